This design comes from an exercise in tuning for small area, a short achievable clock period and few clock cycles per item on the open sky130 flow, not from production work.
At most, simulation tests tie the RTL to the original design; equivalence was not proved.
Runs are listed by start time; runs that overlapped did not see each other's results, and the first one shown may already differ from the original design.
Some runs may be left out. An edit can pass the tests and still lose a function that they never use.
For runs 2 to 6, 8, 10, 12 and 13, only the layout was checked, not whether the RTL still works.
Power figures rest on the tool's default switching activity, not on a simulated workload.

==> design.v <==
module segdec (
    input  wire        clk,
    input  wire        rst,
    input  wire        hdr_valid,
    output wire        hdr_ready,
    input  wire [63:0] hdr_tag,
    input  wire [3:0]  hdr_kind,
    input  wire [9:0]  hdr_len,
    input  wire [31:0] hdr_check,
    input  wire        din_valid,
    output wire        din_ready,
    input  wire [63:0] din_data,
    output reg         dout_valid,
    output reg  [71:0] dout_data,
    output reg         res_valid,
    output reg         res_check_ok,
    output reg         res_decode_ok
);
    localparam [1:0] S_IDLE = 2'd0, S_WORK = 2'd1, S_DONE = 2'd2;
    localparam [3:0] KIND_STATIC = 4'h1, KIND_RAW = 4'h3;
    localparam [1:0] K_RUN = 2'd0, K_DELTA = 2'd1, K_SET = 2'd2;
    function [31:0] crc_bytes;
        input [31:0] crc_in;
        input [63:0] d;
        input [3:0]  n;
        integer b, k;
        reg [31:0] c;
        begin
            c = crc_in;
            for (b = 0; b < 8; b = b + 1) begin
                if (b < n) begin
                    c = c ^ {24'd0, d[8*b +: 8]};
                    for (k = 0; k < 8; k = k + 1)
                        c = c[0] ? ((c >> 1) ^ 32'h82F63B78) : (c >> 1);
                end
            end
            crc_bytes = c;
        end
    endfunction
    reg  [1:0]   state;
    reg  [3:0]   kind;
    reg  [31:0]  check;
    reg  [31:0]  crc;
    reg  [9:0]   bytes_left;    
    reg  [127:0] bitbuf;        
    reg  [7:0]   bitcnt;        
    reg  [9:0]   nvals;         
    reg  [8:0]   prev;          
    reg  [9:0]   run_left;      
    reg          err;
    reg  [62:0]  lanes;         
    reg  [2:0]   lane;
    wire final_in = (bytes_left == 10'd0);
    wire [3:0] beat_bytes = (bytes_left >= 10'd8) ? 4'd8 : bytes_left[3:0];
    assign hdr_ready = (state == S_IDLE);
    assign din_ready = (state == S_WORK) && !final_in && (bitcnt <= 8'd64);
    wire hdr_fire = hdr_valid && hdr_ready;
    wire din_fire = din_valid && din_ready;
    reg [63:0] din_masked;
    integer mb;
    always @(*) begin
        for (mb = 0; mb < 8; mb = mb + 1)
            din_masked[8*mb +: 8] = (mb < beat_bytes) ? din_data[8*mb +: 8] : 8'd0;
    end
    reg [3:0]  code_len;
    reg [3:0]  xbits;
    reg [1:0]  tkind;
    reg signed [10:0] tbase;
    always @(*) begin
        code_len = 4'd2; xbits = 4'd0; tkind = K_SET; tbase = 11'sd0;
        if (bitbuf[0] == 1'b0) begin
            if (bitbuf[1] == 1'b0) begin                        
                code_len = 4'd2; tkind = K_SET; tbase = 11'sd0; xbits = 4'd0;
            end else if (bitbuf[2] == 1'b0) begin               
                code_len = 4'd3; tkind = K_RUN; tbase = 11'sd1; xbits = 4'd0;
            end else begin                                      
                code_len = 4'd3; tkind = K_DELTA; tbase = 11'sd1; xbits = 4'd0;
            end
        end else if (bitbuf[1] == 1'b0) begin
            if (bitbuf[2] == 1'b0) begin                        
                code_len = 4'd3; tkind = K_DELTA; tbase = -11'sd1; xbits = 4'd0;
            end else if (bitbuf[3] == 1'b0) begin               
                code_len = 4'd4; tkind = K_RUN; tbase = 11'sd2; xbits = 4'd0;
            end else begin                                      
                code_len = 4'd4; tkind = K_RUN; tbase = 11'sd3; xbits = 4'd1;
            end
        end else if (bitbuf[2] == 1'b0) begin
            case ({bitbuf[3], bitbuf[4]})
                2'b00: begin code_len = 4'd5; tkind = K_RUN;   tbase = 11'sd5;  xbits = 4'd2; end
                2'b01: begin code_len = 4'd5; tkind = K_RUN;   tbase = 11'sd9;  xbits = 4'd3; end
                2'b10: begin code_len = 4'd5; tkind = K_DELTA; tbase = 11'sd2;  xbits = 4'd0; end
                default: begin code_len = 4'd5; tkind = K_DELTA; tbase = -11'sd2; xbits = 4'd0; end
            endcase
        end else begin
            case ({bitbuf[3], bitbuf[4], bitbuf[5]})
                3'b000: begin code_len = 4'd6; tkind = K_SET;   tbase = 11'sd0;   xbits = 4'd9; end
                3'b001: begin code_len = 4'd6; tkind = K_RUN;   tbase = 11'sd17;  xbits = 4'd4; end
                3'b010: begin code_len = 4'd6; tkind = K_RUN;   tbase = 11'sd257; xbits = 4'd8; end
                3'b011: begin code_len = 4'd6; tkind = K_DELTA; tbase = 11'sd3;   xbits = 4'd1; end
                3'b100: begin code_len = 4'd6; tkind = K_DELTA; tbase = -11'sd4;  xbits = 4'd1; end
                3'b101: begin
                    if (bitbuf[6] == 1'b0) begin                
                        code_len = 4'd7; tkind = K_RUN; tbase = 11'sd33; xbits = 4'd5;
                    end else begin                              
                        code_len = 4'd7; tkind = K_DELTA; tbase = 11'sd5; xbits = 4'd2;
                    end
                end
                3'b110: begin
                    if (bitbuf[6] == 1'b0) begin                
                        code_len = 4'd7; tkind = K_DELTA; tbase = -11'sd8; xbits = 4'd2;
                    end else if (bitbuf[7] == 1'b0) begin       
                        code_len = 4'd8; tkind = K_RUN; tbase = 11'sd65; xbits = 4'd6;
                    end else begin                              
                        code_len = 4'd8; tkind = K_RUN; tbase = 11'sd129; xbits = 4'd7;
                    end
                end
                default: begin
                    if (bitbuf[6] == 1'b0) begin
                        if (bitbuf[7] == 1'b0) begin            
                            code_len = 4'd8; tkind = K_DELTA; tbase = 11'sd9; xbits = 4'd3;
                        end else begin                          
                            code_len = 4'd8; tkind = K_DELTA; tbase = -11'sd16; xbits = 4'd3;
                        end
                    end else begin
                        code_len = 4'd9; xbits = (bitbuf[7] ? 4'd5 : 4'd4); tkind = K_DELTA;
                        case ({bitbuf[7], bitbuf[8]})
                            2'b00: tbase = 11'sd17;
                            2'b01: tbase = -11'sd32;
                            2'b10: tbase = 11'sd33;
                            default: tbase = -11'sd64;
                        endcase
                    end
                end
            endcase
        end
    end
    wire [4:0]   tok_bits   = {1'b0, code_len} + {1'b0, xbits};
    wire [127:0] after_code = bitbuf >> code_len;
    wire [8:0]   xmask      = ~(9'h1FF << xbits);
    wire [8:0]   xval       = after_code[8:0] & xmask;
    wire signed [11:0] tok_sum = ((tkind == K_DELTA) ? $signed({3'b000, prev}) : 12'sd0)
                               + {tbase[10], tbase} + $signed({3'b000, xval});
    wire [9:0]  run_cnt   = tok_sum[9:0];
    wire        val_ok    = (tok_sum >= 12'sd0) && (tok_sum <= 12'sd511);
    wire        run_ok    = ({1'b0, nvals} + {1'b0, run_cnt}) <= 11'd512;
    reg         emit;
    reg  [8:0]  emit_val;
    reg  [4:0]  consume;
    reg         set_err;
    reg         take_run;
    reg         new_prev;
    always @(*) begin
        emit     = 1'b0;
        emit_val = prev;
        consume  = 5'd0;
        set_err  = 1'b0;
        take_run = 1'b0;
        new_prev = 1'b0;
        if (state == S_WORK && !err) begin
            if (nvals == 10'd512) begin
                if (bitcnt >= 8'd8)
                    set_err = 1'b1;
            end else if (kind == KIND_RAW) begin
                if (bitcnt >= 8'd9) begin
                    emit     = 1'b1;
                    emit_val = bitbuf[8:0];
                    consume  = 5'd9;
                end
            end else if (run_left != 10'd0) begin
                emit = 1'b1;
            end else if (bitcnt >= 8'd15 || final_in) begin
                if ({3'b000, tok_bits} > bitcnt) begin
                    set_err = 1'b1;                  
                end else if (tkind == K_RUN) begin
                    if (run_ok) begin
                        emit     = 1'b1;
                        consume  = tok_bits;
                        take_run = 1'b1;
                    end else begin
                        set_err = 1'b1;              
                    end
                end else begin
                    if (val_ok) begin
                        emit     = 1'b1;
                        emit_val = tok_sum[8:0];
                        consume  = tok_bits;
                        new_prev = 1'b1;
                    end else begin
                        set_err = 1'b1;              
                    end
                end
            end
        end
    end
    wire [127:0] buf_shifted = bitbuf >> consume;
    wire [7:0]   cnt_shifted = bitcnt - {3'b000, consume};
    always @(posedge clk) begin
        dout_valid <= 1'b0;
        res_valid  <= 1'b0;
        if (rst) begin
            state <= S_IDLE;
        end else begin
            case (state)
                S_IDLE: begin
                    if (hdr_fire) begin
                        state      <= S_WORK;
                        kind       <= hdr_kind;
                        check      <= hdr_check;
                        crc        <= crc_bytes(32'hFFFFFFFF, hdr_tag, 4'd8);
                        bytes_left <= hdr_len;
                        bitbuf     <= 128'd0;
                        bitcnt     <= 8'd0;
                        nvals      <= 10'd0;
                        prev       <= 9'd0;
                        run_left   <= 10'd0;
                        lane       <= 3'd0;
                        err        <= !((hdr_kind == KIND_STATIC) ||
                                        (hdr_kind == KIND_RAW && hdr_len == 10'd576));
                    end
                end
                S_WORK: begin
                    if (err || set_err) begin
                        bitbuf <= 128'd0;
                        bitcnt <= 8'd0;
                    end else if (din_fire) begin
                        bitbuf <= buf_shifted | ({64'd0, din_masked} << cnt_shifted);
                        bitcnt <= cnt_shifted + {1'b0, beat_bytes, 3'b000};
                    end else begin
                        bitbuf <= buf_shifted;
                        bitcnt <= cnt_shifted;
                    end
                    if (din_fire) begin
                        crc        <= crc_bytes(crc, din_data, beat_bytes);
                        bytes_left <= bytes_left - {6'd0, beat_bytes};
                    end
                    if (set_err)
                        err <= 1'b1;
                    if (take_run)
                        run_left <= run_cnt - 10'd1;
                    else if (emit && run_left != 10'd0)
                        run_left <= run_left - 10'd1;
                    if (new_prev)
                        prev <= emit_val;
                    if (emit) begin
                        nvals <= nvals + 10'd1;
                        if (lane == 3'd7) begin
                            dout_valid <= 1'b1;
                            dout_data  <= {emit_val, lanes};
                        end else begin
                            lanes[9*lane +: 9] <= emit_val;
                        end
                        lane <= lane + 3'd1;
                    end
                    if (final_in && (err || (nvals == 10'd512 && bitcnt < 8'd8 && bitbuf == 128'd0)))
                        state <= S_DONE;
                    else if (final_in && nvals == 10'd512 && !set_err)
                        err <= 1'b1;                 
                end
                default: begin
                    res_valid     <= 1'b1;
                    res_check_ok  <= ((crc ^ 32'hFFFFFFFF) == check);
                    res_decode_ok <= !err;
                    state         <= S_IDLE;
                end
            endcase
        end
    end
endmodule
==> run.sh <==
#!/bin/bash
# synth_recipe.tcl (not shown) runs the flow's synth.tcl, then flattens the netlist and writes it again
# the make line also repeats each setting of config.mk as NAME=value (left out here)
make -C /OpenROAD-flow-scripts/flow DESIGN_CONFIG=/design/flow/config.mk WORK_HOME=/design/flow/orfs CLKGATE_MAP_FILE= SYNTH_SCRIPT=/design/flow/synth_recipe.tcl finish
==> config.mk <==
export PLATFORM = sky130hd
export DESIGN_NAME = segdec
export DESIGN_NICKNAME = segdec
export VERILOG_FILES = /design/flow/design.v
export SDC_FILE = /design/flow/constraint.sdc
export NUM_CORES = 4
export LEC_CHECK = 0
export CAP_MARGIN = 20
export CORE_MARGIN = 2
export CORE_UTILIZATION = 40
export SLEW_MARGIN = 20
==> constraint.sdc <==
create_clock -name core_clock -period 13.5 [get_ports {clk}]
set_input_delay 2.7000 -clock core_clock [delete_from_list [all_inputs] [get_ports {clk}]]
set_output_delay 2.7000 -clock core_clock [all_outputs]
set_load 0.01 [all_outputs]
==> impl_metrics.toml, run 1 <==
[status]
status = "finished clean"

[clock_network]
clk_path_buf_depth = 3
clkLatencyLatePin_ns = 0.65
clockRootBuffer = "clkbuf_16"
cts_made_buffers = 47
cts.reportedPaths.clkPinSlew_ns = 0.06
cts_hold_buf = 0
clock_sinks = 388
cts_tree = "built"
htree_levels = 2

[die]
fp.dieW_um = 351
num_rows = 127
design.core.area_mm2 = 0.120
die_h_um = 351
die-area_mm2 = 0.123
initial_utilization_pct = 40.3
pin_count = 256

[global_routing]
grt_max_degree = 146
grt_usage_pct = 29.1
grt_first_pass_wirelength_mm = 268
antenna_found_initial = 9
grt_pass1_vias = 40400
grt-ovfl-total = 0

[sta]
fin_crit_sh_pct = 97.5
relSlewSlack_pct = 15.1
fin_worst_skew_ns = 0.0658
tightest_slew_ns = 1.26
period_needed_ns = 13.16
hold_ws_ns = 0.412
max_freq_ghz = 0.0760
slew_violations = 0
setup_viol = 0
hold_viol = 0

[synth]
synth-compound-area-share_pct = 12.2
synth_area_leader_cell = "edfxtp_1"
synth_area_leaders = "edfxtp_1 (24%), xnor2_1 (16%), mux2i_1 (13%), xor2_1 (5.3%), nand2_1 (4.8%)"
ys_warn_count = 1
ys_seq_elements = 388
ys.flop_type = "edfxtp_1"
synth_edf_count = 384
syn_area_per_cell_um2 = 9.14
yosysTopAreaCellShare_pct = 23.9
synth_area_mm2 = 0.0482
synth_mux_area_share_pct = 14.6
synthXorXnorAreaFrac_pct = 32.1
netlist_instances = 5270
synth.distinct_cells = 92
ys_seq_area_share_pct = 24.1
synth_simple_gate_area_share_pct = 11.9
synthAdderAreaFrac_pct = 1.96
synth_comb_area_leader = "XOR/XNOR gates"
synth_nets = 5515
async_reset_ff_share_pct = 0

[drt]
drc_errors = 0
antenna_left = 0
vias = 41600
first_pass_iters = 8
wl_per_cell_um = 24.6
vias_per_cell = 5.59
drt_iter0_drc = 4383
drt-total-wl_mm = 183

[place]
io_buffers = 255
post-dp-hpwl_mm = 147
place.gp.congestion = 1.01

[worst_setup_path]
crit_arrival_ns = 13.52
crit_start = "din_data[6]"
cp-start-kind = "input pin"
timing.rr.start = "bitbuf[4]$_SDFFCE_PP0P_"
crit_fanout = 7
path_common_cell = "xnor3_1"
critical_path.slowest_cell = "xnor3_1"
worstPathRequired_ns = 13.85
worst_setup_path_end_kind = "flip-flop"
crit_path_max_incr_delay_ns = 0.63
path_class = "in2reg"

[min_path]
holdCritPathClass = "reg2reg"
worstHoldStart = "lanes[27]$_DFFE_PP_"

[cells_and_area]
final_cell_mix = "xnor2_1 (884), mux2i_1 (618), nand2_1 (611), buf_4 (531), nor2_1 (403)"
final_common_cell = "xnor2_1"
fillers = 11500
multi_input_area_mm2 = 0.0355
regArea_mm2 = 0.0116
num_antenna_cells = 0
fin_nets = 6039
area_growth_pct = 19.8
drive_gt1_share_pct = 15.3

[job]
cap_violations = 0
flip-flops by register name, indices dropped and copies added, names as in the netlist, 2 cells and up:
name        cells
dout_data      72
lane            3
lanes          63
bitbuf        128
crc            32
kind            4
run_left       10
bitcnt          8
state           2
nvals          10
bytes_left     10
prev            9
check          32
Yosys cell counts (75+ instances only):
| master | instances |
|---|---|
| xnor2_1 | 897 |
| nor2_1 | 409 |
| mux2i_1 | 620 |
| a21oi_1 | 314 |
| nand2_1 | 616 |
| o21ai_0 | 265 |
| clkbuf_1 | 230 |
| a31oi_1 | 112 |
| buf_1 | 77 |
| xnor3_1 | 91 |
| inv_1 | 75 |
| edfxtp_1 | 384 |
| xor2_1 | 291 |
through the flow:
stage / instances / utilization (%) / setup TNS, ns / setup slack, ns / instance area, um2
finish: 7444 / 48.2 / 0 / 0.335 / 57700
CTS: 7440 / 48.1 / 0 / 0.171 / 57500
floorplan: 5270 / - / -0.00637 / -0.00637 / 48200
detailed placement: 7353 / 46.7 / -8.42 / -0.470 / 55900
global placement: 7352 / 46.7 / -5.44 / -0.395 / 55900
global route: 7444 / 48.2 / -0.0933 / -0.0367 / 57700
worst paths after layout:
path                                                  to  slack, ns  depth (start not counted)
worst max-delay path                   crc[21]$_DFFE_PP_       0.34                         40
worst min register to register   dout_data[27]$_DFFE_PP_       0.41                          0
worst max register to register  bitbuf[59]$_SDFFCE_PP0P_       1.41                         49
worst min-delay path             dout_data[27]$_DFFE_PP_       0.41                          0
cell families after synthesis:
logic type,after synthesis
multiplexers,674
buffers and inverters,401
other,1
adder cells (fa/ha/maj),67
AO/OA/AOI/OAI,975
AND/OR/NAND/NOR,1336
flip-flops,388
XOR/XNOR,1428
routing by layer:
layer / global-route usage, % / up-vias / wire, um
met3: 3.93 / 296 / 12200
met2: 47.4 / 1550 / 84900
met5: 0 / - / 38
li1: - / 19600 / -
met4: 10.6 / 6 / 7430
met1: 39.3 / 20100 / 78900
what timing repair did:
action | in CTS | in global routing
setup buffers | 0 | 3
setup endpoints to repair | 0 | 27
resized for setup | 0 | 22
worst max-delay path, delay by kind of cell:
kind,cells,cell delay [ns]
AO/OA/AOI/OAI,3,0.61
XOR/XNOR,24,7.13
buffers and inverters,7,1.71
multiplexers,4,1.03
AND/OR/NAND/NOR,2,0.30
layout make-up:
| cell class | count | share of cell area (%) |
|---|---|---|
| sequential | 388 | 20.1 |
| multi-input combinational | 4481 | 61.5 |
| inverter | 82 | 0.538 |
| timing repair buffer | 794 | 11.6 |
| clock buffer | 61 | 2.22 |
| clock inverter | 26 | 0.559 |
| tap | 1612 | 3.50 |
Testbench counts, summed over its fixed seeds: cycles 165,128, segments 320.
Power of run 1 is left out: the tool's default activity adds up to more than one toggle a clock period on the data nets, which glitch-free logic cannot reach.
==> run 2: changes to the inputs <==
==> design.v (replaced) <==
module segdec (
    input  wire        clk,
    input  wire        rst,
    input  wire        hdr_valid,
    output wire        hdr_ready,
    input  wire [63:0] hdr_tag,
    input  wire [3:0]  hdr_kind,
    input  wire [9:0]  hdr_len,
    input  wire [31:0] hdr_check,
    input  wire        din_valid,
    output wire        din_ready,
    input  wire [63:0] din_data,
    output reg         dout_valid,
    output reg  [71:0] dout_data,
    output reg         res_valid,
    output wire        res_check_ok,
    output wire        res_decode_ok
);
    localparam [1:0] I_IDLE = 2'd0, I_TAG = 2'd1, I_HDR = 2'd2, I_DATA = 2'd3;
    function [31:0] crc8;
        input [31:0] c;
        input [7:0]  d;
        integer k;
        reg [31:0] t;
        begin
            t = c ^ {24'd0, d};
            for (k = 0; k < 8; k = k + 1)
                t = t[0] ? ((t >> 1) ^ 32'h82F63B78) : (t >> 1);
            crc8 = t;
        end
    endfunction
    reg  [1:0]  ist;
    reg  [2:0]  bidx;         
    reg  [31:0] crc;
    reg  [31:0] check;
    reg         chk_ok;
    reg         cmp;          
    reg  [9:0]  blft;         
    reg         in_done;      
    reg         busy;         
    reg         raw;
    reg         err;
    reg  [6:0]  beats;        
    reg  [2:0]  lane;         
    reg  [8:0]  prev;
    reg         in_run;
    reg  [9:0]  rm;           
    reg  [23:0] w;            
    reg  [4:0]  cnt;          
    wire room = (cnt <= 5'd16) || err || (beats == 7'd0);
    wire in_data = (ist == I_DATA);
    wire last_byte = (bidx == 3'd7) || (blft == 10'd1);
    assign hdr_ready = (ist == I_HDR) && !busy;
    assign din_ready = in_data && last_byte && room;
    wire hdr_fire = hdr_valid && hdr_ready;
    wire adv = in_data && din_valid && room;
    wire tag_step = hdr_valid && ((ist == I_IDLE) || (ist == I_TAG));
    wire [7:0]  dbyte = din_data[8*bidx +: 8];
    wire [7:0]  tbyte = hdr_tag[8*bidx +: 8];
    wire [7:0]  cbyte = in_data ? dbyte : tbyte;
    wire [31:0] crc_in = (ist == I_IDLE) ? 32'hFFFFFFFF : crc;
    wire [31:0] crc_nx = crc8(crc_in, cbyte);
    reg  [3:0]  clen;
    reg  [3:0]  xb;
    reg         t_run;        
    reg         t_set;        
    reg  [9:0]  db;           
    reg         cin;
    always @(*) begin
        clen = 4'd2; xb = 4'd0; t_run = 1'b0; t_set = 1'b0; db = 10'd0; cin = 1'b0;
        casez ({w[0], w[1], w[2], w[3], w[4], w[5], w[6], w[7], w[8]})
            9'b00???????: begin clen = 4'd2; t_set = 1'b1; end
            9'b010??????: begin clen = 4'd3; t_run = 1'b1; db = 10'd0; end
            9'b011??????: begin clen = 4'd3; db = 10'd0; cin = 1'b1; end
            9'b100??????: begin clen = 4'd3; db = 10'h3FF; end
            9'b1010?????: begin clen = 4'd4; t_run = 1'b1; db = 10'd1; end
            9'b1011?????: begin clen = 4'd4; t_run = 1'b1; db = 10'd2; xb = 4'd1; end
            9'b11000????: begin clen = 4'd5; t_run = 1'b1; db = 10'd4; xb = 4'd2; end
            9'b11001????: begin clen = 4'd5; t_run = 1'b1; db = 10'd8; xb = 4'd3; end
            9'b11010????: begin clen = 4'd5; db = 10'd1; cin = 1'b1; end
            9'b11011????: begin clen = 4'd5; db = 10'h3FE; end
            9'b111000???: begin clen = 4'd6; t_set = 1'b1; xb = 4'd9; end
            9'b111001???: begin clen = 4'd6; t_run = 1'b1; db = 10'd16; xb = 4'd4; end
            9'b111010???: begin clen = 4'd6; t_run = 1'b1; db = 10'd256; xb = 4'd8; end
            9'b111011???: begin clen = 4'd6; db = 10'd2; cin = 1'b1; xb = 4'd1; end
            9'b111100???: begin clen = 4'd6; db = 10'h3FC; xb = 4'd1; end
            9'b1111010??: begin clen = 4'd7; t_run = 1'b1; db = 10'd32; xb = 4'd5; end
            9'b1111011??: begin clen = 4'd7; db = 10'd4; cin = 1'b1; xb = 4'd2; end
            9'b1111100??: begin clen = 4'd7; db = 10'h3F8; xb = 4'd2; end
            9'b11111010?: begin clen = 4'd8; t_run = 1'b1; db = 10'd64; xb = 4'd6; end
            9'b11111011?: begin clen = 4'd8; t_run = 1'b1; db = 10'd128; xb = 4'd7; end
            9'b11111100?: begin clen = 4'd8; db = 10'd8; cin = 1'b1; xb = 4'd3; end
            9'b11111101?: begin clen = 4'd8; db = 10'h3F0; xb = 4'd3; end
            9'b111111100: begin clen = 4'd9; db = 10'd16; cin = 1'b1; xb = 4'd4; end
            9'b111111101: begin clen = 4'd9; db = 10'h3E0; xb = 4'd4; end
            9'b111111110: begin clen = 4'd9; db = 10'd32; cin = 1'b1; xb = 4'd5; end
            default:      begin clen = 4'd9; db = 10'h3C0; xb = 4'd5; end
        endcase
    end
    wire [4:0]  tok_bits = {1'b0, clen} + {1'b0, xb};
    wire        tok_fit  = (tok_bits <= cnt);
    wire [8:0]  xsh      = w[clen +: 9];
    wire [8:0]  xval     = xsh & ~(9'h1FF << xb);
    wire [9:0]  dx       = db | {1'b0, xval};
    wire [10:0] pv       = t_set ? 11'd0 : {2'b00, prev};
    wire [10:0] v        = pv + {dx[9], dx} + {10'd0, cin};
    wire        val_ok   = (v[10:9] == 2'b00);
    wire act    = busy && !err && (beats != 7'd0);
    wire go_raw = raw && (cnt >= 5'd9);
    wire go_tok = !raw && tok_fit;
    wire go     = act && (in_run || go_raw || go_tok);
    wire tokrun = !in_run && !raw && t_run;
    wire isrun  = in_run || tokrun;
    wire [9:0]  fill_m = in_run ? rm : (tokrun ? dx : 10'd0);
    wire [9:0]  s      = fill_m + {7'd0, lane};
    wire        bdone  = (s >= 10'd7);
    wire [8:0]  val    = isrun ? prev : (raw ? w[8:0] : v[8:0]);
    wire [4:0]  consume = (!act || in_run) ? 5'd0 : raw ? (go_raw ? 5'd9 : 5'd0)
                                             : (tok_fit ? tok_bits : 5'd0);
    wire [7:0]  abyte  = adv ? dbyte : 8'd0;
    wire [31:0] wins   = {8'd0, w} | ({24'd0, abyte} << cnt);
    wire [31:0] wsh    = wins >> consume;
    wire [4:0]  cnt_in = cnt + (adv ? 5'd8 : 5'd0);
    integer i;
    always @(posedge clk) begin
        dout_valid <= 1'b0;
        res_valid  <= 1'b0;
        if (rst) begin
            ist   <= I_IDLE;
            bidx  <= 3'd0;
            busy  <= 1'b0;
            cmp   <= 1'b0;
        end else begin
            case (ist)
                I_IDLE, I_TAG: if (tag_step) begin
                    crc  <= crc_nx;
                    bidx <= bidx + 3'd1;
                    ist  <= (bidx == 3'd7 && ist == I_TAG) ? I_HDR : I_TAG;
                end
                I_HDR: if (hdr_fire) begin
                    ist   <= I_DATA;
                    bidx  <= 3'd0;
                end
                default: if (adv) begin
                    crc  <= crc_nx;
                    bidx <= bidx + 3'd1;
                    blft <= blft - 10'd1;
                    if (blft == 10'd1) begin
                        ist  <= I_IDLE;
                        bidx <= 3'd0;
                        cmp  <= 1'b1;
                    end
                end
            endcase
            if (cmp) begin
                cmp     <= 1'b0;
                chk_ok  <= (crc == ~check);
                in_done <= 1'b1;
            end
            if (hdr_fire) begin
                check   <= hdr_check;
                blft    <= hdr_len;
                busy    <= 1'b1;
                in_done <= 1'b0;
                raw     <= (hdr_kind == 4'h3);
                err     <= !((hdr_kind == 4'h1) || (hdr_kind == 4'h3 && hdr_len == 10'd576));
                beats   <= 7'd64;
                lane    <= 3'd0;
                prev    <= 9'd0;
                in_run  <= 1'b0;
                w       <= 24'd0;
                cnt     <= 5'd0;
            end else if (busy) begin
                w   <= wsh[23:0];
                cnt <= cnt_in - consume;
                if (act && !in_run && !raw && !tok_fit && blft == 10'd0)
                    err <= 1'b1;                     
                if (go && tokrun && (s[9:3] >= beats))
                    err <= 1'b1;                     
                if (go && !isrun && !raw && !val_ok)
                    err <= 1'b1;                     
                if (adv && beats == 7'd0)
                    err <= 1'b1;                     
                if (go) begin
                    for (i = 0; i < 8; i = i + 1)
                        if (i >= lane && (s[9:3] != 7'd0 || i <= s[2:0]))
                            dout_data[9*i +: 9] <= val;
                    dout_valid <= bdone;
                    if (bdone) begin
                        beats <= beats - 7'd1;
                        lane  <= 3'd0;
                    end else begin
                        lane  <= s[2:0] + 3'd1;
                    end
                    in_run <= isrun && (s >= 10'd8);
                    rm     <= s - 10'd8;
                    if (!isrun && !raw)
                        prev <= v[8:0];
                end
                if (in_done && (err || beats == 7'd0)) begin
                    busy      <= 1'b0;
                    res_valid <= 1'b1;
                end
            end
        end
    end
    assign res_check_ok  = chk_ok;
    assign res_decode_ok = !err && (cnt < 5'd8) && (w[6:0] == 7'd0);
endmodule
==> run 2 against run 1 <==
Maximum frequency is 67% higher; worst hold slack better by 0.024 ns; register-to-register slack better by 4.2 ns; global-route usage is 6.0 points lower; via count is 68% lower; worst setup slack better by 5.3 ns; critical path type is now reg2reg; still clean on timing, DRC and antenna; synthesized cell count is 71% lower; synthesized area is 68% lower; sequential share of layout area is 13 points higher; count of clock-buffer cells in the layout is 32 lower; cell count is 69% lower.
==> impl_metrics.toml, run 2 <==
[place]
io_buffers = 255
placed_cell_area_mm2 = 0.0185
post-dp-hpwl_mm = 37.0
place.gp.congestion = 0.941
dp_slack_ns = 5.76

[synth]
syn_area_per_cell_um2 = 10.0
synthTopCellsByCount = "edfxtp_1 (209), nor2_1 (164), a21oi_1 (121)"
yosysMostFrequentCell = "edfxtp_1"
ys_seq_area_share_pct = 41.5
ys_warn_count = 1
async_reset_ff_share_pct = 0
ys.flop_type = "edfxtp_1"
synth_area_leaders = "edfxtp_1 (40%), mux4_2 (5.9%), xnor2_1 (5.9%), nor2_1 (4.0%), a21oi_1 (3.9%)"
synth_area_mm2 = 0.0155
yosysTopAreaCellShare_pct = 40.4
ys_seq_elements = 218
netlist_instances = 1548
synth_area_leader_cell = "edfxtp_1"
synth.distinct_cells = 100
synth_edf_count = 209
synth_nets = 1771

[sta]
rsz0062_at_grt = "false"
timing.final.ws_setup_ns = 5.59
relSlewSlack_pct = 26.0
max_freq_ghz = 0.126
tightest_slew_ns = 1.11
hold_viol = 0
fin_tns_setup_ns = 0
fin_crit_sh_pct = 58.6
period_needed_ns = 7.91
slew_violations = 0
setup_viol = 0
fin_worst_skew_ns = 0.0160

[clock_network]
cts_tree = "built"
clockRootBuffer = "clkbuf_16"
ctsResizeCount = 0
htree_levels = 1
clkLatencyLatePin_ns = 0.55
clock_sinks = 218
clk_path_buf_depth = 3
cts_hold_buf = 0
cts_setup_buffers = 0
cts_made_buffers = 25
cts.reportedPaths.clkPinSlew_ns = 0.07

[worst_setup_path]
worst_setup_path_end_kind = "flip-flop"
timing.rr.start = "w[1]$_SDFFCE_PP0P_"
crit_start = "w[1]$_SDFFCE_PP0P_"
r2r_end = "cnt[4]$_SDFFCE_PP0P_"
reg2reg_depth = 23
r2r_setup_slack_ns = 5.59
path_class = "reg2reg"
crit_arrival_ns = 8.19
endpoint = "cnt[4]$_SDFFCE_PP0P_"
cp-start-kind = "flip-flop"
worstPathRequired_ns = 13.79
crit_fanout = 32

[status]
status = "finished clean"

[die]
fp.dieW_um = 201
die-area_mm2 = 0.0405
pin_count = 256
die_h_um = 201
num_rows = 72
initial_utilization_pct = 40.4
design.core.area_mm2 = 0.0385

[drt]
vias_per_cell = 5.73
antenna_left = 0
vias = 13200
first_pass_iters = 5
wl_per_cell_um = 20.8
drt_iter0_drc = 1042
drt-total-wl_mm = 47.8
drc_errors = 0

[cells_and_area]
top_register = "dout_data"
num_antenna_cells = 0
area_growth_pct = 24.4
largest_register_ffs = 72
final_common_cell = "clkdlybuf4s50_1"
final_core_util_pct = 50.3
final_cell_mix = "clkdlybuf4s50_1 (255), edfxtp_1 (209), nor2_1 (162), a21oi_1 (121), nand2_1 (114)"
multi_input_area_mm2 = 0.00846
regArea_mm2 = 0.00646
drive_gt1_share_pct = 9.00
finish.instance_area_mm2 = 0.0193
fillers = 3499
fin_nets = 1981
largestRegisters = "dout_data (72), check (32), crc (32)"

[power_and_ir_drop]
switchingPower_uw = 755
internal_power_uw = 1650
seq_power_share_pct = 39.1
finalPower_uw = 2400
ir_drop_mv = 0.105
leakage_uw = 0.00675
powerDensity_mw_per_mm2 = 124
combPwrFrac_pct = 32.2
sw_frac_of_total_pct = 31.4
power_frac_clock_pct = 28.7

[global_routing]
grt_usage_pct = 23.1
grt_pass1_vias = 12900
grt-ovfl-total = 0
grt_first_pass_wirelength_mm = 73.7
grt_max_degree = 42
antenna_found_initial = 0

[min_path]
holdCritPathClass = "reg2reg"

[job]
cap_violations = 0
==> run 2: cell count changes after synthesis, moves of 178 or more <==
cell      delta
clkbuf_1   -178
nand2_1    -502
xor2_1     -257
nor2_1     -245
xnor2_1    -792
a21oi_1    -193
mux2i_1    -585
o21ai_0    -197
==> run 2: layout make-up <==
| type | instances | share of cell area, % |
|---|---|---|
| Timing Repair Buffer | 276 | 14.0 |
| Tap cell | 518 | 3.35 |
| Multi-Input combinational cell | 1176 | 43.7 |
| Sequential cell | 218 | 33.4 |
| Clock inverter | 17 | 0.977 |
| Clock buffer | 29 | 3.31 |
| Inverter | 61 | 1.18 |
==> run 2: kinds of logic after synthesis <==
group,count (synthesis),share of synthesized area (%)
xor+xnor,146,8.71
compound gates,425,17.8
mux,92,9.38
flops,218,41.5
simple gates,467,14.3
fa+ha+maj,46,3.98
buf+inv,154,4.24
==> run 2: routing by layer <==
metal	GRT usage (%)	wire length, um
met4	8.70	1700
met5	0	0
met1	29.3	19500
met2	39.5	23000
met3	4.00	3520
==> run 2: how the worst min path moves through the flow <==
stage | cells past startpoint | slack, ns | startpoint | end
finish | 1 | 0.44 | cmp$_SDFF_PP0_ | cmp$_SDFF_PP0_
global placement | 1 | 0.41 | cmp$_SDFF_PP0_ | cmp$_SDFF_PP0_
global route | 1 | 0.46 | cmp$_SDFF_PP0_ | cmp$_SDFF_PP0_
floorplan | 1 | 0.39 | cmp$_SDFF_PP0_ | cmp$_SDFF_PP0_
detailed placement | 1 | 0.43 | cmp$_SDFF_PP0_ | cmp$_SDFF_PP0_
CTS | 1 | 0.43 | cmp$_SDFF_PP0_ | cmp$_SDFF_PP0_
==> run 2: power groups by stage <==
stage               clock [uW]  sequential [uW]  combinational, uW
floorplan                    0              916                598
global placement             0              952                764
detailed placement           0              951                776
CTS                        708              939                779
global route               736              945                852
finish                     691              939                774
==> run 2: worst max-delay path, stage by stage, from the launching register on <==
cell,delay (ns)
edfxtp_1,1.00
nand4_1,0.51
nor2_1,0.36
nor2_4,0.16
inv_2,0.22
ha_1,0.21
inv_1,0.05
fa_1,0.49
inv_1,0.06
ha_1,0.28
nor2b_1,0.13
o21a_1,0.16
o21a_1,0.16
o21a_1,0.18
o22ai_1,0.29
and3_1,0.84
clkinv_1,0.99
ha_1,0.61
ha_1,0.23
a21o_1,0.18
a21oi_1,0.16
xnor2_1,0.15
xnor2_1,0.13
nor2_1,0.05
==> run 2: through the flow <==
stage	cells	hold WS [ns]
after floorplan	1548	0.392
after global placement	2249	0.407
after detailed placement	2249	0.426
after CTS	2295	0.435
after global routing	2295	0.458
final	2295	0.436
==> run 3: changes to the inputs <==
--- a/config.mk
+++ b/config.mk
@@ -7,5 +7,7 @@
 export LEC_CHECK = 0
 export CAP_MARGIN = 20
 export CORE_MARGIN = 2
-export CORE_UTILIZATION = 40
+export CORE_UTILIZATION = 60
+export GPL_TIMING_DRIVEN = 1
+export SETUP_SLACK_MARGIN = 5
 export SLEW_MARGIN = 20
==> run 3 against run 2 <==
Non-clock buffer count unchanged; sequential cell count unchanged; sequential share of layout area up 0.62 points; cell count down 8.4%; utilization up 25 points; synthesized area unchanged; combinational power up 1%; via count up 4.3%; still clean; largest cell class unchanged; worst setup slack better by 0.12 ns; design area down 1.8%; synthesized cell count unchanged; power down 3.1%.
==> impl_metrics.toml, run 3 <==
[status]
status = "finished clean"

[sta]
period_needed_ns = 7.79
setup_viol = 0
rsz0062_at_grt = "false"
fin_crit_sh_pct = 57.7
hold_ws_ns = 0.437
slew_violations = 0
tightest_slew_ns = 1.13
relSlewSlack_pct = 24.5
max_freq_ghz = 0.128
fin_worst_skew_ns = 0.0188
hold_viol = 0
fin_tns_setup_ns = 0

[place]
place_inst = 2059
io_buffers = 255
place.gp.congestion = 0.962
post-dp-hpwl_mm = 36.2

[global_routing]
antenna_found_initial = 1
grt_usage_pct = 34.5
grt_pass1_vias = 13200
grt-ovfl-total = 0
grt_first_pass_wirelength_mm = 72.1
grt_max_degree = 42

[min_path]
hold_path_depth = 1
holdCritPathClass = "reg2reg"
holdPathEnd = "cmp$_SDFF_PP0_"
worstHoldStart = "cmp$_SDFF_PP0_"

[worst_setup_path]
reg2reg_depth = 23
crit_fanout = 32
worst_setup_path_end_kind = "flip-flop"
crit_arrival_ns = 8.07
path_class = "reg2reg"
worstPathRequired_ns = 13.78
timing.rr.start = "w[1]$_SDFFCE_PP0P_"
r2r_end = "cnt[4]$_SDFFCE_PP0P_"
r2r_setup_slack_ns = 5.71
cp-start-kind = "flip-flop"

[clock_network]
clkLatencyLatePin_ns = 0.54
ctsResizeCount = 0
htree_levels = 1
cts_tree = "built"
cts_setup_buffers = 0
clock_sinks = 218
clk_path_buf_depth = 3
cts.reportedPaths.clkPinSlew_ns = 0.06
cts_made_buffers = 24
cts_hold_buf = 0
clockRootBuffer = "clkbuf_16"

[cells_and_area]
final_cell_mix = "clkdlybuf4s50_1 (255), edfxtp_1 (209), nor2_1 (162), a21oi_1 (121), nand2_1 (114)"
top_register = "dout_data"
largest_register_ffs = 72
final_core_util_pct = 74.9
final_common_cell = "clkdlybuf4s50_1"
largestRegisters = "dout_data (72), check (32), crc (32)"
area_growth_pct = 22.1
drive_gt1_share_pct = 8.47
fin_nets = 1980
final_cells = 2103

[synth]
synth_area_mm2 = 0.0155
ys_seq_area_share_pct = 41.5
yosysTopAreaCellShare_pct = 40.4
synth_area_leaders = "edfxtp_1 (40%), mux4_2 (5.9%), xnor2_1 (5.9%), nor2_1 (4.0%), a21oi_1 (3.9%)"
synth_nets = 1771
ys_warn_count = 1
synthTopCellsByCount = "edfxtp_1 (209), nor2_1 (164), a21oi_1 (121)"
synth_edf_count = 209
yosysMostFrequentCell = "edfxtp_1"
ys_seq_elements = 218
synth.distinct_cells = 100
netlist_instances = 1548
syn_area_per_cell_um2 = 10.0
async_reset_ff_share_pct = 0
synth_area_leader_cell = "edfxtp_1"
ys.flop_type = "edfxtp_1"

[die]
fp.dieW_um = 165
die-area_mm2 = 0.0272
num_rows = 58
pin_count = 256
die_h_um = 165
initial_utilization_pct = 61.4
design.core.area_mm2 = 0.0253

[power_and_ir_drop]
finalPower_uw = 2330
powerDensity_mw_per_mm2 = 123
ir_drop_mv = 0.130
leakage_uw = 0.00669

[drt]
drt_iter0_drc = 1609
drc_errors = 0
wl_per_cell_um = 22.5
vias = 13700
drt-total-wl_mm = 47.4
first_pass_iters = 6
vias_per_cell = 6.52
antenna_left = 0

[job]
cap_violations = 0
-- run 3: cell counts after synthesis --
No cell type changed its count.
-- run 3: cell families after synthesis --
logic type	synth area share, %
buf+inv	4.24
xor+xnor	8.71
fa+ha+maj	3.98
compound gates	17.8
flops	41.5
mux	9.38
simple gates	14.3
-- run 3: how the worst max path moves through the flow --
| stage | from | end | slack (ns) | depth (start not counted) |
|---|---|---|---|---|
| final | w[1]$_SDFFCE_PP0P_ | cnt[4]$_SDFFCE_PP0P_ | 5.71 | 23 |
| after detailed placement | w[1]$_SDFFCE_PP0P_ | cnt[4]$_SDFFCE_PP0P_ | 5.95 | 23 |
| after global placement | w[1]$_SDFFCE_PP0P_ | cnt[4]$_SDFFCE_PP0P_ | 6.19 | 23 |
| after global routing | w[1]$_SDFFCE_PP0P_ | cnt[4]$_SDFFCE_PP0P_ | 5.15 | 23 |
| after CTS | w[1]$_SDFFCE_PP0P_ | cnt[4]$_SDFFCE_PP0P_ | 5.92 | 23 |
| after floorplan | w[1]$_SDFFCE_PP0P_ | dout_data[0]$_DFFE_PP_ | 7.23 | 22 |
-- run 3: routing by layer --
metal | wire (um) | vias up | global-route usage [%]
met5 | 0 | - | 0
li1 | - | 6207 | -
met2 | 23600 | 768 | 59.3
met4 | 2210 | 0 | 15.5
met1 | 17700 | 6619 | 43.4
met3 | 3870 | 122 | 5.15
-- run 3: worst max-delay path, stage by stage (launching register included) --
cell      delay, ns
edfxtp_1       0.98
nand4_1        0.50
nor2_1         0.36
nor2_4         0.15
inv_2          0.22
ha_1           0.21
inv_1          0.06
fa_1           0.48
inv_1          0.06
ha_1           0.29
nor2b_1        0.15
o21a_1         0.16
o21a_1         0.16
o21a_1         0.18
o22ai_1        0.26
and3_1         0.82
clkinv_1       0.94
ha_1           0.59
ha_1           0.23
a21o_1         0.18
a21oi_1        0.16
xnor2_1        0.16
xnor2_1        0.14
nor2_1         0.06
-- run 3: final cells by class --
cell class | count | area (um2)
well taps | 330 | 413
repair buffers | 276 | 2710
clock buffers | 33 | 634
clock inverters | 8 | 72.6
fillers | 1786 | 6350
diodes | 1 | 2.50
inverters | 61 | 229
flip-flops and latches | 218 | 6460
multi-input cells | 1176 | 8460
-- run 3: power breakdown --
part	internal (uW)	switching, uW
combinational	377	406
sequential	868	66.9
clock	346	265
total	1590	739
-- run 3: metrics by stage --
step	area, um2	setup slack (ns)
after detailed placement	18200	5.95
after CTS	19000	5.92
after floorplan	15500	7.23
after global routing	19000	5.15
after global placement	18200	6.19
final	19000	5.71
==> run 4: changes to the inputs <==
--- a/config.mk
+++ b/config.mk
@@ -5,9 +5,9 @@
 export SDC_FILE = /design/flow/constraint.sdc
 export NUM_CORES = 4
 export LEC_CHECK = 0
-export CAP_MARGIN = 20
+export CAP_MARGIN = 50
 export CORE_MARGIN = 2
 export CORE_UTILIZATION = 60
 export GPL_TIMING_DRIVEN = 1
 export SETUP_SLACK_MARGIN = 5
-export SLEW_MARGIN = 20
+export SLEW_MARGIN = 70
==> run 4 against run 3 <==
Sequential share of layout area down 1.4 points; via count increased by 1.2%; combinational power grew 7.7%; power rose by 3.5%; highest routed layer unchanged; worst setup slack better by 0.96 ns; count of clock-buffer cells in the layout shrank 4; clock skew down 0.0085 ns; synthesized area is the same; synthesized cell count is the same; critical path type unchanged; clock power increased by 3.8%; maximum frequency increased by 14%; worst hold slack worse by 0.0064 ns.
==> impl_metrics.toml, run 4 <==
[status]
status = "finished clean"

[power_and_ir_drop]
switchingPower_uw = 779
combPwrFrac_pct = 35.0
seq_power_share_pct = 38.7
sw_frac_of_total_pct = 32.3
powerDensity_mw_per_mm2 = 122
finalPower_uw = 2410
internal_power_uw = 1630
ir_drop_mv = 0.117
leakage_uw = 0.00698
power_frac_clock_pct = 26.3

[global_routing]
grt_first_pass_wirelength_mm = 74.4
grt_max_degree = 42
grt-ovfl-total = 0
antenna_found_initial = 2
grt_usage_pct = 35.5
grt_pass1_vias = 13500

[synth]
ys.flop_type = "edfxtp_1"
yosysMostFrequentCell = "edfxtp_1"
synth_edf_count = 209
yosysTopAreaCellShare_pct = 40.4
synthTopCellsByCount = "edfxtp_1 (209), nor2_1 (164), a21oi_1 (121)"
ys_seq_elements = 218
ys_seq_area_share_pct = 41.5
synth_area_leaders = "edfxtp_1 (40%), mux4_2 (5.9%), xnor2_1 (5.9%), nor2_1 (4.0%), a21oi_1 (3.9%)"
async_reset_ff_share_pct = 0
netlist_instances = 1548
synth.distinct_cells = 100
synth_area_leader_cell = "edfxtp_1"
synth_nets = 1771
ys_warn_count = 1
synth_area_mm2 = 0.0155
syn_area_per_cell_um2 = 10.0

[clock_network]
cts.reportedPaths.clkPinSlew_ns = 0.06
cts_made_buffers = 24
clock_sinks = 218
cts_hold_buf = 0
clkLatencyLatePin_ns = 0.53
clockRootBuffer = "clkbuf_16"
ctsResizeCount = 0
htree_levels = 1
cts_tree = "built"
cts_setup_buffers = 0
clk_path_buf_depth = 3

[drt]
drt_iter0_drc = 1811
route.met3.wl_mm = 4.06
drt-total-wl_mm = 48.7
first_pass_iters = 9
drc_errors = 0
antenna_left = 0
wl_per_cell_um = 22.7
top_layer = "met4"
vias_per_cell = 6.45
routed-wl-met2_mm = 24.5
vias = 13900
drt-met1-wl_mm = 17.9

[sta]
max_freq_ghz = 0.146
tightest_slew_ns = 0.477
timing.final.ws_setup_ns = 6.67
rsz0062_at_grt = "false"
slew_violations = 0
relSlewSlack_pct = 68.1
setup_viol = 0
fin_tns_setup_ns = 0
hold_viol = 0
fin_crit_sh_pct = 50.6
period_needed_ns = 6.83
fin_worst_skew_ns = 0.0102

[worst_setup_path]
cpLargestDelayFamily = "compound AO/OA/AOI/OAI gates"
worst-path-buf-inv = 5
critical_path.slowest_cell = "edfxtp_1"
path_common_cell = "o21ai_0"
worst_setup_path_end_kind = "flip-flop"
worstPathRequired_ns = 13.80
path_class = "reg2reg"
crit_arrival_ns = 7.13
cp-start-kind = "flip-flop"
crit_fanout = 14
crit_path_max_incr_delay_ns = 0.54

[cells_and_area]
final_common_cell = "clkdlybuf4s50_1"
regArea_mm2 = 0.00646
largestRegisters = "dout_data (72), check (32), crc (32)"
top_register = "dout_data"
multi_input_area_mm2 = 0.00897
area_growth_pct = 27.6
drive_gt1_share_pct = 15.1
final_cell_mix = "clkdlybuf4s50_1 (255), edfxtp_1 (209), nor2_1 (156), nand2_1 (114), a21oi_1 (106)"
fin_nets = 2026
largest_register_ffs = 72
fillers = 1676

[place]
place.gp.congestion = 0.962
dp_slack_ns = 6.88
post-dp-hpwl_mm = 37.3
io_buffers = 255

[die]
initial_utilization_pct = 61.4
pin_count = 256
design.core.area_mm2 = 0.0253
fp.dieW_um = 165
num_rows = 58
die_h_um = 165
die-area_mm2 = 0.0272

[min_path]
holdCritPathClass = "reg2reg"

[job]
cap_violations = 0
[run 4: worst paths after layout]
path	cells past startpoint	startpoint	end	slack, ns
setup reg to reg	29	w[5]$_SDFFCE_PP0P_	err$_SDFFCE_PN1P_	6.67
hold / removal	1	cmp$_SDFF_PP0_	cmp$_SDFF_PP0_	0.43
setup / recovery	29	w[5]$_SDFFCE_PP0P_	err$_SDFFCE_PN1P_	6.67
hold reg to reg	1	cmp$_SDFF_PP0_	cmp$_SDFF_PP0_	0.43
[run 4: area by class of cell]
| type | count | share of cell area, % |
|---|---|---|
| Clock inverter | 13 | 0.599 |
| Sequential cell | 218 | 32.6 |
| Timing Repair Buffer | 322 | 15.1 |
| Tap cell | 330 | 2.08 |
| Antenna cell | 2 | 0.0252 |
| Multi-Input combinational cell | 1176 | 45.2 |
| Clock buffer | 29 | 3.12 |
| Inverter | 61 | 1.20 |
[run 4: kinds of logic (layout without fill, tap and decap cells)]
family / count (synthesis) / in the layout / synth area share (%)
and+or+nand+nor: 467 / 467 / 14.3
AOI/OAI and AO/OA: 425 / 425 / 17.8
DFF: 218 / 218 / 41.5
buffers and inverters: 154 / 425 / 4.24
xor gates and xnor gates: 146 / 146 / 8.71
muxes: 92 / 92 / 9.38
adders and majority gates: 46 / 46 / 3.98
other: 0 / 2 / 0
[run 4: layer usage]
| layer | vias up | global-route usage (%) |
|---|---|---|
| met1 | 6617 | 44.3 |
| met3 | 136 | 4.92 |
| met4 | 0 | 15.3 |
| met2 | 815 | 61.8 |
| li1 | 6308 | - |
| met5 | - | 0 |
[run 4: through the flow]
stage / instances / util [%] / hold WS [ns] / cell area [um2]
floorplan: 1548 / - / 0.392 / 15500
global placement: 2059 / 72.0 / 0.402 / 18200
detailed placement: 2100 / 74.6 / 0.411 / 18900
CTS: 2142 / 77.5 / 0.429 / 19600
global route: 2151 / 78.3 / 0.445 / 19800
finish: 2151 / 78.3 / 0.431 / 19800
[run 4: power groups by stage]
stage / Combinational, uW / Sequential [uW] / Clock [uW]
2_1_floorplan: 598 / 916 / 0
3_3_place_gp: 753 / 944 / 0
3_5_place_dp: 803 / 945 / 0
4_1_cts: 818 / 930 / 639
5_1_grt: 906 / 938 / 661
6_report: 844 / 933 / 634
[run 4: worst reg2reg max path, delay by kind of cell (launching register included)]
kind / cells / cell delay (ns)
DFF: 1 / 0.54
and+or+nand+nor: 7 / 1.54
xor gates and xnor gates: 1 / 0.20
buffers and inverters: 5 / 1.05
AOI/OAI and AO/OA: 14 / 2.69
adders and majority gates: 2 / 0.58
==> run 5: changes to the inputs <==
==> design.v (replaced) <==
module segdec (
    input  wire        clk,
    input  wire        rst,
    input  wire        hdr_valid,
    output wire        hdr_ready,
    input  wire [63:0] hdr_tag,
    input  wire [3:0]  hdr_kind,
    input  wire [9:0]  hdr_len,
    input  wire [31:0] hdr_check,
    input  wire        din_valid,
    output wire        din_ready,
    input  wire [63:0] din_data,
    output reg         dout_valid,
    output reg  [71:0] dout_data,
    output reg         res_valid,
    output wire        res_check_ok,
    output wire        res_decode_ok
);
    localparam [1:0] I_IDLE = 2'd0, I_TAG = 2'd1, I_HDR = 2'd2, I_DATA = 2'd3;
    function [31:0] crc8;
        input [31:0] c;
        input [7:0]  d;
        integer k;
        reg [31:0] t;
        begin
            t = c ^ {24'd0, d};
            for (k = 0; k < 8; k = k + 1)
                t = t[0] ? ((t >> 1) ^ 32'h82F63B78) : (t >> 1);
            crc8 = t;
        end
    endfunction
    reg  [1:0]  ist;
    reg  [2:0]  bidx;         
    reg  [31:0] crc;
    reg  [31:0] check;
    reg         chk_ok;
    reg  [9:0]  blft;         
    reg         in_done;      
    reg  [7:0]  bq;
    reg         bq_v;
    reg         bq_tag;       
    reg         bq_first;     
    reg         bq_last;      
    reg         busy;         
    reg         raw;
    reg         err;
    reg  [6:0]  beats;        
    reg  [2:0]  lane;         
    reg  [8:0]  prev;
    reg         in_run;
    reg  [9:0]  rm;           
    reg  [23:0] w;            
    reg  [4:0]  cnt;          
    wire room    = (cnt <= 5'd16) || err || (beats == 7'd0);
    wire bq_go   = bq_v && (bq_tag || room);
    wire bq_free = !bq_v || bq_go;
    wire in_data = (ist == I_DATA);
    wire last_byte = (bidx == 3'd7) || (blft == 10'd1);
    assign hdr_ready = (ist == I_HDR) && !busy;
    assign din_ready = in_data && last_byte && bq_free;
    wire hdr_fire = hdr_valid && hdr_ready;
    wire adv      = in_data && din_valid && bq_free;
    wire tag_take = hdr_valid && !ist[1] && bq_free;
    wire [7:0]  dbyte  = din_data[8*bidx +: 8];
    wire [7:0]  tbyte  = hdr_tag[8*bidx +: 8];
    wire [31:0] crc_nx = crc8(bq_first ? 32'hFFFFFFFF : crc, bq);
    reg  [3:0]  clen;
    reg  [3:0]  xb;
    reg         t_run;        
    reg         t_set;        
    reg  [9:0]  db;           
    reg         cin;
    reg  [4:0]  tbits;        
    always @(*) begin
        clen = 4'd2; xb = 4'd0; tbits = 5'd2; t_run = 1'b0; t_set = 1'b0; db = 10'd0; cin = 1'b0;
        casez ({w[0], w[1], w[2], w[3], w[4], w[5], w[6], w[7], w[8]})
            9'b00???????: begin clen = 4'd2; t_set = 1'b1; tbits = 5'd2; end
            9'b010??????: begin clen = 4'd3; t_run = 1'b1; db = 10'd0; tbits = 5'd3; end
            9'b011??????: begin clen = 4'd3; db = 10'd0; cin = 1'b1; tbits = 5'd3; end
            9'b100??????: begin clen = 4'd3; db = 10'h3FF; tbits = 5'd3; end
            9'b1010?????: begin clen = 4'd4; t_run = 1'b1; db = 10'd1; tbits = 5'd4; end
            9'b1011?????: begin clen = 4'd4; t_run = 1'b1; db = 10'd2; xb = 4'd1; tbits = 5'd5; end
            9'b11000????: begin clen = 4'd5; t_run = 1'b1; db = 10'd4; xb = 4'd2; tbits = 5'd7; end
            9'b11001????: begin clen = 4'd5; t_run = 1'b1; db = 10'd8; xb = 4'd3; tbits = 5'd8; end
            9'b11010????: begin clen = 4'd5; db = 10'd1; cin = 1'b1; tbits = 5'd5; end
            9'b11011????: begin clen = 4'd5; db = 10'h3FE; tbits = 5'd5; end
            9'b111000???: begin clen = 4'd6; t_set = 1'b1; xb = 4'd9; tbits = 5'd15; end
            9'b111001???: begin clen = 4'd6; t_run = 1'b1; db = 10'd16; xb = 4'd4; tbits = 5'd10; end
            9'b111010???: begin clen = 4'd6; t_run = 1'b1; db = 10'd256; xb = 4'd8; tbits = 5'd14; end
            9'b111011???: begin clen = 4'd6; db = 10'd2; cin = 1'b1; xb = 4'd1; tbits = 5'd7; end
            9'b111100???: begin clen = 4'd6; db = 10'h3FC; xb = 4'd1; tbits = 5'd7; end
            9'b1111010??: begin clen = 4'd7; t_run = 1'b1; db = 10'd32; xb = 4'd5; tbits = 5'd12; end
            9'b1111011??: begin clen = 4'd7; db = 10'd4; cin = 1'b1; xb = 4'd2; tbits = 5'd9; end
            9'b1111100??: begin clen = 4'd7; db = 10'h3F8; xb = 4'd2; tbits = 5'd9; end
            9'b11111010?: begin clen = 4'd8; t_run = 1'b1; db = 10'd64; xb = 4'd6; tbits = 5'd14; end
            9'b11111011?: begin clen = 4'd8; t_run = 1'b1; db = 10'd128; xb = 4'd7; tbits = 5'd15; end
            9'b11111100?: begin clen = 4'd8; db = 10'd8; cin = 1'b1; xb = 4'd3; tbits = 5'd11; end
            9'b11111101?: begin clen = 4'd8; db = 10'h3F0; xb = 4'd3; tbits = 5'd11; end
            9'b111111100: begin clen = 4'd9; db = 10'd16; cin = 1'b1; xb = 4'd4; tbits = 5'd13; end
            9'b111111101: begin clen = 4'd9; db = 10'h3E0; xb = 4'd4; tbits = 5'd13; end
            9'b111111110: begin clen = 4'd9; db = 10'd32; cin = 1'b1; xb = 4'd5; tbits = 5'd14; end
            default:      begin clen = 4'd9; db = 10'h3C0; xb = 4'd5; tbits = 5'd14; end
        endcase
    end
    wire        tok_fit  = (tbits <= cnt);
    wire [8:0]  xsh      = w[clen +: 9];
    wire [8:0]  xval     = xsh & ~(9'h1FF << xb);
    wire [9:0]  dx       = db | {1'b0, xval};
    wire [10:0] pv       = t_set ? 11'd0 : {2'b00, prev};
    wire [10:0] v        = pv + {dx[9], dx} + {10'd0, cin};
    wire        val_ok   = (v[10:9] == 2'b00);
    wire act    = busy && !err && (beats != 7'd0);
    wire go_raw = raw && (cnt >= 5'd9);
    wire go_tok = !raw && tok_fit;
    wire go     = act && (in_run || go_raw || go_tok);
    wire tokrun = !in_run && !raw && t_run;
    wire isrun  = in_run || tokrun;
    wire [9:0]  fill_m = in_run ? rm : (tokrun ? dx : 10'd0);
    wire [3:0]  lo     = {1'b0, fill_m[2:0]} + {1'b0, lane};
    wire        ge8    = (fill_m[9:3] != 7'd0) || lo[3];       
    wire        bdone  = ge8 || (lo[2:0] == 3'd7);             
    wire [9:0]  s      = fill_m + {7'd0, lane};
    wire [8:0]  val    = isrun ? prev : (raw ? w[8:0] : v[8:0]);
    wire        cons   = act && !in_run && (raw ? (cnt >= 5'd9) : tok_fit);
    wire [4:0]  camt   = raw ? 5'd9 : tbits;
    wire        app    = bq_go && !bq_tag;
    wire [7:0]  abyte  = app ? bq : 8'd0;
    wire [23:0] wins   = w | ({16'd0, abyte} << cnt);
    wire [23:0] wsh    = wins >> camt;
    wire [4:0]  cnt_in = cnt + (app ? 5'd8 : 5'd0);
    integer i;
    wire fin = busy && in_done && (err || beats == 7'd0);
    always @(posedge clk) begin
        if (rst) begin
            ist        <= I_IDLE;
            bidx       <= 3'd0;
            busy       <= 1'b0;
            bq_v       <= 1'b0;
            dout_valid <= 1'b0;
            res_valid  <= 1'b0;
        end else begin
            dout_valid <= go && bdone;
            res_valid  <= fin;
            if (hdr_fire)
                busy <= 1'b1;
            else if (fin)
                busy <= 1'b0;
            if (tag_take || adv)
                bq_v <= 1'b1;
            else if (bq_free)
                bq_v <= 1'b0;
            case (ist)
                I_IDLE, I_TAG: if (tag_take) begin
                    bidx <= bidx + 3'd1;
                    ist  <= (bidx == 3'd7) ? I_HDR : I_TAG;
                end
                I_HDR: if (hdr_fire)
                    ist  <= I_DATA;
                default: if (adv) begin
                    bidx <= bidx + 3'd1;
                    if (blft == 10'd1) begin
                        ist  <= I_IDLE;
                        bidx <= 3'd0;
                    end
                end
            endcase
        end
    end
    always @(posedge clk) begin
        if (bq_go) begin
            crc <= crc_nx;
            if (bq_last) begin
                chk_ok  <= (crc_nx == ~check);
                in_done <= 1'b1;
            end
        end
        if (tag_take) begin
            bq       <= tbyte;
            bq_tag   <= 1'b1;
            bq_first <= (ist == I_IDLE);
            bq_last  <= 1'b0;
        end
        if (adv) begin
            bq       <= dbyte;
            bq_tag   <= 1'b0;
            bq_first <= 1'b0;
            bq_last  <= (blft == 10'd1);
            blft     <= blft - 10'd1;
        end
        if (hdr_fire) begin
            check   <= hdr_check;
            blft    <= hdr_len;
            in_done <= 1'b0;
            raw     <= (hdr_kind == 4'h3);
            err     <= !((hdr_kind == 4'h1) || (hdr_kind == 4'h3 && hdr_len == 10'd576));
            beats   <= 7'd64;
            lane    <= 3'd0;
            prev    <= 9'd0;
            in_run  <= 1'b0;
            w       <= 24'd0;
            cnt     <= 5'd0;
        end else if (busy) begin
            w   <= cons ? wsh : wins;
            cnt <= cnt_in - (cons ? camt : 5'd0);
            if (act && !in_run && !raw && !tok_fit && blft == 10'd0 && !(bq_v && !bq_tag))
                err <= 1'b1;                     
            if (go && tokrun && (s[9:3] >= beats))
                err <= 1'b1;                     
            if (go && !isrun && !raw && !val_ok)
                err <= 1'b1;                     
            if (app && beats == 7'd0)
                err <= 1'b1;                     
            if (go) begin
                for (i = 0; i < 8; i = i + 1)
                    if (i >= lane && (ge8 || i <= lo[2:0]))
                        dout_data[9*i +: 9] <= val;
                if (bdone) begin
                    beats <= beats - 7'd1;
                    lane  <= 3'd0;
                end else begin
                    lane  <= s[2:0] + 3'd1;
                end
                in_run <= isrun && ge8;
                rm     <= s - 10'd8;
                if (!isrun && !raw)
                    prev <= v[8:0];
            end
        end
    end
    assign res_check_ok  = chk_ok;
    assign res_decode_ok = !err && (cnt < 5'd8) && (w[6:0] == 7'd0);
endmodule
==> config.mk (replaced) <==
export PLATFORM = sky130hd
export DESIGN_NAME = segdec
export DESIGN_NICKNAME = segdec
export VERILOG_FILES = /design/flow/design.v
export SDC_FILE = /design/flow/constraint.sdc
export NUM_CORES = 4
export LEC_CHECK = 0
export ABC_CLOCK_PERIOD_IN_PS = 4000
export CAP_MARGIN = 20
export CORE_MARGIN = 2
export CORE_UTILIZATION = 60
export SETUP_SLACK_MARGIN = 5
export SLEW_MARGIN = 20
==> run 5 against run 4 <==
Sequential power decreased by 4.1%; via count grew 8.8%; largest power group unchanged; clock skew is 0.0061 ns higher; clock power rose by 12%.
==> impl_metrics.toml, run 5 <==
[min_path]
holdCritPathClass = "reg2reg"

[power_and_ir_drop]
ir_drop_mv = 0.100
leakage_uw = 0.00742
finalPower_uw = 2490
powerDensity_mw_per_mm2 = 124

[sta]
tightest_slew_ns = 1.07
hold_viol = 0
fin_worst_skew_ns = 0.0163
period_needed_ns = 6.70
fin_tns_setup_ns = 0
setup_viol = 0
fin_crit_sh_pct = 49.6
rsz0062_at_grt = "false"
slew_violations = 0
max_freq_ghz = 0.149
relSlewSlack_pct = 28.4

[die]
die_h_um = 170
initial_utilization_pct = 61.3
fp.dieW_um = 170
pin_count = 256
design.core.area_mm2 = 0.0270
die-area_mm2 = 0.0289
num_rows = 60

[synth]
async_reset_ff_share_pct = 0
synthXorXnorAreaFrac_pct = 10.4
synth_area_mm2 = 0.0166
ys_warn_count = 1
synth-compound-area-share_pct = 17.4
ys_seq_elements = 229
ys_seq_area_share_pct = 37.8
syn_area_per_cell_um2 = 9.96
synth_nets = 1884
ys.flop_type = "edfxtp_1"
synth_comb_area_leader = "compound AO/OA/AOI/OAI gates"
synth_edf_count = 168
yosysTopAreaCellShare_pct = 30.5
yosysMostFrequentCell = "edfxtp_1"
synth.distinct_cells = 97
synth_area_leader_cell = "edfxtp_1"
synth_simple_gate_area_share_pct = 14.7
synth_mux_area_share_pct = 11.6
netlist_instances = 1663
synthAdderAreaFrac_pct = 3.48
synth_area_leaders = "edfxtp_1 (30%), dfxtp_1 (7.4%), mux4_2 (6.1%), xnor2_1 (5.9%), mux2i_1 (4.7%)"
synthTopCellsByCount = "edfxtp_1 (168), nor2_1 (151), nand2_1 (120)"

[worst_setup_path]
path_common_cell = "a21o_1"
crit_path_max_incr_delay_ns = 0.59
crit_fanout = 41
cp-start-kind = "flip-flop"
critical_path.slowest_cell = "a311oi_1"
reg2reg_depth = 29
r2r_end = "err$_SDFFCE_PN1P_"
crit_arrival_ns = 7.02
worst_setup_path_end_kind = "flip-flop"
path_class = "reg2reg"
r2r_setup_slack_ns = 6.80
endpoint = "err$_SDFFCE_PN1P_"
timing.rr.start = "w[4]$_SDFFE_PP0P_"
worstPathRequired_ns = 13.82
crit_start = "w[4]$_SDFFE_PP0P_"

[cells_and_area]
largest_register_ffs = 72
final_common_cell = "clkdlybuf4s50_1"
top_register = "dout_data"
area_growth_pct = 21.6
fin_nets = 2082
drive_gt1_share_pct = 9.73
final_cell_mix = "clkdlybuf4s50_1 (255), edfxtp_1 (168), nor2_1 (151), nand2_1 (120), xnor2_1 (111)"
largestRegisters = "dout_data (72), check (32), crc (32)"

[clock_network]
clk_path_buf_depth = 3
cts_hold_buf = 0
cts_setup_buffers = 0
cts_tree = "built"
ctsResizeCount = 0
clockRootBuffer = "clkbuf_16"
htree_levels = 1
clkLatencyLatePin_ns = 0.55
cts_made_buffers = 26
cts.reportedPaths.clkPinSlew_ns = 0.06
clock_sinks = 229

[global_routing]
grt_pass1_vias = 14700
grt_first_pass_wirelength_mm = 85.8
antenna_found_initial = 1
grt_max_degree = 62
grt-ovfl-total = 0
grt_usage_pct = 38.3

[place]
io_buffers = 255
post-dp-hpwl_mm = 39.7
place.gp.congestion = 0.980

[drt]
drt-total-wl_mm = 55.6
wl_per_cell_um = 25.0
drc_errors = 0
vias_per_cell = 6.79
first_pass_iters = 6
antenna_left = 0
vias = 15100
drt_iter0_drc = 1954

[status]
status = "finished clean"

[job]
cap_violations = 0
## run 5: cell count changes after synthesis, moves of 11 or more
cell      before  now
a21oi_1      121   83
buf_2         19   33
dfxtp_1        9   61
edfxtp_1     209  168
mux2i_1       35   77
nand2b_1      16   27
nand3_1       21   35
nor2_1       164  151
o21ai_0       68   85
o21ai_1       26    4
## run 5: cells by family (layout without fill, tap and decap cells)
| kind of cell | after synthesis | count (layout) |
|---|---|---|
| buffers and inverters | 179 | 396 |
| multiplexers | 134 | 134 |
| other | 0 | 1 |
| XOR/XNOR | 164 | 164 |
| adder cells (fa/ha/maj) | 43 | 43 |
| flip-flops | 229 | 229 |
| AND/OR/NAND/NOR | 494 | 494 |
| AO/OA/AOI/OAI | 420 | 420 |
## run 5: worst min path at each step
stage,from,endpoint,slack [ns],cells after the start
6_report,w[17]$_SDFFE_PP0P_,w[17]$_SDFFE_PP0P_,0.46,2
5_1_grt,w[20]$_SDFFE_PP0P_,w[20]$_SDFFE_PP0P_,0.50,2
4_1_cts,w[17]$_SDFFE_PP0P_,w[17]$_SDFFE_PP0P_,0.46,2
3_5_place_dp,w[17]$_SDFFE_PP0P_,w[17]$_SDFFE_PP0P_,0.45,2
3_3_place_gp,w[17]$_SDFFE_PP0P_,w[17]$_SDFFE_PP0P_,0.45,2
2_1_floorplan,w[17]$_SDFFE_PP0P_,w[17]$_SDFFE_PP0P_,0.44,2
## run 5: layout make-up
cell class | instances | area, um2
Fill cell | 1846 | 6890
Multi-Input combinational cell | 1255 | 9560
Inverter | 62 | 235
Antenna cell | 1 | 2.50
Clock inverter | 19 | 180
Sequential cell | 229 | 6270
Clock buffer | 28 | 678
Timing Repair Buffer | 287 | 2790
Tap cell | 341 | 427
## run 5: layer usage
metal,share of wire [%],GRT usage (%),up-vias
met2,46,61.2,1074
met3,11,6.95,156
met1,39,52.9,7257
li1,-,-,6605
met4,3.7,13.3,2
met5,0.022,0,-
## run 5: critical path, delay by kind of cell, from the launching register on
family	cells	cell delay, ns
AO/OA/AOI/OAI	16	3.61
AND/OR/NAND/NOR	6	1.06
adder cells (fa/ha/maj)	3	0.85
buffers and inverters	3	0.50
flip-flops	1	0.32
multiplexers	1	0.13
## run 5: where the power goes
part	internal, uW	switching (uW)
clock network	405	307
logic	405	476
registers	842	53.5
total	1650	836
## run 5: per-stage QoR
stage,area [um2],std cells,setup WS [ns],utilization [%],hold slack (ns)
floorplan,16600,1663,7.85,-,0.435
global placement,19300,2173,6.98,71.3,0.448
detailed placement,19300,2173,6.90,71.3,0.452
CTS,20100,2220,6.88,74.4,0.462
global route,20100,2221,6.36,74.5,0.504
finish,20100,2222,6.80,74.5,0.465
==> run 6: changes to the inputs <==
==> flow/run.sh (new file) <==
#!/bin/bash
set -uo pipefail
MARGIN=$(cat flow/margin.txt)
bash standard.sh SETUP_SLACK_MARGIN="$MARGIN" finish > standard_flow.log 2>&1
status=$?
cp -f orfs/logs/*/segdec/base/*.log . 2>/dev/null || true
exit $status
==> flow/margin.txt (new file) <==
8
==> standard.sh (new file) <==
#!/bin/bash
# synth_recipe.tcl (not shown) runs the flow's synth.tcl, then flattens the netlist and writes it again
# the make line also repeats each setting of config.mk as NAME=value (left out here)
make -C /OpenROAD-flow-scripts/flow DESIGN_CONFIG=/design/flow/config.mk WORK_HOME=/design/flow/orfs CLKGATE_MAP_FILE= SYNTH_SCRIPT=/design/flow/synth_recipe.tcl "${@:-finish}"
==> config.mk (replaced) <==
export PLATFORM = sky130hd
export DESIGN_NAME = segdec
export DESIGN_NICKNAME = segdec
export VERILOG_FILES = /design/flow/design.v
export SDC_FILE = /design/flow/constraint.sdc
export NUM_CORES = 4
export LEC_CHECK = 0
export CAP_MARGIN = 50
export CORE_MARGIN = 2
export CORE_UTILIZATION = 60
export SLEW_MARGIN = 70
removed: run.sh
==> run 6 against run 5 <==
Worst hold slack better by 0.015 ns; utilization is 6.0 points higher; sequential power is 0.9% lower; clock skew hardly changed; synthesized cell count stayed put; wire length is 10% higher; worst setup slack better by 1.2 ns; first-iteration DRC count is 28% higher; design area is 8.0% higher; highest routed layer is now met4.
==> impl_metrics.toml, run 6 <==
[worst_setup_path]
path_class = "reg2out"
r2r_setup_slack_ns = 8.03
crit_path_max_incr_delay_ns = 0.63
critical_path.slowest_cell = "clkdlybuf4s50_1"
worstPathRequired_ns = 10.80
crit_arrival_ns = 2.85
cp-start-kind = "flip-flop"
worst_setup_path_end_kind = "output port"
path_cells = "buf_4 -> bufbuf_16 -> or2_2 -> nand4b_1 -> nor3_1 -> clkdlybuf4s50_1"
crit_fanout = 18

[global_routing]
grt_usage_pct = 39.7
grt-ovfl-total = 0
busiest_layer = "met2"
grt.met3_usage_pct = 8.42
met2_usage_pct = 62.3
grt_first_pass_wirelength_mm = 88.7
grt_pass1_vias = 15000
antenna_found_initial = 1
grt_max_degree = 56
grt_use_met1_pct = 53.9

[synth]
yosysMostFrequentCell = "edfxtp_1"
synth.distinct_cells = 97
ys_seq_area_share_pct = 37.8
ys.flop_type = "edfxtp_1"
netlist_instances = 1663
ys_seq_elements = 229
syn_area_per_cell_um2 = 9.96
synth_nets = 1884
synth_area_leaders = "edfxtp_1 (30%), dfxtp_1 (7.4%), mux4_2 (6.1%), xnor2_1 (5.9%), mux2i_1 (4.7%)"
synth_edf_count = 168
async_reset_ff_share_pct = 0
synthTopCellsByCount = "edfxtp_1 (168), nor2_1 (151), nand2_1 (120)"
synth_area_mm2 = 0.0166
synth_area_leader_cell = "edfxtp_1"
yosysTopAreaCellShare_pct = 30.5
ys_warn_count = 1

[cells_and_area]
final_common_cell = "clkdlybuf4s50_1"
fin_nets = 2158
final_core_util_pct = 80.5
finish.instance_area_mm2 = 0.0218
final_cells = 2298
drive_gt1_share_pct = 19.3
area_growth_pct = 31.4
final_cell_mix = "clkdlybuf4s50_1 (255), edfxtp_1 (168), nor2_1 (144), nand2_1 (117), xnor2_1 (96)"
largestRegisters = "dout_data (72), check (32), crc (32)"
largest_register_ffs = 72
top_register = "dout_data"

[place]
placed_cell_area_mm2 = 0.0199
io_buffers = 255
post-dp-hpwl_mm = 41.5
place_inst = 2200
place.gp.congestion = 0.975

[sta]
fin_crit_sh_pct = 41.1
fin_tns_setup_ns = 0
rsz0062_at_grt = "true"
relSlewSlack_pct = 66.6
setup_viol = 0
hold_viol = 0
period_needed_ns = 5.55
tightest_slew_ns = 0.496
fin_worst_skew_ns = 0.0163
slew_violations = 0
max_freq_ghz = 0.180

[die]
initial_utilization_pct = 61.3
num_rows = 60
design.core.area_mm2 = 0.0270
die-area_mm2 = 0.0289
fp.dieW_um = 170
die_h_um = 170
pin_count = 256

[drt]
vias = 16000
first_pass_iters = 8
antenna_left = 0
drt_iter0_drc = 2507
wl_per_cell_um = 26.7
drc_errors = 0
drt-total-wl_mm = 61.3
vias_per_cell = 6.96

[clock_network]
cts_tree = "built"
cts.reportedPaths.clkPinSlew_ns = 0.06
cts_hold_buf = 0
cts_made_buffers = 25
clock_sinks = 229
clkLatencyLatePin_ns = 0.56
clockRootBuffer = "clkbuf_16"
clk_path_buf_depth = 3
htree_levels = 1

[power_and_ir_drop]
ir_drop_mv = 0.101
leakage_uw = 0.00809
powerDensity_mw_per_mm2 = 119

[job]
cap_violations = 0

[min_path]
holdCritPathClass = "reg2reg"

[status]
status = "finished clean"
==> run 6: where the power goes <==
| part | leakage (uW) | total (uW) | internal, uW | switching (uW) |
|---|---|---|---|---|
| Clock | 0.000413 | 727 | 407 | 320 |
| Sequential | 0.00209 | 887 | 840 | 46.6 |
| Combinational | 0.00559 | 967 | 439 | 528 |
==> run 6: kinds of logic after synthesis <==
kind of cell,share of synthesized area (%)
AOI/OAI and AO/OA,17.4
adders and majority gates,3.48
xor gates and xnor gates,10.4
and+or+nand+nor,14.7
DFF,37.8
muxes,11.6
buffers and inverters,4.65
==> run 6: final timing paths <==
kind / start / end / depth (start not counted)
max reg2reg: w[8]$_SDFFE_PP0P_ / err$_SDFFCE_PN1P_ / 26
max: w[3]$_SDFFE_PP0P_ / res_decode_ok / 6
min: w[23]$_SDFFE_PP0P_ / w[23]$_SDFFE_PP0P_ / 2
min reg2reg: w[23]$_SDFFE_PP0P_ / w[23]$_SDFFE_PP0P_ / 2
==> run 6: per-layer routing <==
layer  share of wire [%]  vias up
li1                    -     6762
met1                  37     7577
met2                  45     1351
met3                  12      297
met4                 5.4        0
met5                   0        -
==> run 6: critical path: cells and delay by family, from the launching register on <==
family,cells,cell delay (ns)
buffers and inverters,3,1.05
flip-flops,1,0.36
AND/OR/NAND/NOR,3,0.87
==> run 6: final cells by class <==
class	instances	area (um2)
clock buffers	33	696
multi-input cells	1255	10300
diodes	1	2.50
inverters	62	235
flip-flops and latches	229	6300
repair buffers	364	3660
fillers	1521	5270
well taps	341	427
clock inverters	13	150
==> run 6: repair_timing <==
item | in CTS | in global routing
cloned | 2 | 5
gates resized for setup | 37 | 42
setup buffers | 10 | 25
pin swaps | 6 | 17
endpoints found under the setup margin | 4 | 4
==> run 6: metrics by stage <==
step	hold slack, ns	power, uW	setup WS [ns]
5_1_grt	0.503	2640	7.90
3_5_place_dp	0.467	1780	7.17
2_1_floorplan	0.435	1520	8.02
3_3_place_gp	0.452	1700	7.01
4_1_cts	0.479	2510	7.93
6_report	0.479	2580	7.95
==> run 7: changes to the inputs <==
--- a/design.v
+++ b/design.v
@@ -14,7 +14,7 @@
     output reg  [71:0] dout_data,
     output reg         res_valid,
     output wire        res_check_ok,
-    output wire        res_decode_ok
+    output reg         res_decode_ok
 );
     localparam [1:0] I_IDLE = 2'd0, I_TAG = 2'd1, I_HDR = 2'd2, I_DATA = 2'd3;
     function [31:0] crc8;
@@ -35,6 +35,7 @@
     reg  [31:0] check;
     reg         chk_ok;
     reg  [9:0]  blft;         
+    reg         last_byte;    
     reg         in_done;      
     reg  [7:0]  bq;
     reg         bq_v;
@@ -48,15 +49,15 @@
     reg  [2:0]  lane;         
     reg  [8:0]  prev;
     reg         in_run;
-    reg  [9:0]  rm;           
+    reg  [8:0]  rm;           
     reg  [23:0] w;            
     reg  [4:0]  cnt;          
     wire room    = (cnt <= 5'd16) || err || (beats == 7'd0);
     wire bq_go   = bq_v && (bq_tag || room);
     wire bq_free = !bq_v || bq_go;
     wire in_data = (ist == I_DATA);
-    wire last_byte = (bidx == 3'd7) || (blft == 10'd1);
-    assign hdr_ready = (ist == I_HDR) && !busy;
+    wire fin;
+    assign hdr_ready = (ist == I_HDR) && (!busy || fin);
     assign din_ready = in_data && last_byte && bq_free;
     wire hdr_fire = hdr_valid && hdr_ready;
     wire adv      = in_data && din_valid && bq_free;
@@ -115,11 +116,11 @@
     wire go     = act && (in_run || go_raw || go_tok);
     wire tokrun = !in_run && !raw && t_run;
     wire isrun  = in_run || tokrun;
-    wire [9:0]  fill_m = in_run ? rm : (tokrun ? dx : 10'd0);
+    wire [8:0]  fill_m = in_run ? rm : (tokrun ? dx[8:0] : 9'd0);
     wire [3:0]  lo     = {1'b0, fill_m[2:0]} + {1'b0, lane};
-    wire        ge8    = (fill_m[9:3] != 7'd0) || lo[3];       
+    wire        ge8    = (fill_m[8:3] != 6'd0) || lo[3];       
     wire        bdone  = ge8 || (lo[2:0] == 3'd7);             
-    wire [9:0]  s      = fill_m + {7'd0, lane};
+    wire [8:0]  s      = fill_m + {6'd0, lane};
     wire [8:0]  val    = isrun ? prev : (raw ? w[8:0] : v[8:0]);
     wire        cons   = act && !in_run && (raw ? (cnt >= 5'd9) : tok_fit);
     wire [4:0]  camt   = raw ? 5'd9 : tbits;
@@ -129,7 +130,7 @@
     wire [23:0] wsh    = wins >> camt;
     wire [4:0]  cnt_in = cnt + (app ? 5'd8 : 5'd0);
     integer i;
-    wire fin = busy && in_done && (err || beats == 7'd0);
+    assign fin = busy && in_done && (err || beats == 7'd0);
     always @(posedge clk) begin
         if (rst) begin
             ist        <= I_IDLE;
@@ -186,10 +187,14 @@
             bq_first <= 1'b0;
             bq_last  <= (blft == 10'd1);
             blft     <= blft - 10'd1;
-        end
+            last_byte <= (bidx == 3'd6) || (blft == 10'd2);
+        end
+        if (fin)
+            res_decode_ok <= !err && (cnt < 5'd8) && (w[6:0] == 7'd0);
         if (hdr_fire) begin
             check   <= hdr_check;
             blft    <= hdr_len;
+            last_byte <= (hdr_len == 10'd1);
             in_done <= 1'b0;
             raw     <= (hdr_kind == 4'h3);
             err     <= !((hdr_kind == 4'h1) || (hdr_kind == 4'h3 && hdr_len == 10'd576));
@@ -204,7 +209,7 @@
             cnt <= cnt_in - (cons ? camt : 5'd0);
             if (act && !in_run && !raw && !tok_fit && blft == 10'd0 && !(bq_v && !bq_tag))
                 err <= 1'b1;                     
-            if (go && tokrun && (s[9:3] >= beats))
+            if (go && isrun && ge8 && beats == 7'd1)
                 err <= 1'b1;                     
             if (go && !isrun && !raw && !val_ok)
                 err <= 1'b1;                     
@@ -221,12 +226,11 @@
                     lane  <= s[2:0] + 3'd1;
                 end
                 in_run <= isrun && ge8;
-                rm     <= s - 10'd8;
+                rm     <= s - 9'd8;
                 if (!isrun && !raw)
                     prev <= v[8:0];
             end
         end
     end
     assign res_check_ok  = chk_ok;
-    assign res_decode_ok = !err && (cnt < 5'd8) && (w[6:0] == 7'd0);
 endmodule
==> run.sh (new file) <==
#!/bin/bash
# synth_recipe.tcl (not shown) runs the flow's synth.tcl, then flattens the netlist and writes it again
# the make line also repeats each setting of config.mk as NAME=value (left out here)
make -C /OpenROAD-flow-scripts/flow DESIGN_CONFIG=/design/flow/config.mk WORK_HOME=/design/flow/orfs CLKGATE_MAP_FILE= SYNTH_SCRIPT=/design/flow/synth_recipe.tcl finish
--- a/config.mk
+++ b/config.mk
@@ -7,5 +7,6 @@
 export LEC_CHECK = 0
 export CAP_MARGIN = 50
 export CORE_MARGIN = 2
-export CORE_UTILIZATION = 60
+export CORE_UTILIZATION = 55
+export SETUP_SLACK_MARGIN = 5
 export SLEW_MARGIN = 70
removed: flow/run.sh
removed: flow/margin.txt
removed: standard.sh
==> run 7 against run 6 <==
Still clean on timing, DRC and antenna; design area shrank 5.0%; worst setup slack lost 0.32 ns; combinational power grew 9.6%; die area grew 4.5%; first-iteration DRC count shrank 42%; clock skew grew 0.00070 ns; highest routed layer unchanged.
==> impl_metrics.toml, run 7 <==
[status]
status = "finished clean"

[sta]
slew_violations = 0
timing.final.ws_setup_ns = 7.63
fin_crit_sh_pct = 43.4
setup_viol = 0
hold_viol = 0
rsz0062_at_grt = "false"
relSlewSlack_pct = 65.4
fin_worst_skew_ns = 0.0170
max_freq_ghz = 0.170
tightest_slew_ns = 0.513
fin_tns_setup_ns = 0
period_needed_ns = 5.87

[synth]
synthTopCellsByCount = "edfxtp_1 (169), nor2_1 (147), nand2_1 (108)"
synth-compound-area-share_pct = 14.4
synth_area_leader_cell = "edfxtp_1"
synth.distinct_cells = 94
synth_mux_area_share_pct = 13.6
synth_nets = 1763
yosysTopAreaCellShare_pct = 32.0
synth_area_mm2 = 0.0159
syn_area_per_cell_um2 = 10.3
synth_edf_count = 169
ys.flop_type = "edfxtp_1"
synthAdderAreaFrac_pct = 3.31
netlist_instances = 1546
synthXorXnorAreaFrac_pct = 11.1
synth_comb_area_leader = "compound AO/OA/AOI/OAI gates"
yosysMostFrequentCell = "edfxtp_1"
synth_area_leaders = "edfxtp_1 (32%), dfxtp_1 (7.7%), mux4_2 (6.1%), mux2i_1 (5.8%), xnor2_1 (5.6%)"
synth_simple_gate_area_share_pct = 14.0
async_reset_ff_share_pct = 0
ys_seq_elements = 230
ys_seq_area_share_pct = 39.6
ys_warn_count = 1

[cells_and_area]
fin_nets = 2001
drive_gt1_share_pct = 16.7
final_cells = 2189
largest_register_ffs = 72
final_common_cell = "clkdlybuf4s50_1"
final_cell_mix = "clkdlybuf4s50_1 (254), edfxtp_1 (169), nor2_1 (135), nand2_1 (106), xnor2_1 (95)"
largestRegisters = "dout_data (72), check (32), crc (32)"
area_growth_pct = 30.2
fillers = 2090
top_register = "dout_data"

[global_routing]
antenna_found_initial = 2
grt_max_degree = 51
grt_pass1_vias = 13600
grt-ovfl-total = 0
grt_usage_pct = 32.1
grt_first_pass_wirelength_mm = 76.8

[worst_setup_path]
reg2reg_depth = 24
cp-start-kind = "flip-flop"
cp.depth = 8
crit_fanout = 7
path_class = "reg2out"
worst-path-buf-inv = 3
crit_arrival_ns = 3.17
crit_path_max_incr_delay_ns = 0.56
cpLargestDelayFamily = "simple AND/OR/NAND/NOR gates"
worst_setup_path_end_kind = "output port"
critical_path.slowest_cell = "clkdlybuf4s50_1"
worstPathRequired_ns = 10.80
path_cells = "nor4_2 -> buf_1 -> a31oi_4 -> clkbuf_4 -> nand3b_1 -> nand2_1 -> and3b_1 -> clkdlybuf4s50_1"

[place]
io_buffers = 255
dp_slack_ns = 7.73
place.gp.congestion = 0.955
post-dp-hpwl_mm = 36.5
place_inst = 2134

[drt]
first_pass_iters = 5
vias = 13700
antenna_left = 0
drc_errors = 0
vias_per_cell = 6.24
wl_per_cell_um = 22.4
drt_iter0_drc = 1463
drt-total-wl_mm = 49.1

[die]
pin_count = 256
num_rows = 62
fp.dieW_um = 174
die-area_mm2 = 0.0302
die_h_um = 174
design.core.area_mm2 = 0.0285
initial_utilization_pct = 55.6

[job]
cap_violations = 0

[power_and_ir_drop]
ir_drop_mv = 0.0930
leakage_uw = 0.00732
powerDensity_mw_per_mm2 = 131
finalPower_uw = 2710

[clock_network]
cts_made_buffers = 25
cts_setup_buffers = 0
clockRootBuffer = "clkbuf_16"
cts_tree = "built"
ctsResizeCount = 0
clkLatencyLatePin_ns = 0.53
htree_levels = 1
clk_path_buf_depth = 3
cts.reportedPaths.clkPinSlew_ns = 0.07
cts_hold_buf = 0
clock_sinks = 230

[min_path]
hold_path_depth = 2
holdCritPathClass = "reg2reg"
[run 7: worst register-to-register path, cell delays in order, from the launching register on]
cell	delay, ns
dfxtp_2	0.51
buf_4	0.33
or3b_2	0.52
o311ai_0	0.18
nand4b_1	0.26
and3_1	0.29
inv_1	0.06
ha_1	0.22
nor2b_1	0.13
o21a_1	0.16
o21ai_0	0.30
a2111oi_4	0.13
buf_1	0.15
a311oi_2	0.18
buf_4	0.36
o21ai_1	0.23
inv_2	0.25
fa_1	0.45
inv_1	0.07
ha_1	0.25
a21oi_1	0.18
xnor2_1	0.13
nand2_1	0.08
xnor2_1	0.15
nor2_1	0.05
[run 7: cells by family (layout without fill, tap and decap cells)]
family / Yosys count / in the layout
compound gates: 353 / 353
buf+inv: 152 / 409
xor+xnor: 162 / 162
simple gates: 454 / 454
mux: 156 / 156
other cells: 0 / 2
fa+ha+maj: 39 / 39
flops: 230 / 230
[run 7: per-layer routing]
metal	share of wire [%]	wire length (um)	track usage, %	vias to the layer above
met5	0	0	0	-
met4	4.0	1990	12.2	0
met3	9.1	4490	5.75	123
met2	47	23100	52.8	770
met1	40	19500	42.6	6540
li1	-	-	-	6225
[run 7: per-stage QoR]
step	instance area [um2]	hold WS [ns]	utilization (%)
floorplan	15900	0.435	-
global placement	18700	0.454	65.7
detailed placement	19600	0.460	68.5
CTS	20400	0.472	71.6
global route	20700	0.495	72.4
finish	20700	0.473	72.4
[run 7: cell type report]
cell class              count  area (um2)  share of cell area (%)
inverters                  51         195                   0.944
clock buffers              32         682                    3.30
multi-input cells        1164        9790                    47.3
well taps                 384         480                    2.32
clock inverters            14         193                   0.932
flip-flops and latches    230        6320                    30.6
repair buffers            312        3010                    14.6
diodes                      2        5.00                  0.0242
[run 7: worst paths after layout]
check	start	end	slack [ns]
hold reg to reg	prev[5]$_SDFFE_PP0P_	prev[5]$_SDFFE_PP0P_	0.47
setup / recovery	beats[2]$_SDFFE_PP0P_	hdr_ready	7.63
setup reg to reg	w[5]$_SDFFE_PP0P_	cnt[4]$_SDFFE_PP0P_	7.75
hold / removal	prev[5]$_SDFFE_PP0P_	prev[5]$_SDFFE_PP0P_	0.47
[run 7: power by group]
part / internal (uW) / leakage, uW / switching (uW)
logic: 494 / 0.00488 / 568
clock network: 436 / 0.000410 / 299
registers: 852 / 0.00204 / 59.7
Testbench counts for the RTL of run 7, summed over its fixed seeds: cycles 40,864, segments 320.
==> run 8: changes to the inputs <==
--- a/design.v
+++ b/design.v
@@ -46,13 +46,14 @@
     reg         raw;
     reg         err;
     reg  [6:0]  beats;        
+    reg         bz;           
     reg  [2:0]  lane;         
     reg  [8:0]  prev;
     reg         in_run;
     reg  [8:0]  rm;           
     reg  [23:0] w;            
     reg  [4:0]  cnt;          
-    wire room    = (cnt <= 5'd16) || err || (beats == 7'd0);
+    wire room    = (cnt <= 5'd16) || err || bz;
     wire bq_go   = bq_v && (bq_tag || room);
     wire bq_free = !bq_v || bq_go;
     wire in_data = (ist == I_DATA);
@@ -110,7 +111,7 @@
     wire [10:0] pv       = t_set ? 11'd0 : {2'b00, prev};
     wire [10:0] v        = pv + {dx[9], dx} + {10'd0, cin};
     wire        val_ok   = (v[10:9] == 2'b00);
-    wire act    = busy && !err && (beats != 7'd0);
+    wire act    = busy && !err && !bz;
     wire go_raw = raw && (cnt >= 5'd9);
     wire go_tok = !raw && tok_fit;
     wire go     = act && (in_run || go_raw || go_tok);
@@ -130,7 +131,7 @@
     wire [23:0] wsh    = wins >> camt;
     wire [4:0]  cnt_in = cnt + (app ? 5'd8 : 5'd0);
     integer i;
-    assign fin = busy && in_done && (err || beats == 7'd0);
+    assign fin = busy && in_done && (err || bz);
     always @(posedge clk) begin
         if (rst) begin
             ist        <= I_IDLE;
@@ -189,6 +190,9 @@
             blft     <= blft - 10'd1;
             last_byte <= (bidx == 3'd6) || (blft == 10'd2);
         end
+        for (i = 0; i < 8; i = i + 1)
+            if (i >= lane)
+                dout_data[9*i +: 9] <= val;
         if (fin)
             res_decode_ok <= !err && (cnt < 5'd8) && (w[6:0] == 7'd0);
         if (hdr_fire) begin
@@ -199,6 +203,7 @@
             raw     <= (hdr_kind == 4'h3);
             err     <= !((hdr_kind == 4'h1) || (hdr_kind == 4'h3 && hdr_len == 10'd576));
             beats   <= 7'd64;
+            bz      <= 1'b0;
             lane    <= 3'd0;
             prev    <= 9'd0;
             in_run  <= 1'b0;
@@ -213,14 +218,12 @@
                 err <= 1'b1;                     
             if (go && !isrun && !raw && !val_ok)
                 err <= 1'b1;                     
-            if (app && beats == 7'd0)
+            if (app && bz)
                 err <= 1'b1;                     
             if (go) begin
-                for (i = 0; i < 8; i = i + 1)
-                    if (i >= lane && (ge8 || i <= lo[2:0]))
-                        dout_data[9*i +: 9] <= val;
                 if (bdone) begin
                     beats <= beats - 7'd1;
+                    bz    <= (beats == 7'd1);
                     lane  <= 3'd0;
                 end else begin
                     lane  <= s[2:0] + 3'd1;
==> flow/run.sh (new file) <==
#!/bin/bash
set -uo pipefail
MARGIN=$(cat flow/margin.txt)
bash standard.sh SETUP_SLACK_MARGIN="$MARGIN" finish > standard_flow.log 2>&1
status=$?
cp -f orfs/logs/*/segdec/base/*.log . 2>/dev/null || true
exit $status
==> flow/margin.txt (new file) <==
9
==> standard.sh (new file) <==
#!/bin/bash
# synth_recipe.tcl (not shown) runs the flow's synth.tcl, then flattens the netlist and writes it again
# the make line also repeats each setting of config.mk as NAME=value (left out here)
make -C /OpenROAD-flow-scripts/flow DESIGN_CONFIG=/design/flow/config.mk WORK_HOME=/design/flow/orfs CLKGATE_MAP_FILE= SYNTH_SCRIPT=/design/flow/synth_recipe.tcl "${@:-finish}"
--- a/config.mk
+++ b/config.mk
@@ -7,6 +7,6 @@
 export LEC_CHECK = 0
 export CAP_MARGIN = 50
 export CORE_MARGIN = 2
-export CORE_UTILIZATION = 55
-export SETUP_SLACK_MARGIN = 5
+export CORE_UTILIZATION = 50
+export CTS_BUF_LIST = sky130_fd_sc_hd__clkbuf_4 sky130_fd_sc_hd__clkbuf_8
 export SLEW_MARGIN = 70
removed: run.sh
==> run 8 against run 7 <==
Combinational power grew 25%; sequential power is 0.5% higher; sequential cell count grew 1; critical path type unchanged.
==> impl_metrics.toml, run 8 <==
[global_routing]
grt_max_degree = 56
grt_first_pass_wirelength_mm = 74.8
grt_pass1_vias = 13100
antenna_found_initial = 0
grt-ovfl-total = 0
grt_usage_pct = 30.3

[drt]
first_pass_iters = 8
drt_iter0_drc = 1242
wl_per_cell_um = 22.1
vias_per_cell = 6.05
drc_errors = 0
antenna_left = 0
vias = 13300
drt-total-wl_mm = 48.7

[worst_setup_path]
r2r_end = "cnt[4]$_SDFFE_PP0P_"
endpoint = "din_ready"
crit_path_max_incr_delay_ns = 0.57
worst_setup_path_end_kind = "output port"
r2r_setup_slack_ns = 8.85
crit_start = "err$_SDFFCE_PN1P_"
reg2reg_depth = 22
cpLargestDelayFamily = "simple AND/OR/NAND/NOR gates"
cp.depth = 5
worstPathRequired_ns = 10.80
path_class = "reg2out"
path_cells = "or4b_4 -> nor2_4 -> nand2_2 -> and4_1 -> buf_2"
crit_arrival_ns = 2.10
critical_path.slowest_cell = "or4b_4"
cp-start-kind = "flip-flop"
worst-path-buf-inv = 1
crit_fanout = 2
timing.rr.start = "w[3]$_SDFFE_PP0P_"

[job]
cap_violations = 0

[die]
num_rows = 63
design.core.area_mm2 = 0.0298
fp.dieW_um = 178
pin_count = 256
die_h_um = 178
die-area_mm2 = 0.0318
initial_utilization_pct = 51.0

[clock_network]
clockRootBuffer = "clkbuf_8"
cts_made_buffers = 42
htree_levels = 2
clkLatencyLatePin_ns = 0.59
cts_tree = "built"
cts.reportedPaths.clkPinSlew_ns = 0.06
clock_sinks = 231
clk_path_buf_depth = 3

[synth]
synthXorXnorAreaFrac_pct = 11.3
yosysMostFrequentCell = "edfxtp_1"
ys.flop_type = "edfxtp_1"
synth_simple_gate_area_share_pct = 13.6
synthAdderAreaFrac_pct = 3.29
synth-compound-area-share_pct = 14.5
synth_nets = 1688
synth_comb_area_leader = "compound AO/OA/AOI/OAI gates"
synthTopCellsByCount = "edfxtp_1 (160), nor2_1 (145), nand2_1 (128)"
yosysTopAreaCellShare_pct = 31.6
ys_seq_elements = 231
synth.distinct_cells = 87
async_reset_ff_share_pct = 0
synth_edf_count = 160
ys_seq_area_share_pct = 41.0
synth_mux_area_share_pct = 12.4
synth_area_leaders = "edfxtp_1 (32%), dfxtp_1 (9.4%), mux4_2 (6.8%), xnor2_1 (6.2%), mux2i_1 (4.3%)"
netlist_instances = 1473
synth_area_mm2 = 0.0152
synth_area_leader_cell = "edfxtp_1"
ys_warn_count = 1
syn_area_per_cell_um2 = 10.3

[sta]
tightest_slew_ns = 0.509
fin_crit_sh_pct = 35.6
setup_viol = 0
rsz0062_at_grt = "true"
timing.final.ws_setup_ns = 8.70
slew_violations = 0
fin_tns_setup_ns = 0
period_needed_ns = 4.80
relSlewSlack_pct = 65.1
max_freq_ghz = 0.208
fin_worst_skew_ns = 0.0444
hold_viol = 0
hold_ws_ns = 0.461

[cells_and_area]
final_core_util_pct = 69.1
num_antenna_cells = 0
fillers = 2305
final_cell_mix = "clkdlybuf4s50_1 (253), edfxtp_1 (160), nor2_1 (135), nand2_1 (122), xnor2_1 (94)"
top_register = "dout_data"
fin_nets = 1992
largestRegisters = "dout_data (72), check (32), crc (32)"
drive_gt1_share_pct = 23.5
largest_register_ffs = 72
final_common_cell = "clkdlybuf4s50_1"
area_growth_pct = 35.6

[place]
dp_slack_ns = 7.62
io_buffers = 255
place.gp.congestion = 1.04
post-dp-hpwl_mm = 35.0

[power_and_ir_drop]
finalPower_uw = 2930
ir_drop_mv = 0.0933
powerDensity_mw_per_mm2 = 142
leakage_uw = 0.00777

[status]
status = "finished clean"

[min_path]
holdCritPathClass = "reg2reg"
==> run 8: per-layer routing <==
layer,part of all wire (%),track usage [%]
met1,43,41.9
met4,3.3,9.65
met5,0.10,1.44
met2,46,48.5
met3,8.2,5.18
==> run 8: worst min path at each step <==
stage                               start  slack (ns)               endpoint  cells past startpoint
floorplan           beats[5]$_SDFFE_PP0P_        0.42  beats[5]$_SDFFE_PP0P_                      1
global placement    beats[5]$_SDFFE_PP0P_        0.44  beats[5]$_SDFFE_PP0P_                      1
detailed placement  beats[5]$_SDFFE_PP0P_        0.45  beats[5]$_SDFFE_PP0P_                      1
CTS                 beats[5]$_SDFFE_PP0P_        0.46  beats[5]$_SDFFE_PP0P_                      1
global route        beats[4]$_SDFFE_PP0P_        0.48  beats[4]$_SDFFE_PP0P_                      1
finish              beats[5]$_SDFFE_PP0P_        0.46  beats[5]$_SDFFE_PP0P_                      1
==> run 8: cell type report <==
class	count	area (um2)	share of cell area (%)
Tap cell	390	488	2.37
Timing Repair Buffer	362	3530	17.1
Inverter	43	171	0.832
Sequential cell	231	6280	30.5
Clock inverter	22	168	0.814
Multi-Input combinational cell	1097	9270	45.0
Clock buffer	56	702	3.41
==> run 8: worst reg2reg max path: stages (launching register included) <==
cell and delay, ns:
dfxtp_4 0.37, buf_12 0.15, and2_2 0.24, a221oi_2 0.29, buf_2 0.18, nand4_1 0.18
buf_4 0.21, nand3_2 0.09, ha_1 0.25, and4_1 0.24, a2111oi_4 0.37, buf_2 0.20
a31oi_4 0.05, nand2_4 0.16, nor2_4 0.06, inv_4 0.11, fa_1 0.43, ha_1 0.33
a21oi_1 0.16, xor2_1 0.17, nand2_1 0.08, xnor2_1 0.18, nor2_1 0.06
==> run 8: power breakdown <==
group / leakage, uW / internal [uW] / switching [uW]
combinational: 0.00513 / 625 / 692
sequential: 0.00219 / 860 / 57.6
clock: 0.000455 / 381 / 310
total: 0.00777 / 1870 / 1060
==> run 8: per-stage QoR <==
| stage | std cells | instance area (um2) |
|---|---|---|
| global placement | 2040 | 18000 |
| finish | 2201 | 20600 |
| global route | 2201 | 20600 |
| CTS | 2180 | 20000 |
| detailed placement | 2068 | 18600 |
| floorplan | 1473 | 15200 |
==> run 8: cells by family after synthesis <==
| family | Yosys count |
|---|---|
| AND/OR/NAND/NOR | 434 |
| XOR/XNOR | 166 |
| flip-flops | 231 |
| adder cells (fa/ha/maj) | 37 |
| multiplexers | 128 |
| buffers and inverters | 145 |
| AO/OA/AOI/OAI | 332 |
==> run 8: timing repair <==
action | 4_1_cts | 5_1_grt
resized for setup | 63 | 60
cloned | 3 | 1
hold buffers | 0 | 0
setup buffers | 31 | 15
endpoints found under the setup margin | 101 | 52
pin swaps | 18 | 29
==> run 9: changes to the inputs <==
--- a/design.v
+++ b/design.v
@@ -46,14 +46,13 @@
     reg         raw;
     reg         err;
     reg  [6:0]  beats;        
-    reg         bz;           
     reg  [2:0]  lane;         
     reg  [8:0]  prev;
     reg         in_run;
     reg  [8:0]  rm;           
     reg  [23:0] w;            
     reg  [4:0]  cnt;          
-    wire room    = (cnt <= 5'd16) || err || bz;
+    wire room    = (cnt <= 5'd16) || err || (beats == 7'd0);
     wire bq_go   = bq_v && (bq_tag || room);
     wire bq_free = !bq_v || bq_go;
     wire in_data = (ist == I_DATA);
@@ -111,7 +110,7 @@
     wire [10:0] pv       = t_set ? 11'd0 : {2'b00, prev};
     wire [10:0] v        = pv + {dx[9], dx} + {10'd0, cin};
     wire        val_ok   = (v[10:9] == 2'b00);
-    wire act    = busy && !err && !bz;
+    wire act    = busy && !err && (beats != 7'd0);
     wire go_raw = raw && (cnt >= 5'd9);
     wire go_tok = !raw && tok_fit;
     wire go     = act && (in_run || go_raw || go_tok);
@@ -131,7 +130,7 @@
     wire [23:0] wsh    = wins >> camt;
     wire [4:0]  cnt_in = cnt + (app ? 5'd8 : 5'd0);
     integer i;
-    assign fin = busy && in_done && (err || bz);
+    assign fin = busy && in_done && (err || beats == 7'd0);
     always @(posedge clk) begin
         if (rst) begin
             ist        <= I_IDLE;
@@ -203,7 +202,6 @@
             raw     <= (hdr_kind == 4'h3);
             err     <= !((hdr_kind == 4'h1) || (hdr_kind == 4'h3 && hdr_len == 10'd576));
             beats   <= 7'd64;
-            bz      <= 1'b0;
             lane    <= 3'd0;
             prev    <= 9'd0;
             in_run  <= 1'b0;
@@ -218,12 +216,11 @@
                 err <= 1'b1;                     
             if (go && !isrun && !raw && !val_ok)
                 err <= 1'b1;                     
-            if (app && bz)
+            if (app && beats == 7'd0)
                 err <= 1'b1;                     
             if (go) begin
                 if (bdone) begin
                     beats <= beats - 7'd1;
-                    bz    <= (beats == 7'd1);
                     lane  <= 3'd0;
                 end else begin
                     lane  <= s[2:0] + 3'd1;
--- a/config.mk
+++ b/config.mk
@@ -8,5 +8,4 @@
 export CAP_MARGIN = 50
 export CORE_MARGIN = 2
 export CORE_UTILIZATION = 50
-export CTS_BUF_LIST = sky130_fd_sc_hd__clkbuf_4 sky130_fd_sc_hd__clkbuf_8
 export SLEW_MARGIN = 70
==> run 9 against run 8 <==
Combinational power increased by 15%; register-to-register slack got worse by 0.12 ns; highest routed layer is now met4; sequential power increased by 13%; count of clock-buffer cells in the layout decreased by 24; critical path depth increased by 4; utilization increased by 3.1 points; critical path type unchanged; global-route usage increased by 1.8 points; maximum frequency decreased by 3.1%; synthesized cell count decreased by 1.4%.
==> impl_metrics.toml, run 9 <==
[clock_network]
cts_hold_buf = 0
clk_path_buf_depth = 3
htree_levels = 1
cts_tree = "built"
clock_sinks = 230
clkLatencyLatePin_ns = 0.55
clockRootBuffer = "clkbuf_16"
cts.reportedPaths.clkPinSlew_ns = 0.06
cts_made_buffers = 26

[synth]
syn_area_per_cell_um2 = 10.5
synth_edf_count = 160
netlist_instances = 1453
synth_area_leaders = "edfxtp_1 (32%), dfxtp_1 (9.2%), mux4_2 (6.8%), xnor2_1 (5.6%), mux2i_1 (4.3%)"
ys_seq_elements = 230
yosysMostFrequentCell = "edfxtp_1"
ys_seq_area_share_pct = 40.9
synth_area_leader_cell = "edfxtp_1"
synth.distinct_cells = 95
ys.flop_type = "edfxtp_1"
yosysTopAreaCellShare_pct = 31.6
async_reset_ff_share_pct = 0
synthTopCellsByCount = "edfxtp_1 (160), nor2_1 (145), nand2_1 (108)"
synth_nets = 1669
ys_warn_count = 1
synth_area_mm2 = 0.0152

[sta]
rsz0062_at_grt = "true"
relSlewSlack_pct = 67.9
fin_tns_setup_ns = 0
tightest_slew_ns = 0.478
max_freq_ghz = 0.202
fin_worst_skew_ns = 0.0301
period_needed_ns = 4.96
slew_violations = 0
hold_viol = 0
setup_viol = 0
fin_crit_sh_pct = 36.7

[worst_setup_path]
cp-start-kind = "flip-flop"
crit_fanout = 4
crit_arrival_ns = 2.26
worstPathRequired_ns = 10.80
path_class = "reg2out"
worst_setup_path_end_kind = "output port"

[cells_and_area]
final_cell_mix = "clkdlybuf4s50_1 (252), edfxtp_1 (160), nor2_1 (133), nand2_1 (100), buf_4 (94)"
largest_register_ffs = 72
final_core_util_pct = 72.3
fin_nets = 2041
drive_gt1_share_pct = 26.9
final_common_cell = "clkdlybuf4s50_1"
largestRegisters = "dout_data (72), check (32), crc (32)"
top_register = "dout_data"
area_growth_pct = 41.8
num_antenna_cells = 0
final_cells = 2235

[place]
place_inst = 2055
post-dp-hpwl_mm = 36.4
place.gp.congestion = 1.03
io_buffers = 255

[min_path]
holdCritPathClass = "reg2reg"

[global_routing]
grt_pass1_vias = 13300
grt-ovfl-total = 0
grt_max_degree = 60
grt_first_pass_wirelength_mm = 78.5
antenna_found_initial = 0
grt_usage_pct = 32.1

[die]
design.core.area_mm2 = 0.0298
num_rows = 63
pin_count = 256
die_h_um = 178
initial_utilization_pct = 51.0
die-area_mm2 = 0.0318
fp.dieW_um = 178

[power_and_ir_drop]
internal_power_uw = 2110
seq_power_share_pct = 31.5
combPwrFrac_pct = 46.3
leakage_uw = 0.00802
switchingPower_uw = 1170
sw_frac_of_total_pct = 35.8
power_frac_clock_pct = 22.2
powerDensity_mw_per_mm2 = 152
ir_drop_mv = 0.0866
finalPower_uw = 3280

[drt]
drc_errors = 0
wl_per_cell_um = 24.0
vias = 13900
drt-total-wl_mm = 53.7
routed-wl-met2_mm = 24.9
drt-met1-wl_mm = 21.7
top_layer = "met4"
drt_iter0_drc = 1527
antenna_left = 0
first_pass_iters = 6
route.met3.wl_mm = 4.86
vias_per_cell = 6.23

[job]
cap_violations = 0

[status]
status = "finished clean"
## run 9: cell types whose count changed after synthesis, moves of 11 or more
cell,delta
buf_2,+11
nand2_1,-20
a221o_1,+11
clkbuf_1,-26
o21ai_0,-14
## run 9: per-layer routing
metal	vias to the layer above	GRT usage, %
li1	6190	-
met1	6701	44.4
met2	819	52.3
met3	205	4.60
met4	0	10.1
met5	-	0
## run 9: cell type report
| type | instances | area, um2 |
|---|---|---|
| repair buffers | 440 | 4400 |
| well taps | 390 | 488 |
| fillers | 2142 | 8260 |
| clock inverters | 16 | 166 |
| clock buffers | 32 | 704 |
| multi-input cells | 1091 | 9370 |
| flip-flops and latches | 230 | 6260 |
| inverters | 36 | 144 |
## run 9: path summary, 6_finish.rpt
check                           depth (start not counted)                   from               endpoint  slack [ns]
worst max-delay path                                    9  beats[3]$_SDFFE_PP0P_              din_ready        8.54
worst min-delay path                                    1  beats[6]$_SDFFE_PP1P_  beats[6]$_SDFFE_PP1P_        0.47
worst min register to register                          1  beats[6]$_SDFFE_PP1P_  beats[6]$_SDFFE_PP1P_        0.47
worst max register to register                         22      w[2]$_SDFFE_PP0P_      err$_SDFFCE_PN1P_        8.73
## run 9: through the flow
stage / worst slack, ns / hold slack (ns) / cell area, um2
after floorplan: 8.96 / 0.434 / 15200
after global placement: 7.83 / 0.450 / 18000
after detailed placement: 7.93 / 0.463 / 18600
after CTS: 8.61 / 0.478 / 20500
after global routing: 8.48 / 0.490 / 21500
final: 8.54 / 0.473 / 21500
## run 9: cells by family after synthesis
| group | count (synthesis) | share of synthesized area (%) |
|---|---|---|
| AND/OR/NAND/NOR | 427 | 13.6 |
| AO/OA/AOI/OAI | 333 | 15.2 |
| flip-flops | 230 | 40.9 |
| XOR/XNOR | 162 | 10.6 |
| buffers and inverters | 132 | 3.73 |
| multiplexers | 131 | 12.6 |
| adder cells (fa/ha/maj) | 38 | 3.38 |
## run 9: timing repair
| item | 4_1_cts | 5_1_grt |
|---|---|---|
| pin swaps | 25 | 54 |
| gates resized for setup | 99 | 107 |
| setup buffers | 80 | 37 |
| setup endpoints to repair | 105 | 69 |
| cloned | 3 | 5 |
## run 9: power groups by stage
| stage | Sequential (uW) | Clock (uW) | Combinational [uW] |
|---|---|---|---|
| floorplan | 1040 | 0 | 841 |
| global placement | 1040 | 0 | 1240 |
| detailed placement | 1050 | 0 | 1310 |
| CTS | 1030 | 731 | 1410 |
| global route | 1050 | 763 | 1620 |
| finish | 1040 | 728 | 1520 |
## run 9: worst max-delay path, stage by stage (launching register included)
cell and delay [ns]:
dfxtp_2 0.33, nor4_2 0.28, buf_4 0.19, a31oi_1 0.08, buf_4 0.15, buf_4 0.12
buf_6 0.12, nand3_4 0.09, and4_4 0.25, buf_6 0.11
Testbench counts for the RTL of run 9, summed over its fixed seeds: cycles 40,864, segments 320.
==> run 10: changes to the inputs <==
--- a/design.v
+++ b/design.v
@@ -46,13 +46,14 @@
     reg         raw;
     reg         err;
     reg  [6:0]  beats;        
+    reg         bz;           
     reg  [2:0]  lane;         
     reg  [8:0]  prev;
     reg         in_run;
     reg  [8:0]  rm;           
     reg  [23:0] w;            
     reg  [4:0]  cnt;          
-    wire room    = (cnt <= 5'd16) || err || (beats == 7'd0);
+    wire room    = (cnt <= 5'd16) || err || bz;
     wire bq_go   = bq_v && (bq_tag || room);
     wire bq_free = !bq_v || bq_go;
     wire in_data = (ist == I_DATA);
@@ -103,17 +104,17 @@
             default:      begin clen = 4'd9; db = 10'h3C0; xb = 4'd5; tbits = 5'd14; end
         endcase
     end
-    wire        tok_fit  = (tbits <= cnt);
     wire [8:0]  xsh      = w[clen +: 9];
     wire [8:0]  xval     = xsh & ~(9'h1FF << xb);
     wire [9:0]  dx       = db | {1'b0, xval};
     wire [10:0] pv       = t_set ? 11'd0 : {2'b00, prev};
     wire [10:0] v        = pv + {dx[9], dx} + {10'd0, cin};
     wire        val_ok   = (v[10:9] == 2'b00);
-    wire act    = busy && !err && (beats != 7'd0);
-    wire go_raw = raw && (cnt >= 5'd9);
-    wire go_tok = !raw && tok_fit;
-    wire go     = act && (in_run || go_raw || go_tok);
+    wire [4:0]  camt   = raw ? 5'd9 : tbits;
+    wire [5:0]  diff   = {1'b0, cnt} - {1'b0, camt};
+    wire        fit    = !diff[5];
+    wire act    = busy && !err && !bz;
+    wire go     = act && (in_run || fit);
     wire tokrun = !in_run && !raw && t_run;
     wire isrun  = in_run || tokrun;
     wire [8:0]  fill_m = in_run ? rm : (tokrun ? dx[8:0] : 9'd0);
@@ -122,15 +123,14 @@
     wire        bdone  = ge8 || (lo[2:0] == 3'd7);             
     wire [8:0]  s      = fill_m + {6'd0, lane};
     wire [8:0]  val    = isrun ? prev : (raw ? w[8:0] : v[8:0]);
-    wire        cons   = act && !in_run && (raw ? (cnt >= 5'd9) : tok_fit);
-    wire [4:0]  camt   = raw ? 5'd9 : tbits;
+    wire        cons   = act && !in_run && fit;
     wire        app    = bq_go && !bq_tag;
     wire [7:0]  abyte  = app ? bq : 8'd0;
     wire [23:0] wins   = w | ({16'd0, abyte} << cnt);
     wire [23:0] wsh    = wins >> camt;
     wire [4:0]  cnt_in = cnt + (app ? 5'd8 : 5'd0);
     integer i;
-    assign fin = busy && in_done && (err || beats == 7'd0);
+    assign fin = busy && in_done && (err || bz);
     always @(posedge clk) begin
         if (rst) begin
             ist        <= I_IDLE;
@@ -202,6 +202,7 @@
             raw     <= (hdr_kind == 4'h3);
             err     <= !((hdr_kind == 4'h1) || (hdr_kind == 4'h3 && hdr_len == 10'd576));
             beats   <= 7'd64;
+            bz      <= 1'b0;
             lane    <= 3'd0;
             prev    <= 9'd0;
             in_run  <= 1'b0;
@@ -209,18 +210,19 @@
             cnt     <= 5'd0;
         end else if (busy) begin
             w   <= cons ? wsh : wins;
-            cnt <= cnt_in - (cons ? camt : 5'd0);
-            if (act && !in_run && !raw && !tok_fit && blft == 10'd0 && !(bq_v && !bq_tag))
+            cnt <= cons ? (diff[4:0] + (app ? 5'd8 : 5'd0)) : cnt_in;
+            if (act && !in_run && !raw && !fit && blft == 10'd0 && !(bq_v && !bq_tag))
                 err <= 1'b1;                     
             if (go && isrun && ge8 && beats == 7'd1)
                 err <= 1'b1;                     
             if (go && !isrun && !raw && !val_ok)
                 err <= 1'b1;                     
-            if (app && beats == 7'd0)
+            if (app && bz)
                 err <= 1'b1;                     
             if (go) begin
                 if (bdone) begin
                     beats <= beats - 7'd1;
+                    bz    <= (beats == 7'd1);
                     lane  <= 3'd0;
                 end else begin
                     lane  <= s[2:0] + 3'd1;
--- a/config.mk
+++ b/config.mk
@@ -8,4 +8,5 @@
 export CAP_MARGIN = 50
 export CORE_MARGIN = 2
 export CORE_UTILIZATION = 50
+export CTS_BUF_LIST = sky130_fd_sc_hd__clkbuf_4 sky130_fd_sc_hd__clkbuf_8
 export SLEW_MARGIN = 70
==> run 10 against run 9 <==
Via count decreased by 4.8%; non-clock buffer count decreased by 60; utilization decreased by 2.9 points; wire length decreased by 11%; power decreased by 6.2%; first-iteration DRC count decreased by 24%; sequential cell count increased by 1; synthesized cell count increased by 1.8%; combinational power decreased by 9%; global-route usage decreased by 2.6 points; worst hold slack got worse by 0.012 ns.
==> impl_metrics.toml, run 10 <==
[status]
status = "finished clean"

[synth]
ys_seq_elements = 231
ys_seq_area_share_pct = 40.8
synth_area_mm2 = 0.0153
ys.flop_type = "edfxtp_1"
syn_area_per_cell_um2 = 10.3
synth_area_leader_cell = "edfxtp_1"
synthTopCellsByCount = "edfxtp_1 (160), nor2_1 (140), nand2_1 (107)"
ys_warn_count = 1
synth.distinct_cells = 102
synth_nets = 1689
async_reset_ff_share_pct = 0
yosysMostFrequentCell = "edfxtp_1"
netlist_instances = 1479
synth_edf_count = 160
yosysTopAreaCellShare_pct = 31.5
synth_area_leaders = "edfxtp_1 (31%), dfxtp_1 (9.3%), mux4_2 (6.5%), xnor2_1 (5.5%), nor2_1 (3.4%)"

[sta]
setup_viol = 0
fin_worst_skew_ns = 0.0231
hold_viol = 0
max_freq_ghz = 0.206
relSlewSlack_pct = 70.2
fin_tns_setup_ns = 0
tightest_slew_ns = 0.447
rsz0062_at_grt = "true"
fin_crit_sh_pct = 35.9
period_needed_ns = 4.85
slew_violations = 0

[cells_and_area]
finish.instance_area_mm2 = 0.0207
multi_input_area_mm2 = 0.00909
fin_nets = 2013
top_register = "dout_data"
final_cell_mix = "clkdlybuf4s50_1 (252), edfxtp_1 (160), nor2_1 (123), nand2_1 (102), xnor2_1 (84)"
final_core_util_pct = 69.4
area_growth_pct = 35.8
drive_gt1_share_pct = 24.3
regArea_mm2 = 0.00627
num_antenna_cells = 0
largest_register_ffs = 72
final_common_cell = "clkdlybuf4s50_1"
final_cells = 2225
largestRegisters = "dout_data (72), check (32), crc (32)"
fillers = 2278

[worst_setup_path]
reg2reg_depth = 23
worstPathRequired_ns = 10.80
r2r_setup_slack_ns = 8.82
crit_fanout = 2
crit_path_max_incr_delay_ns = 0.56
r2r_end = "rm[7]$_DFFE_PP_"
crit_arrival_ns = 2.15
cp-start-kind = "flip-flop"
path_class = "reg2out"
critical_path.slowest_cell = "or4b_4"
crit_start = "err$_SDFFCE_PN1P_"
timing.rr.start = "w[3]$_SDFFE_PP0P_"
worst-path-buf-inv = 1
cpLargestDelayFamily = "simple AND/OR/NAND/NOR gates"
path_cells = "or4b_4 -> nor2_4 -> nand2_2 -> and4_1 -> buf_2"
worst_setup_path_end_kind = "output port"

[clock_network]
cts_tree = "built"
clock_sinks = 231
cts_hold_buf = 0
clkLatencyLatePin_ns = 0.56
htree_levels = 2
clk_path_buf_depth = 3
clockRootBuffer = "clkbuf_8"
cts_made_buffers = 41
cts.reportedPaths.clkPinSlew_ns = 0.06

[place]
io_buffers = 255
place.gp.congestion = 0.947
place_inst = 2069
placed_cell_area_mm2 = 0.0185
post-dp-hpwl_mm = 33.8

[die]
die_h_um = 179
design.core.area_mm2 = 0.0299
die-area_mm2 = 0.0319
pin_count = 256
num_rows = 63
initial_utilization_pct = 51.1
fp.dieW_um = 179

[min_path]
hold_path_depth = 2
holdPathEnd = "prev[2]$_SDFFE_PP0P_"
holdCritPathClass = "reg2reg"
worstHoldStart = "prev[2]$_SDFFE_PP0P_"

[power_and_ir_drop]
power_frac_clock_pct = 22.4
sw_frac_of_total_pct = 35.1
internal_power_uw = 2000
switchingPower_uw = 1080
ir_drop_mv = 0.0818
leakage_uw = 0.00778
powerDensity_mw_per_mm2 = 149
finalPower_uw = 3080
combPwrFrac_pct = 44.8
seq_power_share_pct = 32.8

[drt]
drt-total-wl_mm = 47.7
antenna_left = 0
drc_errors = 0
vias_per_cell = 5.96
first_pass_iters = 5
vias = 13300
wl_per_cell_um = 21.4
drt_iter0_drc = 1160

[global_routing]
grt_max_degree = 55
grt_first_pass_wirelength_mm = 73.0
grt-ovfl-total = 0
grt_usage_pct = 29.6
grt_pass1_vias = 13000
antenna_found_initial = 1

[job]
cap_violations = 0
==> run 10: changes by cell type after synthesis, moves of 7 or more <==
cell	change
o21ai_0	+24
inv_1	+15
mux2i_1	-13
o21ai_1	+13
buf_6	+11
buf_2	-9
a21oi_1	+7
o21bai_1	+7
==> run 10: final cells by class <==
| type | count | area share [%] |
|---|---|---|
| Multi-Input combinational cell | 1096 | 43.9 |
| Sequential cell | 231 | 30.3 |
| Timing Repair Buffer | 380 | 18.3 |
| Clock buffer | 61 | 3.72 |
| Tap cell | 390 | 2.35 |
| Inverter | 53 | 1.01 |
| Clock inverter | 14 | 0.495 |
==> run 10: how the worst max path moves through the flow <==
stage / endpoint / slack [ns] / cells after the start
4_1_cts: din_ready / 8.63 / 5
3_3_place_gp: err$_SDFFCE_PN1P_ / 7.00 / 13
6_report: din_ready / 8.65 / 5
3_5_place_dp: err$_SDFFCE_PN1P_ / 8.10 / 22
5_1_grt: dout_data[35]$_DFFE_PP_ / 8.60 / 23
2_1_floorplan: prev[0]$_SDFFE_PP0P_ / 9.01 / 20
==> run 10: metrics by stage <==
step / worst slack, ns / hold WS [ns]
floorplan: 9.01 / 0.436
global placement: 7.00 / 0.445
detailed placement: 8.10 / 0.457
CTS: 8.63 / 0.462
global route: 8.60 / 0.491
finish: 8.65 / 0.462
==> run 10: worst reg2reg max path, cell delays in order, from the launching register on <==
cell and delay [ns]:
dfxtp_4 0.35, buf_12 0.12, and4_4 0.21, a211oi_4 0.31, buf_6 0.17, mux2i_1 0.09
and3_1 0.17, a31o_2 0.22, a221o_1 0.29, a2bb2oi_2 0.21, o221a_4 0.23, buf_4 0.14
a22o_1 0.13, ha_2 0.18, inv_1 0.05, fa_2 0.33, inv_1 0.06, a21o_1 0.15
nand2_1 0.08, xor2_1 0.16, ha_2 0.23, nor4_2 0.41, o31ai_2 0.13, o41ai_2 0.07
==> run 10: kinds of logic after synthesis <==
group | share of synthesized area [%]
AO/OA/AOI/OAI | 14.8
XOR/XNOR | 11.1
adder cells (fa/ha/maj) | 2.82
buffers and inverters | 4.68
flip-flops | 40.8
multiplexers | 11.3
AND/OR/NAND/NOR | 14.5
==> run 10: power by group through the flow <==
| stage | Sequential, uW | Combinational, uW | Clock, uW |
|---|---|---|---|
| 2_1_floorplan | 1010 | 846 | 0 |
| 3_3_place_gp | 1020 | 1180 | 0 |
| 3_5_place_dp | 1020 | 1230 | 0 |
| 4_1_cts | 1010 | 1310 | 703 |
| 5_1_grt | 1020 | 1480 | 733 |
| 6_report | 1010 | 1380 | 689 |
==> run 10: metal layers <==
layer  wire, um  global-route usage [%]  part of all wire [%]
met3       4670                    7.76                   9.8
met4       1570                    11.4                   3.3
met5          0                       0                     0
met2      21300                    44.7                    45
met1      20200                    40.7                    42
==> run 10: timing repair <==
| action | CTS | global route |
|---|---|---|
| pin swaps | 28 | 38 |
| setup endpoints to repair | 100 | 85 |
| gates cloned | 5 | 1 |
| setup buffers | 47 | 25 |
| gates resized for setup | 70 | 53 |
==> run 11: changes to the inputs <==
--- a/design.v
+++ b/design.v
@@ -53,7 +53,7 @@
     reg  [8:0]  rm;           
     reg  [23:0] w;            
     reg  [4:0]  cnt;          
-    wire room    = (cnt <= 5'd16) || err || bz;
+    reg  room;                
     wire bq_go   = bq_v && (bq_tag || room);
     wire bq_free = !bq_v || bq_go;
     wire in_data = (ist == I_DATA);
@@ -129,6 +129,7 @@
     wire [23:0] wins   = w | ({16'd0, abyte} << cnt);
     wire [23:0] wsh    = wins >> camt;
     wire [4:0]  cnt_in = cnt + (app ? 5'd8 : 5'd0);
+    wire [4:0]  cnt_nx = cons ? (diff[4:0] + (app ? 5'd8 : 5'd0)) : cnt_in;
     integer i;
     assign fin = busy && in_done && (err || bz);
     always @(posedge clk) begin
@@ -208,9 +209,11 @@
             in_run  <= 1'b0;
             w       <= 24'd0;
             cnt     <= 5'd0;
+            room    <= 1'b1;
         end else if (busy) begin
             w   <= cons ? wsh : wins;
-            cnt <= cons ? (diff[4:0] + (app ? 5'd8 : 5'd0)) : cnt_in;
+            cnt  <= cnt_nx;
+            room <= (cnt_nx <= 5'd16) || err || bz;
             if (act && !in_run && !raw && !fit && blft == 10'd0 && !(bq_v && !bq_tag))
                 err <= 1'b1;                     
             if (go && isrun && ge8 && beats == 7'd1)
==> run 11 against run 10 <==
Register-to-register slack gained 0.22 ns; via count grew 5.9%; critical path depth is the same; largest cell class unchanged; largest power group is now registers; highest routed layer is now met5.
==> impl_metrics.toml, run 11 <==
[status]
status = "finished clean"

[sta]
slew_violations = 0
max_freq_ghz = 0.224
fin_worst_skew_ns = 0.0216
tightest_slew_ns = 0.478
relSlewSlack_pct = 67.7
hold_viol = 0
fin_tns_setup_ns = 0
rsz0062_at_grt = "true"
period_needed_ns = 4.47
setup_viol = 0
timing.final.ws_setup_ns = 9.03
fin_crit_sh_pct = 33.1

[cells_and_area]
top_register = "dout_data"
area_growth_pct = 36.7
largestRegisters = "dout_data (72), check (32), crc (32)"
finish.instance_area_mm2 = 0.0208
final_cell_mix = "clkdlybuf4s50_1 (252), edfxtp_1 (160), nor2_1 (139), nand2_1 (129), xnor2_1 (96)"
final_common_cell = "clkdlybuf4s50_1"
drive_gt1_share_pct = 23.6
largest_register_ffs = 72
fillers = 2232
fin_nets = 2075

[synth]
ys.flop_type = "edfxtp_1"
synth.distinct_cells = 80
yosysTopAreaCellShare_pct = 31.5
yosysMostFrequentCell = "edfxtp_1"
ys_seq_area_share_pct = 41.0
synth_area_leaders = "edfxtp_1 (32%), dfxtp_1 (9.5%), mux4_2 (6.2%), xnor2_1 (6.1%), nor2_1 (3.7%)"
async_reset_ff_share_pct = 0
synth_nets = 1749
synth_area_mm2 = 0.0152
synth_edf_count = 160
syn_area_per_cell_um2 = 9.90
synth_area_leader_cell = "edfxtp_1"
synthTopCellsByCount = "edfxtp_1 (160), nor2_1 (151), nand2_1 (132)"
netlist_instances = 1539
ys_seq_elements = 232
ys_warn_count = 1

[min_path]
holdCritPathClass = "reg2reg"

[place]
placed_cell_area_mm2 = 0.0187
io_buffers = 255
place.gp.congestion = 0.994
post-dp-hpwl_mm = 36.5
dp_slack_ns = 8.11

[power_and_ir_drop]
ir_drop_mv = 0.0731
leakage_uw = 0.00780
powerDensity_mw_per_mm2 = 115

[global_routing]
grt_first_pass_wirelength_mm = 76.1
grt_usage_pct = 31.1
antenna_found_initial = 3
grt_max_degree = 39
grt_pass1_vias = 13400
grt-ovfl-total = 0

[clock_network]
clock_sinks = 232
clockRootBuffer = "clkbuf_8"
htree_levels = 2
cts_made_buffers = 41
cts.reportedPaths.clkPinSlew_ns = 0.06
clk_path_buf_depth = 3
clkLatencyLatePin_ns = 0.56
cts_hold_buf = 0
cts_tree = "built"

[drt]
first_pass_iters = 8
antenna_left = 0
vias = 14000
drt-total-wl_mm = 51.1
wl_per_cell_um = 22.3
vias_per_cell = 6.13
drt_iter0_drc = 1536
drc_errors = 0

[worst_setup_path]
worst-path-buf-inv = 2
worst_setup_path_end_kind = "output port"
cpLargestDelayFamily = "simple AND/OR/NAND/NOR gates"
critical_path.slowest_cell = "or3_4"
path_class = "reg2out"
crit_path_max_incr_delay_ns = 0.39
crit_fanout = 3
crit_arrival_ns = 1.77
worstPathRequired_ns = 10.80
path_cells = "inv_2 -> or3_4 -> and3_4 -> and2_4 -> buf_6"
cp-start-kind = "flip-flop"

[die]
design.core.area_mm2 = 0.0298
die-area_mm2 = 0.0319
num_rows = 63
die_h_um = 179
pin_count = 256
initial_utilization_pct = 51.1
fp.dieW_um = 179

[job]
cap_violations = 0
[run 11: kinds of logic after synthesis]
kind of cell / share of synthesized area [%]
AOI/OAI and AO/OA: 15.7
buffers and inverters: 3.71
muxes: 11.4
adders and majority gates: 2.83
and+or+nand+nor: 14.7
DFF: 41.0
xor gates and xnor gates: 10.7
[run 11: power by group]
part	switching (uW)	leakage (uW)	internal (uW)	total (uW)
clock	306	0.000484	414	720
sequential	34.4	0.00220	845	879
combinational	419	0.00511	381	800
total	759	0.00780	1640	2400
[run 11: through the flow]
step	cells	power [uW]	util, %	hold WS (ns)
2_1_floorplan	1539	1410	-	0.432
3_3_place_gp	2117	1610	60.7	0.442
3_5_place_dp	2136	1650	62.6	0.446
4_1_cts	2233	2380	67.4	0.455
5_1_grt	2287	2510	69.9	0.486
6_report	2288	2400	69.9	0.456
[run 11: cell type report]
cell class              count  area (um2)  share of cell area (%)
clock buffers              64         787                    3.78
clock inverters            11         128                   0.613
multi-input cells        1167        9170                    44.1
inverters                  48         194                   0.931
diodes                      1        2.50                  0.0120
flip-flops and latches    232        6290                    30.2
well taps                 390         488                    2.34
repair buffers            375        3760                    18.0
[run 11: routing by layer]
metal / global-route usage, % / vias up / wire, um / share of wire (%)
met2: 48.9 / 824 / 22900 / 45
li1: - / 6358 / - / -
met3: 6.22 / 187 / 5030 / 9.9
met1: 43.0 / 6663 / 21100 / 41
met4: 10.4 / 4 / 1980 / 3.9
met5: 0 / - / 23 / 0.045
[run 11: worst reg2reg max path, stage by stage (launching register included)]
cell and delay (ns):
dfxtp_4 0.37, buf_4 0.14, nor2b_1 0.26, nand2_1 0.19, nor3_4 0.28, a21oi_1 0.15, o311ai_0 0.14, a31oi_1 0.22
o31ai_2 0.43, a22o_1 0.19, ha_1 0.23, a21oi_4 0.10, and3_1 0.20, o2bb2ai_2 0.13, or2_2 0.31, ha_4 0.18
or4_4 0.53, nand3_2 0.08, xnor2_1 0.06
[run 11: timing repair]
action                                  in CTS  in global routing
gates cloned                                 4                  4
endpoints found under the setup margin     114                 65
setup buffers                               18                 46
pin swaps                                    8                 28
gates resized for setup                     77                 53
[run 11: final timing paths]
check / to / from / slack, ns / cells after the start
min: prev[6]$_SDFFE_PP0P_ / prev[6]$_SDFFE_PP0P_ / 0.46 / 2
min reg2reg: prev[6]$_SDFFE_PP0P_ / prev[6]$_SDFFE_PP0P_ / 0.46 / 2
max reg2reg: rm[7]$_DFFE_PP_ / w[2]$_SDFFE_PP0P_ / 9.04 / 18
max: din_ready / bq_v$_SDFFE_PP0P_ / 9.03 / 5
Testbench counts for the RTL of run 11, summed over its fixed seeds: cycles 40,864, segments 320.
==> run 12: changes to the inputs <==
--- a/design.v
+++ b/design.v
@@ -48,7 +48,13 @@
     reg  [6:0]  beats;        
     reg         bz;           
     reg  [2:0]  lane;         
-    reg  [8:0]  prev;
+    reg  [8:0]  prev;         
+    reg  [2:0]  lane_d;       
+    reg         bd1;          
+    reg  [1:0]  vhi;          
+    reg         vchk;         
+    wire        errp = vchk && (vhi != 2'b00);
+    integer i;
     reg         in_run;
     reg  [8:0]  rm;           
     reg  [23:0] w;            
@@ -73,35 +79,36 @@
     reg  [9:0]  db;           
     reg         cin;
     reg  [4:0]  tbits;        
+    reg  [15:0] tboh;         
     always @(*) begin
-        clen = 4'd2; xb = 4'd0; tbits = 5'd2; t_run = 1'b0; t_set = 1'b0; db = 10'd0; cin = 1'b0;
+        clen = 4'd2; xb = 4'd0; tbits = 5'd2; tboh = 16'h0004; t_run = 1'b0; t_set = 1'b0; db = 10'd0; cin = 1'b0;
         casez ({w[0], w[1], w[2], w[3], w[4], w[5], w[6], w[7], w[8]})
-            9'b00???????: begin clen = 4'd2; t_set = 1'b1; tbits = 5'd2; end
-            9'b010??????: begin clen = 4'd3; t_run = 1'b1; db = 10'd0; tbits = 5'd3; end
-            9'b011??????: begin clen = 4'd3; db = 10'd0; cin = 1'b1; tbits = 5'd3; end
-            9'b100??????: begin clen = 4'd3; db = 10'h3FF; tbits = 5'd3; end
-            9'b1010?????: begin clen = 4'd4; t_run = 1'b1; db = 10'd1; tbits = 5'd4; end
-            9'b1011?????: begin clen = 4'd4; t_run = 1'b1; db = 10'd2; xb = 4'd1; tbits = 5'd5; end
-            9'b11000????: begin clen = 4'd5; t_run = 1'b1; db = 10'd4; xb = 4'd2; tbits = 5'd7; end
-            9'b11001????: begin clen = 4'd5; t_run = 1'b1; db = 10'd8; xb = 4'd3; tbits = 5'd8; end
-            9'b11010????: begin clen = 4'd5; db = 10'd1; cin = 1'b1; tbits = 5'd5; end
-            9'b11011????: begin clen = 4'd5; db = 10'h3FE; tbits = 5'd5; end
-            9'b111000???: begin clen = 4'd6; t_set = 1'b1; xb = 4'd9; tbits = 5'd15; end
-            9'b111001???: begin clen = 4'd6; t_run = 1'b1; db = 10'd16; xb = 4'd4; tbits = 5'd10; end
-            9'b111010???: begin clen = 4'd6; t_run = 1'b1; db = 10'd256; xb = 4'd8; tbits = 5'd14; end
-            9'b111011???: begin clen = 4'd6; db = 10'd2; cin = 1'b1; xb = 4'd1; tbits = 5'd7; end
-            9'b111100???: begin clen = 4'd6; db = 10'h3FC; xb = 4'd1; tbits = 5'd7; end
-            9'b1111010??: begin clen = 4'd7; t_run = 1'b1; db = 10'd32; xb = 4'd5; tbits = 5'd12; end
-            9'b1111011??: begin clen = 4'd7; db = 10'd4; cin = 1'b1; xb = 4'd2; tbits = 5'd9; end
-            9'b1111100??: begin clen = 4'd7; db = 10'h3F8; xb = 4'd2; tbits = 5'd9; end
-            9'b11111010?: begin clen = 4'd8; t_run = 1'b1; db = 10'd64; xb = 4'd6; tbits = 5'd14; end
-            9'b11111011?: begin clen = 4'd8; t_run = 1'b1; db = 10'd128; xb = 4'd7; tbits = 5'd15; end
-            9'b11111100?: begin clen = 4'd8; db = 10'd8; cin = 1'b1; xb = 4'd3; tbits = 5'd11; end
-            9'b11111101?: begin clen = 4'd8; db = 10'h3F0; xb = 4'd3; tbits = 5'd11; end
-            9'b111111100: begin clen = 4'd9; db = 10'd16; cin = 1'b1; xb = 4'd4; tbits = 5'd13; end
-            9'b111111101: begin clen = 4'd9; db = 10'h3E0; xb = 4'd4; tbits = 5'd13; end
-            9'b111111110: begin clen = 4'd9; db = 10'd32; cin = 1'b1; xb = 4'd5; tbits = 5'd14; end
-            default:      begin clen = 4'd9; db = 10'h3C0; xb = 4'd5; tbits = 5'd14; end
+            9'b00???????: begin clen = 4'd2; t_set = 1'b1; tbits = 5'd2; tboh = 16'h0004; end
+            9'b010??????: begin clen = 4'd3; t_run = 1'b1; db = 10'd0; tbits = 5'd3; tboh = 16'h0008; end
+            9'b011??????: begin clen = 4'd3; db = 10'd0; cin = 1'b1; tbits = 5'd3; tboh = 16'h0008; end
+            9'b100??????: begin clen = 4'd3; db = 10'h3FF; tbits = 5'd3; tboh = 16'h0008; end
+            9'b1010?????: begin clen = 4'd4; t_run = 1'b1; db = 10'd1; tbits = 5'd4; tboh = 16'h0010; end
+            9'b1011?????: begin clen = 4'd4; t_run = 1'b1; db = 10'd2; xb = 4'd1; tbits = 5'd5; tboh = 16'h0020; end
+            9'b11000????: begin clen = 4'd5; t_run = 1'b1; db = 10'd4; xb = 4'd2; tbits = 5'd7; tboh = 16'h0080; end
+            9'b11001????: begin clen = 4'd5; t_run = 1'b1; db = 10'd8; xb = 4'd3; tbits = 5'd8; tboh = 16'h0100; end
+            9'b11010????: begin clen = 4'd5; db = 10'd1; cin = 1'b1; tbits = 5'd5; tboh = 16'h0020; end
+            9'b11011????: begin clen = 4'd5; db = 10'h3FE; tbits = 5'd5; tboh = 16'h0020; end
+            9'b111000???: begin clen = 4'd6; t_set = 1'b1; xb = 4'd9; tbits = 5'd15; tboh = 16'h8000; end
+            9'b111001???: begin clen = 4'd6; t_run = 1'b1; db = 10'd16; xb = 4'd4; tbits = 5'd10; tboh = 16'h0400; end
+            9'b111010???: begin clen = 4'd6; t_run = 1'b1; db = 10'd256; xb = 4'd8; tbits = 5'd14; tboh = 16'h4000; end
+            9'b111011???: begin clen = 4'd6; db = 10'd2; cin = 1'b1; xb = 4'd1; tbits = 5'd7; tboh = 16'h0080; end
+            9'b111100???: begin clen = 4'd6; db = 10'h3FC; xb = 4'd1; tbits = 5'd7; tboh = 16'h0080; end
+            9'b1111010??: begin clen = 4'd7; t_run = 1'b1; db = 10'd32; xb = 4'd5; tbits = 5'd12; tboh = 16'h1000; end
+            9'b1111011??: begin clen = 4'd7; db = 10'd4; cin = 1'b1; xb = 4'd2; tbits = 5'd9; tboh = 16'h0200; end
+            9'b1111100??: begin clen = 4'd7; db = 10'h3F8; xb = 4'd2; tbits = 5'd9; tboh = 16'h0200; end
+            9'b11111010?: begin clen = 4'd8; t_run = 1'b1; db = 10'd64; xb = 4'd6; tbits = 5'd14; tboh = 16'h4000; end
+            9'b11111011?: begin clen = 4'd8; t_run = 1'b1; db = 10'd128; xb = 4'd7; tbits = 5'd15; tboh = 16'h8000; end
+            9'b11111100?: begin clen = 4'd8; db = 10'd8; cin = 1'b1; xb = 4'd3; tbits = 5'd11; tboh = 16'h0800; end
+            9'b11111101?: begin clen = 4'd8; db = 10'h3F0; xb = 4'd3; tbits = 5'd11; tboh = 16'h0800; end
+            9'b111111100: begin clen = 4'd9; db = 10'd16; cin = 1'b1; xb = 4'd4; tbits = 5'd13; tboh = 16'h2000; end
+            9'b111111101: begin clen = 4'd9; db = 10'h3E0; xb = 4'd4; tbits = 5'd13; tboh = 16'h2000; end
+            9'b111111110: begin clen = 4'd9; db = 10'd32; cin = 1'b1; xb = 4'd5; tbits = 5'd14; tboh = 16'h4000; end
+            default:      begin clen = 4'd9; db = 10'h3C0; xb = 4'd5; tbits = 5'd14; tboh = 16'h4000; end
         endcase
     end
     wire [8:0]  xsh      = w[clen +: 9];
@@ -112,8 +119,13 @@
     wire        val_ok   = (v[10:9] == 2'b00);
     wire [4:0]  camt   = raw ? 5'd9 : tbits;
     wire [5:0]  diff   = {1'b0, cnt} - {1'b0, camt};
-    wire        fit    = !diff[5];
-    wire act    = busy && !err && !bz;
+    reg  [15:0] cge;          
+    integer k;
+    always @(*)
+        for (k = 0; k < 16; k = k + 1)
+            cge[k] = (cnt >= k);
+    wire        fit    = raw ? cge[9] : ((tboh & cge) != 16'd0);
+    wire act    = busy && !err && !errp && !bz;
     wire go     = act && (in_run || fit);
     wire tokrun = !in_run && !raw && t_run;
     wire isrun  = in_run || tokrun;
@@ -122,7 +134,6 @@
     wire        ge8    = (fill_m[8:3] != 6'd0) || lo[3];       
     wire        bdone  = ge8 || (lo[2:0] == 3'd7);             
     wire [8:0]  s      = fill_m + {6'd0, lane};
-    wire [8:0]  val    = isrun ? prev : (raw ? w[8:0] : v[8:0]);
     wire        cons   = act && !in_run && fit;
     wire        app    = bq_go && !bq_tag;
     wire [7:0]  abyte  = app ? bq : 8'd0;
@@ -130,18 +141,19 @@
     wire [23:0] wsh    = wins >> camt;
     wire [4:0]  cnt_in = cnt + (app ? 5'd8 : 5'd0);
     wire [4:0]  cnt_nx = cons ? (diff[4:0] + (app ? 5'd8 : 5'd0)) : cnt_in;
-    integer i;
-    assign fin = busy && in_done && (err || bz);
+    assign fin = busy && in_done && (err || errp || bz);
     always @(posedge clk) begin
         if (rst) begin
             ist        <= I_IDLE;
             bidx       <= 3'd0;
             busy       <= 1'b0;
             bq_v       <= 1'b0;
+            bd1        <= 1'b0;
             dout_valid <= 1'b0;
             res_valid  <= 1'b0;
         end else begin
-            dout_valid <= go && bdone;
+            bd1        <= go && bdone;
+            dout_valid <= bd1;
             res_valid  <= fin;
             if (hdr_fire)
                 busy <= 1'b1;
@@ -191,10 +203,11 @@
             last_byte <= (bidx == 3'd6) || (blft == 10'd2);
         end
         for (i = 0; i < 8; i = i + 1)
-            if (i >= lane)
-                dout_data[9*i +: 9] <= val;
+            if (i >= lane_d)
+                dout_data[9*i +: 9] <= prev;
+        lane_d <= lane;
         if (fin)
-            res_decode_ok <= !err && (cnt < 5'd8) && (w[6:0] == 7'd0);
+            res_decode_ok <= !err && !errp && (cnt < 5'd8) && (w[6:0] == 7'd0);
         if (hdr_fire) begin
             check   <= hdr_check;
             blft    <= hdr_len;
@@ -206,6 +219,7 @@
             bz      <= 1'b0;
             lane    <= 3'd0;
             prev    <= 9'd0;
+            vchk    <= 1'b0;
             in_run  <= 1'b0;
             w       <= 24'd0;
             cnt     <= 5'd0;
@@ -218,8 +232,9 @@
                 err <= 1'b1;                     
             if (go && isrun && ge8 && beats == 7'd1)
                 err <= 1'b1;                     
-            if (go && !isrun && !raw && !val_ok)
-                err <= 1'b1;                     
+            if (errp)
+                err <= 1'b1;                     
+            vchk <= go && !isrun && !raw;
             if (app && bz)
                 err <= 1'b1;                     
             if (go) begin
@@ -232,8 +247,10 @@
                 end
                 in_run <= isrun && ge8;
                 rm     <= s - 9'd8;
-                if (!isrun && !raw)
-                    prev <= v[8:0];
+                if (!isrun) begin
+                    prev <= raw ? w[8:0] : v[8:0];
+                    vhi  <= v[10:9];
+                end
             end
         end
     end
==> run 12 against run 11 <==
Register-to-register slack improved by 0.05 ns; combinational power increased by 3.4%; critical path type unchanged; sequential power increased by 3.2%; worst setup slack got worse by 0.025 ns; still clean; design area decreased by 0.47%.
==> impl_metrics.toml, run 12 <==
[die]
die-area_mm2 = 0.0326
die_h_um = 181
num_rows = 64
design.core.area_mm2 = 0.0307
pin_count = 256
initial_utilization_pct = 50.8
fp.dieW_um = 181

[clock_network]
cts.reportedPaths.clkPinSlew_ns = 0.06
clkLatencyLatePin_ns = 0.59
cts_hold_buf = 0
clock_sinks = 239
clk_path_buf_depth = 3
clockRootBuffer = "clkbuf_8"
cts_tree = "built"
cts_made_buffers = 43
htree_levels = 2

[place]
io_buffers = 255
post-dp-hpwl_mm = 38.2
place.gp.congestion = 0.974
dp_slack_ns = 8.32

[worst_setup_path]
worst_setup_path_end_kind = "output port"
timing.rr.start = "w[4]$_SDFFE_PP0P_"
worstPathRequired_ns = 10.80
crit_start = "vhi[0]$_DFFE_PP_"
cp-start-kind = "flip-flop"
reg2reg_depth = 20
critical_path.slowest_cell = "edfxtp_1"
crit_arrival_ns = 1.79
path_common_cell = "nand2_1"
crit_fanout = 2
r2r_setup_slack_ns = 9.09
crit_path_max_incr_delay_ns = 0.41
cpLargestDelayFamily = "simple AND/OR/NAND/NOR gates"
path_class = "reg2out"
r2r_end = "rm[7]$_DFFE_PP_"
cp.depth = 6
path_cells = "o21ai_4 -> nand2_2 -> nand2_1 -> nand2_1 -> and3b_1 -> buf_6"
worst-path-buf-inv = 1

[sta]
tightest_slew_ns = 0.467
period_needed_ns = 4.49
timing.final.ws_setup_ns = 9.01
fin_tns_setup_ns = 0
fin_crit_sh_pct = 33.3
max_freq_ghz = 0.223
hold_viol = 0
slew_violations = 0
relSlewSlack_pct = 68.9
rsz0062_at_grt = "true"
setup_viol = 0
fin_worst_skew_ns = 0.0285

[min_path]
hold_path_depth = 0
holdPathEnd = "lane_d[0]$_DFF_P_"
worstHoldStart = "lane[0]$_SDFFE_PP0P_"
holdCritPathClass = "reg2reg"

[drt]
first_pass_iters = 6
wl_per_cell_um = 23.3
drc_errors = 0
vias_per_cell = 6.12
vias = 13700
antenna_left = 0
drt_iter0_drc = 1704
drt-total-wl_mm = 52.2

[cells_and_area]
top_register = "dout_data"
multi_input_area_mm2 = 0.00926
final_cell_mix = "clkdlybuf4s50_1 (252), edfxtp_1 (162), nor2_1 (129), nand2_1 (120), xnor2_1 (91)"
largest_register_ffs = 72
drive_gt1_share_pct = 20.9
final_common_cell = "clkdlybuf4s50_1"
area_growth_pct = 33.0
regArea_mm2 = 0.00645
largestRegisters = "dout_data (72), check (32), crc (32)"
fillers = 2420
fin_nets = 2021

[synth]
synth_mux_area_share_pct = 11.8
synth.distinct_cells = 96
synth_area_leaders = "edfxtp_1 (31%), dfxtp_1 (9.9%), mux4_2 (6.8%), xnor2_1 (5.8%), mux2i_1 (3.7%)"
ys_seq_elements = 239
synth_nets = 1736
ys_seq_area_share_pct = 41.1
ys_warn_count = 1
synthXorXnorAreaFrac_pct = 10.3
synth_comb_area_leader = "compound AO/OA/AOI/OAI gates"
synth_area_leader_cell = "edfxtp_1"
ys.flop_type = "edfxtp_1"
yosysMostFrequentCell = "edfxtp_1"
async_reset_ff_share_pct = 0
synth-compound-area-share_pct = 16.0
yosysTopAreaCellShare_pct = 31.2
netlist_instances = 1524
synth_simple_gate_area_share_pct = 13.8
synthAdderAreaFrac_pct = 2.97
synth_edf_count = 162
syn_area_per_cell_um2 = 10.2
synthTopCellsByCount = "edfxtp_1 (162), nor2_1 (143), nand2_1 (126)"
synth_area_mm2 = 0.0156

[power_and_ir_drop]
powerDensity_mw_per_mm2 = 119
leakage_uw = 0.00758
ir_drop_mv = 0.0912

[global_routing]
grt_max_degree = 46
grt-ovfl-total = 0
grt_usage_pct = 31.3
grt_pass1_vias = 13600
antenna_found_initial = 1
grt_first_pass_wirelength_mm = 79.9

[status]
status = "finished clean"

[job]
cap_violations = 0
==> run 12: final cells by class <==
class / instances / area share [%]
repair buffers: 343 / 16.6
well taps: 396 / 2.39
multi-input cells: 1141 / 44.7
diodes: 1 / 0.0121
inverters: 41 / 0.761
clock buffers: 70 / 4.17
flip-flops and latches: 239 / 31.1
clock inverters: 7 / 0.332
==> run 12: cell families after synthesis <==
kind of cell | after synthesis
mux | 123
xor+xnor | 167
flops | 239
simple gates | 450
fa+ha+maj | 34
buf+inv | 144
compound gates | 367
==> run 12: where the power goes <==
group	total [uW]	leakage, uW	switching [uW]	internal [uW]
registers	907	0.00215	41.7	866
logic	827	0.00493	432	395
clock network	738	0.000498	314	424
==> run 12: what timing repair did <==
item | CTS | global route
setup buffers | 11 | 9
setup endpoints to repair | 24 | 21
cloned | 3 | 2
gates resized for setup | 56 | 29
pin swaps | 7 | 8
hold endpoints to repair | 0 | 0
==> run 12: worst max-delay path by stage <==
stage / end / slack (ns)
after CTS: hdr_ready / 8.98
after detailed placement: rm[7]$_DFFE_PP_ / 8.32
after global routing: rm[7]$_DFFE_PP_ / 8.92
final: hdr_ready / 9.01
after floorplan: bq[0]$_DFFE_PP_ / 9.00
after global placement: beats[5]$_SDFFE_PP0P_ / 8.03
==> run 12: per-stage QoR <==
stage          hold WS (ns)  util [%]  std cells  power, uW  instance area [um2]
2_1_floorplan         0.355         -       1524       1470                15600
3_3_place_gp          0.407      59.9       2097       1660                18400
3_5_place_dp          0.404      62.2       2133       1720                19100
4_1_cts               0.431      66.5       2224       2480                20400
5_1_grt               0.436      67.6       2237       2580                20700
6_report              0.441      67.6       2238       2470                20700
==> run 12: per-layer routing <==
layer  track usage [%]  routed length, um
met5                 0                 58
met4              8.90               1330
met1              45.2              22800
met2              48.6              23700
met3              5.68               4260
==> run 13: changes to the inputs <==
==> flow/margin.txt (replaced) <==
10
==> run 13 against run 12 <==
Wire length grew 6.5%; first-iteration DRC count shrank 0.94%; design area grew 7.4%; sequential share of layout area shrank 2.0 points; critical path type unchanged; largest power group is now combinational cells; via count grew 5.9%; non-clock buffer count grew 91; sequential cell count is the same; utilization grew 5.0 points; count of clock-buffer cells in the layout shrank 4; highest routed layer unchanged; global-route usage grew 0.91 points; worst setup slack lost 0.047 ns; critical endpoint unchanged; power grew 7.0%; still clean on timing, DRC and antenna.
==> impl_metrics.toml, run 13 <==
[die]
die-area_mm2 = 0.0326
num_rows = 64
fp.dieW_um = 181
pin_count = 256
die_h_um = 181
initial_utilization_pct = 50.8
design.core.area_mm2 = 0.0307

[drt]
route.met3.wl_mm = 5.03
drt_iter0_drc = 1688
drt-met1-wl_mm = 22.7
vias = 14500
routed-wl-met2_mm = 25.8
antenna_left = 0
drc_errors = 0
vias_per_cell = 6.22
first_pass_iters = 6
drt-total-wl_mm = 55.6
wl_per_cell_um = 23.9
top_layer = "met5"

[sta]
fin_tns_setup_ns = 0
rsz0062_at_grt = "true"
slew_violations = 0
timing.final.ws_setup_ns = 8.96
fin_crit_sh_pct = 33.6
setup_viol = 0
hold_viol = 0
max_freq_ghz = 0.220
relSlewSlack_pct = 62.1
tightest_slew_ns = 0.566
period_needed_ns = 4.54
fin_worst_skew_ns = 0.0376

[place]
place_inst = 2123
dp_slack_ns = 8.39
post-dp-hpwl_mm = 37.3
place.gp.congestion = 0.962
io_buffers = 255

[worst_setup_path]
path_class = "reg2out"
crit_path_max_incr_delay_ns = 0.42
path_cells = "o21ai_4 -> nand2_2 -> nand2_1 -> nand2_1 -> and3b_2 -> buf_6"
crit_arrival_ns = 1.84
cpLargestDelayFamily = "simple AND/OR/NAND/NOR gates"
worstPathRequired_ns = 10.80
worst_setup_path_end_kind = "output port"
path_common_cell = "nand2_1"
cp-start-kind = "flip-flop"
worst-path-buf-inv = 1
critical_path.slowest_cell = "edfxtp_1"
crit_fanout = 2

[synth]
synth_edf_count = 162
yosysMostFrequentCell = "edfxtp_1"
synth_area_mm2 = 0.0156
ys_seq_elements = 239
ys.flop_type = "edfxtp_1"
netlist_instances = 1524
yosysTopAreaCellShare_pct = 31.2
syn_area_per_cell_um2 = 10.2
synth_nets = 1736
ys_seq_area_share_pct = 41.1
synth_area_leader_cell = "edfxtp_1"
synthTopCellsByCount = "edfxtp_1 (162), nor2_1 (143), nand2_1 (126)"
synth.distinct_cells = 96
synth_area_leaders = "edfxtp_1 (31%), dfxtp_1 (9.9%), mux4_2 (6.8%), xnor2_1 (5.8%), mux2i_1 (3.7%)"
async_reset_ff_share_pct = 0
ys_warn_count = 1

[power_and_ir_drop]
leakage_uw = 0.00830
powerDensity_mw_per_mm2 = 119
ir_drop_mv = 0.0961

[cells_and_area]
num_antenna_cells = 0
largestRegisters = "dout_data (72), check (32), crc (32)"
fin_nets = 2113
final_common_cell = "clkdlybuf4s50_1"
largest_register_ffs = 72
final_core_util_pct = 72.6
top_register = "dout_data"
drive_gt1_share_pct = 34.4
final_cells = 2331
final_cell_mix = "clkdlybuf4s50_1 (169), edfxtp_1 (162), nor2_1 (122), nand2_1 (111), buf_4 (98)"
area_growth_pct = 42.9

[clock_network]
cts_tree = "built"
cts.reportedPaths.clkPinSlew_ns = 0.07
cts_hold_buf = 0
htree_levels = 2
clockRootBuffer = "clkbuf_8"
clock_sinks = 239
clkLatencyLatePin_ns = 0.59
clk_path_buf_depth = 3
cts_made_buffers = 42

[global_routing]
grt_first_pass_wirelength_mm = 82.3
antenna_found_initial = 3
grt_pass1_vias = 14100
grt-ovfl-total = 0
grt_usage_pct = 32.3
grt_max_degree = 78

[min_path]
holdCritPathClass = "reg2reg"

[status]
status = "finished clean"

[job]
cap_violations = 0
-- run 13: through the flow --
step           area, um2  total power (uW)  hold WS (ns)
2_1_floorplan      15900              1470         0.357
3_3_place_gp       18500              1660         0.440
3_5_place_dp       19200              1710         0.427
4_1_cts            21200              2510         0.448
5_1_grt            22300              2750         0.460
6_report           22300              2650         0.430
-- run 13: repair_timing --
action / CTS / global route
gates cloned: 9 / 2
setup buffers: 76 / 40
gates resized for setup: 501 / 110
setup endpoints to repair: 212 / 138
pin swaps: 63 / 63
hold endpoints to repair: 0 / 0
-- run 13: report_power, final --
| part | internal (uW) | switching (uW) | leakage, uW |
|---|---|---|---|
| clock network | 416 | 315 | 0.000485 |
| registers | 865 | 44.4 | 0.00215 |
| logic | 497 | 509 | 0.00567 |
-- run 13: cell families (layout without fill, tap and decap cells) --
family	count (synthesis)	after routing	share of synthesized area, %
xor+xnor	167	167	10.3
compound gates	367	367	16.0
buf+inv	144	554	3.96
simple gates	450	451	13.8
flops	239	239	41.1
fa+ha+maj	34	34	2.97
mux	123	123	11.8
-- run 13: worst paths after layout --
| check | startpoint | to | slack, ns | depth (start not counted) |
|---|---|---|---|---|
| max reg2reg | w[0]$_SDFFE_PP0P_ | rm[7]$_DFFE_PP_ | 9.07 | 21 |
| max | vhi[1]$_DFFE_PP_ | hdr_ready | 8.96 | 6 |
| min reg2reg | prev[8]$_SDFFE_PP0P_ | dout_data[71]$_DFF_P_ | 0.43 | 0 |
| min | prev[8]$_SDFFE_PP0P_ | dout_data[71]$_DFF_P_ | 0.43 | 0 |
-- run 13: worst reg2reg max path, cell delays in order (launching register included) --
cell,delay (ns)
dfxtp_4,0.36
buf_12,0.10
nand4_1,0.27
buf_6,0.26
o221ai_4,0.25
buf_6,0.18
buf_12,0.11
mux2i_4,0.24
nand2_2,0.07
nand3_2,0.08
o21ai_2,0.05
a22o_1,0.26
a22o_1,0.23
ha_4,0.27
a21oi_4,0.20
nor2_4,0.06
xnor2_1,0.18
ha_2,0.24
nand2_1,0.05
or4b_1,0.46
o211a_1,0.14
xnor2_1,0.12
-- run 13: area by class of cell --
type / count / area (um2)
Timing Repair inverter: 1 / 8.76
Clock buffer: 66 / 796
Clock inverter: 12 / 124
Sequential cell: 239 / 6470
Tap cell: 396 / 495
Multi-Input combinational cell: 1142 / 10100
Inverter: 41 / 224
Timing Repair Buffer: 434 / 4010
Fill cell: 2167 / 8410
-- run 13: per-layer routing --
metal	track usage, %	up-vias
met1	44.9	7077
met2	51.0	801
li1	-	6440
met3	6.06	177
met4	10.5	2
met5	0.148	-
==> run 14: changes to the inputs <==
--- a/design.v
+++ b/design.v
@@ -64,7 +64,7 @@
     wire bq_free = !bq_v || bq_go;
     wire in_data = (ist == I_DATA);
     wire fin;
-    assign hdr_ready = (ist == I_HDR) && (!busy || fin);
+    assign hdr_ready = (ist == I_HDR) && (!busy || (in_done && (err || bz)));
     assign din_ready = in_data && last_byte && bq_free;
     wire hdr_fire = hdr_valid && hdr_ready;
     wire adv      = in_data && din_valid && bq_free;
@@ -129,11 +129,14 @@
     wire go     = act && (in_run || fit);
     wire tokrun = !in_run && !raw && t_run;
     wire isrun  = in_run || tokrun;
-    wire [8:0]  fill_m = in_run ? rm : (tokrun ? dx[8:0] : 9'd0);
-    wire [3:0]  lo     = {1'b0, fill_m[2:0]} + {1'b0, lane};
-    wire        ge8    = (fill_m[8:3] != 6'd0) || lo[3];       
-    wire        bdone  = ge8 || (lo[2:0] == 3'd7);             
-    wire [8:0]  s      = fill_m + {6'd0, lane};
+    wire [8:0]  tk_m   = tokrun ? dx[8:0] : 9'd0;
+    wire [3:0]  lo_t   = {1'b0, tk_m[2:0]} + {1'b0, lane};
+    wire        ge8_t  = (tk_m[8:3] != 6'd0) || lo_t[3];
+    wire        ge8_r  = (rm[8:3] != 6'd0);
+    wire        ge8    = in_run ? ge8_r : ge8_t;               
+    wire [2:0]  lo     = in_run ? rm[2:0] : lo_t[2:0];
+    wire        bdone  = ge8 || (lo == 3'd7);                  
+    wire [8:0]  rm_nx  = in_run ? (rm - 9'd8) : (tk_m + {6'd0, lane} - 9'd8);
     wire        cons   = act && !in_run && fit;
     wire        app    = bq_go && !bq_tag;
     wire [7:0]  abyte  = app ? bq : 8'd0;
@@ -188,17 +191,13 @@
                 in_done <= 1'b1;
             end
         end
-        if (tag_take) begin
-            bq       <= tbyte;
-            bq_tag   <= 1'b1;
+        if (tag_take || adv) begin
+            bq       <= in_data ? dbyte : tbyte;
+            bq_tag   <= !in_data;
             bq_first <= (ist == I_IDLE);
-            bq_last  <= 1'b0;
+            bq_last  <= in_data && (blft == 10'd1);
         end
         if (adv) begin
-            bq       <= dbyte;
-            bq_tag   <= 1'b0;
-            bq_first <= 1'b0;
-            bq_last  <= (blft == 10'd1);
             blft     <= blft - 10'd1;
             last_byte <= (bidx == 3'd6) || (blft == 10'd2);
         end
@@ -243,10 +242,10 @@
                     bz    <= (beats == 7'd1);
                     lane  <= 3'd0;
                 end else begin
-                    lane  <= s[2:0] + 3'd1;
+                    lane  <= lo + 3'd1;
                 end
                 in_run <= isrun && ge8;
-                rm     <= s - 9'd8;
+                rm     <= rm_nx;
                 if (!isrun) begin
                     prev <= raw ? w[8:0] : v[8:0];
                     vhi  <= v[10:9];
==> flow/margin.txt (replaced) <==
8.5
==> run 14 against run 13 <==
Synthesized cell count grew 1.2%; clock power down about 10%; utilization is 7.3 points lower; via count shrank 5.8%; first-iteration DRC count fell by 13%; wire length shrank 10%; combinational power rose by 15%.
==> impl_metrics.toml, run 14 <==
[status]
status = "finished clean"

[cells_and_area]
fillers = 2501
drive_gt1_share_pct = 17.3
largest_register_ffs = 72
num_antenna_cells = 0
largestRegisters = "dout_data (72), check (32), crc (32)"
fin_nets = 2011
area_growth_pct = 28.2
final_common_cell = "clkdlybuf4s50_1"
top_register = "dout_data"
final_cell_mix = "clkdlybuf4s50_1 (254), edfxtp_1 (164), nor2_1 (137), nand2_1 (117), a21oi_1 (99)"

[job]
cap_violations = 0

[synth]
syn_area_per_cell_um2 = 10.2
synth_simple_gate_area_share_pct = 14.6
async_reset_ff_share_pct = 0
synth_area_leaders = "edfxtp_1 (31%), dfxtp_1 (9.6%), mux4_2 (6.0%), xnor2_1 (5.2%), nor2_1 (3.4%)"
yosysTopAreaCellShare_pct = 31.4
synth_mux_area_share_pct = 10.1
yosysMostFrequentCell = "edfxtp_1"
synth-compound-area-share_pct = 16.8
synth_comb_area_leader = "compound AO/OA/AOI/OAI gates"
ys_seq_area_share_pct = 41.0
synth_area_mm2 = 0.0157
ys.flop_type = "edfxtp_1"
netlist_instances = 1542
synthAdderAreaFrac_pct = 2.95
synth_edf_count = 164
synth_nets = 1754
ys_seq_elements = 239
ys_warn_count = 1
synth_area_leader_cell = "edfxtp_1"
synthXorXnorAreaFrac_pct = 10.5
synth.distinct_cells = 99
synthTopCellsByCount = "edfxtp_1 (164), nor2_1 (143), nand2_1 (119)"

[die]
die-area_mm2 = 0.0328
fp.dieW_um = 181
num_rows = 64
pin_count = 256
die_h_um = 181
initial_utilization_pct = 51.0
design.core.area_mm2 = 0.0307

[drt]
wl_per_cell_um = 22.5
drc_errors = 0
vias_per_cell = 6.15
antenna_left = 0
drt_iter0_drc = 1463
vias = 13700
drt-total-wl_mm = 50.0
first_pass_iters = 6

[power_and_ir_drop]
leakage_uw = 0.00744
powerDensity_mw_per_mm2 = 137
ir_drop_mv = 0.136

[worst_setup_path]
cp-start-kind = "flip-flop"
crit_arrival_ns = 2.19
cpLargestDelayFamily = "buffers and inverters"
worstPathRequired_ns = 10.80
crit_path_max_incr_delay_ns = 0.61
path_cells = "o21ai_0 -> a211oi_2 -> clkdlybuf4s50_1"
worst_setup_path_end_kind = "output port"
path_class = "reg2out"
critical_path.slowest_cell = "clkdlybuf4s50_1"
crit_fanout = 3
worst-path-buf-inv = 1

[clock_network]
cts.reportedPaths.clkPinSlew_ns = 0.06
cts_made_buffers = 41
clock_sinks = 239
clkLatencyLatePin_ns = 0.57
cts_tree = "built"
htree_levels = 2
cts_hold_buf = 0
clockRootBuffer = "clkbuf_8"
clk_path_buf_depth = 3

[place]
io_buffers = 255
place.gp.congestion = 0.991
post-dp-hpwl_mm = 37.1

[global_routing]
grt_usage_pct = 29.8
grt-ovfl-total = 0
grt.met3_usage_pct = 5.04
met2_usage_pct = 46.6
grt_first_pass_wirelength_mm = 76.6
antenna_found_initial = 0
grt_max_degree = 51
grt_pass1_vias = 13200
busiest_layer = "met2"
grt_use_met1_pct = 43.2

[sta]
setup_viol = 0
relSlewSlack_pct = 67.3
rsz0062_at_grt = "false"
fin_tns_setup_ns = 0
max_freq_ghz = 0.205
fin_worst_skew_ns = 0.0303
tightest_slew_ns = 0.487
period_needed_ns = 4.89
slew_violations = 0
hold_viol = 0
hold_ws_ns = 0.453
fin_crit_sh_pct = 36.2

[min_path]
holdCritPathClass = "reg2reg"
## run 14: cell count changes after synthesis, sizes merged, moves of 9 or more
cell and delta:
nor3 +10, o211ai +11, xnor2 -11, xnor3 +11, mux2i -12, a22oi -9
a211oi -9, inv +18, and3 +18, a21oi +23, xor2 -15
## run 14: timing repair
item / CTS / global route
pin swaps: 0 / 4
endpoints found under the setup margin: 7 / 21
setup buffers: 0 / 8
gates resized for setup: 3 / 21
gates cloned: 0 / 1
## run 14: power breakdown
group | internal (uW) | switching [uW]
logic | 574 | 586
clock network | 360 | 298
registers | 897 | 34.1
total | 1830 | 917
## run 14: cell families after synthesis
| kind of cell | Yosys count |
|---|---|
| XOR/XNOR | 153 |
| buffers and inverters | 154 |
| adder cells (fa/ha/maj) | 34 |
| flip-flops | 239 |
| AND/OR/NAND/NOR | 471 |
| AO/OA/AOI/OAI | 388 |
| multiplexers | 103 |
## run 14: through the flow
step                      power, uW  worst slack [ns]  instance area (um2)  cells  util (%)
after global routing           2890              8.42                20100   2221      65.3
after CTS                      2770              8.47                19800   2203      64.3
after floorplan                1780              8.97                15700   1542         -
after detailed placement       2100              8.38                19000   2134      61.7
after global placement         2020              8.20                18500   2123      60.2
final                          2750              8.61                20100   2221      65.3
## run 14: final timing paths
path | end | start | slack, ns | cells after the start
worst max-delay path | hdr_ready | in_done$_SDFFE_PP0P_ | 8.61 | 3
worst min-delay path | dout_valid$_SDFF_PP0_ | bd1$_SDFF_PP0_ | 0.45 | 1
worst max register to register | beats[6]$_SDFFE_PP1P_ | w[4]$_SDFFE_PP0P_ | 8.77 | 19
worst min register to register | dout_valid$_SDFF_PP0_ | bd1$_SDFF_PP0_ | 0.45 | 1
## run 14: per-layer routing
layer | wire, um | up-vias
li1 | - | 6252
met1 | 21600 | 6595
met2 | 22500 | 710
met3 | 4570 | 105
met4 | 1300 | 0
met5 | 0 | -
## run 14: worst reg2reg max path, cell delays in order, from the launching register on
cell and delay, ns:
dfxtp_1 0.45, buf_12 0.23, nor3b_2 0.29, o21ai_1 0.18
and2_1 0.30, a211o_1 0.30, a22oi_1 0.30, a21oi_1 0.15
o221ai_2 0.21, nor2_1 0.08, ha_1 0.21, inv_1 0.07
fa_1 0.43, mux2i_1 0.15, ha_1 0.17, ha_1 0.25
o221ai_1 0.24, a211oi_2 0.34, and3_1 0.21, o21ai_1 0.06
## run 14: cell type report
type / count / area (um2) / area share (%)
Multi-Input combinational cell: 1149 / 9090 / 45.2
Sequential cell: 239 / 6450 / 32.1
Timing Repair Buffer: 310 / 3020 / 15.0
Clock buffer: 58 / 711 / 3.54
Tap cell: 396 / 495 / 2.47
Inverter: 58 / 221 / 1.10
Clock inverter: 11 / 97.6 / 0.486
Testbench counts for the RTL of run 14, summed over its fixed seeds: cycles 40,864, segments 320.
==> run 15: changes to the inputs <==
==> flow/margin.txt (replaced) <==
9
==> run 15 against run 14 <==
Sequential cell count did not move; register-to-register slack improved by 0.39 ns; clock power about the same; still clean on timing, DRC and antenna; die area is the same; critical path type unchanged; highest routed layer is now met5; worst hold slack got worse by 0.0014 ns.
==> impl_metrics.toml, run 15 <==
[global_routing]
antenna_found_initial = 1
grt_first_pass_wirelength_mm = 78.5
grt_pass1_vias = 13400
grt_max_degree = 51
grt_usage_pct = 30.7
grt-ovfl-total = 0

[worst_setup_path]
worstPathRequired_ns = 10.80
cp-start-kind = "flip-flop"
path_cells = "o21ai_1 -> a211oi_2 -> dlygate4sd2_1"
crit_arrival_ns = 1.78
critical_path.slowest_cell = "edfxtp_1"
path_class = "reg2out"
crit_path_max_incr_delay_ns = 0.43
worst_setup_path_end_kind = "output port"
crit_fanout = 3

[clock_network]
cts_made_buffers = 41
cts_hold_buf = 0
clock_sinks = 239
clk_path_buf_depth = 3
cts_tree = "built"
htree_levels = 2
cts.reportedPaths.clkPinSlew_ns = 0.06
clockRootBuffer = "clkbuf_8"
clkLatencyLatePin_ns = 0.59

[cells_and_area]
drive_gt1_share_pct = 19.5
final_cell_mix = "clkdlybuf4s50_1 (252), edfxtp_1 (164), nor2_1 (135), nand2_1 (115), a21oi_1 (97)"
area_growth_pct = 31.1
final_common_cell = "clkdlybuf4s50_1"
largestRegisters = "dout_data (72), check (32), crc (32)"
top_register = "dout_data"
num_antenna_cells = 0
fin_nets = 2033
largest_register_ffs = 72
fillers = 2406

[synth]
ys_seq_elements = 239
syn_area_per_cell_um2 = 10.2
synth_nets = 1754
yosysMostFrequentCell = "edfxtp_1"
ys_seq_area_share_pct = 41.0
async_reset_ff_share_pct = 0
synth_edf_count = 164
ys_warn_count = 1
netlist_instances = 1542
synth.distinct_cells = 99
synthTopCellsByCount = "edfxtp_1 (164), nor2_1 (143), nand2_1 (119)"
ys.flop_type = "edfxtp_1"
synth_area_leaders = "edfxtp_1 (31%), dfxtp_1 (9.6%), mux4_2 (6.0%), xnor2_1 (5.2%), nor2_1 (3.4%)"
synth_area_mm2 = 0.0157
yosysTopAreaCellShare_pct = 31.4
synth_area_leader_cell = "edfxtp_1"

[drt]
antenna_left = 0
drt_iter0_drc = 1659
drc_errors = 0
first_pass_iters = 6
drt-total-wl_mm = 51.4
vias_per_cell = 6.14
wl_per_cell_um = 22.9
vias = 13800

[status]
status = "finished clean"

[die]
initial_utilization_pct = 51.0
pin_count = 256
die_h_um = 181
die-area_mm2 = 0.0328
fp.dieW_um = 181
num_rows = 64
design.core.area_mm2 = 0.0307

[power_and_ir_drop]
seq_power_share_pct = 33.7
ir_drop_mv = 0.116
powerDensity_mw_per_mm2 = 135
switchingPower_uw = 945
combPwrFrac_pct = 42.5
sw_frac_of_total_pct = 34.2
internal_power_uw = 1820
power_frac_clock_pct = 23.9
leakage_uw = 0.00765

[sta]
hold_viol = 0
rsz0062_at_grt = "true"
max_freq_ghz = 0.223
hold_ws_ns = 0.452
period_needed_ns = 4.48
timing.final.ws_setup_ns = 9.02
fin_tns_setup_ns = 0
relSlewSlack_pct = 67.2
slew_violations = 0
tightest_slew_ns = 0.492
setup_viol = 0
fin_worst_skew_ns = 0.0341
fin_crit_sh_pct = 33.2

[place]
place.gp.congestion = 0.991
io_buffers = 255
dp_slack_ns = 8.38
post-dp-hpwl_mm = 37.3

[job]
cap_violations = 0

[min_path]
holdCritPathClass = "reg2reg"
## run 15: cell counts after synthesis
Identical to the previous run, type by type.
## run 15: cell families (layout without fill, tap and decap cells)
logic type / count (synthesis) / count (layout) / share of synthesized area (%)
flip-flops: 239 / 239 / 41.0
adder cells (fa/ha/maj): 34 / 34 / 2.95
AND/OR/NAND/NOR: 471 / 471 / 14.6
buffers and inverters: 154 / 465 / 4.11
XOR/XNOR: 153 / 153 / 10.5
AO/OA/AOI/OAI: 388 / 388 / 16.8
multiplexers: 103 / 103 / 10.1
## run 15: layer usage
layer	wire length [um]	GRT usage (%)	vias up
li1	-	-	6310
met1	22600	43.5	6705
met2	23300	48.1	669
met3	4240	6.57	125
met4	1320	7.97	2
met5	12	0	-
## run 15: worst max-delay path, delay by kind of cell (launching register included)
kind | cells | cell delay, ns
flip-flops | 1 | 0.43
AO/OA/AOI/OAI | 2 | 0.47
buffers and inverters | 1 | 0.33
## run 15: metrics by stage
step,total power (uW),cell area [um2],cells,util (%)
floorplan,1780,15700,1542,-
global placement,2010,18500,2125,60.2
detailed placement,2090,18900,2137,61.6
CTS,2760,20000,2224,65.0
global route,2900,20500,2249,66.8
finish,2770,20500,2249,66.8
## run 15: path summary, 6_finish.rpt
| check | start | to | slack (ns) | depth (start not counted) |
|---|---|---|---|---|
| worst max-delay path | err$_SDFFCE_PN1P_ | hdr_ready | 9.02 | 3 |
| worst min-delay path | prev[2]$_SDFFE_PP0P_ | dout_data[65]$_DFF_P_ | 0.45 | 0 |
| worst max register to register | w[3]$_SDFFE_PP0P_ | beats[6]$_SDFFE_PP1P_ | 9.16 | 19 |
| worst min register to register | prev[2]$_SDFFE_PP0P_ | dout_data[65]$_DFF_P_ | 0.45 | 0 |
## run 15: repair_timing
action	in CTS	in global routing
resized for setup	37	52
gates cloned	0	3
setup buffers	12	15
pin swaps	4	16
setup endpoints to repair	21	17
## run 15: area by class of cell
class                   count  area, um2  area share [%]
multi-input cells        1149       9250            45.0
flip-flops and latches    239       6470            31.5
well taps                 396        495            2.41
clock inverters            21        140           0.682
repair buffers            332       3290            16.0
clock buffers              54        674            3.28
inverters                  58        223            1.08
## run 15: power groups by stage
stage	sequential, uW	combinational [uW]	clock [uW]
after floorplan	930	845	0
after global placement	953	1060	0
after detailed placement	948	1140	0
after CTS	932	1150	671
after global routing	937	1260	704
final	931	1180	660
==> run 16: changes to the inputs <==
--- a/config.mk
+++ b/config.mk
@@ -9,4 +9,5 @@
 export CORE_MARGIN = 2
 export CORE_UTILIZATION = 50
 export CTS_BUF_LIST = sky130_fd_sc_hd__clkbuf_4 sky130_fd_sc_hd__clkbuf_8
+export CTS_CLUSTER_SIZE = 30
 export SLEW_MARGIN = 70
==> run 16 against run 15 <==
Global-route usage unchanged; critical path depth unchanged; non-clock buffer count unchanged; first-iteration DRC count unchanged; synthesized area unchanged; sequential share of layout area unchanged; design area unchanged.
==> impl_metrics.toml, run 16 <==
[synth]
yosysMostFrequentCell = "edfxtp_1"
netlist_instances = 1542
synthTopCellsByCount = "edfxtp_1 (164), nor2_1 (143), nand2_1 (119)"
synth_area_leader_cell = "edfxtp_1"
synth_area_mm2 = 0.0157
ys_seq_area_share_pct = 41.0
synth_edf_count = 164
synth.distinct_cells = 99
synth_nets = 1754
synthXorXnorAreaFrac_pct = 10.5
ys_seq_elements = 239
synth-compound-area-share_pct = 16.8
synth_simple_gate_area_share_pct = 14.6
ys_warn_count = 1
synth_area_leaders = "edfxtp_1 (31%), dfxtp_1 (9.6%), mux4_2 (6.0%), xnor2_1 (5.2%), nor2_1 (3.4%)"
syn_area_per_cell_um2 = 10.2
synthAdderAreaFrac_pct = 2.95
ys.flop_type = "edfxtp_1"
synth_comb_area_leader = "compound AO/OA/AOI/OAI gates"
async_reset_ff_share_pct = 0
synth_mux_area_share_pct = 10.1
yosysTopAreaCellShare_pct = 31.4

[clock_network]
clockRootBuffer = "clkbuf_8"
cts.reportedPaths.clkPinSlew_ns = 0.06
clkLatencyLatePin_ns = 0.59
cts_hold_buf = 0
clock_sinks = 239
cts_made_buffers = 41
clk_path_buf_depth = 3
cts_tree = "built"
htree_levels = 2

[worst_setup_path]
path_class = "reg2out"
path_cells = "o21ai_1 -> a211oi_2 -> dlygate4sd2_1"
worst_setup_path_end_kind = "output port"
crit_fanout = 3
cp-start-kind = "flip-flop"
timing.rr.start = "w[3]$_SDFFE_PP0P_"
worstPathRequired_ns = 10.80
crit_arrival_ns = 1.78
critical_path.slowest_cell = "edfxtp_1"
r2r_setup_slack_ns = 9.16
reg2reg_depth = 19
crit_path_max_incr_delay_ns = 0.43
r2r_end = "beats[6]$_SDFFE_PP1P_"

[power_and_ir_drop]
power_frac_clock_pct = 23.9
sw_frac_of_total_pct = 34.2
powerDensity_mw_per_mm2 = 135
combPwrFrac_pct = 42.5
switchingPower_uw = 945
leakage_uw = 0.00765
ir_drop_mv = 0.116
seq_power_share_pct = 33.7
internal_power_uw = 1820

[sta]
slew_violations = 0
rsz0062_at_grt = "true"
fin_crit_sh_pct = 33.2
relSlewSlack_pct = 67.2
period_needed_ns = 4.48
tightest_slew_ns = 0.492
fin_worst_skew_ns = 0.0341
setup_viol = 0
max_freq_ghz = 0.223
hold_viol = 0
fin_tns_setup_ns = 0

[die]
die-area_mm2 = 0.0328
num_rows = 64
design.core.area_mm2 = 0.0307
die_h_um = 181
fp.dieW_um = 181
initial_utilization_pct = 51.0
pin_count = 256

[drt]
vias = 13800
drc_errors = 0
first_pass_iters = 6
wl_per_cell_um = 22.9
drt_iter0_drc = 1659
vias_per_cell = 6.14
antenna_left = 0
drt-total-wl_mm = 51.4

[place]
post-dp-hpwl_mm = 37.3
placed_cell_area_mm2 = 0.0189
place.gp.congestion = 0.991
io_buffers = 255

[global_routing]
grt_usage_pct = 30.7
antenna_found_initial = 1
grt-ovfl-total = 0
grt_pass1_vias = 13400
grt_max_degree = 51
grt_first_pass_wirelength_mm = 78.5

[cells_and_area]
final_cell_mix = "clkdlybuf4s50_1 (252), edfxtp_1 (164), nor2_1 (135), nand2_1 (115), a21oi_1 (97)"
largest_register_ffs = 72
drive_gt1_share_pct = 19.5
fin_nets = 2033
final_common_cell = "clkdlybuf4s50_1"
area_growth_pct = 31.1
largestRegisters = "dout_data (72), check (32), crc (32)"
num_antenna_cells = 0
top_register = "dout_data"
finish.instance_area_mm2 = 0.0205
fillers = 2406

[min_path]
holdCritPathClass = "reg2reg"
worstHoldStart = "prev[2]$_SDFFE_PP0P_"
holdPathEnd = "dout_data[65]$_DFF_P_"
hold_path_depth = 0

[job]
cap_violations = 0

[status]
status = "finished clean"
## run 16: cell counts after synthesis
No cell type changed its count.
## run 16: layer usage
| metal | routed length [um] | vias up | part of all wire [%] | global-route usage (%) |
|---|---|---|---|---|
| li1 | - | 6310 | - | - |
| met1 | 22600 | 6705 | 44 | 43.5 |
| met2 | 23300 | 669 | 45 | 48.1 |
| met3 | 4240 | 125 | 8.2 | 6.57 |
| met4 | 1320 | 2 | 2.6 | 7.97 |
| met5 | 12 | - | 0.023 | 0 |
## run 16: worst max path at each step
stage	startpoint	end	slack (ns)
CTS	w[3]$_SDFFE_PP0P_	beats[6]$_SDFFE_PP1P_	8.99
global placement	hdr_valid	blft[5]$_DFFE_PP_	8.23
detailed placement	w[3]$_SDFFE_PP0P_	beats[5]$_SDFFE_PP0P_	8.38
global route	w[3]$_SDFFE_PP0P_	beats[6]$_SDFFE_PP1P_	8.96
floorplan	hdr_valid	check[0]$_DFFE_PP_	9.06
finish	err$_SDFFCE_PN1P_	hdr_ready	9.02
## run 16: stage by stage
stage / setup slack, ns / hold slack [ns] / total power (uW) / util, % / std cells
2_1_floorplan: 9.06 / 0.355 / 1780 / - / 1542
4_1_cts: 8.99 / 0.439 / 2760 / 65.0 / 2224
3_5_place_dp: 8.38 / 0.436 / 2090 / 61.6 / 2137
6_report: 9.02 / 0.452 / 2770 / 66.8 / 2249
3_3_place_gp: 8.23 / 0.437 / 2010 / 60.2 / 2125
5_1_grt: 8.96 / 0.458 / 2900 / 66.8 / 2249
## run 16: repair_timing
item                       CTS  global route
pin swaps                    4            16
setup buffers               12            15
cloned                       0             3
gates resized for setup     37            52
setup endpoints to repair   21            17
## run 16: power groups by stage
| stage | Sequential (uW) | Clock, uW | Combinational, uW |
|---|---|---|---|
| after floorplan | 930 | 0 | 845 |
| after global placement | 953 | 0 | 1060 |
| after detailed placement | 948 | 0 | 1140 |
| after CTS | 932 | 671 | 1150 |
| after global routing | 937 | 704 | 1260 |
| final | 931 | 660 | 1180 |
## run 16: cell families (layout without fill, tap and decap cells)
group,count (synthesis),after routing
AND/OR/NAND/NOR,471,471
AO/OA/AOI/OAI,388,388
flip-flops,239,239
buffers and inverters,154,465
XOR/XNOR,153,153
multiplexers,103,103
adder cells (fa/ha/maj),34,34
## run 16: cell type report
| cell class | count | area [um2] | share of cell area (%) |
|---|---|---|---|
| clock buffers | 54 | 674 | 3.28 |
| clock inverters | 21 | 140 | 0.682 |
| inverters | 58 | 223 | 1.08 |
| multi-input cells | 1149 | 9250 | 45.0 |
| flip-flops and latches | 239 | 6470 | 31.5 |
| well taps | 396 | 495 | 2.41 |
| repair buffers | 332 | 3290 | 16.0 |
## run 16: critical path: cells and delay by family (launching register included)
kind	cells	cell delay (ns)
buffers and inverters	1	0.33
AO/OA/AOI/OAI	2	0.47
flip-flops	1	0.43
==> run 17: changes to the inputs <==
--- a/config.mk
+++ b/config.mk
@@ -7,7 +7,6 @@
 export LEC_CHECK = 0
 export CAP_MARGIN = 50
 export CORE_MARGIN = 2
-export CORE_UTILIZATION = 50
+export CORE_UTILIZATION = 60
 export CTS_BUF_LIST = sky130_fd_sc_hd__clkbuf_4 sky130_fd_sc_hd__clkbuf_8
-export CTS_CLUSTER_SIZE = 30
 export SLEW_MARGIN = 70
==> run 17 against run 16 <==
Still clean; cell count decreased by 3.1%; design area decreased by 0.41%; register-to-register slack got worse by 0.02 ns; die area decreased by 16%; combinational power increased by 7%; synthesized area unchanged; power increased by 4.8%; largest cell class unchanged.
==> impl_metrics.toml, run 17 <==
[status]
status = "finished clean"

[sta]
period_needed_ns = 4.47
hold_ws_ns = 0.415
fin_worst_skew_ns = 0.0265
setup_viol = 0
max_freq_ghz = 0.224
slew_violations = 0
hold_viol = 0
fin_crit_sh_pct = 33.1
tightest_slew_ns = 0.597
relSlewSlack_pct = 59.9
fin_tns_setup_ns = 0
rsz0062_at_grt = "false"

[synth]
yosysMostFrequentCell = "edfxtp_1"
synth-compound-area-share_pct = 16.8
synth_nets = 1754
synth_comb_area_leader = "compound AO/OA/AOI/OAI gates"
synth_mux_area_share_pct = 10.1
synth_simple_gate_area_share_pct = 14.6
async_reset_ff_share_pct = 0
yosysTopAreaCellShare_pct = 31.4
synth_area_mm2 = 0.0157
synth_edf_count = 164
ys_warn_count = 1
synth.distinct_cells = 99
synthAdderAreaFrac_pct = 2.95
synthXorXnorAreaFrac_pct = 10.5
synthTopCellsByCount = "edfxtp_1 (164), nor2_1 (143), nand2_1 (119)"
netlist_instances = 1542
ys.flop_type = "edfxtp_1"
synth_area_leader_cell = "edfxtp_1"
synth_area_leaders = "edfxtp_1 (31%), dfxtp_1 (9.6%), mux4_2 (6.0%), xnor2_1 (5.2%), nor2_1 (3.4%)"
syn_area_per_cell_um2 = 10.2
ys_seq_area_share_pct = 41.0
ys_seq_elements = 239

[power_and_ir_drop]
internal_power_uw = 1850
ir_drop_mv = 0.242
leakage_uw = 0.00761
switchingPower_uw = 1050
powerDensity_mw_per_mm2 = 142
sw_frac_of_total_pct = 36.1
seq_power_share_pct = 32.2
power_frac_clock_pct = 24.3
combPwrFrac_pct = 43.5

[cells_and_area]
area_growth_pct = 30.6
fillers = 1585
drive_gt1_share_pct = 19.5
final_common_cell = "clkdlybuf4s50_1"
largest_register_ffs = 72
fin_nets = 2027
top_register = "dout_data"
largestRegisters = "dout_data (72), check (32), crc (32)"
finish.instance_area_mm2 = 0.0205
final_cells = 2180
final_cell_mix = "clkdlybuf4s50_1 (252), edfxtp_1 (164), nor2_1 (132), nand2_1 (115), a21oi_1 (96)"
num_antenna_cells = 0

[drt]
antenna_left = 0
wl_per_cell_um = 25.4
drt_iter0_drc = 2118
vias = 14400
vias_per_cell = 6.62
first_pass_iters = 7
drt-total-wl_mm = 55.3
drc_errors = 0

[place]
placed_cell_area_mm2 = 0.0189
io_buffers = 255
place_inst = 2074
post-dp-hpwl_mm = 38.5
place.gp.congestion = 1.03

[global_routing]
grt_max_degree = 51
antenna_found_initial = 1
grt_usage_pct = 38.4
grt_first_pass_wirelength_mm = 82.6
grt_pass1_vias = 13900
grt-ovfl-total = 0

[die]
die_h_um = 166
design.core.area_mm2 = 0.0258
fp.dieW_um = 166
pin_count = 256
num_rows = 59
die-area_mm2 = 0.0274
initial_utilization_pct = 60.7

[clock_network]
cts_tree = "built"
cts_hold_buf = 0
clockRootBuffer = "clkbuf_8"
clk_path_buf_depth = 3
clock_sinks = 239
cts_made_buffers = 40
cts.reportedPaths.clkPinSlew_ns = 0.06
clkLatencyLatePin_ns = 0.58
htree_levels = 2

[worst_setup_path]
crit_arrival_ns = 1.77
path_class = "reg2out"
path_cells = "o21ai_0 -> a211oi_2 -> dlygate4sd2_1"
crit_path_max_incr_delay_ns = 0.45
worstPathRequired_ns = 10.80
critical_path.slowest_cell = "edfxtp_1"
cp-start-kind = "flip-flop"
worst_setup_path_end_kind = "output port"
crit_fanout = 3

[min_path]
holdCritPathClass = "reg2reg"

[job]
cap_violations = 0
## run 17: cell counts after synthesis
No cell type changed its count.
## run 17: cell type report
type | count | area [um2] | share of cell area [%]
multi-input combinational | 1149 | 9290 | 45.4
sequential | 239 | 6470 | 31.6
timing repair buffer | 327 | 3210 | 15.7
clock buffer | 56 | 708 | 3.46
tap | 335 | 419 | 2.05
inverter | 58 | 223 | 1.09
clock inverter | 16 | 140 | 0.685
## run 17: worst paths after layout
check | startpoint | to | slack (ns) | cells past startpoint
max | err$_SDFFCE_PN1P_ | hdr_ready | 9.03 | 3
min | lane[1]$_SDFFE_PP0P_ | lane_d[1]$_DFF_P_ | 0.42 | 0
max reg2reg | w[1]$_SDFFE_PP0P_ | prev[8]$_SDFFE_PP0P_ | 9.14 | 22
min reg2reg | lane[1]$_SDFFE_PP0P_ | lane_d[1]$_DFF_P_ | 0.42 | 0
## run 17: cell families (layout without fill, tap and decap cells)
kind of cell | count (synthesis) | count (layout)
AO/OA/AOI/OAI | 388 | 388
XOR/XNOR | 153 | 153
adder cells (fa/ha/maj) | 34 | 34
buffers and inverters | 154 | 457
flip-flops | 239 | 239
multiplexers | 103 | 103
AND/OR/NAND/NOR | 471 | 471
## run 17: worst max-delay path: cells and delay by family (launching register included)
family | cells | cell delay, ns
DFF | 1 | 0.45
AOI/OAI and AO/OA | 2 | 0.42
buffers and inverters | 1 | 0.33
## run 17: timing repair
action	in CTS	in global routing
pin swaps	3	11
setup buffers	11	13
endpoints found under the hold margin	0	0
gates resized for setup	36	49
cloned	1	1
setup endpoints to repair	29	22
## run 17: per-stage QoR
| step | power, uW | util (%) | worst slack, ns |
|---|---|---|---|
| after floorplan | 1780 | - | 9.06 |
| after global placement | 2000 | 71.3 | 8.22 |
| after detailed placement | 2110 | 73.2 | 8.30 |
| after CTS | 2830 | 77.4 | 8.87 |
| after global routing | 2990 | 79.2 | 8.96 |
| final | 2900 | 79.2 | 9.03 |
## run 17: power by group through the flow
stage	combinational (uW)	sequential [uW]	clock (uW)
3_3_place_gp	1050	951	0
2_1_floorplan	845	930	0
6_report	1260	935	704
4_1_cts	1200	934	701
3_5_place_dp	1170	949	0
5_1_grt	1320	937	733
## run 17: routing by layer
metal  routed length [um]  up-vias  global-route usage (%)
li1                     -     6308                       -
met1                21300     6867                    53.2
met2                25600     1049                    61.4
met3                 6110      201                    7.36
met4                 2230        2                    12.5
met5                   14        -                       0

## port drivers added, routing unchanged
How much do the figures lean on ideal ports? The routed layouts below were timed once more, with nothing changed but the port constraints.
Step 1 (the two cells are an assumption about what drives the block):
set clk [get_ports {clk}]
set_driving_cell -lib_cell sky130_fd_sc_hd__clkbuf_16 $clk
set_driving_cell -lib_cell sky130_fd_sc_hd__buf_2 [delete_from_list [all_inputs] $clk]
Step 2 also shifts input and output timing later by t, the mid clock arrival at the registers, as if the neighbouring blocks saw the same clock.
a / b / c = ideal / step 1 / step 2; a / b = the first two.
run	t, ns	setup slack, ns	worst setup path after step 2	worst register clock-pin slew, ns
run 1	0.696	0.335 / 0.370 / -0.325	input to register	0.07 / 0.07
run 2	0.601	5.593 / 5.593 / 5.593	register to register	0.07 / 0.07
run 3	0.589	5.710 / 5.710 / 5.710	register to register	0.06 / 0.06
run 4	0.577	6.668 / 6.668 / 6.668	register to register	0.06 / 0.06
run 5	0.597	6.801 / 6.801 / 6.801	register to register	0.06 / 0.06
run 6	0.603	7.954 / 7.903 / 8.030	register to register	0.07 / 0.07
run 7	0.575	7.634 / 7.583 / 7.748	register to register	0.07 / 0.07
run 8	0.617	8.695 / 8.642 / 8.474	input to register	0.07 / 0.07
run 9	0.584	8.540 / 8.487 / 8.294	input to register	0.07 / 0.07
run 10	0.602	8.652 / 8.602 / 8.495	input to register	0.07 / 0.07
run 11	0.604	9.033 / 8.982 / 8.488	input to register	0.06 / 0.06
run 12	0.623	9.009 / 8.957 / 8.472	input to register	0.07 / 0.07
run 13	0.624	8.962 / 8.912 / 9.004	input to register	0.07 / 0.07
run 14	0.606	8.611 / 8.563 / 8.589	input to register	0.06 / 0.06
run 15	0.622	9.015 / 8.967 / 8.613	input to register	0.07 / 0.07
run 16	0.622	9.015 / 8.967 / 8.613	input to register	0.07 / 0.07
run 17	0.613	9.030 / 8.985 / 8.588	input to register	0.08 / 0.08
Met with ideal ports but missed after step 2: setup timing in run 1. For run 1, which loses most, drivers alone change the setup slack by +0.035 ns; drivers and shift together by -0.660 ns.
